This design comes from an exercise in tuning for small area and a short achievable clock period on the open sky130 flow, not from production work. Where RTL was checked, it was by simulation tests only, not by an equivalence proof against the original. Order is by start time. A run may have started before the one above it ended, and the first run may already hold edits. The series may have gaps, and a smaller design here may also do less where the tests do not look. No functional check of the RTL was part of runs 1 to 5 and 7. Power and IR drop assume default switching activity.

`run.sh`:
```
#!/bin/bash
# synth_recipe.tcl (not shown) runs the flow's synth.tcl, then flattens the netlist and writes it again
# the make line also repeats each setting of config.mk as NAME=value (left out here)
make -C /OpenROAD-flow-scripts/flow DESIGN_CONFIG=/design/flow/config.mk WORK_HOME=/design/flow/orfs CLKGATE_MAP_FILE= SYNTH_SCRIPT=/design/flow/synth_recipe.tcl finish
```
`config.mk`:
```
export PLATFORM = sky130hd
export DESIGN_NAME = sett_blkchk
export DESIGN_NICKNAME = sett_blkchk
export VERILOG_FILES = /design/flow/design.v
export SDC_FILE = /design/flow/constraint.sdc
export NUM_CORES = 4
export LEC_CHECK = 0
export CAP_MARGIN = 60
export CORE_MARGIN = 2
export CORE_UTILIZATION = 20
export PLACE_DENSITY = 0.3
export SLEW_MARGIN = 60
```
`constraint.sdc`:
```
create_clock -name core_clock -period 15.0 [get_ports {clk}]
set_input_delay 3.0000 -clock core_clock [delete_from_list [all_inputs] [get_ports {clk}]]
set_output_delay 3.0000 -clock core_clock [all_outputs]
set_load 0.01 [all_outputs]
```
`design.v`:
```
module sett_blkchk (
    input  wire         clk,
    input  wire         rst,           
    input  wire         in_valid,
    input  wire         in_write,      
    input  wire [2:0]   in_idx,
    input  wire [73:0]  in_wword,
    input  wire [591:0] in_block,      
    input  wire [7:0]   in_rowchk,
    input  wire [73:0]  in_colchk,
    output reg          out_valid,
    output reg  [73:0]  out_word,      
    output reg  [591:0] out_block,     
    output reg  [7:0]   out_rowchk,    
    output reg  [73:0]  out_colchk,
    output reg          out_corr,      
    output reg          out_chkfix,    
    output reg          out_uncorr,    
    output reg  [2:0]   out_err_word,  
    output reg  [6:0]   out_err_bit    
);
    localparam W  = 74;    
    localparam NW = 8;     
    localparam POISON = 73;
    integer i, c;
    reg [7:0]  row_par;     
    reg [73:0] col_par;     
    reg [7:0]  row_fail;
    reg [73:0] col_fail;
    always @* begin
        for (i = 0; i < NW; i = i + 1) begin
            row_par[i]  = ^in_block[W*i +: W];
            row_fail[i] = row_par[i] ^ in_rowchk[i];
        end
        for (c = 0; c < W; c = c + 1) begin
            col_par[c] = 1'b0;
            for (i = 0; i < NW; i = i + 1)
                col_par[c] = col_par[c] ^ in_block[W*i + c];
            col_fail[c] = col_par[c] ^ in_colchk[c];
        end
    end
    reg row_any, row_many, col_any, col_many;
    always @* begin
        row_any = 1'b0; row_many = 1'b0;
        for (i = 0; i < NW; i = i + 1) begin
            row_many = row_many | (row_any & row_fail[i]);
            row_any  = row_any | row_fail[i];
        end
        col_any = 1'b0; col_many = 1'b0;
        for (c = 0; c < W; c = c + 1) begin
            col_many = col_many | (col_any & col_fail[c]);
            col_any  = col_any | col_fail[c];
        end
    end
    wire row_one  = row_any & ~row_many;
    wire col_one  = col_any & ~col_many;
    wire do_corr   = row_one & col_one;
    wire do_chkfix = (row_one & ~col_any) | (~row_any & col_one);
    wire do_uncorr = row_many | col_many;
    wire [7:0]  row_flip = {NW{do_corr}} & row_fail;
    wire [73:0] col_flip = {W{do_corr}} & col_fail;
    wire [7:0]  poison   = {NW{do_uncorr}} & (row_fail | {NW{~row_any}});
    reg [73:0] idx_word;    
    reg [73:0] fix_word;    
    reg [7:0]  fix_row;     
    reg [73:0] fix_col;     
    reg        wpar;
    reg [7:0]  new_row;
    reg [73:0] new_col;
    reg        pz_col;
    always @* begin
        idx_word = in_block[W*in_idx +: W];
        fix_word = idx_word ^ ({W{row_flip[in_idx]}} & col_flip);
        fix_word[POISON] = fix_word[POISON] | poison[in_idx];
        pz_col = 1'b0;
        for (i = 0; i < NW; i = i + 1) begin
            fix_row[i] = row_par[i] ^ row_flip[i]
                       ^ (poison[i] & ~in_block[W*i + POISON]);
            pz_col = pz_col ^ (poison[i] & ~in_block[W*i + POISON]);
        end
        fix_col = col_par ^ col_flip;
        fix_col[POISON] = fix_col[POISON] ^ pz_col;
        wpar = ^in_wword;
        for (i = 0; i < NW; i = i + 1)
            new_row[i] = (in_write && in_idx == i) ? wpar : fix_row[i];
        new_col = fix_col ^ ({W{in_write}} & (fix_word ^ in_wword));
    end
    reg [2:0] loc_word;
    reg [6:0] loc_bit;
    always @* begin
        loc_word = 3'd0;
        for (i = 0; i < NW; i = i + 1)
            if (row_fail[i]) loc_word = i[2:0];
        loc_bit = 7'd0;
        for (c = 0; c < W; c = c + 1)
            if (col_fail[c]) loc_bit = c[6:0];
    end
    reg [591:0] r_block;
    reg [73:0]  r_wword;
    reg [7:0]   r_sel;        
    reg [7:0]   r_row_flip;
    reg [73:0]  r_col_flip;
    reg [7:0]   r_poison;
    always @(posedge clk) begin
        if (rst)
            out_valid <= 1'b0;
        else
            out_valid <= in_valid;
        r_block    <= in_block;
        r_wword    <= in_wword;
        for (i = 0; i < NW; i = i + 1)
            r_sel[i] <= in_write && in_idx == i;
        r_row_flip <= row_flip;
        r_col_flip <= col_flip;
        r_poison   <= poison;
        out_word   <= in_write ? in_wword : fix_word;
        out_rowchk <= new_row;
        out_colchk <= new_col;
        out_corr   <= do_corr;
        out_chkfix <= do_chkfix;
        out_uncorr <= do_uncorr;
        out_err_word <= loc_word;
        out_err_bit  <= loc_bit;
    end
    always @* begin
        for (i = 0; i < NW; i = i + 1) begin
            for (c = 0; c < W; c = c + 1)
                out_block[W*i + c] = r_sel[i] ? r_wword[c]
                                   : r_block[W*i + c] ^ (r_row_flip[i] & r_col_flip[c]);
            if (!r_sel[i] && r_poison[i])
                out_block[W*i + POISON] = 1'b1;
        end
    end
endmodule
```
==> results of run 1 <==
synth_stat cells, types with 14 or more instances:
master,count
nand2_1,1405
xnor2_1,1307
dfxtp_1,934
o21ai_0,703
xor2_1,665
clkbuf_1,321
nor2_1,210
mux4_2,148
a21oi_1,117
buf_1,108
xnor3_1,80
mux2i_1,76
nand4_1,44
buf_2,27
xnor2_2,22
nand4b_1,21
and3_1,19
inv_1,17
nand3_1,15
nor3_1,14
worst max-delay path, stage by stage:
cell and delay [ns]:
clkdlybuf4s50_1 0.65, xnor2_1 0.14, xnor2_1 0.32, xnor3_1 0.58
nand4_1 0.50, nor4b_2 0.70, nand3b_4 0.26, o41ai_1 0.43
o21ai_1 0.11, nor4_1 0.47, nand4_1 0.28, nor3_4 0.34
buf_4 0.43, buf_12 0.37, buf_16 0.29, nand4_2 0.36
xnor2_2 0.30, xnor2_1 0.14, nand2_1 0.10, xnor2_1 0.25
kinds of logic (layout without fill, tap and decap cells):
logic type | Yosys count | after routing
AO/OA/AOI/OAI | 901 | 901
flip-flops | 934 | 934
multiplexers | 230 | 230
adder cells (fa/ha/maj) | 5 | 5
AND/OR/NAND/NOR | 1797 | 1797
other | 0 | 55
buffers and inverters | 489 | 1936
XOR/XNOR | 2087 | 2087
area by class of cell:
class	instances	area [um^2]	area share [%]
Sequential cell	934	18800	22.8
Antenna cell	55	138	0.168
Clock inverter	37	402	0.489
Multi-Input combinational cell	5020	37000	45.0
Clock buffer	208	4140	5.04
Inverter	18	67.6	0.0823
Tap cell	3743	4680	5.70
Timing Repair Buffer	1673	17000	20.7
registers in the layout (all words and copies together), names as in the netlist:
register and cells:
r_row_flip 8, out_rowchk 8, r_sel 8, out_colchk 74, out_corr 1, r_block 592
r_wword 74, out_word 74, r_poison 8, out_valid 1, out_uncorr 1, out_err_word 3
out_chkfix 1, r_col_flip 74, out_err_bit 7
metrics by stage:
step / setup slack (ns) / cell area (um^2) / power (W)
after floorplan: 8.04 / 56800 / 0.00590
after global placement: 4.45 / 75700 / 0.00894
after detailed placement: 4.68 / 77300 / 0.00904
after CTS: 5.53 / 81900 / 0.0125
after global routing: 5.34 / 82100 / 0.0129
final: 5.57 / 82100 / 0.0123
per-layer routing:
layer,part of all wire (%),up-vias
li1,-,23691
met1,43,25810
met2,49,1928
met3,5.6,397
met4,2.2,58
met5,0.088,-
how the worst max path moves through the flow:
stage,start,to,slack [ns],cells past startpoint
final,in_block[83],out_colchk[61],5.57,20
after global routing,in_block[83],out_colchk[61],5.34,20
after CTS,in_block[83],out_colchk[61],5.53,20
after detailed placement,in_block[83],out_colchk[61],4.68,20
after global placement,in_block[453],out_colchk[61],4.45,19
after floorplan,in_block[194],out_colchk[5],8.04,17
power by group through the flow:
stage               sequential [W]  combinational, W  clock, W
floorplan                  0.00297           0.00293         0
global placement           0.00301           0.00593         0
detailed placement         0.00299           0.00604         0
CTS                        0.00295           0.00609   0.00346
global route               0.00296           0.00634   0.00355
finish                     0.00294           0.00602   0.00337
==> impl_results.md, run 1 <==
* Leak pwr at 28.7 nW
* WL per Instance at 36.4 um
* Final Net Count at 8540
* Compound-Gate Fraction of Synth Area at 8.31%
* Asr flop ratio synth at 0%
* Number of flops mapped to enable cells by yosys at 0
* Total grt overflow at 0
* Cell count after synthesis at 6443
* Worst setup EP type: register
* Global route hottest layer: met2
* Hold buffer count at CTS at 0
* Psw at 0.00527 W
* Fmax at 106 MHz
* Post-Syn Area per Cell at 8.82 um^2
* Vias in the first global route at 51761
* Vias at 51884
* Worst Setup Start Kind: input port
* Critical path type: input port to register
* Min-delay worst type: input port to register
* Unrepaired setup endpoints after global routing: no
* Minimum clock period at 9.43 ns
* Crit Path Max Fanout at 41
* Hold Path End: r_block[540]
* # setup viols final at 0
* Seq pwr share at 23.9%
* Routability cong. at 0.838
* Drt pass-1 iters at 5
* Post-detail-place hpwl at 346000 um
* Clock power frac at 27.3%
* Worst EP arrival at 10.14 ns
* Number of port buffers at 1516
* Prevailing post-synth register cell: dfxtp_1
* Met1 Usage GRT at 36.3%
* Share of layout cells above drive strength 1 at 9.87%
* Commonest non-fill, non-tap cell in the layout: clkdlybuf4s50_1
* Final core utilization at 29.1%
* Initial antenna violation count at 127
* DRT antenna net count at 0
* Hold path start: in_block[540]
* Synth top area share at 32.9%
* Worst slew pin tran at 0.675 ns
* Maximum Capacitance Violations at 0
* Final routed DRC violation total at 0
* Die Wd at 537 um
* Initial DRC count at 3663
* CTS root buf: clkbuf_16
* Area contributors post-synth: dfxtp_1 33%, xnor2_1 20%, xor2_1 10%, nand2_1 9.3%, o21ai_0 6.2%
* Final hold vios at 0
* WHS Path Cells at 1
* Power per Cell Area at 150 mW/mm^2
* Filler cells at 29610
* First-pass GRT wire length at 545000 um
* Relative slew slack at 54.7%
* H-tree levels at 4
* Die H at 537 um
* CTS sink count at 934
* Vias per cell at 4.44
* Longest Clk Path Bufs at 3
* CTS tree: done
* Setup TNS at 0 ns
* Post-Place Cells at 11384
* Seq cells post-synth at 934
* Internal Pwr Total at 0.00706 W
* GRT Util Overall at 28.6%
* CTS buffer count at 138
* Mapped cell area at 0.0568 mm^2
* Slew Limit Fails at 0
* Initial core utilization at 20.1%
* Maximum VDD drop at 0.182 mV
* GR Layer Usage met3 at 5.85%
* Critical path data required time at 15.72 ns
* Layout Cells excl Fill at 11688
* Final period util at 62.8%
* Ys Warns at 1
* Row count at 195
* Largest net degree at the start of global routing at 71
* Placeable Area at 0.282 mm^2
* Synth area leader: dfxtp_1
* Simple-gate share of the synthesized area at 13.2%
* Outcome: timing/DRC/antenna clean
* Main combinational cell family by area after synthesis: XOR/XNOR gates
* Post-synthesis share of cell area spent on xor and xnor gates at 34.8%
* Die area at 0.288 mm^2
* Setup bufs post-CTS at 0
* M2 GR Usage at 49.7%
* Syn-to-layout area delta at 44.6%
* I/O Pins at 1517
* Switching portion of total power at 42.7%
* Drt total wl at 425000 um
* Most frequent cells in the layout: 1450 x clkdlybuf4s50_1, 1405 x nand2_1, 1225 x xnor2_1
* Post-synthesis adder-cell area fraction at 0.0881%
* Clk pin slew, worst setup/hold paths at 0.06 ns
* Library cells used by synthesis at 75
* Mux cell area share after synthesis at 7.33%
* Logic gate share of total power at 48.8%
* Post_cts resized at 0
* Hold Slack at 2.48 ns
* Seq/Total Area, Yosys at 32.9%
==> run 2, diff against run 1 <==
--- a/design.v
+++ b/design.v
@@ -97,8 +97,13 @@
     end
-    reg [591:0] r_block;
-    reg [73:0]  r_wword;
-    reg [7:0]   r_sel;        
-    reg [7:0]   r_row_flip;
-    reg [73:0]  r_col_flip;
-    reg [7:0]   r_poison;
+    reg [591:0] new_block;
+    always @* begin
+        for (i = 0; i < NW; i = i + 1) begin
+            for (c = 0; c < W; c = c + 1)
+                new_block[W*i + c] = in_block[W*i + c] ^ (row_flip[i] & col_flip[c]);
+            if (poison[i])
+                new_block[W*i + POISON] = 1'b1;
+            if (in_write && in_idx == i)
+                new_block[W*i +: W] = in_wword;
+        end
+    end
     always @(posedge clk) begin
@@ -108,15 +113,9 @@
             out_valid <= in_valid;
-        r_block    <= in_block;
-        r_wword    <= in_wword;
-        for (i = 0; i < NW; i = i + 1)
-            r_sel[i] <= in_write && in_idx == i;
-        r_row_flip <= row_flip;
-        r_col_flip <= col_flip;
-        r_poison   <= poison;
-        out_word   <= in_write ? in_wword : fix_word;
-        out_rowchk <= new_row;
-        out_colchk <= new_col;
-        out_corr   <= do_corr;
-        out_chkfix <= do_chkfix;
-        out_uncorr <= do_uncorr;
+        out_word     <= in_write ? in_wword : fix_word;
+        out_block    <= new_block;
+        out_rowchk   <= new_row;
+        out_colchk   <= new_col;
+        out_corr     <= do_corr;
+        out_chkfix   <= do_chkfix;
+        out_uncorr   <= do_uncorr;
         out_err_word <= loc_word;
@@ -124,11 +123,2 @@
     end
-    always @* begin
-        for (i = 0; i < NW; i = i + 1) begin
-            for (c = 0; c < W; c = c + 1)
-                out_block[W*i + c] = r_sel[i] ? r_wword[c]
-                                   : r_block[W*i + c] ^ (r_row_flip[i] & r_col_flip[c]);
-            if (!r_sel[i] && r_poison[i])
-                out_block[W*i + POISON] = 1'b1;
-        end
-    end
 endmodule
--- a/config.mk
+++ b/config.mk
@@ -11,2 +11,3 @@
 export PLACE_DENSITY = 0.3
+export SETUP_SLACK_MARGIN = 5
 export SLEW_MARGIN = 60
==> impl_results.md, run 2 <==
* Outcome: timing/DRC/antenna clean
* Commonest non-fill, non-tap cell in the layout: xnor2_1
* Post-Place Cells at 10896
* Die H at 521 um
* Initial core utilization at 20.1%
* First-pass GRT wire length at 548000 um
* Most frequent cells after synthesis: 1718 x xnor2_1, 983 x nor2_1, 762 x dfxtp_1
* CTS tree: done
* Library cells used by synthesis at 68
* Initial DRC count at 4022
* Vias at 50923
* Biggest regs: out_block: 592 flops, out_colchk: 74 flops, out_word: 74 flops
* Maximum VDD drop at 0.219 mV
* Setup bufs post-CTS at 0
* Mux cell area share after synthesis at 8.63%
* Crit Path Max Fanout at 31
* Worst Setup Start Kind: input port
* Die area at 0.271 mm^2
* Critical path data required time at 15.66 ns
* Number of flops mapped to enable cells by yosys at 0
* Final Net Count at 8238
* Synth top area share at 28.6%
* Area contributors post-synth: dfxtp_1 29%, xnor2_1 28%, xnor3_1 7.3%, nor2_1 6.9%, mux4_2 6.3%
* Maximum Capacitance Violations at 0
* Total grt overflow at 0
* Layout Cells excl Fill at 11149
* Unrepaired setup endpoints after global routing: no
* Logic gate share of total power at 55.2%
* Relative slew slack at 55.0%
* Seq pwr share at 20.4%
* Mapped cell area at 0.0534 mm^2
* Setup TNS at 0 ns
* Initial antenna violation count at 136
* WL per Instance at 38.7 um
* Die Wd at 521 um
* Psw at 0.00561 W
* Worst EP arrival at 10.28 ns
* Worst setup EP type: register
* CTS root buf: clkbuf_16
* Leak pwr at 28.7 nW
* Ys Warns at 1
* Final period util at 64.1%
* GRT Util Overall at 30.8%
* Fmax at 104 MHz
* Syn-to-layout area delta at 46.8%
* # setup viols final at 0
* Vias in the first global route at 50413
* Drt pass-1 iters at 5
* Row count at 189
* Filler cells at 28028
* Post_cts resized at 0
* Number of port buffers at 1516
* Hold buffer count at CTS at 0
* Slew Limit Fails at 0
* Seq cells post-synth at 762
* Worst slew pin tran at 0.670 ns
* Critical path type: input port to register
* Vias per cell at 4.57
* Clk pin slew, worst setup/hold paths at 0.06 ns
* CTS buffer count at 111
* Clock power frac at 24.4%
* DRT antenna net count at 0
* Seq/Total Area, Yosys at 28.6%
* Largest net degree at the start of global routing at 96
* I/O Pins at 1517
* Largest register FFs at 592
* Post-detail-place hpwl at 350000 um
* Power per Cell Area at 157 mW/mm^2
* Most common cell in the synthesized netlist: xnor2_1
* Synth area leader: dfxtp_1
* Routability cong. at 0.866
* Switching portion of total power at 45.8%
* Share of layout cells above drive strength 1 at 12.0%
* H-tree levels at 3
* Asr flop ratio synth at 0%
* Final hold vios at 0
* CTS sink count at 762
* Post-synthesis share of cell area spent on xor and xnor gates at 38.4%
* Longest Clk Path Bufs at 3
* Biggest register: out_block
* Simple-gate share of the synthesized area at 12.5%
* Most frequent cells in the layout: 1625 x xnor2_1, 1403 x clkdlybuf4s50_1, 982 x nor2_1
* Placeable Area at 0.265 mm^2
* Drt total wl at 432000 um
* Minimum clock period at 9.62 ns
* Post-synthesis adder-cell area fraction at 0.152%
* Prevailing post-synth register cell: dfxtp_1
* Post-Syn Area per Cell at 8.80 um^2
* Final routed DRC violation total at 0
* Main combinational cell family by area after synthesis: XOR/XNOR gates
* Cell count after synthesis at 6064
* Internal Pwr Total at 0.00665 W
* Compound-Gate Fraction of Synth Area at 8.53%
* Min-delay worst type: input port to register
## run 2: changes by cell type after synthesis, moves of 31 or more
cell,change
clkbuf_1,+63
xnor2_1,+411
xnor3_1,+93
nor2_1,+773
mux2_2,+31
xor2_1,-512
buf_1,-73
nand2_1,-903
a21oi_1,+262
dfxtp_1,-172
nor2_2,+32
o21ai_0,-319
## run 2: worst paths after layout
| kind | end | from | slack, ns | depth (start not counted) |
|---|---|---|---|---|
| max | out_block[571] | in_block[123] | 5.38 | 18 |
| min | out_block[154] | in_wword[6] | 2.59 | 3 |
## run 2: cell type report
| type | instances | area [um^2] | share of cell area [%] |
|---|---|---|---|
| clock buffer | 159 | 3250 | 4.15 |
| tap | 3533 | 4420 | 5.64 |
| clock inverter | 50 | 762 | 0.973 |
| multi-input combinational | 4845 | 37400 | 47.8 |
| inverter | 20 | 75.1 | 0.0959 |
| timing repair buffer | 1743 | 17000 | 21.8 |
| sequential | 762 | 15300 | 19.5 |
| antenna | 37 | 92.6 | 0.118 |
## run 2: worst max-delay path, cell delays in order
cell	delay [ns]
clkdlybuf4s50_1	0.85
xnor2_1	0.18
xnor2_1	0.30
xnor3_2	0.62
nand4_1	0.53
or3_1	0.54
maj3_2	0.34
or4_1	0.52
a221o_1	0.30
or4b_4	0.56
nor3_4	0.31
and3_2	0.59
nand2_8	0.33
buf_6	0.34
buf_4	0.35
nor2_1	0.15
xnor2_1	0.13
a21oi_1	0.09
## run 2: logic make-up (layout without fill, tap and decap cells)
group / after synthesis / in the layout
flip-flops: 762 / 762
AO/OA/AOI/OAI: 855 / 855
multiplexers: 268 / 268
buffers and inverters: 457 / 1972
other: 0 / 37
AND/OR/NAND/NOR: 1662 / 1662
XOR/XNOR: 2052 / 2052
adder cells (fa/ha/maj): 8 / 8
## run 2: metrics by stage
stage	cell area [um^2]	power [W]	utilization [%]	worst slack [ns]	hold WS [ns]
2_1_floorplan	53400	0.00566	-	7.60	3.07
3_3_place_gp	72900	0.00910	27.5	3.66	3.52
5_1_grt	78300	0.0127	29.5	5.24	2.59
4_1_cts	78000	0.0123	29.4	5.51	2.55
6_report	78300	0.0123	29.5	5.38	2.59
3_5_place_dp	74000	0.00925	27.9	4.65	3.41
## run 2: metal layers
layer  global-route usage (%)  up-vias  share of wire [%]
met5                        0        -               0.12
met4                     9.18       80                3.2
met3                     6.95      500                6.2
met2                     53.8     2145                 49
met1                     37.3    25479                 41
li1                         -    22719                  -
## run 2: power groups by stage
stage	Combinational [W]	Clock (W)	Sequential, W
3_5_place_dp	0.00670	0	0.00255
2_1_floorplan	0.00309	0	0.00257
5_1_grt	0.00703	0.00313	0.00252
6_report	0.00677	0.00299	0.00250
4_1_cts	0.00675	0.00307	0.00252
3_3_place_gp	0.00654	0	0.00256
==> run 3, diff against run 2 <==
==> flow/run.sh (new file) <==
#!/bin/bash
# Own flow: the standard ORFS layout with a few extra make settings:
# - port buffers use a plain buffer instead of the default delay-buffer cell,
# - CTS does not add dummy loads,
# - timing repair aims for extra setup slack (the SDC is unchanged).
set -euo pipefail
EXTRA="'BUFFER_PORTS_ARGS=-buffer_cell sky130_fd_sc_hd__buf_2' 'CTS_ARGS=-sink_clustering_enable -repair_clock_nets -dont_use_dummy_load' SETUP_SLACK_MARGIN=10"
sed "s|\"\${@:-finish}\"|$EXTRA \"\${@:-finish}\"|" standard.sh > own_standard.sh
grep -n make own_standard.sh > own_standard.cmd
bash own_standard.sh > own_standard.log 2>&1
==> standard.sh (new file) <==
#!/bin/bash
# synth_recipe.tcl (not shown) runs the flow's synth.tcl, then flattens the netlist and writes it again
# the make line also repeats each setting of config.mk as NAME=value (left out here)
make -C /OpenROAD-flow-scripts/flow DESIGN_CONFIG=/design/flow/config.mk WORK_HOME=/design/flow/orfs CLKGATE_MAP_FILE= SYNTH_SCRIPT=/design/flow/synth_recipe.tcl "${@:-finish}"
--- a/config.mk
+++ b/config.mk
@@ -7,7 +7,7 @@
 export LEC_CHECK = 0
+export ABC_CLOCK_PERIOD_IN_PS = 2500
 export CAP_MARGIN = 60
 export CORE_MARGIN = 2
-export CORE_UTILIZATION = 20
-export PLACE_DENSITY = 0.3
-export SETUP_SLACK_MARGIN = 5
+export CORE_UTILIZATION = 50
+export PLACE_DENSITY = 0.65
 export SLEW_MARGIN = 60
removed: run.sh
==> impl_results.md, run 3 <==
* Outcome: aborted with a tool error
* Stop stage: I/O pin placement
* First error: [ERROR PPL-0024] Number of IO pins (1517) exceeds maximum number of available positions (1194). Increase the die perimeter from 1322.78um to 2063.12um.
* Most common cell in the synthesized netlist: xnor2_1
* Post-Syn Area per Cell at 8.80 um^2
* Simple-gate share of the synthesized area at 12.5%
* Most frequent cells after synthesis: 1718 x xnor2_1, 983 x nor2_1, 762 x dfxtp_1
* Prevailing post-synth register cell: dfxtp_1
* Ys Warns at 1
* Mapped cell area at 0.0534 mm^2
* Die Wd at 331 um
* Post-synthesis share of cell area spent on xor and xnor gates at 38.4%
* Die H at 331 um
* Asr flop ratio synth at 0%
* Initial core utilization at 50.6%
* Synth top area share at 28.6%
* Main combinational cell family by area after synthesis: XOR/XNOR gates
* Compound-Gate Fraction of Synth Area at 8.53%
* Area contributors post-synth: dfxtp_1 29%, xnor2_1 28%, xnor3_1 7.3%, nor2_1 6.9%, mux4_2 6.3%
* Cell count after synthesis at 6064
* Mux cell area share after synthesis at 8.63%
* Seq cells post-synth at 762
* Synth area leader: dfxtp_1
* Post-synthesis adder-cell area fraction at 0.152%
* Seq/Total Area, Yosys at 28.6%
* Library cells used by synthesis at 68
* Number of flops mapped to enable cells by yosys at 0
* Row count at 119
## run 3: kinds of logic after synthesis
family | after synthesis
compound gates | 855
simple gates | 1662
buf+inv | 457
mux | 268
fa+ha+maj | 8
xor+xnor | 2052
flops | 762
==> run 4, diff against run 3 <==
==> design.v (replaced) <==
module sett_blkchk (
    input  wire         clk,
    input  wire         rst,           
    input  wire         in_valid,
    input  wire         in_write,      
    input  wire [2:0]   in_idx,
    input  wire [73:0]  in_wword,
    input  wire [591:0] in_block,      
    input  wire [7:0]   in_rowchk,
    input  wire [73:0]  in_colchk,
    output reg          out_valid,
    output reg  [73:0]  out_word,      
    output reg  [591:0] out_block,     
    output reg  [7:0]   out_rowchk,    
    output reg  [73:0]  out_colchk,
    output reg          out_corr,      
    output reg          out_chkfix,    
    output reg          out_uncorr,    
    output reg  [2:0]   out_err_word,  
    output reg  [6:0]   out_err_bit    
);
    localparam W  = 74;    
    localparam NW = 8;     
    localparam POISON = 73;
    integer i, c, k;
    reg [7:0]  row_par;     
    reg [73:0] col_par;     
    reg [7:0]  row_fail;
    reg [73:0] col_fail;
    always @* begin
        for (i = 0; i < NW; i = i + 1) begin
            row_par[i]  = ^in_block[W*i +: W];
            row_fail[i] = row_par[i] ^ in_rowchk[i];
        end
        for (c = 0; c < W; c = c + 1) begin
            col_par[c] = 1'b0;
            for (i = 0; i < NW; i = i + 1)
                col_par[c] = col_par[c] ^ in_block[W*i + c];
            col_fail[c] = col_par[c] ^ in_colchk[c];
        end
    end
    reg [2:0] row_hi, row_lo;
    reg [6:0] col_hi, col_lo;
    always @* begin
        for (k = 0; k < 3; k = k + 1) begin
            row_hi[k] = 1'b0;
            row_lo[k] = 1'b0;
            for (i = 0; i < NW; i = i + 1)
                if ((i >> k) & 1) row_hi[k] = row_hi[k] | row_fail[i];
                else              row_lo[k] = row_lo[k] | row_fail[i];
        end
        for (k = 0; k < 7; k = k + 1) begin
            col_hi[k] = 1'b0;
            col_lo[k] = 1'b0;
            for (c = 0; c < W; c = c + 1)
                if ((c >> k) & 1) col_hi[k] = col_hi[k] | col_fail[c];
                else              col_lo[k] = col_lo[k] | col_fail[c];
        end
    end
    wire row_any  = row_hi[0] | row_lo[0];
    wire col_any  = col_hi[0] | col_lo[0];
    wire row_many = |(row_hi & row_lo);
    wire col_many = |(col_hi & col_lo);
    wire row_one  = row_any & ~row_many;
    wire col_one  = col_any & ~col_many;
    wire do_corr   = row_one & col_one;
    wire do_chkfix = (row_one & ~col_any) | (~row_any & col_one);
    wire do_uncorr = row_many | col_many;
    wire [7:0] row_flip = {NW{do_corr}} & row_fail;
    wire [7:0] poison   = {NW{do_uncorr}} & (row_fail | {NW{~row_any}});
    wire [7:0] pz_new   = poison & ~{in_block[W*7 + POISON], in_block[W*6 + POISON],
                                     in_block[W*5 + POISON], in_block[W*4 + POISON],
                                     in_block[W*3 + POISON], in_block[W*2 + POISON],
                                     in_block[W*1 + POISON], in_block[W*0 + POISON]};
    reg [7:0]   wsel;       
    reg [591:0] new_block;
    always @* begin
        for (i = 0; i < NW; i = i + 1) begin
            wsel[i] = in_write && in_idx == i;
            for (c = 0; c < W; c = c + 1)
                new_block[W*i + c] = in_block[W*i + c] ^ (row_flip[i] & col_fail[c]);
            if (poison[i])
                new_block[W*i + POISON] = 1'b1;
            if (wsel[i])
                new_block[W*i +: W] = in_wword;
        end
    end
    reg [73:0] idx_word;    
    reg        idx_fail;    
    reg [73:0] fix_word;    
    reg        wpar;
    reg [7:0]  new_row;
    reg [73:0] new_col;
    reg        keep;        
    always @* begin
        idx_word = 74'd0;
        idx_fail = 1'b0;
        for (i = 0; i < NW; i = i + 1)
            if (in_idx == i) begin
                idx_word = in_block[W*i +: W];
                idx_fail = row_fail[i];
            end
        fix_word = idx_word ^ ({W{do_corr & idx_fail}} & col_fail);
        fix_word[POISON] = fix_word[POISON] | poison[in_idx];
        wpar = ^in_wword;
        for (i = 0; i < NW; i = i + 1)
            new_row[i] = wsel[i] ? wpar : row_par[i] ^ row_flip[i] ^ pz_new[i];
        keep = ~(in_write & idx_fail);
        for (c = 0; c < W; c = c + 1)
            new_col[c] = col_par[c] ^ (in_write & (idx_word[c] ^ in_wword[c]))
                       ^ (do_corr & keep & col_fail[c]);
        new_col[POISON] = new_col[POISON] ^ (^(pz_new & ~wsel));
    end
    always @(posedge clk) begin
        if (rst)
            out_valid <= 1'b0;
        else
            out_valid <= in_valid;
        out_word     <= in_write ? in_wword : fix_word;
        out_block    <= new_block;
        out_rowchk   <= new_row;
        out_colchk   <= new_col;
        out_corr     <= do_corr;
        out_chkfix   <= do_chkfix;
        out_uncorr   <= do_uncorr;
        out_err_word <= row_hi;
        out_err_bit  <= col_hi;
    end
endmodule
==> run.sh (new file) <==
#!/bin/bash
# synth_recipe.tcl (not shown) runs the flow's synth.tcl, then flattens the netlist and writes it again
# the make line also repeats each setting of config.mk as NAME=value (left out here)
make -C /OpenROAD-flow-scripts/flow DESIGN_CONFIG=/design/flow/config.mk WORK_HOME=/design/flow/orfs CLKGATE_MAP_FILE= SYNTH_SCRIPT=/design/flow/synth_recipe.tcl finish
--- a/config.mk
+++ b/config.mk
@@ -7,7 +7,7 @@
 export LEC_CHECK = 0
-export ABC_CLOCK_PERIOD_IN_PS = 2500
 export CAP_MARGIN = 60
 export CORE_MARGIN = 2
-export CORE_UTILIZATION = 50
-export PLACE_DENSITY = 0.65
+export CORE_UTILIZATION = 20
+export PLACE_DENSITY = 0.3
+export SETUP_SLACK_MARGIN = 5
 export SLEW_MARGIN = 60
removed: flow/run.sh
removed: standard.sh
==> impl_results.md, run 4 <==
* WL per Instance at 40.3 um
* Number of flops mapped to enable cells by yosys at 0
* Number of port buffers at 1516
* Biggest register: out_block
* Most common cell in the synthesized netlist: nand2_1
* Seq/Total Area, Yosys at 29.3%
* Largest net degree at the start of global routing at 62
* Synth area leader: dfxtp_1
* Vias in the first global route at 50737
* Area contributors post-synth: dfxtp_1 29%, xnor2_1 19%, xor2_1 13%, nand2_1 11%, o21ai_1 5.4%
* Syn-to-layout area delta at 46.3%
* Die Wd at 515 um
* Clk pin slew, worst setup/hold paths at 0.06 ns
* Worst Setup Start Kind: input port
* CTS sink count at 762
* Post-detail-place hpwl at 360000 um
* Worst setup EP type: register
* Ys Warns at 1
* CTS tree: done
* Power per Cell Area at 149 mW/mm^2
* Leak pwr at 26.8 nW
* Minimum clock period at 8.72 ns
* Most used cell, CP: xnor3_1
* Library cells used by synthesis at 67
* Filler cells at 27514
* Mapped cell area at 0.0521 mm^2
* Die area at 0.265 mm^2
* Final period util at 58.1%
* Largest register FFs at 592
* WHS Path Cells at 3
* DRT antenna net count at 0
* Initial core utilization at 20.1%
* Vias at 51834
* Initial antenna violation count at 159
* Share of layout cells above drive strength 1 at 11.0%
* Drt total wl at 450000 um
* Setup TNS at 0 ns
* First-pass GRT wire length at 567000 um
* Longest Clk Path Bufs at 3
* Min-delay worst type: input port to register
* Total grt overflow at 0
* CP peak stage delay at 0.66 ns
* Cell Chain, Critical Path: clkdlybuf4s50_1 > xnor2_1 > xnor3_1 > xnor3_1 > xnor3_1 > xnor3_1 > xor2_1 > and4_1 > inv_2 > xnor2_2 > o211ai_2 > buf_4 > nor3_4 > buf_4 > buf_6 > nand2_1 > xor2_1 > o21ai_1
* Slowest cell on the critical path: xnor3_1
* Row count at 187
* CTS root buf: clkbuf_16
* Asr flop ratio synth at 0%
* Worst EP arrival at 9.41 ns
* Critical path type: input port to register
* Worst slew pin tran at 0.685 ns
* Most frequent cells after synthesis: 1498 x nand2_1, 1140 x xnor2_1, 791 x xor2_1
* Setup bufs post-CTS at 0
* Post-Syn Area per Cell at 8.35 um^2
* # setup viols final at 0
* Fmax at 115 MHz
* Commonest non-fill, non-tap cell in the layout: nand2_1
* H-tree levels at 3
* Unrepaired setup endpoints after global routing: no
* Post_cts resized at 0
* Maximum VDD drop at 0.142 mV
* Placeable Area at 0.259 mm^2
* Most frequent cells in the layout: 1495 x nand2_1, 1382 x clkdlybuf4s50_1, 1077 x xnor2_1
* Hold buffer count at CTS at 0
* Relative slew slack at 54.0%
* Die H at 515 um
* GRT Util Overall at 32.7%
* Routability cong. at 0.898
* Vias per cell at 4.64
* Outcome: timing/DRC/antenna clean
* Initial DRC count at 4536
* Drt pass-1 iters at 5
* Final routed DRC violation total at 0
* Biggest regs: out_block: 592 flops, out_colchk: 74 flops, out_word: 74 flops
* Critical path data required time at 15.69 ns
* Final Net Count at 8368
* Cell count after synthesis at 6246
* Slew Limit Fails at 0
* Crit Path Max Fanout at 29
* Seq cells post-synth at 762
* Maximum Capacitance Violations at 0
* Final hold vios at 0
* CTS buffer count at 112
* Synth top area share at 29.3%
* Power, Total at 0.0113 W
* Prevailing post-synth register cell: dfxtp_1
* Final core utilization at 29.4%
* I/O Pins at 1517
-- run 4: final timing paths --
check,startpoint,to,slack [ns]
setup / recovery,in_block[238],out_block[339],6.28
hold / removal,in_wword[43],out_block[265],2.60
-- run 4: routing by layer --
layer	part of all wire, %	global-route usage [%]
met1	42	41.1
met2	48	55.6
met3	6.9	7.53
met4	2.7	9.25
met5	0.087	0
-- run 4: where the power goes --
group | total, W | leakage [nW] | internal, W | switching, W
clock network | 0.00297 | 1.99 | 0.00179 | 0.00119
registers | 0.00248 | 6.42 | 0.00231 | 0.000174
logic | 0.00588 | 18.4 | 0.00227 | 0.00360
-- run 4: worst max-delay path: cells and delay by family --
kind,cells,cell delay (ns)
AO/OA/AOI/OAI,2,0.29
buffers and inverters,5,1.92
XOR/XNOR,8,3.10
AND/OR/NAND/NOR,3,0.85
-- run 4: metrics by stage --
step | area (um^2) | std cells | setup slack [ns] | hold slack, ns
2_1_floorplan | 52100 | 6246 | 8.05 | 3.07
4_1_cts | 76000 | 11103 | 6.36 | 2.53
3_5_place_dp | 72000 | 10894 | 5.50 | 3.41
6_report | 76200 | 11160 | 6.28 | 2.60
3_3_place_gp | 71000 | 10853 | 4.57 | 3.53
5_1_grt | 76200 | 11133 | 6.25 | 2.59
-- run 4: cells by family (layout without fill, tap and decap cells) --
logic type / Yosys count / in the layout / share of synthesized area, %
DFF: 762 / 762 / 29.3
and+or+nand+nor: 1733 / 1733 / 13.3
AOI/OAI and AO/OA: 1002 / 1002 / 10.8
other: 0 / 50 / 0
buffers and inverters: 492 / 1954 / 3.80
xor gates and xnor gates: 2044 / 2044 / 37.5
muxes: 213 / 213 / 5.27
-- run 4: cell type report --
type / count / area [um^2] / area share [%]
multi-input combinational: 4992 / 35700 / 46.8
timing repair buffer: 1720 / 16800 / 22.0
clock inverter: 37 / 542 / 0.711
antenna: 50 / 125 / 0.164
clock buffer: 172 / 3460 / 4.54
inverter: 25 / 104 / 0.136
tap: 3402 / 4260 / 5.58
sequential: 762 / 15300 / 20.0
==> run 5, diff against run 4 <==
==> flow/run.sh (new file) <==
#!/bin/bash
# Own flow: the standard ORFS layout with a few extra make settings:
# - port buffers use a plain buffer instead of the default delay-buffer cell,
# - CTS does not add dummy loads,
# - synthesis buffers are removed at floorplan instead of a timing repair there,
# - the timing repairs after CTS and global routing aim for extra setup slack
#   on the worst endpoints (the SDC is unchanged).
set -euo pipefail
EXTRA="'BUFFER_PORTS_ARGS=-buffer_cell sky130_fd_sc_hd__buf_1' 'CTS_ARGS=-sink_clustering_enable -repair_clock_nets -dont_use_dummy_load' REMOVE_ABC_BUFFERS=1 SETUP_SLACK_MARGIN=9.5 TNS_END_PERCENT=10"
sed "s|\"\${@:-finish}\"|$EXTRA \"\${@:-finish}\"|" standard.sh > own_standard.sh
bash own_standard.sh > own_standard.log 2>&1
==> standard.sh (new file) <==
#!/bin/bash
# synth_recipe.tcl (not shown) runs the flow's synth.tcl, then flattens the netlist and writes it again
# the make line also repeats each setting of config.mk as NAME=value (left out here)
make -C /OpenROAD-flow-scripts/flow DESIGN_CONFIG=/design/flow/config.mk WORK_HOME=/design/flow/orfs CLKGATE_MAP_FILE= SYNTH_SCRIPT=/design/flow/synth_recipe.tcl "${@:-finish}"
--- a/config.mk
+++ b/config.mk
@@ -11,3 +11,2 @@
 export PLACE_DENSITY = 0.3
-export SETUP_SLACK_MARGIN = 5
 export SLEW_MARGIN = 60
removed: run.sh
==> impl_results.md, run 5 <==
* Outcome: timing/DRC/antenna clean
* Clk pin slew, worst setup/hold paths at 0.06 ns
* Vias per cell at 4.72
* Biggest register: out_block
* Most common cell in the synthesized netlist: nand2_1
* Initial core utilization at 20.1%
* DP Worst Slack at 5.37 ns
* Worst Setup Start Kind: input port
* Routability cong. at 0.873
* Synth area leader: dfxtp_1
* Share of layout cells above drive strength 1 at 24.2%
* Total grt overflow at 0
* Die Wd at 515 um
* Minimum clock period at 6.96 ns
* Most frequent cells after synthesis: 1498 x nand2_1, 1140 x xnor2_1, 791 x xor2_1
* Placeable Area at 0.259 mm^2
* Vias in the first global route at 51780
* Seq cells post-synth at 762
* Min-delay worst type: input port to register
* Largest net degree at the start of global routing at 78
* Ys Warns at 1
* I/O Pins at 1517
* Prevailing post-synth register cell: dfxtp_1
* Critical path data required time at 15.63 ns
* First-pass GRT wire length at 557000 um
* Initial DRC count at 4590
* Area contributors post-synth: dfxtp_1 29%, xnor2_1 19%, xor2_1 13%, nand2_1 11%, o21ai_1 5.4%
* Seq/Total Area, Yosys at 29.3%
* Worst EP arrival at 7.59 ns
* CTS sink count at 762
* Leak pwr at 27.8 nW
* Number of port buffers at 1516
* Cell count after synthesis at 6246
* Longest Clk Path Bufs at 3
* Most frequent cells in the layout: 1412 x nand2_1, 1003 x buf_1, 877 x xnor2_1
* Drt total wl at 446000 um
* Critical path type: input port to register
* Maximum Capacitance Violations at 0
* Syn-to-layout area delta at 43.3%
* Final routed DRC violation total at 0
* Initial antenna violation count at 108
* Biggest regs: out_block: 592 flops, out_colchk: 74 flops, out_word: 74 flops
* Post-Syn Area per Cell at 8.35 um^2
* Final Net Count at 8710
* Vias at 53814
* Hold buffer count at CTS at 0
* Filler cells at 28123
* Commonest non-fill, non-tap cell in the layout: nand2_1
* Number of flops mapped to enable cells by yosys at 0
* # setup viols final at 0
* Setup ws final at 8.04 ns
* Post-detail-place hpwl at 335000 um
* Layout Cells excl Fill at 11390
* Maximum VDD drop at 0.182 mV
* Cell Chain, Critical Path: buf_2 > xor2_1 > xnor3_2 > xnor3_2 > xnor3_2 > xnor3_2 > xor2_4 > and4_4 > inv_4 > xnor2_4 > o211ai_4 > clkbuf_16 > or3_4 > buf_12 > buf_12 > o21ai_1 > xor2_1
* H-tree levels at 3
* Final hold vios at 0
* Asr flop ratio synth at 0%
* Library cells used by synthesis at 67
* Slowest cell on the critical path: or3_4
* Unrepaired setup endpoints after global routing: yes
* Die H at 515 um
* Hold Slack at 2.37 ns
* Fmax at 144 MHz
* Most used cell, CP: xnor3_2
* CTS buffer count at 110
* Worst slew pin tran at 0.651 ns
* Largest register FFs at 592
* Final period util at 46.4%
* Final core utilization at 28.8%
* CTS root buf: clkbuf_16
* Relative slew slack at 56.3%
* Setup TNS at 0 ns
* Die area at 0.265 mm^2
* Worst setup EP type: register
* Mapped cell area at 0.0521 mm^2
* WL per Instance at 39.2 um
* Row count at 187
* Drt pass-1 iters at 5
* CP peak stage delay at 0.48 ns
* Synth top area share at 29.3%
* DRT antenna net count at 0
* Crit Path Max Fanout at 6
* Post-Place Cells at 10965
* GRT Util Overall at 32.0%
* Slew Limit Fails at 0
* CTS tree: done
* Power per Cell Area at 159 mW/mm^2
-- run 5: cell counts after synthesis --
No cell type changed its count.
-- run 5: metal layers --
layer  share of wire, %  GRT usage [%]  vias to the layer above
li1                   -              -                    23712
met1                 41           39.9                    26986
met3                7.0           6.58                      574
met4                4.2           10.3                       44
met5              0.063              0                        -
met2                 48           54.7                     2498
-- run 5: final cells by class --
cell class,count,area (um^2),area share (%)
multi-input cells,4994,39100,52.4
flip-flops and latches,762,15300,20.4
repair buffers,2062,13100,17.5
clock buffers,110,2750,3.69
diodes,35,87.6,0.117
well taps,3402,4260,5.70
inverters,25,119,0.159
-- run 5: through the flow --
| stage | total power, W | cell area [um^2] |
|---|---|---|
| 2_1_floorplan | 0.00527 | 50200 |
| 3_3_place_gp | 0.00806 | 62100 |
| 3_5_place_dp | 0.00818 | 63800 |
| 4_1_cts | 0.0114 | 71300 |
| 5_1_grt | 0.0123 | 74600 |
| 6_report | 0.0119 | 74700 |
-- run 5: cells by family after synthesis --
family / count (synthesis) / share of synthesized area (%)
xor gates and xnor gates: 2044 / 37.5
and+or+nand+nor: 1733 / 13.3
AOI/OAI and AO/OA: 1002 / 10.8
DFF: 762 / 29.3
buffers and inverters: 492 / 3.80
muxes: 213 / 5.27
-- run 5: final timing paths --
kind | start | slack (ns) | depth (start not counted) | to
max | in_block[82] | 8.04 | 17 | out_colchk[66]
min | rst | 2.37 | 2 | out_valid
-- run 5: report_power, final --
part | switching, W | leakage (nW) | internal (W)
clock | 0.00105 | 1.36 | 0.00127
combinational | 0.00433 | 20.0 | 0.00278
sequential | 0.000151 | 6.42 | 0.00231
-- run 5: worst max-delay path, delay by kind of cell --
family                 cells  cell delay, ns
XOR/XNOR                   8            2.59
AND/OR/NAND/NOR            2            0.76
buffers and inverters      5            0.86
AO/OA/AOI/OAI              2            0.34
-- run 5: timing repair --
item                       4_1_cts  5_1_grt
setup buffers                  157       78
pin swaps                      154      179
resized for setup              737      552
cloned                          29       14
setup endpoints to repair      754      751
==> run 6, diff against run 5 <==
--- a/design.v
+++ b/design.v
@@ -25,17 +25,35 @@
     integer i, c, k;
-    reg [7:0]  row_par;     
-    reg [73:0] col_par;     
-    reg [7:0]  row_fail;
-    reg [73:0] col_fail;
+    reg [7:0]  p_row;       
+    reg [73:0] p_col;       
     always @* begin
-        for (i = 0; i < NW; i = i + 1) begin
-            row_par[i]  = ^in_block[W*i +: W];
-            row_fail[i] = row_par[i] ^ in_rowchk[i];
+        for (i = 0; i < NW; i = i + 1)
+            p_row[i] = ^in_block[W*i +: W];
+        for (c = 0; c < W; c = c + 1) begin
+            p_col[c] = 1'b0;
+            for (i = 0; i < NW; i = i + 1)
+                p_col[c] = p_col[c] ^ in_block[W*i + c];
         end
-        for (c = 0; c < W; c = c + 1) begin
-            col_par[c] = 1'b0;
-            for (i = 0; i < NW; i = i + 1)
-                col_par[c] = col_par[c] ^ in_block[W*i + c];
-            col_fail[c] = col_par[c] ^ in_colchk[c];
-        end
+    end
+    reg          s1_valid;
+    reg          s1_write;
+    reg  [2:0]   s1_idx;
+    reg  [73:0]  s1_wword;
+    reg  [591:0] s1_block;
+    reg  [7:0]   row_par;
+    reg  [73:0]  col_par;
+    reg  [7:0]   row_fail;
+    reg  [73:0]  col_fail;
+    always @(posedge clk) begin
+        if (rst)
+            s1_valid <= 1'b0;
+        else
+            s1_valid <= in_valid;
+        s1_write <= in_write;
+        s1_idx   <= in_idx;
+        s1_wword <= in_wword;
+        s1_block <= in_block;
+        row_par  <= p_row;
+        col_par  <= p_col;
+        row_fail <= p_row ^ in_rowchk;
+        col_fail <= p_col ^ in_colchk;
     end
@@ -70,7 +88,10 @@
     wire [7:0] poison   = {NW{do_uncorr}} & (row_fail | {NW{~row_any}});
-    wire [7:0] pz_new   = poison & ~{in_block[W*7 + POISON], in_block[W*6 + POISON],
-                                     in_block[W*5 + POISON], in_block[W*4 + POISON],
-                                     in_block[W*3 + POISON], in_block[W*2 + POISON],
-                                     in_block[W*1 + POISON], in_block[W*0 + POISON]};
+    wire [7:0] pz_new   = poison & ~{s1_block[W*7 + POISON], s1_block[W*6 + POISON],
+                                     s1_block[W*5 + POISON], s1_block[W*4 + POISON],
+                                     s1_block[W*3 + POISON], s1_block[W*2 + POISON],
+                                     s1_block[W*1 + POISON], s1_block[W*0 + POISON]};
     reg [7:0]   wsel;       
+    reg [591:0] wr_block;   
+    reg [7:0]   flip_row;   
+    reg [7:0]   pois_row;   
     reg [591:0] new_block;
@@ -78,9 +99,11 @@
         for (i = 0; i < NW; i = i + 1) begin
-            wsel[i] = in_write && in_idx == i;
+            wsel[i] = s1_write && s1_idx == i;
+            wr_block[W*i +: W] = wsel[i] ? s1_wword : s1_block[W*i +: W];
+        end
+        flip_row = row_flip & ~wsel;
+        pois_row = poison & ~wsel;
+        for (i = 0; i < NW; i = i + 1) begin
             for (c = 0; c < W; c = c + 1)
-                new_block[W*i + c] = in_block[W*i + c] ^ (row_flip[i] & col_fail[c]);
-            if (poison[i])
-                new_block[W*i + POISON] = 1'b1;
-            if (wsel[i])
-                new_block[W*i +: W] = in_wword;
+                new_block[W*i + c] = wr_block[W*i + c] ^ (flip_row[i] & col_fail[c]);
+            new_block[W*i + POISON] = new_block[W*i + POISON] | pois_row[i];
         end
@@ -98,14 +121,15 @@
         for (i = 0; i < NW; i = i + 1)
-            if (in_idx == i) begin
-                idx_word = in_block[W*i +: W];
+            if (s1_idx == i) begin
+                idx_word = s1_block[W*i +: W];
                 idx_fail = row_fail[i];
             end
-        fix_word = idx_word ^ ({W{do_corr & idx_fail}} & col_fail);
-        fix_word[POISON] = fix_word[POISON] | poison[in_idx];
-        wpar = ^in_wword;
+        fix_word = (s1_write ? s1_wword : idx_word)
+                 ^ ({W{do_corr & idx_fail & ~s1_write}} & col_fail);
+        fix_word[POISON] = fix_word[POISON] | (poison[s1_idx] & ~s1_write);
+        wpar = ^s1_wword;
         for (i = 0; i < NW; i = i + 1)
             new_row[i] = wsel[i] ? wpar : row_par[i] ^ row_flip[i] ^ pz_new[i];
-        keep = ~(in_write & idx_fail);
+        keep = ~(s1_write & idx_fail);
         for (c = 0; c < W; c = c + 1)
-            new_col[c] = col_par[c] ^ (in_write & (idx_word[c] ^ in_wword[c]))
+            new_col[c] = col_par[c] ^ (s1_write & (idx_word[c] ^ s1_wword[c]))
                        ^ (do_corr & keep & col_fail[c]);
@@ -117,4 +141,4 @@
         else
-            out_valid <= in_valid;
-        out_word     <= in_write ? in_wword : fix_word;
+            out_valid <= s1_valid;
+        out_word     <= fix_word;
         out_block    <= new_block;
--- a/flow/run.sh
+++ b/flow/run.sh
@@ -8,3 +8,3 @@
 set -euo pipefail
-EXTRA="'BUFFER_PORTS_ARGS=-buffer_cell sky130_fd_sc_hd__buf_1' 'CTS_ARGS=-sink_clustering_enable -repair_clock_nets -dont_use_dummy_load' REMOVE_ABC_BUFFERS=1 SETUP_SLACK_MARGIN=9.5 TNS_END_PERCENT=10"
+EXTRA="'BUFFER_PORTS_ARGS=-buffer_cell sky130_fd_sc_hd__buf_1' 'CTS_ARGS=-sink_clustering_enable -repair_clock_nets -dont_use_dummy_load' REMOVE_ABC_BUFFERS=1 SETUP_SLACK_MARGIN=10.8 TNS_END_PERCENT=10"
 sed "s|\"\${@:-finish}\"|$EXTRA \"\${@:-finish}\"|" standard.sh > own_standard.sh
==> impl_results.md, run 6 <==
* Routability cong. at 0.845
* Final hold vios at 0
* Min-delay worst type: register to register
* GRT Util Overall at 27.3%
* Psw at 0.00551 W
* Post-detail-place hpwl at 373000 um
* Final period util at 29.8%
* Initial DRC count at 4158
* Logic gate share of total power at 30.9%
* Die Wd at 588 um
* Power, Total at 0.0146 W
* Mapped cell area at 0.0683 mm^2
* Post-synthesis share of cell area spent on xor and xnor gates at 27.5%
* Library cells used by synthesis at 52
* Reg2reg setup slack at 10.55 ns
* Total grt overflow at 0
* # setup viols final at 0
* DP Worst Slack at 9.00 ns
* Most common cell in the synthesized netlist: dfxtp_1
* H-tree levels at 4
* CP peak stage delay at 0.42 ns
* DRT antenna net count at 0
* Outcome: timing/DRC/antenna clean
* Layout Cells excl Fill at 12681
* WHS Path Cells at 1
* Drt total wl at 494000 um
* Crit Path Max Fanout at 1
* Maximum VDD drop at 0.0887 mV
* Final routed DRC violation total at 0
* CTS sink count at 1597
* Biggest regs: out_block: 592 flops, s1_block: 592 flops
* Critical path data required time at 12.00 ns
* First-pass GRT wire length at 617000 um
* Main combinational cell family by area after synthesis: XOR/XNOR gates
* Syn-to-layout area delta at 39.1%
* Most frequent cells after synthesis: 1597 x dfxtp_1, 1203 x xnor2_1, 956 x nand2_1
* Slew Limit Fails at 0
* Delay-heaviest family, CP: flip-flops
* Die area at 0.346 mm^2
* Seq cells post-synth at 1597
* Slowest cell on the critical path: dfxtp_1
* Fmax at 224 MHz
* Largest net degree at the start of global routing at 34
* Seq/Total Area, Yosys at 46.8%
* Clk latency of the worst-skew pair at 0.92 ns
* Crit path from: out_block[123]
* Cell Chain, Critical Path: buf_1
* Cell count after synthesis at 6442
* Internal Pwr Total at 0.00906 W
* Final Net Count at 8865
* Placeable Area at 0.340 mm^2
* Post-Place Cells at 12301
* Simple-gate share of the synthesized area at 7.41%
* R2r startpoint: col_fail[71]
* Setup ws final at 10.53 ns
* Minimum clock period at 4.47 ns
* Synth area leader: dfxtp_1
* Hold buffer count at CTS at 0
* Critical path type: register to output pin
* Row count at 214
* Vias at 54843
* Asr flop ratio synth at 0%
* Switching portion of total power at 37.8%
* Area contributors post-synth: dfxtp_1 47%, xnor2_1 15%, xor2_1 12%, mux2i_1 10%, nand2_1 5.3%
* Initial antenna violation count at 134
* WL per Instance at 38.9 um
* Prevailing post-synth register cell: dfxtp_1
* Worst slew pin tran at 0.713 ns
* CTS root buf: clkbuf_16
* Initial core utilization at 20.1%
* Worst setup EP type: output pin
* Synth top area share at 46.8%
* Share of layout cells above drive strength 1 at 25.2%
* Drt pass-1 iters at 6
* Clock power frac at 30.1%
* Number of port buffers at 1516
* Hold Slack at 0.440 ns
* Seq pwr share at 39.1%
* Maximum Capacitance Violations at 0
* Relative slew slack at 52.1%
* Worst EP arrival at 1.47 ns
* Worst Clk Skew at 0.0795 ns
* Worst reg2reg endpoint: out_block[436]
* Commonest non-fill, non-tap cell in the layout: dfxtp_1
* Die H at 588 um
* CTS buffer count at 209
* Power per Cell Area at 154 mW/mm^2
* Post-synthesis adder-cell area fraction at 0%
* Longest Clk Path Bufs at 4
* Ys Warns at 1
* CTS tree: done
* Unrepaired setup endpoints after global routing: yes
* Most frequent cells in the layout: 1244 x dfxtp_1, 940 x buf_1, 912 x xnor2_1
* End point of the critical path: out_block[123]
* R2R depth at 13
* Compound-Gate Fraction of Synth Area at 3.01%
* Vias per cell at 4.32
* Worst path bufs/invs at 1
* Vias in the first global route at 56964
* I/O Pins at 1517
* Worst Setup Start Kind: register
* Post-Syn Area per Cell at 10.6 um^2
* Mux cell area share after synthesis at 12.3%
* Clk pin slew, worst setup/hold paths at 0.06 ns
* Number of flops mapped to enable cells by yosys at 0
* Worst path depth at 1
* Leak pwr at 35.2 nW
[run 6: changes by cell type after synthesis, sizes merged, moves of 107 or more]
cell / previous run / this run
nand2: 1498 / 956
mux2: 123 / 16
o21ai: 759 / 120
dfxtp: 762 / 1597
xor2: 793 / 938
mux2i: 53 / 711
clkbuf: 374 / 224
[run 6: stage by stage]
stage	utilization (%)	cell area (um^2)	TNS, ns
floorplan	-	66300	-126.00
global placement	23.2	79000	0
detailed placement	23.9	81100	0
CTS	26.5	90100	0
global route	27.9	94800	0
finish	27.9	94900	0
[run 6: cell type report]
| cell class | instances | area, um^2 |
|---|---|---|
| Timing Repair Buffer | 1843 | 12000 |
| Fill cell | 36007 | 245000 |
| Clock buffer | 209 | 5230 |
| Tap cell | 4536 | 5680 |
| Sequential cell | 1597 | 32700 |
| Multi-Input combinational cell | 4446 | 39200 |
| Antenna cell | 37 | 92.6 |
| Inverter | 13 | 56.3 |
[run 6: power by group through the flow]
stage	Sequential, W	Clock, W	Combinational, W
floorplan	0.00544	0	0.00161
global route	0.00574	0.00464	0.00469
finish	0.00569	0.00438	0.00450
detailed placement	0.00574	0	0.00383
global placement	0.00574	0	0.00366
CTS	0.00569	0.00451	0.00409
[run 6: logic make-up (layout without fill, tap and decap cells)]
kind of cell    Yosys count  after routing
flops                  1597           1597
buf+inv                 400           2065
other cells               0             37
compound gates          309            309
xor+xnor               2141           2141
simple gates           1219           1220
mux                     776            776
[run 6: worst min-delay path by stage]
| stage | slack [ns] | start | end |
|---|---|---|---|
| finish | 0.44 | s1_valid | out_valid |
| detailed placement | 0.44 | s1_valid | out_valid |
| floorplan | 0.41 | s1_valid | out_valid |
| CTS | 0.45 | s1_valid | out_valid |
| global placement | 0.42 | s1_valid | out_valid |
| global route | 0.47 | s1_valid | out_valid |
[run 6: repair_timing]
item	in CTS	in global routing
gates resized for setup	896	982
setup buffers	67	31
pin swaps	89	167
gates cloned	26	10
setup endpoints to repair	1526	1431
[run 6: routing by layer]
metal,vias to the layer above,track usage (%),part of all wire [%]
li1,24017,-,-
met1,27881,35.1,43
met2,2251,46.0,47
met3,636,4.40,5.1
met4,58,9.69,4.3
met5,-,0,0.081
==> run 7, diff against run 6 <==
--- a/design.v
+++ b/design.v
@@ -25,35 +25,17 @@
     integer i, c, k;
-    reg [7:0]  p_row;       
-    reg [73:0] p_col;       
+    reg [7:0]  row_par;     
+    reg [73:0] col_par;     
+    reg [7:0]  row_fail;
+    reg [73:0] col_fail;
     always @* begin
-        for (i = 0; i < NW; i = i + 1)
-            p_row[i] = ^in_block[W*i +: W];
+        for (i = 0; i < NW; i = i + 1) begin
+            row_par[i]  = ^in_block[W*i +: W];
+            row_fail[i] = row_par[i] ^ in_rowchk[i];
+        end
         for (c = 0; c < W; c = c + 1) begin
-            p_col[c] = 1'b0;
+            col_par[c] = 1'b0;
             for (i = 0; i < NW; i = i + 1)
-                p_col[c] = p_col[c] ^ in_block[W*i + c];
+                col_par[c] = col_par[c] ^ in_block[W*i + c];
+            col_fail[c] = col_par[c] ^ in_colchk[c];
         end
-    end
-    reg          s1_valid;
-    reg          s1_write;
-    reg  [2:0]   s1_idx;
-    reg  [73:0]  s1_wword;
-    reg  [591:0] s1_block;
-    reg  [7:0]   row_par;
-    reg  [73:0]  col_par;
-    reg  [7:0]   row_fail;
-    reg  [73:0]  col_fail;
-    always @(posedge clk) begin
-        if (rst)
-            s1_valid <= 1'b0;
-        else
-            s1_valid <= in_valid;
-        s1_write <= in_write;
-        s1_idx   <= in_idx;
-        s1_wword <= in_wword;
-        s1_block <= in_block;
-        row_par  <= p_row;
-        col_par  <= p_col;
-        row_fail <= p_row ^ in_rowchk;
-        col_fail <= p_col ^ in_colchk;
     end
@@ -88,6 +70,6 @@
     wire [7:0] poison   = {NW{do_uncorr}} & (row_fail | {NW{~row_any}});
-    wire [7:0] pz_new   = poison & ~{s1_block[W*7 + POISON], s1_block[W*6 + POISON],
-                                     s1_block[W*5 + POISON], s1_block[W*4 + POISON],
-                                     s1_block[W*3 + POISON], s1_block[W*2 + POISON],
-                                     s1_block[W*1 + POISON], s1_block[W*0 + POISON]};
+    wire [7:0] pz_new   = poison & ~{in_block[W*7 + POISON], in_block[W*6 + POISON],
+                                     in_block[W*5 + POISON], in_block[W*4 + POISON],
+                                     in_block[W*3 + POISON], in_block[W*2 + POISON],
+                                     in_block[W*1 + POISON], in_block[W*0 + POISON]};
     reg [7:0]   wsel;       
@@ -96,7 +78,6 @@
     reg [7:0]   pois_row;   
-    reg [591:0] new_block;
     always @* begin
         for (i = 0; i < NW; i = i + 1) begin
-            wsel[i] = s1_write && s1_idx == i;
-            wr_block[W*i +: W] = wsel[i] ? s1_wword : s1_block[W*i +: W];
+            wsel[i] = in_write && in_idx == i;
+            wr_block[W*i +: W] = wsel[i] ? in_wword : in_block[W*i +: W];
         end
@@ -104,7 +85,2 @@
         pois_row = poison & ~wsel;
-        for (i = 0; i < NW; i = i + 1) begin
-            for (c = 0; c < W; c = c + 1)
-                new_block[W*i + c] = wr_block[W*i + c] ^ (flip_row[i] & col_fail[c]);
-            new_block[W*i + POISON] = new_block[W*i + POISON] | pois_row[i];
-        end
     end
@@ -121,15 +97,15 @@
         for (i = 0; i < NW; i = i + 1)
-            if (s1_idx == i) begin
-                idx_word = s1_block[W*i +: W];
+            if (in_idx == i) begin
+                idx_word = in_block[W*i +: W];
                 idx_fail = row_fail[i];
             end
-        fix_word = (s1_write ? s1_wword : idx_word)
-                 ^ ({W{do_corr & idx_fail & ~s1_write}} & col_fail);
-        fix_word[POISON] = fix_word[POISON] | (poison[s1_idx] & ~s1_write);
-        wpar = ^s1_wword;
+        fix_word = (in_write ? in_wword : idx_word)
+                 ^ ({W{do_corr & idx_fail & ~in_write}} & col_fail);
+        fix_word[POISON] = fix_word[POISON] | (poison[in_idx] & ~in_write);
+        wpar = ^in_wword;
         for (i = 0; i < NW; i = i + 1)
             new_row[i] = wsel[i] ? wpar : row_par[i] ^ row_flip[i] ^ pz_new[i];
-        keep = ~(s1_write & idx_fail);
+        keep = ~(in_write & idx_fail);
         for (c = 0; c < W; c = c + 1)
-            new_col[c] = col_par[c] ^ (s1_write & (idx_word[c] ^ s1_wword[c]))
+            new_col[c] = col_par[c] ^ (in_write & (idx_word[c] ^ in_wword[c]))
                        ^ (do_corr & keep & col_fail[c]);
@@ -137,2 +113,6 @@
     end
+    reg [591:0] r_block;      
+    reg [7:0]   r_flip_row;   
+    reg [73:0]  r_col_fail;   
+    reg [7:0]   r_pois_row;   
     always @(posedge clk) begin
@@ -141,5 +121,8 @@
         else
-            out_valid <= s1_valid;
+            out_valid <= in_valid;
         out_word     <= fix_word;
-        out_block    <= new_block;
+        r_block      <= wr_block;
+        r_flip_row   <= flip_row;
+        r_col_fail   <= col_fail;
+        r_pois_row   <= pois_row;
         out_rowchk   <= new_row;
@@ -152,2 +135,9 @@
     end
+    always @* begin
+        for (i = 0; i < NW; i = i + 1) begin
+            for (c = 0; c < W; c = c + 1)
+                out_block[W*i + c] = r_block[W*i + c] ^ (r_flip_row[i] & r_col_fail[c]);
+            out_block[W*i + POISON] = out_block[W*i + POISON] | r_pois_row[i];
+        end
+    end
 endmodule
--- a/flow/run.sh
+++ b/flow/run.sh
@@ -8,3 +8,3 @@
 set -euo pipefail
-EXTRA="'BUFFER_PORTS_ARGS=-buffer_cell sky130_fd_sc_hd__buf_1' 'CTS_ARGS=-sink_clustering_enable -repair_clock_nets -dont_use_dummy_load' REMOVE_ABC_BUFFERS=1 SETUP_SLACK_MARGIN=10.8 TNS_END_PERCENT=10"
+EXTRA="'BUFFER_PORTS_ARGS=-buffer_cell sky130_fd_sc_hd__buf_1' 'CTS_ARGS=-sink_clustering_enable -repair_clock_nets -dont_use_dummy_load' REMOVE_ABC_BUFFERS=1 SETUP_SLACK_MARGIN=10.2 TNS_END_PERCENT=10"
 sed "s|\"\${@:-finish}\"|$EXTRA \"\${@:-finish}\"|" standard.sh > own_standard.sh
==> impl_results.md, run 7 <==
* Outcome: timing/DRC/antenna clean
* Post-detail-place hpwl at 356000 um
* Switching portion of total power at 45.3%
* Initial core utilization at 20.1%
* Critical path type: input port to register
* Most common cell in the synthesized netlist: xnor2_1
* Syn-to-layout area delta at 41.3%
* Slowest cell on the critical path: xnor2_2
* Die Wd at 528 um
* Library cells used by synthesis at 64
* Prevailing post-synth register cell: dfxtp_1
* Synth top area share at 31.0%
* # setup viols final at 0
* Worst path bufs/invs at 6
* Asr flop ratio synth at 0%
* Relative slew slack at 54.2%
* Clk pin slew, worst setup/hold paths at 0.06 ns
* CTS tree: done
* Total grt overflow at 0
* Seq/Total Area, Yosys at 31.0%
* Number of port buffers at 1516
* Vias in the first global route at 52485
* Clock power frac at 21.2%
* Delay-heaviest family, CP: XOR/XNOR gates
* Post-Syn Area per Cell at 8.88 um^2
* Seq pwr share at 26.6%
* Setup TNS at 0 ns
* Share of layout cells above drive strength 1 at 27.4%
* Maximum Capacitance Violations at 0
* Largest register FFs at 592
* Die H at 528 um
* Ys Warns at 1
* First-pass GRT wire length at 579000 um
* I/O Pins at 1517
* Final routed DRC violation total at 0
* Cell count after synthesis at 6192
* Vias per cell at 4.64
* Critical path data required time at 15.61 ns
* CTS buffer count at 120
* GRT Util Overall at 31.9%
* Worst EP arrival at 7.46 ns
* Unrepaired setup endpoints after global routing: yes
* Final hold vios at 0
* Psw at 0.00543 W
* Number of flops mapped to enable cells by yosys at 0
* Final period util at 45.7%
* WL per Instance at 40.4 um
* Die area at 0.279 mm^2
* CP peak stage delay at 0.49 ns
* CTS sink count at 852
* Largest net degree at the start of global routing at 51
* Internal Pwr Total at 0.00656 W
* Most frequent cells after synthesis: 1755 x xnor2_1, 1506 x nand2_1, 852 x dfxtp_1
* Leak pwr at 30.1 nW
* Commonest non-fill, non-tap cell in the layout: xnor2_1
* H-tree levels at 3
* Slew Limit Fails at 0
* Initial antenna violation count at 121
* Longest Clk Path Bufs at 3
* Biggest register: r_block
* Logic gate share of total power at 52.2%
* Mapped cell area at 0.0550 mm^2
* Synth area leader: dfxtp_1
* Placeable Area at 0.274 mm^2
* Worst Setup Start Kind: input port
* Vias at 53164
* Final Net Count at 8579
* Drt total wl at 462000 um
* Crit Path Max Fanout at 8
* Maximum VDD drop at 0.176 mV
* Worst setup EP type: register
* Minimum clock period at 6.86 ns
* Row count at 192
* Initial DRC count at 4205
* Power per Cell Area at 154 mW/mm^2
* DRT antenna net count at 0
* Fmax at 146 MHz
* Worst slew pin tran at 0.690 ns
* Cell Chain, Critical Path: buf_2 > xnor2_2 > xnor2_1 > xnor2_2 > xnor2_2 > xnor3_2 > buf_12 > xor2_4 > and4_4 > xnor2_2 > a2111o_1 > buf_12 > nor3_4 > buf_12 > buf_16 > buf_12 > nand2_8 > xor2_4
* Seq cells post-synth at 852
* Routability cong. at 0.898
* CTS root buf: clkbuf_16
* Hold Slack at 2.38 ns
* Area contributors post-synth: dfxtp_1 31%, xnor2_1 28%, nand2_1 10%, mux2_2 8.6%, xor2_1 2.8%
* Drt pass-1 iters at 6
* Most frequent cells in the layout: 1472 x xnor2_1, 1414 x nand2_1, 1042 x buf_1
* Min-delay worst type: input port to register
## run 7: cell types whose count changed after synthesis, sizes merged, moves of 50 or more
cell / previous run / this run
clkbuf: 224 / 368
mux2i: 711 / 141
a21oi: 46 / 96
xor2: 938 / 177
mux2: 16 / 421
dfxtp: 1597 / 852
buf: 163 / 65
xnor2: 1203 / 1755
nand2: 956 / 1506
xnor3: 0 / 68
## run 7: cell families after synthesis
group / count (synthesis) / share of synthesized area (%)
buf+inv: 496 / 3.43
mux: 590 / 12.3
simple gates: 1802 / 13.0
compound gates: 413 / 4.91
xor+xnor: 2039 / 35.3
flops: 852 / 31.0
## run 7: cell type report
type | instances | area [um^2]
repair buffers | 1943 | 11700
inverters | 63 | 273
fillers | 29507 | 196000
diodes | 40 | 100
clock buffers | 120 | 3000
multi-input cells | 4844 | 41000
well taps | 3589 | 4490
flip-flops and latches | 852 | 17100
## run 7: final timing paths
| kind | endpoint | depth (start not counted) | from |
|---|---|---|---|
| worst max-delay path | out_word[25] | 18 | in_block[116] |
| worst min-delay path | out_valid | 2 | rst |
## run 7: what timing repair did
action                     in CTS  in global routing
setup buffers                 144                 48
hold endpoints to repair        0                  0
hold buffers                    0                  0
resized for setup             938                369
pin swaps                     246                138
setup endpoints to repair    1259               1258
cloned                         23                  1
## run 7: through the flow
stage	setup slack (ns)	utilization, %	total power (W)	cells	instance area, um^2
2_1_floorplan	1.32	-	0.00554	5759	53300
3_3_place_gp	5.14	23.8	0.00818	11026	65000
3_5_place_dp	5.84	24.5	0.00828	11072	67000
4_1_cts	8.37	27.5	0.0118	11359	75300
5_1_grt	8.18	28.4	0.0124	11429	77600
6_report	8.14	28.4	0.0120	11451	77700
## run 7: routing by layer
layer	routed length [um]	part of all wire, %	track usage, %	vias up
li1	-	-	-	23171
met1	194000	42	39.9	27000
met2	222000	48	54.2	2390
met3	30100	6.5	6.57	543
met4	16500	3.6	10.3	60
met5	400	0.087	0	-
## run 7: power by group through the flow
| stage | Sequential [W] | Clock, W | Combinational, W |
|---|---|---|---|
| after floorplan | 0.00299 | 0 | 0.00255 |
| after global placement | 0.00324 | 0 | 0.00494 |
| after detailed placement | 0.00323 | 0 | 0.00504 |
| after CTS | 0.00319 | 0.00261 | 0.00597 |
| after global routing | 0.00321 | 0.00267 | 0.00650 |
| final | 0.00319 | 0.00254 | 0.00626 |
==> run 8, diff against run 7 <==
==> design.v: back to that of run 6 <==
--- a/flow/run.sh
+++ b/flow/run.sh
@@ -8,3 +8,3 @@
 set -euo pipefail
-EXTRA="'BUFFER_PORTS_ARGS=-buffer_cell sky130_fd_sc_hd__buf_1' 'CTS_ARGS=-sink_clustering_enable -repair_clock_nets -dont_use_dummy_load' REMOVE_ABC_BUFFERS=1 SETUP_SLACK_MARGIN=10.2 TNS_END_PERCENT=10"
+EXTRA="'BUFFER_PORTS_ARGS=-buffer_cell sky130_fd_sc_hd__buf_1' 'CTS_ARGS=-sink_clustering_enable -repair_clock_nets -dont_use_dummy_load -buf_list {sky130_fd_sc_hd__clkbuf_4 sky130_fd_sc_hd__clkbuf_8}' REMOVE_ABC_BUFFERS=1 SETUP_SLACK_MARGIN=10.8 TNS_END_PERCENT=10"
 sed "s|\"\${@:-finish}\"|$EXTRA \"\${@:-finish}\"|" standard.sh > own_standard.sh
--- a/config.mk
+++ b/config.mk
@@ -10,3 +10,3 @@
 export CORE_UTILIZATION = 20
-export PLACE_DENSITY = 0.3
+export PLACE_DENSITY = 0.45
 export SLEW_MARGIN = 60
==> impl_results.md, run 8 <==
* Outcome: timing/DRC/antenna clean
* Post-Syn Area per Cell at 10.6 um^2
* Critical path type: input port to register
* Post-detail-place hpwl at 374000 um
* Most used cell, CP: xnor2_1
* Maximum Capacitance Violations at 0
* Final routed DRC violation total at 0
* Number of flops mapped to enable cells by yosys at 0
* Drt pass-1 iters at 5
* Largest net degree at the start of global routing at 40
* Seq/Total Area, Yosys at 46.8%
* Fmax at 211 MHz
* Relative slew slack at 53.1%
* Leak pwr at 34.6 nW
* Vias per cell at 4.46
* # setup viols final at 0
* CTS tree: done
* Most frequent cells in the layout: 1390 x dfxtp_1, 1217 x buf_1, 1073 x xnor2_1
* Most common cell in the synthesized netlist: dfxtp_1
* Critical path data required time at 15.91 ns
* Minimum clock period at 4.74 ns
* Placeable Area at 0.340 mm^2
* Worst Setup Start Kind: input port
* Filler cells at 36129
* Initial antenna violation count at 100
* CTS buffer count at 320
* Biggest regs: out_block: 592 flops, s1_block: 592 flops
* Mapped cell area at 0.0683 mm^2
* Library cells used by synthesis at 52
* CTS root buf: clkbuf_8
* Most frequent cells after synthesis: 1597 x dfxtp_1, 1203 x xnor2_1, 956 x nand2_1
* Die H at 588 um
* Prevailing post-synth register cell: dfxtp_1
* Synth top area share at 46.8%
* Final Net Count at 9031
* Seq cells post-synth at 1597
* First-pass GRT wire length at 625000 um
* Cell count after synthesis at 6442
* Area contributors post-synth: dfxtp_1 47%, xnor2_1 15%, xor2_1 12%, mux2i_1 10%, nand2_1 5.3%
* Routability cong. at 0.909
* Total grt overflow at 0
* Ys Warns at 1
* Vias in the first global route at 58327
* Min-delay worst type: register to register
* H-tree levels at 5
* I/O Pins at 1517
* Maximum VDD drop at 0.0775 mV
* Worst EP arrival at 5.65 ns
* Crit Path Max Fanout at 3
* Clk pin slew, worst setup/hold paths at 0.05 ns
* DRT antenna net count at 0
* Final period util at 31.6%
* Unrepaired setup endpoints after global routing: yes
* Multi-input gate area at 0.0384 mm^2
* Die area at 0.346 mm^2
* Register area at 0.0323 mm^2
* Final core utilization at 27.4%
* Cell Chain, Critical Path: buf_2 > xor2_4 > xnor2_1 > xnor2_1 > xnor2_2 > buf_4 > xnor2_2 > xnor2_1 > xnor2_1 > xor2_1
* Synth area leader: dfxtp_1
* Clk latency of the worst-skew pair at 1.05 ns
* Initial DRC count at 5329
* Power per Cell Area at 146 mW/mm^2
* Die Wd at 588 um
* Commonest non-fill, non-tap cell in the layout: dfxtp_1
* CP peak stage delay at 0.44 ns
* GRT Util Overall at 27.7%
* Hold buffer count at CTS at 0
* Delay-heaviest family, CP: XOR/XNOR gates
* Asr flop ratio synth at 0%
* Slowest cell on the critical path: xnor2_2
* Row count at 214
* Slew Limit Fails at 0
* Vias at 57228
* Share of layout cells above drive strength 1 at 21.7%
* Drt total wl at 508000 um
* Reg2reg setup slack at 10.47 ns
* Worst setup EP type: register
* CTS sink count at 1597
* Final hold vios at 0
* Longest Clk Path Bufs at 4
* WL per Instance at 39.5 um
* Hold Slack at 0.447 ns
* Syn-to-layout area delta at 36.5%
* Worst slew pin tran at 0.700 ns
* Number of port buffers at 1516
* Initial core utilization at 20.1%
* Worst Clk Skew at 0.111 ns
* Worst path bufs/invs at 2
run 8: timing repair:
| item | 4_1_cts | 5_1_grt |
|---|---|---|
| cloned | 37 | 19 |
| setup buffers | 74 | 42 |
| setup endpoints to repair | 1526 | 1526 |
| pin swaps | 113 | 95 |
| resized for setup | 753 | 479 |
run 8: final timing paths:
path	endpoint	cells after the start	from
max	row_fail[0]	10	in_block[31]
min	out_valid	1	s1_valid
max reg2reg	out_block[434]	16	col_fail[41]
min reg2reg	out_valid	1	s1_valid
run 8: worst reg2reg max path: cells and delay by family (launching register included):
kind | cells | cell delay (ns)
simple gates | 7 | 2.18
xor+xnor | 1 | 0.17
compound gates | 1 | 0.27
flops | 1 | 0.41
buf+inv | 7 | 1.37
run 8: cells by family (layout without fill, tap and decap cells):
kind of cell | Yosys count | after routing | share of synthesized area [%]
and+or+nand+nor | 1219 | 1219 | 7.41
muxes | 776 | 776 | 12.3
xor gates and xnor gates | 2141 | 2141 | 27.5
DFF | 1597 | 1597 | 46.8
AOI/OAI and AO/OA | 309 | 309 | 3.01
other | 0 | 35 | 0
buffers and inverters | 400 | 2232 | 2.96
run 8: stage by stage:
step	worst slack [ns]	TNS (ns)	instance area [um^2]	instances	total power (W)
after floorplan	-1.69	-126.00	66300	6055	0.00705
after global placement	6.79	0	79100	12260	0.00949
after detailed placement	8.67	0	81600	12318	0.00968
after CTS	10.24	0	90300	12749	0.0136
after global routing	10.32	0	93100	12830	0.0140
final	10.26	0	93200	12845	0.0136
run 8: layout make-up:
class	count	share of cell area, %
multi-input cells	4445	41.2
flip-flops and latches	1597	34.7
repair buffers	1899	13.1
well taps	4536	6.09
clock buffers	320	4.73
diodes	35	0.0940
inverters	13	0.0604
run 8: per-layer routing:
metal | up-vias | track usage [%] | share of wire (%) | routed length, um
met5 | - | 0 | 0.033 | 167
met4 | 24 | 14.4 | 6.2 | 31300
met3 | 887 | 4.98 | 6.4 | 32600
met2 | 3201 | 46.2 | 47 | 238000
met1 | 28853 | 34.0 | 40 | 206000
li1 | 24263 | - | - | -
run 8: where the power goes:
| group | internal, W | switching (W) |
|---|---|---|
| combinational | 0.00142 | 0.00286 |
| clock | 0.00187 | 0.00190 |
| sequential | 0.00485 | 0.000677 |
| total | 0.00814 | 0.00544 |
==> run 9, diff against run 8 <==
--- a/flow/run.sh
+++ b/flow/run.sh
@@ -8,3 +8,3 @@
 set -euo pipefail
-EXTRA="'BUFFER_PORTS_ARGS=-buffer_cell sky130_fd_sc_hd__buf_1' 'CTS_ARGS=-sink_clustering_enable -repair_clock_nets -dont_use_dummy_load -buf_list {sky130_fd_sc_hd__clkbuf_4 sky130_fd_sc_hd__clkbuf_8}' REMOVE_ABC_BUFFERS=1 SETUP_SLACK_MARGIN=10.8 TNS_END_PERCENT=10"
+EXTRA="'BUFFER_PORTS_ARGS=-buffer_cell sky130_fd_sc_hd__buf_1' 'CTS_ARGS=-sink_clustering_enable -repair_clock_nets -dont_use_dummy_load' REMOVE_ABC_BUFFERS=1 SETUP_SLACK_MARGIN=10.8 TNS_END_PERCENT=10 'PLACE_PINS_ARGS=-min_distance 1 -min_distance_in_tracks'"
 sed "s|\"\${@:-finish}\"|$EXTRA \"\${@:-finish}\"|" standard.sh > own_standard.sh
--- a/config.mk
+++ b/config.mk
@@ -8,5 +8,5 @@
 export CAP_MARGIN = 60
-export CORE_MARGIN = 2
-export CORE_UTILIZATION = 20
-export PLACE_DENSITY = 0.45
+export CORE_AREA = 2.3 2.72 377.7 377.28
+export DIE_AREA = 0 0 380 380
+export PLACE_DENSITY = 0.72
 export SLEW_MARGIN = 60
==> impl_results.md, run 9 <==
* Maximum Capacitance Violations at 0
* Number of port buffers at 1516
* Worst Setup Start Kind: register
* Ys Warns at 1
* Post-detail-place hpwl at 242000 um
* Drt total wl at 342000 um
* Post-Syn Area per Cell at 10.6 um^2
* Critical path type: register to output pin
* Power per Cell Area at 148 mW/mm^2
* Most frequent cells after synthesis: 1597 x dfxtp_1, 1203 x xnor2_1, 956 x nand2_1
* Seq cells post-synth at 1597
* Relative slew slack at 54.0%
* WL per Instance at 34.7 um
* Die Wd at 380 um
* Final Net Count at 8673
* Asr flop ratio synth at 0%
* CTS buffer count at 167
* Row count at 137
* Total grt overflow at 0
* Crit Path Max Fanout at 1
* Minimum clock period at 4.37 ns
* Vias in the first global route at 55488
* Mapped cell area at 0.0683 mm^2
* Reg2reg setup slack at 10.73 ns
* Area contributors post-synth: dfxtp_1 47%, xnor2_1 15%, xor2_1 12%, mux2i_1 10%, nand2_1 5.3%
* CTS sink count at 1597
* CP peak stage delay at 0.34 ns
* Hold Slack at 0.437 ns
* Placeable Area at 0.140 mm^2
* Worst EP arrival at 1.37 ns
* DRT antenna net count at 0
* Cell count after synthesis at 6442
* Prevailing post-synth register cell: dfxtp_1
* CTS tree: done
* Worst reg2reg endpoint: out_block[495]
* Worst Clk Skew at 0.0830 ns
* # setup viols final at 0
* Worst slew pin tran at 0.683 ns
* Worst setup EP type: output pin
* Number of flops mapped to enable cells by yosys at 0
* R2R depth at 11
* Longest Clk Path Bufs at 3
* First-pass GRT wire length at 452000 um
* Initial antenna violation count at 121
* Commonest non-fill, non-tap cell in the layout: dfxtp_1
* Delay-heaviest family, CP: flip-flops
* Final period util at 29.2%
* Synth top area share at 46.8%
* Maximum VDD drop at 0.103 mV
* Vias at 57442
* Vias per cell at 5.83
* Min-delay worst type: register to register
* Clk pin slew, worst setup/hold paths at 0.06 ns
* Synth area leader: dfxtp_1
* Fmax at 229 MHz
* Outcome: timing/DRC/antenna clean
* Slowest cell on the critical path: dfxtp_1
* Initial core utilization at 48.8%
* Die area at 0.144 mm^2
* Initial DRC count at 7090
* Share of layout cells above drive strength 1 at 19.3%
* Library cells used by synthesis at 52
* DP Worst Slack at 9.33 ns
* Unrepaired setup endpoints after global routing: yes
* I/O Pins at 1517
* Final hold vios at 0
* Biggest regs: out_block: 592 flops, s1_block: 592 flops
* Most frequent cells in the layout: 1385 x dfxtp_1, 984 x xnor2_1, 953 x nand2_1
* Clk latency of the worst-skew pair at 0.81 ns
* WHS Path Cells at 1
* H-tree levels at 4
* Slew Limit Fails at 0
* Hold Path End: out_valid
* Leak pwr at 32.2 nW
* Setup ws final at 10.63 ns
* CTS root buf: clkbuf_16
* Routability cong. at 1.05
* R2r startpoint: col_fail[71]
* Hold path start: s1_valid
* Die H at 380 um
* Seq/Total Area, Yosys at 46.8%
* GRT Util Overall at 45.2%
* Drt pass-1 iters at 6
* Syn-to-layout area delta at 25.3%
* Final routed DRC violation total at 0
* Cell Chain, Critical Path: buf_1
* Worst path bufs/invs at 1
* Largest net degree at the start of global routing at 49
* Most common cell in the synthesized netlist: dfxtp_1
* Critical path data required time at 12.00 ns
## run 9: kinds of logic after synthesis
kind of cell | share of synthesized area [%]
AOI/OAI and AO/OA | 3.01
DFF | 46.8
buffers and inverters | 2.96
muxes | 12.3
xor gates and xnor gates | 27.5
and+or+nand+nor | 7.41
## run 9: through the flow
step                util [%]  total power [W]  TNS (ns)  cell area [um^2]  std cells
finish                  61.2           0.0127         0             85600       9847
global route            61.1           0.0130         0             85500       9823
CTS                     58.9           0.0123         0             82300       9776
detailed placement      54.6          0.00864         0             76300       9569
global placement        53.8          0.00854         0             75200       9542
floorplan                  -          0.00705   -126.00             66300       6055
## run 9: what timing repair did
action	in CTS	in global routing
pin swaps	14	131
resized for setup	581	757
endpoints found under the setup margin	1520	1424
hold buffers	0	0
setup buffers	27	10
cloned	13	4
## run 9: per-layer routing
metal	wire, um	GRT usage, %	vias to the layer above
met5	932	0.364	-
met4	31900	34.6	132
met3	46100	19.2	1404
met2	139000	63.8	4696
met1	123000	53.9	27562
li1	-	-	23648
## run 9: worst register-to-register path, cell delays in order, from the launching register on
cell and delay, ns:
dfxtp_4 0.38, or4_4 0.57, or4_1 0.40, or4_4 0.51, a222oi_1 0.35, buf_4 0.19, nand3_4 0.09, or3_4 0.49
nor3_4 0.35, buf_12 0.43, nand2_1 0.17, xor2_1 0.25
## run 9: cell type report
type	count	area, um^2
Antenna cell	55	138
Clock buffer	167	4180
Fill cell	11609	54300
Inverter	13	56.3
Multi-Input combinational cell	4446	36900
Sequential cell	1597	32400
Tap cell	1876	2350
Timing Repair Buffer	1693	9620
## run 9: worst max path at each step
stage	depth (start not counted)	start	endpoint
final	1	out_block[264]	out_block[264]
after global routing	9	in_block[158]	row_fail[2]
after CTS	1	out_colchk[48]	out_colchk[48]
after detailed placement	11	col_fail[69]	out_block[290]
after global placement	11	col_fail[63]	out_block[39]
after floorplan	4	s1_idx[0]	out_block[148]
## run 9: power by group
part	total [W]	leakage (nW)	switching (W)	internal [W]
Sequential	0.00550	13.5	0.000645	0.00485
Clock	0.00357	2.06	0.00163	0.00194
Combinational	0.00362	16.7	0.00215	0.00147
Total	0.0127	32.2	0.00443	0.00826
==> run 10, diff against run 9 <==
--- a/config.mk
+++ b/config.mk
@@ -7,3 +7,3 @@
 export LEC_CHECK = 0
-export CAP_MARGIN = 60
+export CAP_MARGIN = 20
 export CORE_AREA = 2.3 2.72 377.7 377.28
@@ -11,2 +11,2 @@
 export PLACE_DENSITY = 0.72
-export SLEW_MARGIN = 60
+export SLEW_MARGIN = 20
==> impl_results.md, run 10 <==
* Outcome: timing/DRC/antenna clean
* Worst Clk Skew at 0.0742 ns
* Library cells used by synthesis at 52
* CTS tree: done
* R2r startpoint: col_fail[19]
* Final Net Count at 8645
* Hold buffer count at CTS at 0
* Worst Setup Start Kind: register
* Drt pass-1 iters at 8
* Total grt overflow at 0
* Ys Warns at 1
* Worst path depth at 1
* Worst slew pin tran at 1.20 ns
* Clock power frac at 28.6%
* Asr flop ratio synth at 0%
* Die H at 380 um
* Seq pwr share at 43.3%
* Internal Pwr Total at 0.00822 W
* Critical path type: register to output pin
* Placeable Area at 0.140 mm^2
* I/O Pins at 1517
* Maximum VDD drop at 0.109 mV
* End point of the critical path: out_word[31]
* Worst path bufs/invs at 1
* Worst setup EP type: output pin
* # setup viols final at 0
* Worst reg2reg endpoint: out_block[414]
* Synth top area share at 46.8%
* Die area at 0.144 mm^2
* Mapped cell area at 0.0683 mm^2
* R2R depth at 10
* Delay-heaviest family, CP: flip-flops
* Synth area leader: dfxtp_1
* Syn-to-layout area delta at 22.9%
* Min-delay worst type: register to register
* WHS Path Cells at 1
* Seq/Total Area, Yosys at 46.8%
* Psw at 0.00442 W
* Hold Slack at 0.438 ns
* Unrepaired setup endpoints after global routing: yes
* Vias per cell at 5.84
* CTS buffer count at 170
* Row count at 137
* Post-Syn Area per Cell at 10.6 um^2
* Die Wd at 380 um
* Slowest cell on the critical path: dfxtp_2
* Logic gate share of total power at 28.1%
* Vias at 57432
* Longest Clk Path Bufs at 3
* Fmax at 224 MHz
* Share of layout cells above drive strength 1 at 16.2%
* Register area at 0.0322 mm^2
* Final routed DRC violation total at 0
* Slew Limit Fails at 0
* Routability cong. at 1.05
* Final period util at 29.8%
* WL per Instance at 34.9 um
* Most frequent cells in the layout: 1470 x dfxtp_1, 1013 x xnor2_1, 1012 x buf_1
* Clk latency of the worst-skew pair at 0.82 ns
* Switching portion of total power at 35.0%
* Power per Cell Area at 151 mW/mm^2
* Initial core utilization at 48.8%
* CP peak stage delay at 0.46 ns
* Crit path from: out_word[31]
* Critical path data required time at 12.00 ns
* Vias in the first global route at 55089
* Number of flops mapped to enable cells by yosys at 0
* Leak pwr at 31.4 nW
* Area contributors post-synth: dfxtp_1 47%, xnor2_1 15%, xor2_1 12%, mux2i_1 10%, nand2_1 5.3%
* Minimum clock period at 4.47 ns
* Cell Chain, Critical Path: buf_1
* Clk pin slew, worst setup/hold paths at 0.05 ns
* Commonest non-fill, non-tap cell in the layout: dfxtp_1
* Cell count after synthesis at 6442
* GRT Util Overall at 45.5%
* Biggest regs: out_block: 592 flops, s1_block: 592 flops
* Reg2reg setup slack at 10.74 ns
* Final hold vios at 0
* CTS root buf: clkbuf_16
* Relative slew slack at 20.1%
* H-tree levels at 4
* Most frequent cells after synthesis: 1597 x dfxtp_1, 1203 x xnor2_1, 956 x nand2_1
* Crit Path Max Fanout at 1
* Initial antenna violation count at 123
* Post-detail-place hpwl at 237000 um
* Final instance area at 0.0839 mm^2
* DRT antenna net count at 0
* Most common cell in the synthesized netlist: dfxtp_1
* Worst EP arrival at 1.47 ns
* Number of port buffers at 1516
* Filler cells at 11920
* First-pass GRT wire length at 454000 um
* Seq cells post-synth at 1597
* Initial DRC count at 7380
* Largest net degree at the start of global routing at 83
* Drt total wl at 343000 um
* Multi-input gate area at 0.0365 mm^2
* DP Area at 0.0752 mm^2
* Maximum Capacitance Violations at 0
* Prevailing post-synth register cell: dfxtp_1
* CTS sink count at 1597
## run 10: cell counts after synthesis
Identical to the previous run, type by type.
## run 10: area by class of cell
type	instances	share of cell area [%]
Antenna cell	65	0.194
Clock buffer	170	5.07
Inverter	13	0.0641
Multi-Input combinational cell	4449	43.5
Sequential cell	1597	38.4
Tap cell	1876	2.80
Timing Repair Buffer	1659	10.0
## run 10: cell families after synthesis
| family | after synthesis | share of synthesized area, % |
|---|---|---|
| and+or+nand+nor | 1219 | 7.41 |
| AOI/OAI and AO/OA | 309 | 3.01 |
| xor gates and xnor gates | 2141 | 27.5 |
| buffers and inverters | 400 | 2.96 |
| DFF | 1597 | 46.8 |
| muxes | 776 | 12.3 |
## run 10: how the worst min path moves through the flow
stage / startpoint / end / slack (ns)
after floorplan: s1_valid / out_valid / 0.41
after global placement: s1_valid / out_valid / 0.42
after detailed placement: s1_valid / out_valid / 0.43
after CTS: s1_valid / out_valid / 0.44
after global routing: s1_valid / out_valid / 0.47
final: s1_valid / out_valid / 0.44
## run 10: metal layers
layer	wire length [um]	track usage (%)	part of all wire [%]	up-vias
li1	-	-	-	23620
met1	125000	54.6	36	27741
met2	140000	64.0	41	4603
met3	46600	19.6	14	1352
met4	30800	33.9	9.0	116
met5	716	1.19	0.21	-
## run 10: timing repair
action,4_1_cts,5_1_grt
pin swaps,20,128
gates resized for setup,605,485
setup buffers,25,8
endpoints found under the setup margin,1524,1454
cloned,16,3
## run 10: power groups by stage
| stage | registers, W | logic [W] | clock network, W |
|---|---|---|---|
| floorplan | 0.00544 | 0.00161 | 0 |
| global placement | 0.00550 | 0.00305 | 0 |
| detailed placement | 0.00550 | 0.00307 | 0 |
| CTS | 0.00542 | 0.00324 | 0.00360 |
| global route | 0.00550 | 0.00364 | 0.00377 |
| finish | 0.00548 | 0.00355 | 0.00362 |
## run 10: per-stage QoR
stage                     setup TNS [ns]  util [%]  cells  total power (W)  worst slack, ns
after floorplan                  -126.00         -   6055          0.00705            -1.69
after global placement                 0      53.8   9542          0.00854             8.87
after detailed placement               0      53.8   9542          0.00857             8.78
after CTS                              0      58.3   9753           0.0123            10.62
after global routing                   0      59.9   9797           0.0129            10.52
final                                  0      60.0   9829           0.0126            10.53
==> run 11, diff against run 10 <==
--- a/design.v
+++ b/design.v
@@ -25,7 +25,11 @@
     integer i, c, k;
-    reg [7:0]  p_row;       
+    localparam HW = W / 2;
+    reg [7:0]  p_row_a;     
+    reg [7:0]  p_row_b;     
     reg [73:0] p_col;       
     always @* begin
-        for (i = 0; i < NW; i = i + 1)
-            p_row[i] = ^in_block[W*i +: W];
+        for (i = 0; i < NW; i = i + 1) begin
+            p_row_a[i] = ^in_block[W*i +: HW];
+            p_row_b[i] = ^in_block[W*i + HW +: W - HW];
+        end
         for (c = 0; c < W; c = c + 1) begin
@@ -38,8 +42,11 @@
     reg          s1_write;
-    reg  [2:0]   s1_idx;
+    reg  [7:0]   s1_isel;     
+    reg  [7:0]   s1_wsel;     
     reg  [73:0]  s1_wword;
+    reg          s1_wpar;     
     reg  [591:0] s1_block;
-    reg  [7:0]   row_par;
+    reg  [7:0]   s1_row_a;
+    reg  [7:0]   s1_row_b;
+    reg  [7:0]   s1_rowchk;
     reg  [73:0]  col_par;
-    reg  [7:0]   row_fail;
     reg  [73:0]  col_fail;
@@ -51,10 +58,16 @@
         s1_write <= in_write;
-        s1_idx   <= in_idx;
-        s1_wword <= in_wword;
-        s1_block <= in_block;
-        row_par  <= p_row;
-        col_par  <= p_col;
-        row_fail <= p_row ^ in_rowchk;
-        col_fail <= p_col ^ in_colchk;
+        for (i = 0; i < NW; i = i + 1) begin
+            s1_isel[i] <= in_idx == i;
+            s1_wsel[i] <= in_write && in_idx == i;
+        end
+        s1_wword  <= in_wword;
+        s1_wpar   <= ^in_wword;
+        s1_block  <= in_block;
+        s1_row_a  <= p_row_a;
+        s1_row_b  <= p_row_b;
+        s1_rowchk <= in_rowchk;
+        col_par   <= p_col;
+        col_fail  <= p_col ^ in_colchk;
     end
+    wire [7:0] row_fail = s1_row_a ^ s1_row_b ^ s1_rowchk;
     reg [2:0] row_hi, row_lo;
@@ -98,6 +111,5 @@
     always @* begin
-        for (i = 0; i < NW; i = i + 1) begin
-            wsel[i] = s1_write && s1_idx == i;
+        wsel = s1_wsel;
+        for (i = 0; i < NW; i = i + 1)
             wr_block[W*i +: W] = wsel[i] ? s1_wword : s1_block[W*i +: W];
-        end
         flip_row = row_flip & ~wsel;
@@ -113,3 +125,2 @@
     reg [73:0] fix_word;    
-    reg        wpar;
     reg [7:0]  new_row;
@@ -119,14 +130,11 @@
         idx_word = 74'd0;
-        idx_fail = 1'b0;
         for (i = 0; i < NW; i = i + 1)
-            if (s1_idx == i) begin
-                idx_word = s1_block[W*i +: W];
-                idx_fail = row_fail[i];
-            end
+            idx_word = idx_word | ({W{s1_isel[i]}} & s1_block[W*i +: W]);
+        idx_fail = |(s1_isel & row_fail);
         fix_word = (s1_write ? s1_wword : idx_word)
                  ^ ({W{do_corr & idx_fail & ~s1_write}} & col_fail);
-        fix_word[POISON] = fix_word[POISON] | (poison[s1_idx] & ~s1_write);
-        wpar = ^s1_wword;
+        fix_word[POISON] = fix_word[POISON] | (|(s1_isel & poison) & ~s1_write);
         for (i = 0; i < NW; i = i + 1)
-            new_row[i] = wsel[i] ? wpar : row_par[i] ^ row_flip[i] ^ pz_new[i];
+            new_row[i] = wsel[i] ? s1_wpar
+                       : s1_rowchk[i] ^ (row_fail[i] & ~do_corr) ^ pz_new[i];
         keep = ~(s1_write & idx_fail);
--- a/config.mk
+++ b/config.mk
@@ -7,3 +7,3 @@
 export LEC_CHECK = 0
-export CAP_MARGIN = 20
+export CAP_MARGIN = 60
 export CORE_AREA = 2.3 2.72 377.7 377.28
@@ -11,2 +11,2 @@
 export PLACE_DENSITY = 0.72
-export SLEW_MARGIN = 20
+export SLEW_MARGIN = 60
==> impl_results.md, run 11 <==
* Mapped cell area at 0.0670 mm^2
* Asr flop ratio synth at 0%
* Total grt overflow at 0
* Seq cells post-synth at 1619
* Most frequent cells after synthesis: 1619 x dfxtp_1, 1172 x xnor2_1, 966 x xor2_1
* First-pass GRT wire length at 435000 um
* Worst EP arrival at 1.40 ns
* Setup TNS at 0 ns
* Cell count after synthesis at 6274
* Final core utilization at 59.2%
* Die Wd at 380 um
* Biggest regs: out_block: 592 flops, s1_block: 592 flops
* Final period util at 29.3%
* Vias at 56208
* Final Net Count at 8493
* Power, Total at 0.0124 W
* Critical path type: register to output pin
* Worst Setup Start Kind: register
* Area contributors post-synth: dfxtp_1 48%, xnor2_1 15%, xor2_1 13%, mux2i_1 9.9%, nand2_1 4.8%
* CTS tree: done
* Post-detail-place hpwl at 225000 um
* Placeable Area at 0.140 mm^2
* Final routed DRC violation total at 0
* Initial antenna violation count at 109
* Synth top area share at 48.4%
* Worst slew pin tran at 0.704 ns
* CTS sink count at 1619
* Min-delay worst type: register to register
* Routability cong. at 1.07
* Post-Syn Area per Cell at 10.7 um^2
* Register area at 0.0329 mm^2
* Delay-heaviest family, CP: flip-flops
* Unrepaired setup endpoints after global routing: yes
* Slew Limit Fails at 0
* I/O Pins at 1517
* Worst Clk Skew at 0.0672 ns
* Commonest non-fill, non-tap cell in the layout: dfxtp_1
* Multi-input gate area at 0.0336 mm^2
* Maximum VDD drop at 0.0960 mV
* DRT antenna net count at 0
* Final instance area at 0.0828 mm^2
* Largest net degree at the start of global routing at 46
* Drt total wl at 323000 um
* Prevailing post-synth register cell: dfxtp_1
* Longest Clk Path Bufs at 3
* CTS root buf: clkbuf_16
* Drt pass-1 iters at 9
* Leak pwr at 29.2 nW
* Row count at 137
* Worst setup EP type: output pin
* Seq/Total Area, Yosys at 48.4%
* Vias per cell at 5.81
* Vias in the first global route at 54414
* H-tree levels at 4
* Die H at 380 um
* Slowest cell on the critical path: dfxtp_4
* CTS buffer count at 169
* Crit Path Max Fanout at 1
* Worst path bufs/invs at 1
* Die area at 0.144 mm^2
* Most frequent cells in the layout: 1335 x dfxtp_1, 1139 x xnor2_1, 1025 x buf_1
* Number of port buffers at 1516
* Initial DRC count at 7221
* Clk pin slew, worst setup/hold paths at 0.06 ns
* Library cells used by synthesis at 46
* # setup viols final at 0
* Final hold vios at 0
* Syn-to-layout area delta at 23.6%
* Cell Chain, Critical Path: buf_6
* GRT Util Overall at 43.1%
* Ys Warns at 1
* Share of layout cells above drive strength 1 at 15.4%
* Power per Cell Area at 150 mW/mm^2
* Number of flops mapped to enable cells by yosys at 0
* Clk latency of the worst-skew pair at 0.82 ns
* WL per Instance at 33.4 um
* Outcome: timing/DRC/antenna clean
* Fmax at 227 MHz
* CP peak stage delay at 0.49 ns
* Maximum Capacitance Violations at 0
* Relative slew slack at 52.7%
* Filler cells at 11943
* DP Area at 0.0755 mm^2
* Initial core utilization at 47.9%
* Most common cell in the synthesized netlist: dfxtp_1
* Critical path data required time at 12.00 ns
* Synth area leader: dfxtp_1
* Minimum clock period at 4.40 ns
## run 11: cell types whose count changed after synthesis, sizes merged, moves of 33 or more
cell   previous run  this run
a21oi            46        11
a22o             36         0
a22oi            31       300
mux2i           711       664
mux4             49         0
nand2           956       851
nand4            13        88
nor2            110        45
o211a            33         0
o21ai           120        25
## run 11: worst paths after layout
kind	from	to	slack, ns	depth (start not counted)
setup / recovery	out_block[39]	out_block[39]	10.60	1
hold / removal	s1_valid	out_valid	0.46	1
setup reg to reg	col_fail[17]	out_block[507]	10.66	12
hold reg to reg	s1_valid	out_valid	0.46	1
## run 11: cells by family (layout without fill, tap and decap cells)
kind of cell | Yosys count | in the layout | share of synthesized area [%]
buffers and inverters | 385 | 1847 | 2.35
xor gates and xnor gates | 2153 | 2153 | 28.5
AOI/OAI and AO/OA | 371 | 371 | 4.08
and+or+nand+nor | 1082 | 1082 | 6.79
DFF | 1619 | 1619 | 48.4
muxes | 664 | 664 | 9.92
other | 0 | 70 | 0
## run 11: cell type report
type                       count  area share [%]
antenna                       70           0.212
tap                         1876            2.84
multi-input combinational   4270            40.6
inverter                       4          0.0181
clock buffer                 169            5.11
sequential                  1619            39.8
timing repair buffer        1674            11.4
## run 11: repair_timing
action / 4_1_cts / 5_1_grt
endpoints found under the setup margin: 1427 / 1367
cloned: 8 / 10
endpoints found under the hold margin: 0 / 0
pin swaps: 5 / 16
setup buffers: 10 / 25
gates resized for setup: 820 / 131
hold buffers: 0 / 0
## run 11: power by group
part           switching (W)  internal, W  leakage [nW]  total [W]
Clock                0.00163      0.00197          2.08    0.00359
Sequential          0.000780      0.00491          13.7    0.00569
Combinational        0.00183      0.00130          13.4    0.00313
Total                0.00424      0.00818          29.2     0.0124
## run 11: metal layers
layer	up-vias	wire (um)	share of wire, %	GRT usage, %
met1	27116	122000	38	53.4
met3	1332	41800	13	17.7
met4	78	29000	9.0	33.0
met5	-	610	0.19	1.75
met2	4364	130000	40	58.9
li1	23318	-	-	-
## run 11: stage by stage
step / std cells / setup slack (ns) / hold WS, ns
after floorplan: 5893 / 6.40 / 0.414
after global placement: 9350 / 9.37 / 0.430
after detailed placement: 9388 / 9.87 / 0.451
after CTS: 9575 / 10.66 / 0.459
after global routing: 9672 / 10.58 / 0.481
final: 9682 / 10.60 / 0.463
==> run 12, diff against run 11 <==
--- a/flow/run.sh
+++ b/flow/run.sh
@@ -8,3 +8,3 @@
 set -euo pipefail
-EXTRA="'BUFFER_PORTS_ARGS=-buffer_cell sky130_fd_sc_hd__buf_1' 'CTS_ARGS=-sink_clustering_enable -repair_clock_nets -dont_use_dummy_load' REMOVE_ABC_BUFFERS=1 SETUP_SLACK_MARGIN=10.8 TNS_END_PERCENT=10 'PLACE_PINS_ARGS=-min_distance 1 -min_distance_in_tracks'"
+EXTRA="'BUFFER_PORTS_ARGS=-buffer_cell sky130_fd_sc_hd__buf_1' 'CTS_ARGS=-sink_clustering_enable -repair_clock_nets -dont_use_dummy_load -sink_clustering_size 20 -sink_clustering_max_diameter 80' REMOVE_ABC_BUFFERS=1 SETUP_SLACK_MARGIN=10.8 TNS_END_PERCENT=10 'PLACE_PINS_ARGS=-min_distance 1 -min_distance_in_tracks'"
 sed "s|\"\${@:-finish}\"|$EXTRA \"\${@:-finish}\"|" standard.sh > own_standard.sh
==> impl_results.md, run 12 <==
* Outcome: timing/DRC/antenna clean
* Area contributors post-synth: dfxtp_1 48%, xnor2_1 15%, xor2_1 13%, mux2i_1 9.9%, nand2_1 4.8%
* Worst setup EP type: register
* Vias at 55473
* Final instance area at 0.0805 mm^2
* DP Worst Slack at 9.87 ns
* R2R depth at 13
* Power per Cell Area at 141 mW/mm^2
* DRT antenna net count at 0
* Share of layout cells above drive strength 1 at 10.9%
* Worst EP arrival at 4.97 ns
* Die H at 380 um
* Slew Limit Fails at 0
* GRT Util Overall at 42.7%
* Most frequent cells in the layout: 1443 x dfxtp_1, 1214 x buf_1, 1139 x xnor2_1
* Power, Total at 0.0114 W
* Total grt overflow at 0
* Hold path start: s1_valid
* WHS Path Cells at 1
* Final period util at 29.4%
* Maximum Capacitance Violations at 0
* Die area at 0.144 mm^2
* Most frequent cells after synthesis: 1619 x dfxtp_1, 1172 x xnor2_1, 966 x xor2_1
* Filler cells at 12220
* Post-detail-place hpwl at 225000 um
* R2r startpoint: col_fail[17]
* Relative slew slack at 54.6%
* Cell count after synthesis at 6274
* Initial DRC count at 7411
* DP Area at 0.0755 mm^2
* Final Net Count at 8426
* Final routed DRC violation total at 0
* CTS buffer count at 96
* Prevailing post-synth register cell: dfxtp_1
* Reg2reg setup slack at 10.67 ns
* First-pass GRT wire length at 431000 um
* CTS sink count at 1619
* Minimum clock period at 4.41 ns
* CTS tree: done
* Leak pwr at 27.8 nW
* Synth area leader: dfxtp_1
* Drt total wl at 323000 um
* CTS root buf: clkbuf_16
* Hold buffer count at CTS at 0
* Commonest non-fill, non-tap cell in the layout: dfxtp_1
* Syn-to-layout area delta at 20.1%
* Seq/Total Area, Yosys at 48.4%
* Routability cong. at 1.07
* Vias in the first global route at 53625
* Worst Clk Skew at 0.0628 ns
* # setup viols final at 0
* Post-Place Cells at 9388
* Drt pass-1 iters at 8
* Die Wd at 380 um
* Most common cell in the synthesized netlist: dfxtp_1
* Hold Path End: out_valid
* Critical path data required time at 15.56 ns
* Crit path from: in_block[499]
* Maximum VDD drop at 0.116 mV
* Number of port buffers at 1516
* Biggest regs: out_block: 592 flops, s1_block: 592 flops
* Placeable Area at 0.140 mm^2
* Clk pin slew, worst setup/hold paths at 0.07 ns
* I/O Pins at 1517
* Synth top area share at 48.4%
* Unrepaired setup endpoints after global routing: yes
* Largest net degree at the start of global routing at 46
* Longest Clk Path Bufs at 3
* Post-Syn Area per Cell at 10.7 um^2
* Worst reg2reg endpoint: out_block[78]
* Setup ws final at 10.59 ns
* Asr flop ratio synth at 0%
* Crit Path Max Fanout at 3
* Ys Warns at 1
* Worst slew pin tran at 0.676 ns
* Initial antenna violation count at 120
* Clk latency of the worst-skew pair at 0.76 ns
* Setup TNS at 0 ns
* Seq cells post-synth at 1619
* Number of flops mapped to enable cells by yosys at 0
* Vias per cell at 5.77
* Mapped cell area at 0.0670 mm^2
* Library cells used by synthesis at 46
* Final hold vios at 0
* Fmax at 227 MHz
* Initial core utilization at 47.9%
* Register area at 0.0327 mm^2
* Min-delay worst type: register to register
* Multi-input gate area at 0.0337 mm^2
* Layout Cells excl Fill at 9619
* WL per Instance at 33.5 um
* H-tree levels at 3
* Row count at 137
* Critical path type: input port to register
* Worst Setup Start Kind: input port
run 12: cell types whose count changed in the layout (fill, tap and decap cells not counted), moves of 2 or more:
| cell | previous run | this run |
|---|---|---|
| buf_1 | 1025 | 1214 |
| nand2_2 | 3 | 1 |
| clkbuf_16 | 177 | 110 |
| dfxtp_2 | 222 | 131 |
| dfxtp_4 | 62 | 45 |
| buf_4 | 58 | 42 |
| buf_6 | 86 | 46 |
| diode_2 | 70 | 74 |
| buf_2 | 399 | 268 |
| nand2_1 | 848 | 841 |
| dfxtp_1 | 1335 | 1443 |
| buf_16 | 31 | 33 |
| nand2_4 | 0 | 9 |
run 12: final cells by class:
class,count,area share [%]
antenna,74,0.230
clock buffer,96,2.99
inverter,4,0.0187
multi-input combinational,4270,41.9
sequential,1619,40.7
tap,1876,2.92
timing repair buffer,1680,11.3
run 12: how the worst max path moves through the flow:
stage | endpoint | slack [ns] | cells after the start
final | s1_row_b[6] | 10.59 | 7
after global routing | out_block[39] | 10.61 | 1
after CTS | out_block[337] | 10.69 | 1
after detailed placement | out_block[272] | 9.87 | 12
after global placement | out_block[269] | 9.37 | 12
after floorplan | out_word[73] | 6.40 | 5
run 12: logic make-up after synthesis:
logic type | Yosys count | synth area share [%]
AO/OA/AOI/OAI | 371 | 4.08
AND/OR/NAND/NOR | 1082 | 6.79
multiplexers | 664 | 9.92
buffers and inverters | 385 | 2.35
XOR/XNOR | 2153 | 28.5
flip-flops | 1619 | 48.4
run 12: per-layer routing:
layer  global-route usage (%)  part of all wire [%]  wire length [um]
met1                     52.9                    38            121000
met2                     58.6                    40            131000
met3                     17.7                    13             42600
met4                     31.6                   8.4             27100
met5                     3.04                  0.25               818
run 12: worst max-delay path: stages:
cell	delay, ns
buf_1	0.22
xor2_1	0.27
xnor2_1	0.19
xnor2_1	0.51
xnor2_2	0.21
xnor2_1	0.17
xnor2_1	0.39
run 12: repair_timing:
item                       in CTS  in global routing
cloned                          8                 15
gates resized for setup       432                177
setup endpoints to repair    1428               1365
setup buffers                  11                 25
pin swaps                       5                 25
run 12: metrics by stage:
step	hold WS [ns]	utilization [%]
CTS	0.459	56.5
finish	0.462	57.5
global placement	0.430	53.0
global route	0.482	57.5
floorplan	0.414	-
detailed placement	0.451	54.0
run 12: where the power goes:
part           total [W]  leakage (nW)  switching (W)  internal, W
clock network    0.00258          1.18        0.00145      0.00113
registers        0.00568          13.7       0.000785      0.00490
logic            0.00309          13.0        0.00183      0.00126
total             0.0114          27.8        0.00406      0.00730
==> run 13, diff against run 12 <==
--- a/design.v
+++ b/design.v
@@ -25,5 +25,6 @@
     integer i, c, k;
-    localparam HW = W / 2;
+    localparam TW = 25;     
     reg [7:0]  p_row_a;     
     reg [7:0]  p_row_b;     
+    reg [7:0]  p_row_c;     
     reg [73:0] p_col;       
@@ -31,4 +32,5 @@
         for (i = 0; i < NW; i = i + 1) begin
-            p_row_a[i] = ^in_block[W*i +: HW];
-            p_row_b[i] = ^in_block[W*i + HW +: W - HW];
+            p_row_a[i] = ^in_block[W*i +: TW];
+            p_row_b[i] = ^in_block[W*i + TW +: TW];
+            p_row_c[i] = ^in_block[W*i + 2*TW +: W - 2*TW];
         end
@@ -49,2 +51,3 @@
     reg  [7:0]   s1_row_b;
+    reg  [7:0]   s1_row_c;
     reg  [7:0]   s1_rowchk;
@@ -67,2 +70,3 @@
         s1_row_b  <= p_row_b;
+        s1_row_c  <= p_row_c;
         s1_rowchk <= in_rowchk;
@@ -71,3 +75,3 @@
     end
-    wire [7:0] row_fail = s1_row_a ^ s1_row_b ^ s1_rowchk;
+    wire [7:0] row_fail = s1_row_a ^ s1_row_b ^ s1_row_c ^ s1_rowchk;
     reg [2:0] row_hi, row_lo;
==> impl_results.md, run 13 <==
* Setup TNS at 0 ns
* Post-synthesis adder-cell area fraction at 0.0149%
* Drt pass-1 iters at 12
* Die Wd at 380 um
* # setup viols final at 0
* Vias in the first global route at 53262
* CTS buffer count at 97
* R2R depth at 11
* Minimum clock period at 4.35 ns
* Critical path type: input port to register
* Outcome: timing/DRC/antenna clean
* Seq pwr share at 50.2%
* Maximum VDD drop at 0.120 mV
* Maximum Capacitance Violations at 0
* Die area at 0.144 mm^2
* Ys Warns at 1
* End point of the critical path: s1_wpar
* Initial core utilization at 48.0%
* Final hold vios at 0
* Cell Chain, Critical Path: buf_1 > xnor2_1 > xnor2_2 > xnor2_1 > xnor2_1 > xnor2_1 > xnor2_1 > xnor2_1
* Slew Limit Fails at 0
* Share of layout cells above drive strength 1 at 10.2%
* Main combinational cell family by area after synthesis: XOR/XNOR gates
* Clock power frac at 22.8%
* Biggest regs: out_block: 592 flops, s1_block: 592 flops
* WL per Instance at 33.1 um
* Die H at 380 um
* Unrepaired setup endpoints after global routing: yes
* Synth area leader: dfxtp_1
* Mux cell area share after synthesis at 9.85%
* Post-detail-place hpwl at 230000 um
* Final instance area at 0.0793 mm^2
* Library cells used by synthesis at 53
* Number of flops mapped to enable cells by yosys at 0
* Post-synthesis share of cell area spent on xor and xnor gates at 28.2%
* Asr flop ratio synth at 0%
* Most used cell, CP: xnor2_1
* Seq cells post-synth at 1627
* Simple-gate share of the synthesized area at 6.96%
* Placeable Area at 0.140 mm^2
* Clk pin slew, worst setup/hold paths at 0.08 ns
* Initial antenna violation count at 131
* Worst Clk Skew at 0.0579 ns
* Fmax at 230 MHz
* Cell count after synthesis at 6301
* Mapped cell area at 0.0672 mm^2
* CP peak stage delay at 0.45 ns
* Clk latency of the worst-skew pair at 0.76 ns
* Worst reg2reg endpoint: out_block[314]
* Reg2reg setup slack at 10.76 ns
* Internal Pwr Total at 0.00732 W
* Switching portion of total power at 36.1%
* Total grt overflow at 0
* Vias per cell at 5.78
* Longest Clk Path Bufs at 3
* Crit path from: in_wword[44]
* Compound-Gate Fraction of Synth Area at 4.09%
* Worst setup EP type: register
* Commonest non-fill, non-tap cell in the layout: dfxtp_1
* Drt total wl at 317000 um
* Area contributors post-synth: dfxtp_1 48%, xnor2_1 15%, xor2_1 13%, mux2i_1 9.9%, nand2_1 4.8%
* Seq/Total Area, Yosys at 48.5%
* CTS tree: done
* Logic gate share of total power at 27.0%
* Synth top area share at 48.5%
* I/O Pins at 1517
* R2r startpoint: s1_row_a[5]
* Number of port buffers at 1516
* Critical path data required time at 15.65 ns
* Routability cong. at 1.12
* Initial DRC count at 7168
* Final Net Count at 8397
* Worst slew pin tran at 0.682 ns
* Power per Cell Area at 144 mW/mm^2
* Slowest cell on the critical path: xnor2_2
* Syn-to-layout area delta at 18.1%
* CTS sink count at 1627
* Row count at 137
* Most common cell in the synthesized netlist: dfxtp_1
* First-pass GRT wire length at 423000 um
* GRT Util Overall at 41.7%
* Final routed DRC violation total at 0
* Largest net degree at the start of global routing at 46
* Leak pwr at 27.5 nW
* Post-Syn Area per Cell at 10.7 um^2
* Min-delay worst type: register to register
* Prevailing post-synth register cell: dfxtp_1
* Final period util at 29.0%
* CTS root buf: clkbuf_16
* H-tree levels at 3
* Psw at 0.00414 W
* Most frequent cells after synthesis: 1627 x dfxtp_1, 1149 x xnor2_1, 980 x xor2_1
* Worst Setup Start Kind: input port
* Crit Path Max Fanout at 2
* DP Area at 0.0755 mm^2
* Hold buffer count at CTS at 0
* DRT antenna net count at 0
* Relative slew slack at 54.2%
* Vias at 55497
* Worst EP arrival at 5.01 ns
* Most frequent cells in the layout: 1445 x dfxtp_1, 1196 x buf_1, 1121 x xnor2_1
==> run 13: worst min-delay path by stage <==
stage                end  slack [ns]  cells past startpoint     start
2_1_floorplan  out_valid        0.41                      1  s1_valid
3_3_place_gp   out_valid        0.43                      1  s1_valid
3_5_place_dp   out_valid        0.45                      1  s1_valid
4_1_cts        out_valid        0.46                      1  s1_valid
5_1_grt        out_valid        0.48                      1  s1_valid
6_report       out_valid        0.47                      1  s1_valid
==> run 13: critical path, delay by kind of cell <==
kind | cells | cell delay (ns)
xor+xnor | 7 | 1.62
buf+inv | 1 | 0.39
==> run 13: cell families after synthesis <==
family | count (synthesis)
AND/OR/NAND/NOR | 1097
adder cells (fa/ha/maj) | 1
flip-flops | 1627
buffers and inverters | 395
multiplexers | 661
XOR/XNOR | 2145
AO/OA/AOI/OAI | 375
==> run 13: layer usage <==
layer	global-route usage (%)	share of wire, %
met5	0.959	0.24
met4	30.3	8.6
met3	15.3	13
met2	59.9	41
met1	51.2	37
==> run 13: area by class of cell <==
type	instances	area, um^2
tap	1876	2350
sequential	1627	32900
multi-input combinational	4279	33500
inverter	14	65.1
antenna	78	195
clock buffer	97	2430
fill	12234	60500
timing repair buffer	1623	7960
==> run 13: power groups by stage <==
stage               combinational, W  clock, W  sequential, W
floorplan                    0.00163         0        0.00555
global placement             0.00283         0        0.00579
detailed placement           0.00293         0        0.00579
CTS                          0.00299   0.00261        0.00570
global route                 0.00321   0.00275        0.00578
finish                       0.00310   0.00261        0.00575
==> run 13: timing repair <==
action | CTS | global route
cloned | 0 | 6
hold endpoints to repair | 0 | 0
resized for setup | 341 | 181
setup buffers | 0 | 5
pin swaps | 0 | 2
setup endpoints to repair | 956 | 1109
==> run 13: metrics by stage <==
step                      power (W)  std cells  utilization [%]  setup WS, ns  hold WS [ns]
after floorplan             0.00718       5920                -          7.08         0.414
after global placement      0.00862       9373             53.1          9.58         0.429
after detailed placement    0.00872       9406             54.0          9.94         0.449
after CTS                    0.0113       9503             56.1         10.68         0.463
after global routing         0.0117       9573             56.7         10.67         0.483
final                        0.0115       9594             56.7         10.65         0.467
==> run 14, diff against run 13 <==
--- a/design.v
+++ b/design.v
@@ -47,3 +47,3 @@
     reg  [73:0]  s1_wword;
-    reg          s1_wpar;     
+    reg  [2:0]   s1_wpar;     
     reg  [591:0] s1_block;
@@ -66,3 +66,3 @@
         s1_wword  <= in_wword;
-        s1_wpar   <= ^in_wword;
+        s1_wpar   <= {^in_wword[W-1:2*TW], ^in_wword[2*TW-1:TW], ^in_wword[TW-1:0]};
         s1_block  <= in_block;
@@ -141,3 +141,3 @@
         for (i = 0; i < NW; i = i + 1)
-            new_row[i] = wsel[i] ? s1_wpar
+            new_row[i] = wsel[i] ? ^s1_wpar
                        : s1_rowchk[i] ^ (row_fail[i] & ~do_corr) ^ pz_new[i];
==> impl_results.md, run 14 <==
* Outcome: timing/DRC/antenna clean
* Slew Limit Fails at 0
* Commonest non-fill, non-tap cell in the layout: dfxtp_1
* Seq cells post-synth at 1629
* Min-delay worst type: register to register
* Initial core utilization at 48.0%
* Maximum Capacitance Violations at 0
* Critical path type: input port to register
* Total grt overflow at 0
* Mapped cell area at 0.0672 mm^2
* Prevailing post-synth register cell: dfxtp_1
* Global route hottest layer: met2
* Die area at 0.144 mm^2
* Routability cong. at 1.04
* CTS buffer count at 99
* First-pass GRT wire length at 416000 um
* Largest net degree at the start of global routing at 46
* CTS sink count at 1629
* Power per Cell Area at 144 mW/mm^2
* Die Wd at 380 um
* Setup TNS at 0 ns
* Delay-heaviest family, CP: XOR/XNOR gates
* WL per Instance at 32.2 um
* Worst EP arrival at 4.93 ns
* Number of port buffers at 1516
* Crit Path Max Fanout at 3
* Library cells used by synthesis at 57
* Worst setup EP type: register
* Number of flops mapped to enable cells by yosys at 0
* CTS tree: done
* Vias in the first global route at 53118
* Fmax at 229 MHz
* Worst Clk Skew at 0.0596 ns
* Initial antenna violation count at 116
* Drt pass-1 iters at 8
* Synth top area share at 48.6%
* Most frequent cells after synthesis: 1629 x dfxtp_1, 1140 x xnor2_1, 984 x xor2_1
* Critical path data required time at 15.57 ns
* Worst Setup Start Kind: input port
* # setup viols final at 0
* Final instance area at 0.0802 mm^2
* Filler cells at 12181
* Longest Clk Path Bufs at 3
* Cell count after synthesis at 6295
* Vias per cell at 5.73
* Minimum clock period at 4.36 ns
* DRT antenna net count at 0
* Seq/Total Area, Yosys at 48.6%
* Vias at 55048
* Most common cell in the synthesized netlist: dfxtp_1
* Clk latency of the worst-skew pair at 0.74 ns
* Relative slew slack at 57.7%
* Clk pin slew, worst setup/hold paths at 0.09 ns
* Placeable Area at 0.140 mm^2
* Leak pwr at 27.5 nW
* CP peak stage delay at 0.53 ns
* Asr flop ratio synth at 0%
* Syn-to-layout area delta at 19.5%
* Share of layout cells above drive strength 1 at 9.82%
* Initial DRC count at 6873
* Final Net Count at 8427
* Die H at 380 um
* Most frequent cells in the layout: 1476 x dfxtp_1, 1243 x buf_1, 1108 x xnor2_1
* Final period util at 29.1%
* Met1 Usage GRT at 48.8%
* Row count at 137
* Worst slew pin tran at 0.629 ns
* Setup ws final at 10.64 ns
* Cell Chain, Critical Path: buf_1 > xnor2_1 > xnor2_1 > xnor2_1 > xnor2_1 > xnor2_1
* Drt total wl at 310000 um
* H-tree levels at 3
* DP Worst Slack at 9.81 ns
* GRT Util Overall at 41.0%
* Unrepaired setup endpoints after global routing: yes
* Post-detail-place hpwl at 222000 um
* M2 GR Usage at 59.2%
* Power, Total at 0.0116 W
* CTS root buf: clkbuf_16
* Final routed DRC violation total at 0
* GR Layer Usage met3 at 15.8%
* Post-Syn Area per Cell at 10.7 um^2
* Maximum VDD drop at 0.106 mV
* Ys Warns at 1
* DP Area at 0.0756 mm^2
* Area contributors post-synth: dfxtp_1 49%, xnor2_1 15%, xor2_1 13%, mux2i_1 9.8%, nand2_1 4.7%
* Synth area leader: dfxtp_1
* Worst path bufs/invs at 1
* I/O Pins at 1517
* Most used cell, CP: xnor2_1
* Hold Slack at 0.447 ns
* Final hold vios at 0
* Slowest cell on the critical path: xnor2_1
* Biggest regs: out_block: 592 flops, s1_block: 592 flops
-- run 14: power breakdown --
part           leakage, nW  internal (W)  switching (W)
clock network         1.22       0.00117        0.00147
logic                 12.5       0.00132        0.00198
registers             13.8       0.00493       0.000702
total                 27.5       0.00742        0.00415
-- run 14: what timing repair did --
| action | CTS | global route |
|---|---|---|
| hold buffers | 0 | 0 |
| gates resized for setup | 166 | 494 |
| endpoints found under the setup margin | 1491 | 1177 |
| pin swaps | 2 | 4 |
| setup buffers | 12 | 13 |
| cloned | 6 | 6 |
-- run 14: layout make-up --
type | count | area (um^2) | area share (%)
Antenna cell | 65 | 163 | 0.203
Clock buffer | 99 | 2480 | 3.09
Inverter | 8 | 30.0 | 0.0374
Multi-Input combinational cell | 4269 | 33500 | 41.7
Sequential cell | 1629 | 32900 | 41.0
Tap cell | 1876 | 2350 | 2.93
Timing Repair Buffer | 1665 | 8850 | 11.0
-- run 14: kinds of logic (layout without fill, tap and decap cells) --
kind of cell	Yosys count	after routing	synth area share [%]
and+or+nand+nor	1074	1075	6.76
DFF	1629	1629	48.6
muxes	658	658	9.81
other	0	65	0
xor gates and xnor gates	2135	2135	28.1
AOI/OAI and AO/OA	401	401	4.34
buffers and inverters	398	1772	2.47
-- run 14: per-layer routing --
metal  vias to the layer above  routed length (um)
met5                         -                 567
met4                        88               28300
met2                      4196              129000
li1                      23183                   -
met3                      1183               39300
met1                     26398              113000
-- run 14: through the flow --
step	cells	utilization, %
global route	9591	57.3
floorplan	5905	-
global placement	9359	53.0
detailed placement	9405	54.0
finish	9611	57.4
CTS	9522	56.2
-- run 14: worst paths after layout --
| path | to | depth (start not counted) | from | slack, ns |
|---|---|---|---|---|
| max | s1_row_a[3] | 6 | in_block[229] | 10.64 |
| min | out_valid | 1 | s1_valid | 0.45 |
| max reg2reg | out_block[431] | 12 | col_fail[3] | 10.80 |
| min reg2reg | out_valid | 1 | s1_valid | 0.45 |
==> run 15, diff against run 14 <==
--- a/design.v
+++ b/design.v
@@ -47,3 +47,3 @@
     reg  [73:0]  s1_wword;
-    reg  [2:0]   s1_wpar;     
+    reg          s1_wpar;     
     reg  [591:0] s1_block;
@@ -66,3 +66,3 @@
         s1_wword  <= in_wword;
-        s1_wpar   <= {^in_wword[W-1:2*TW], ^in_wword[2*TW-1:TW], ^in_wword[TW-1:0]};
+        s1_wpar   <= ^in_wword;
         s1_block  <= in_block;
@@ -141,3 +141,3 @@
         for (i = 0; i < NW; i = i + 1)
-            new_row[i] = wsel[i] ? ^s1_wpar
+            new_row[i] = wsel[i] ? s1_wpar
                        : s1_rowchk[i] ^ (row_fail[i] & ~do_corr) ^ pz_new[i];
--- a/config.mk
+++ b/config.mk
@@ -8,5 +8,5 @@
 export CAP_MARGIN = 60
-export CORE_AREA = 2.3 2.72 377.7 377.28
-export DIE_AREA = 0 0 380 380
-export PLACE_DENSITY = 0.72
+export CORE_AREA = 2.3 2.72 397.7 397.28
+export DIE_AREA = 0 0 400 400
+export PLACE_DENSITY = 0.65
 export SLEW_MARGIN = 60
==> impl_results.md, run 15 <==
* Outcome: timing/DRC/antenna clean
* Final routed DRC violation total at 0
* Power per Cell Area at 145 mW/mm^2
* Final core utilization at 51.8%
* Largest net degree at the start of global routing at 43
* Maximum Capacitance Violations at 0
* DP Area at 0.0755 mm^2
* R2r startpoint: col_fail[41]
* Most frequent cells after synthesis: 1627 x dfxtp_1, 1149 x xnor2_1, 980 x xor2_1
* Number of flops mapped to enable cells by yosys at 0
* Post-Syn Area per Cell at 10.7 um^2
* Drt total wl at 330000 um
* H-tree levels at 3
* # setup viols final at 0
* Minimum clock period at 4.36 ns
* Final Net Count at 8402
* Maximum VDD drop at 0.118 mV
* Row count at 145
* Routability cong. at 1.04
* Min-delay worst type: register to register
* DRT antenna net count at 0
* Clk latency of the worst-skew pair at 0.75 ns
* Fmax at 230 MHz
* Die Wd at 400 um
* Library cells used by synthesis at 53
* Post-Place Cells at 9584
* Prevailing post-synth register cell: dfxtp_1
* Vias per cell at 5.71
* Initial antenna violation count at 113
* Synth top area share at 48.5%
* Die H at 400 um
* Power, Total at 0.0117 W
* Seq/Total Area, Yosys at 48.5%
* Initial core utilization at 43.1%
* GRT Util Overall at 39.7%
* Number of port buffers at 1516
* Worst setup EP type: register
* WL per Instance at 33.8 um
* Worst slew pin tran at 0.686 ns
* Vias at 55874
* CTS root buf: clkbuf_16
* Layout Cells excl Fill at 9780
* Leak pwr at 28.2 nW
* Setup TNS at 0 ns
* Asr flop ratio synth at 0%
* Crit path from: in_block[228]
* Post-detail-place hpwl at 236000 um
* CTS buffer count at 103
* Cell count after synthesis at 6301
* Drt pass-1 iters at 7
* Final hold vios at 0
* I/O Pins at 1517
* Crit Path Max Fanout at 3
* Register area at 0.0332 mm^2
* Clk pin slew, worst setup/hold paths at 0.08 ns
* Placeable Area at 0.156 mm^2
* R2R depth at 13
* Seq cells post-synth at 1627
* Worst Setup Start Kind: input port
* Vias in the first global route at 53739
* Die area at 0.160 mm^2
* CTS sink count at 1627
* Most common cell in the synthesized netlist: dfxtp_1
* Hold buffer count at CTS at 0
* Syn-to-layout area delta at 20.1%
* Unrepaired setup endpoints after global routing: yes
* Commonest non-fill, non-tap cell in the layout: dfxtp_1
* Final period util at 29.0%
* Worst EP arrival at 4.95 ns
* Reg2reg setup slack at 10.77 ns
* Critical path type: input port to register
* Initial DRC count at 6911
* Worst Clk Skew at 0.0720 ns
* CTS tree: done
* Share of layout cells above drive strength 1 at 15.2%
* Relative slew slack at 54.3%
* WHS Path Cells at 1
* Area contributors post-synth: dfxtp_1 48%, xnor2_1 15%, xor2_1 13%, mux2i_1 9.9%, nand2_1 4.8%
* First-pass GRT wire length at 437000 um
* Total grt overflow at 0
* Hold Path End: out_valid
* Slew Limit Fails at 0
* Longest Clk Path Bufs at 3
* Mapped cell area at 0.0672 mm^2
* Ys Warns at 1
* Critical path data required time at 15.59 ns
* Filler cells at 14126
* Final instance area at 0.0807 mm^2
* Hold path start: s1_valid
* Biggest regs: out_block: 592 flops, s1_block: 592 flops
* Worst reg2reg endpoint: out_block[150]
* Multi-input gate area at 0.0337 mm^2
* Synth area leader: dfxtp_1
* Most frequent cells in the layout: 1273 x dfxtp_1, 1107 x xnor2_1, 1007 x buf_1
-- run 15: cell types whose count changed after synthesis, sizes merged, moves of 10 or more --
cell    delta
buf       -38
clkbuf    +29
o21ai     -22
nand2     +20
nor3      +13
or4       -13
o21a      -10
-- run 15: cell families after synthesis --
kind of cell               share of synthesized area (%)
and+or+nand+nor                                     6.96
DFF                                                 48.5
xor gates and xnor gates                            28.2
muxes                                               9.85
adders and majority gates                         0.0149
buffers and inverters                               2.36
AOI/OAI and AO/OA                                   4.09
-- run 15: worst max path at each step --
| stage | cells past startpoint | to |
|---|---|---|
| 3_5_place_dp | 8 | s1_wpar |
| 2_1_floorplan | 8 | out_word[73] |
| 5_1_grt | 1 | out_block[269] |
| 6_report | 6 | s1_row_a[3] |
| 4_1_cts | 1 | out_colchk[6] |
| 3_3_place_gp | 8 | s1_wpar |
-- run 15: layout make-up --
| type | count | share of cell area [%] |
|---|---|---|
| Sequential cell | 1627 | 41.1 |
| Multi-Input combinational cell | 4279 | 41.7 |
| Antenna cell | 77 | 0.239 |
| Clock buffer | 103 | 3.19 |
| Inverter | 14 | 0.0806 |
| Tap cell | 2058 | 3.19 |
| Timing Repair Buffer | 1622 | 10.5 |
-- run 15: timing repair --
| action | 4_1_cts | 5_1_grt |
|---|---|---|
| gates cloned | 0 | 3 |
| resized for setup | 969 | 49 |
| endpoints found under the setup margin | 933 | 940 |
| hold endpoints to repair | 0 | 0 |
| setup buffers | 0 | 11 |
| pin swaps | 8 | 11 |
-- run 15: worst max-delay path, stage by stage --
cell and delay (ns):
buf_1 0.15, xnor2_1 0.27, xnor2_1 0.20, xnor2_1 0.58, xnor2_1 0.33, xnor2_1 0.41
-- run 15: power by group --
group	internal (W)	total, W	switching, W
logic	0.00134	0.00328	0.00194
clock network	0.00121	0.00270	0.00149
registers	0.00494	0.00576	0.000816
-- run 15: per-layer routing --
metal / global-route usage [%] / part of all wire (%)
met5: 1.66 / 0.21
met3: 13.2 / 12
met4: 31.2 / 9.6
met2: 58.2 / 42
met1: 47.6 / 36
-- run 15: metrics by stage --
step                hold slack [ns]  worst slack [ns]
floorplan                     0.414              7.08
global placement              0.424              9.29
detailed placement            0.439              9.74
CTS                           0.456             10.71
global route                  0.476             10.64
finish                        0.452             10.64
==> run 16, diff against run 15 <==
--- a/flow/run.sh
+++ b/flow/run.sh
@@ -8,3 +8,3 @@
 set -euo pipefail
-EXTRA="'BUFFER_PORTS_ARGS=-buffer_cell sky130_fd_sc_hd__buf_1' 'CTS_ARGS=-sink_clustering_enable -repair_clock_nets -dont_use_dummy_load -sink_clustering_size 20 -sink_clustering_max_diameter 80' REMOVE_ABC_BUFFERS=1 SETUP_SLACK_MARGIN=10.8 TNS_END_PERCENT=10 'PLACE_PINS_ARGS=-min_distance 1 -min_distance_in_tracks'"
+EXTRA="'BUFFER_PORTS_ARGS=-buffer_cell sky130_fd_sc_hd__buf_1' 'CTS_ARGS=-sink_clustering_enable -repair_clock_nets -dont_use_dummy_load -sink_clustering_size 25 -sink_clustering_max_diameter 90' REMOVE_ABC_BUFFERS=1 SETUP_SLACK_MARGIN=10.8 TNS_END_PERCENT=10 'PLACE_PINS_ARGS=-min_distance 1 -min_distance_in_tracks'"
 sed "s|\"\${@:-finish}\"|$EXTRA \"\${@:-finish}\"|" standard.sh > own_standard.sh
--- a/config.mk
+++ b/config.mk
@@ -8,5 +8,5 @@
 export CAP_MARGIN = 60
-export CORE_AREA = 2.3 2.72 397.7 397.28
-export DIE_AREA = 0 0 400 400
-export PLACE_DENSITY = 0.65
+export CORE_AREA = 2.3 2.72 377.7 377.28
+export DIE_AREA = 0 0 380 380
+export PLACE_DENSITY = 0.72
 export SLEW_MARGIN = 60
==> impl_results.md, run 16 <==
* First-pass GRT wire length at 422000 um
* Asr flop ratio synth at 0%
* Worst slew pin tran at 0.689 ns
* WHS Path Cells at 1
* CTS buffer count at 77
* Ys Warns at 1
* Clk latency of the worst-skew pair at 0.74 ns
* Maximum Capacitance Violations at 0
* Synth area leader: dfxtp_1
* Worst EP arrival at 4.88 ns
* Worst Clk Skew at 0.0599 ns
* Worst reg2reg endpoint: out_block[313]
* Biggest regs: out_block: 592 flops, s1_block: 592 flops
* Initial core utilization at 48.0%
* Initial antenna violation count at 115
* Post-Syn Area per Cell at 10.7 um^2
* Prevailing post-synth register cell: dfxtp_1
* Hold Path End: out_valid
* Power per Cell Area at 142 mW/mm^2
* Number of port buffers at 1516
* R2R depth at 12
* Leak pwr at 27.2 nW
* Final instance area at 0.0789 mm^2
* Slew Limit Fails at 0
* Hold buffer count at CTS at 0
* Library cells used by synthesis at 53
* Die H at 380 um
* Power, Total at 0.0112 W
* Syn-to-layout area delta at 17.5%
* R2r startpoint: col_fail[57]
* Die area at 0.144 mm^2
* Seq/Total Area, Yosys at 48.5%
* DP Area at 0.0755 mm^2
* Unrepaired setup endpoints after global routing: yes
* Vias at 55098
* CTS sink count at 1627
* Mapped cell area at 0.0672 mm^2
* Final hold vios at 0
* Final period util at 28.8%
* DRT antenna net count at 0
* Most common cell in the synthesized netlist: dfxtp_1
* Longest Clk Path Bufs at 3
* Hold path start: s1_valid
* Critical path data required time at 15.57 ns
* Minimum clock period at 4.32 ns
* Fmax at 232 MHz
* # setup viols final at 0
* Seq cells post-synth at 1627
* Most frequent cells after synthesis: 1627 x dfxtp_1, 1149 x xnor2_1, 980 x xor2_1
* Clk pin slew, worst setup/hold paths at 0.10 ns
* Largest net degree at the start of global routing at 46
* Drt total wl at 316000 um
* I/O Pins at 1517
* Number of flops mapped to enable cells by yosys at 0
* Min-delay worst type: register to register
* Placeable Area at 0.140 mm^2
* Final routed DRC violation total at 0
* Reg2reg setup slack at 10.81 ns
* Layout Cells excl Fill at 9566
* Initial DRC count at 7034
* GRT Util Overall at 41.7%
* Hold Slack at 0.467 ns
* Most frequent cells in the layout: 1437 x dfxtp_1, 1212 x buf_1, 1115 x xnor2_1
* Cell count after synthesis at 6301
* Outcome: timing/DRC/antenna clean
* Routability cong. at 1.12
* Post-detail-place hpwl at 230000 um
* Maximum VDD drop at 0.0919 mV
* Synth top area share at 48.5%
* Total grt overflow at 0
* Final Net Count at 8376
* Filler cells at 12306
* Vias in the first global route at 53264
* WL per Instance at 33.0 um
* CTS tree: done
* H-tree levels at 3
* Die Wd at 380 um
* Worst Setup Start Kind: input port
* CTS root buf: clkbuf_16
* Share of layout cells above drive strength 1 at 9.95%
* Row count at 137
* Critical path type: input port to register
* Setup TNS at 0 ns
* Post-Place Cells at 9406
* Worst setup EP type: register
* Crit Path Max Fanout at 2
* Area contributors post-synth: dfxtp_1 48%, xnor2_1 15%, xor2_1 13%, mux2i_1 9.9%, nand2_1 4.8%
* Commonest non-fill, non-tap cell in the layout: dfxtp_1
* Relative slew slack at 54.0%
* Vias per cell at 5.76
* Drt pass-1 iters at 13
-- run 16: cell counts after synthesis --
Identical to the previous run, type by type.
-- run 16: area by class of cell --
cell class | instances | area, um^2 | share of cell area, %
diodes | 71 | 178 | 0.225
clock buffers | 77 | 1930 | 2.44
inverters | 14 | 65.1 | 0.0825
multi-input cells | 4279 | 33600 | 42.5
flip-flops and latches | 1627 | 32900 | 41.7
well taps | 1876 | 2350 | 2.97
repair buffers | 1622 | 7930 | 10.0
-- run 16: timing repair --
| item | in CTS | in global routing |
|---|---|---|
| setup buffers | 0 | 5 |
| pin swaps | 0 | 3 |
| endpoints found under the setup margin | 951 | 1080 |
| gates resized for setup | 432 | 77 |
| gates cloned | 0 | 4 |
-- run 16: cell families after synthesis --
| logic type | Yosys count | synth area share (%) |
|---|---|---|
| xor+xnor | 2145 | 28.2 |
| flops | 1627 | 48.5 |
| simple gates | 1097 | 6.96 |
| mux | 661 | 9.85 |
| buf+inv | 395 | 2.36 |
| compound gates | 375 | 4.09 |
| fa+ha+maj | 1 | 0.0149 |
-- run 16: report_power, final --
| part | total [W] | leakage [nW] | switching [W] | internal (W) |
|---|---|---|---|---|
| logic | 0.00312 | 12.5 | 0.00186 | 0.00126 |
| registers | 0.00576 | 13.7 | 0.000827 | 0.00493 |
| clock network | 0.00234 | 0.949 | 0.00141 | 0.000924 |
-- run 16: critical path, stage by stage --
cell and delay [ns]:
buf_1 0.46, xnor2_4 0.22, xnor2_1 0.18, xnor2_1 0.38, xnor2_1 0.17, xnor2_1 0.20
xnor2_1 0.17, xnor2_1 0.09
-- run 16: through the flow --
stage               setup slack, ns  utilization [%]
finish                        10.68             56.4
global route                  10.68             56.4
CTS                           10.70             55.8
detailed placement             9.94             54.0
global placement               9.58             53.1
floorplan                      7.08                -
-- run 16: routing by layer --
metal  GRT usage, %  part of all wire, %
met3           16.2                   13
met2           59.7                   41
met4           30.4                  8.6
met1           50.6                   37
met5           1.26                 0.21
-- run 16: worst max-delay path by stage --
stage	startpoint	to	slack, ns	cells past startpoint
after floorplan	s1_isel[4]	out_word[73]	7.08	8
after global placement	in_wword[40]	s1_wpar	9.58	8
after detailed placement	in_wword[40]	s1_wpar	9.94	8
after CTS	out_block[18]	out_block[18]	10.70	1
after global routing	out_block[399]	out_block[399]	10.68	1
final	in_wword[42]	s1_wpar	10.68	8
==> run 17, diff against run 16 <==
--- a/flow/run.sh
+++ b/flow/run.sh
@@ -8,3 +8,3 @@
 set -euo pipefail
-EXTRA="'BUFFER_PORTS_ARGS=-buffer_cell sky130_fd_sc_hd__buf_1' 'CTS_ARGS=-sink_clustering_enable -repair_clock_nets -dont_use_dummy_load -sink_clustering_size 25 -sink_clustering_max_diameter 90' REMOVE_ABC_BUFFERS=1 SETUP_SLACK_MARGIN=10.8 TNS_END_PERCENT=10 'PLACE_PINS_ARGS=-min_distance 1 -min_distance_in_tracks'"
+EXTRA="'BUFFER_PORTS_ARGS=-buffer_cell sky130_fd_sc_hd__buf_1' 'CTS_ARGS=-sink_clustering_enable -repair_clock_nets -dont_use_dummy_load -sink_clustering_size 25 -sink_clustering_max_diameter 90' REMOVE_ABC_BUFFERS=1 SETUP_SLACK_MARGIN=10.8 TNS_END_PERCENT=0 'PLACE_PINS_ARGS=-min_distance 1 -min_distance_in_tracks'"
 sed "s|\"\${@:-finish}\"|$EXTRA \"\${@:-finish}\"|" standard.sh > own_standard.sh
==> impl_results.md, run 17 <==
* Outcome: timing/DRC/antenna clean
* Minimum clock period at 4.39 ns
* Critical path type: input port to register
* Area contributors post-synth: dfxtp_1 48%, xnor2_1 15%, xor2_1 13%, mux2i_1 9.9%, nand2_1 4.8%
* Drt total wl at 313000 um
* Unrepaired setup endpoints after global routing: yes
* Initial DRC count at 7016
* Min-delay worst type: register to register
* Relative slew slack at 55.7%
* Final period util at 29.3%
* Clk latency of the worst-skew pair at 0.74 ns
* Fmax at 228 MHz
* Power per Cell Area at 142 mW/mm^2
* WL per Instance at 32.8 um
* Die area at 0.144 mm^2
* # setup viols final at 0
* CTS sink count at 1627
* Initial core utilization at 48.0%
* Share of layout cells above drive strength 1 at 9.71%
* Slew Limit Fails at 0
* Leak pwr at 27.1 nW
* Final routed DRC violation total at 0
* Largest net degree at the start of global routing at 46
* CTS tree: done
* Longest Clk Path Bufs at 3
* Asr flop ratio synth at 0%
* Cell count after synthesis at 6301
* Die H at 380 um
* Maximum VDD drop at 0.0917 mV
* Worst Setup Start Kind: input port
* DP Worst Slack at 9.94 ns
* Setup bufs post-CTS at 0
* Drt pass-1 iters at 12
* Setup TNS at 0 ns
* Biggest regs: out_block: 592 flops, s1_block: 592 flops
* Vias per cell at 5.73
* I/O Pins at 1517
* Synth top area share at 48.5%
* Clk pin slew, worst setup/hold paths at 0.10 ns
* Worst Clk Skew at 0.0576 ns
* DRT antenna net count at 0
* Setup ws final at 10.61 ns
* H-tree levels at 3
* Vias in the first global route at 53285
* Commonest non-fill, non-tap cell in the layout: dfxtp_1
* Routability cong. at 1.12
* Ys Warns at 1
* Die Wd at 380 um
* Seq/Total Area, Yosys at 48.5%
* DP Area at 0.0755 mm^2
* Vias at 54753
* CTS root buf: clkbuf_16
* Most common cell in the synthesized netlist: dfxtp_1
* Final hold vios at 0
* Number of port buffers at 1516
* Row count at 137
* Most frequent cells after synthesis: 1627 x dfxtp_1, 1149 x xnor2_1, 980 x xor2_1
* Number of flops mapped to enable cells by yosys at 0
* Final instance area at 0.0786 mm^2
* Most frequent cells in the layout: 1439 x dfxtp_1, 1214 x buf_1, 1120 x xnor2_1
* Crit Path Max Fanout at 2
* Prevailing post-synth register cell: dfxtp_1
* Synth area leader: dfxtp_1
* Initial antenna violation count at 124
* Seq cells post-synth at 1627
* First-pass GRT wire length at 422000 um
* Mapped cell area at 0.0672 mm^2
* CTS buffer count at 77
* Post-Syn Area per Cell at 10.7 um^2
* Syn-to-layout area delta at 17.1%
* Maximum Capacitance Violations at 0
* Library cells used by synthesis at 53
* Critical path data required time at 15.62 ns
* Placeable Area at 0.140 mm^2
* Worst slew pin tran at 0.664 ns
* Worst EP arrival at 5.02 ns
* Total grt overflow at 0
* Worst setup EP type: register
* GRT Util Overall at 41.7%
* Post-detail-place hpwl at 230000 um
* Final Net Count at 8367
## run 17: layout make-up
| cell class | instances | area [um^2] |
|---|---|---|
| antenna | 77 | 193 |
| clock buffer | 77 | 1930 |
| fill | 12330 | 61200 |
| inverter | 14 | 65.1 |
| multi-input combinational | 4279 | 33500 |
| sequential | 1627 | 32900 |
| tap | 1876 | 2350 |
| timing repair buffer | 1613 | 7750 |
## run 17: stage by stage
stage / power [W] / cells / utilization, % / hold slack [ns]
floorplan: 0.00718 / 5920 / - / 0.414
global route: 0.0115 / 9544 / 56.2 / 0.486
CTS: 0.0110 / 9483 / 55.8 / 0.465
global placement: 0.00862 / 9373 / 53.1 / 0.429
detailed placement: 0.00872 / 9406 / 54.0 / 0.449
finish: 0.0112 / 9563 / 56.2 / 0.470
## run 17: per-layer routing
layer	vias up	GRT usage, %	wire length (um)
li1	23096	-	-
met1	26327	50.5	116000
met2	4032	59.6	129000
met3	1196	16.2	39500
met4	102	30.5	27700
met5	-	1.65	794
## run 17: worst paths after layout
check        cells after the start  slack [ns]        endpoint          from
max                              8       10.61         s1_wpar  in_wword[44]
min                              1        0.47       out_valid      s1_valid
max reg2reg                     11       10.75  out_block[313]   s1_row_a[5]
min reg2reg                      1        0.47       out_valid      s1_valid
## run 17: repair_timing
item | in CTS | in global routing
hold buffers | 0 | 0
gates cloned | 0 | 1
resized for setup | 425 | 61
setup endpoints to repair | 951 | 1080
pin swaps | 0 | 1
## run 17: worst max-delay path, cell delays in order
cell	delay [ns]
buf_1	0.36
xnor2_1	0.18
xnor2_2	0.48
xnor2_1	0.25
xnor2_1	0.27
xnor2_1	0.16
xnor2_1	0.17
xnor2_1	0.14
## run 17: kinds of logic (layout without fill, tap and decap cells)
logic type | Yosys count | in the layout | synth area share [%]
compound gates | 375 | 375 | 4.09
xor+xnor | 2145 | 2145 | 28.2
fa+ha+maj | 1 | 1 | 0.0149
buf+inv | 395 | 1704 | 2.36
flops | 1627 | 1627 | 48.5
mux | 661 | 661 | 9.85
other cells | 0 | 77 | 0
simple gates | 1097 | 1097 | 6.96
## run 17: power by group
group	internal [W]	leakage, nW	switching, W	total (W)
combinational	0.00125	12.4	0.00185	0.00310
clock	0.000924	0.949	0.00141	0.00233
sequential	0.00493	13.7	0.000827	0.00576
==> run 18, diff against run 17 <==
--- a/design.v
+++ b/design.v
@@ -47,3 +47,3 @@
     reg  [73:0]  s1_wword;
-    reg          s1_wpar;     
+    reg  [2:0]   s1_wpar;     
     reg  [591:0] s1_block;
@@ -66,3 +66,3 @@
         s1_wword  <= in_wword;
-        s1_wpar   <= ^in_wword;
+        s1_wpar   <= {^in_wword[W-1:2*TW], ^in_wword[2*TW-1:TW], ^in_wword[TW-1:0]};
         s1_block  <= in_block;
@@ -141,3 +141,3 @@
         for (i = 0; i < NW; i = i + 1)
-            new_row[i] = wsel[i] ? s1_wpar
+            new_row[i] = wsel[i] ? ^s1_wpar
                        : s1_rowchk[i] ^ (row_fail[i] & ~do_corr) ^ pz_new[i];
--- a/flow/run.sh
+++ b/flow/run.sh
@@ -8,3 +8,3 @@
 set -euo pipefail
-EXTRA="'BUFFER_PORTS_ARGS=-buffer_cell sky130_fd_sc_hd__buf_1' 'CTS_ARGS=-sink_clustering_enable -repair_clock_nets -dont_use_dummy_load -sink_clustering_size 25 -sink_clustering_max_diameter 90' REMOVE_ABC_BUFFERS=1 SETUP_SLACK_MARGIN=10.8 TNS_END_PERCENT=0 'PLACE_PINS_ARGS=-min_distance 1 -min_distance_in_tracks'"
+EXTRA="'BUFFER_PORTS_ARGS=-buffer_cell sky130_fd_sc_hd__buf_1' 'CTS_ARGS=-sink_clustering_enable -repair_clock_nets -dont_use_dummy_load -sink_clustering_size 25 -sink_clustering_max_diameter 90' REMOVE_ABC_BUFFERS=1 SETUP_SLACK_MARGIN=10.8 TNS_END_PERCENT=10 'PLACE_PINS_ARGS=-min_distance 1 -min_distance_in_tracks'"
 sed "s|\"\${@:-finish}\"|$EXTRA \"\${@:-finish}\"|" standard.sh > own_standard.sh
==> impl_results.md, run 18 <==
* Asr flop ratio synth at 0%
* Synth area leader: dfxtp_1
* CTS root buf: clkbuf_16
* Worst path bufs/invs at 1
* Slowest cell on the critical path: xnor2_1
* Share of layout cells above drive strength 1 at 8.77%
* Crit Path Max Fanout at 3
* Vias per cell at 5.74
* Critical path type: input port to register
* Worst EP arrival at 4.94 ns
* Largest net degree at the start of global routing at 46
* Longest Clk Path Bufs at 3
* First-pass GRT wire length at 415000 um
* Initial core utilization at 48.0%
* Number of flops mapped to enable cells by yosys at 0
* DRT antenna net count at 0
* Maximum Capacitance Violations at 0
* I/O Pins at 1517
* Cell count after synthesis at 6295
* Fmax at 226 MHz
* Clk pin slew, worst setup/hold paths at 0.09 ns
* Biggest regs: out_block: 592 flops, s1_block: 592 flops
* CTS buffer count at 78
* Maximum VDD drop at 0.101 mV
* Clk latency of the worst-skew pair at 0.74 ns
* Drt pass-1 iters at 6
* Worst Clk Skew at 0.0737 ns
* # setup viols final at 0
* Seq/Total Area, Yosys at 48.6%
* Most frequent cells in the layout: 1527 x dfxtp_1, 1263 x buf_1, 1109 x xnor2_1
* Row count at 137
* Minimum clock period at 4.42 ns
* Worst setup EP type: register
* Final hold vios at 0
* Slew Limit Fails at 0
* Post-Place Cells at 9405
* Initial DRC count at 7261
* Power, Total at 0.0113 W
* Layout Cells excl Fill at 9602
* Delay-heaviest family, CP: XOR/XNOR gates
* Outcome: timing/DRC/antenna clean
* Number of port buffers at 1516
* Most common cell in the synthesized netlist: dfxtp_1
* Routability cong. at 1.04
* Power per Cell Area at 142 mW/mm^2
* Die H at 380 um
* Setup TNS at 0 ns
* Final period util at 29.4%
* Library cells used by synthesis at 57
* Syn-to-layout area delta at 18.3%
* Mapped cell area at 0.0672 mm^2
* CTS sink count at 1629
* WL per Instance at 32.7 um
* CTS tree: done
* GRT Util Overall at 40.9%
* Most frequent cells after synthesis: 1629 x dfxtp_1, 1140 x xnor2_1, 984 x xor2_1
* CP peak stage delay at 0.57 ns
* Total grt overflow at 0
* Most used cell, CP: xnor2_1
* Initial antenna violation count at 116
* Relative slew slack at 56.1%
* Placeable Area at 0.140 mm^2
* Post-Syn Area per Cell at 10.7 um^2
* Area contributors post-synth: dfxtp_1 49%, xnor2_1 15%, xor2_1 13%, mux2i_1 9.8%, nand2_1 4.7%
* Unrepaired setup endpoints after global routing: yes
* Drt total wl at 314000 um
* Post-detail-place hpwl at 222000 um
* Vias in the first global route at 53055
* Ys Warns at 1
* Die Wd at 380 um
* Die area at 0.144 mm^2
* Leak pwr at 27.1 nW
* Critical path data required time at 15.52 ns
* Vias at 55078
* Cell Chain, Critical Path: buf_1 > xnor2_1 > xnor2_1 > xnor2_1 > xnor2_1 > xnor2_1
* Seq cells post-synth at 1629
* H-tree levels at 3
* Min-delay worst type: register to register
* Final routed DRC violation total at 0
* Final Net Count at 8416
* Worst Setup Start Kind: input port
* Prevailing post-synth register cell: dfxtp_1
* Worst slew pin tran at 0.654 ns
* Synth top area share at 48.6%
* Commonest non-fill, non-tap cell in the layout: dfxtp_1
-- run 18: cell count changes after synthesis, moves of 7 or more --
cell | previous run | this run
buf_6 | 9 | 1
buf_4 | 0 | 28
or4_1 | 0 | 14
xnor2_1 | 1149 | 1140
clkbuf_1 | 236 | 207
o31ai_1 | 15 | 7
nand2_1 | 867 | 847
buf_2 | 28 | 44
nor3_1 | 21 | 12
o21ai_0 | 8 | 31
o21a_1 | 0 | 10
nor4_1 | 33 | 26
-- run 18: stage by stage --
stage	setup WS, ns	hold slack, ns	area [um^2]	util [%]
floorplan	7.41	0.414	65500	-
global placement	8.20	0.431	74100	53.0
detailed placement	9.81	0.432	75600	54.0
CTS	10.70	0.454	78300	56.0
global route	10.65	0.472	79400	56.8
finish	10.58	0.448	79400	56.8
-- run 18: metal layers --
layer  routed length, um  global-route usage, %  vias up
met4               28600                   31.1      102
met3               40700                   15.7     1181
met2              131000                   59.1     4228
li1                    -                      -    23149
met5                 801                  0.992        -
met1              114000                   48.8    26418
-- run 18: timing repair --
| action | CTS | global route |
|---|---|---|
| hold buffers | 0 | 0 |
| pin swaps | 3 | 8 |
| setup buffers | 12 | 15 |
| gates resized for setup | 325 | 72 |
| endpoints found under the setup margin | 1487 | 1382 |
| gates cloned | 6 | 15 |
-- run 18: power breakdown --
part	leakage (nW)	internal (W)	switching, W
combinational	12.4	0.00129	0.00198
clock	0.962	0.000935	0.00142
sequential	13.8	0.00493	0.000697
-- run 18: area by class of cell --
type	instances	area [um^2]
clock buffers	78	1950
inverters	8	30.0
fillers	12310	60400
diodes	67	168
repair buffers	1675	8650
well taps	1876	2350
multi-input cells	4269	33500
flip-flops and latches	1629	32800
-- run 18: worst reg2reg max path, delay by kind of cell, from the launching register on --
| family | cells | cell delay (ns) |
|---|---|---|
| AO/OA/AOI/OAI | 1 | 0.23 |
| XOR/XNOR | 1 | 0.25 |
| buffers and inverters | 4 | 0.86 |
| flip-flops | 1 | 0.47 |
| AND/OR/NAND/NOR | 8 | 2.34 |
-- run 18: final timing paths --
path                 start              to  cells after the start  slack [ns]
max reg2reg    col_fail[0]  out_block[347]                     14       10.77
max          in_block[466]     s1_row_a[6]                      6       10.58
min               s1_valid       out_valid                      1        0.45
min reg2reg       s1_valid       out_valid                      1        0.45
-- run 18: kinds of logic after synthesis --
family                 Yosys count  share of synthesized area (%)
flip-flops                    1629                           48.6
XOR/XNOR                      2135                           28.1
AND/OR/NAND/NOR               1074                           6.76
AO/OA/AOI/OAI                  401                           4.34
multiplexers                   658                           9.81
buffers and inverters          398                           2.47

==> separate check: timing with driven ports <==
The flow's constraints put no driver on any port. The routed layouts listed below were extracted and timed again, unchanged, in two steps.
Step 1 sets driving cells, clkbuf_16 on the clock port and buf_2 on the other inputs (assumed; they add their load-dependent delay and slew).
Step 2 times the ports against the registers' clock, not the clock port: input delays grow and output delays shrink by t, the midpoint of the rising clock arrivals with the driver on.
Slacks: no drivers / after step 1 / after step 2; pairs: no drivers / after step 1.
| run | t, ns | setup WS [ns] | worst setup path after step 2 | pins driven straight from the clock port |
|---|---|---|---|---|
| run 1 | 0.903 | 5.575 / 5.662 / 4.759 | input to register | 1 |
| run 2 | 0.882 | 5.378 / 5.451 / 4.569 | input to register | 1 |
| run 4 | 0.873 | 6.280 / 6.344 / 5.471 | input to register | 1 |
| run 5 | 0.846 | 8.041 / 8.079 / 7.234 | input to register | 1 |
| run 6 | 0.981 | 10.528 / 10.422 / 9.625 | input to register | 1 |
| run 7 | 0.862 | 8.145 / 8.140 / 7.278 | input to register | 1 |
| run 8 | 1.111 | 10.263 / 10.285 / 9.202 | input to register | 1 |
| run 9 | 0.857 | 10.627 / 10.539 / 9.806 | input to register | 1 |
| run 10 | 0.875 | 10.530 / 10.443 / 9.728 | input to register | 1 |
| run 11 | 0.871 | 10.603 / 10.519 / 9.809 | input to register | 1 |
| run 12 | 0.809 | 10.590 / 10.545 / 9.830 | input to register | 1 |
| run 13 | 0.807 | 10.647 / 10.591 / 9.883 | input to register | 1 |
| run 14 | 0.798 | 10.636 / 10.602 / 9.889 | input to register | 1 |
| run 15 | 0.794 | 10.644 / 10.564 / 9.911 | input to register | 1 |
| run 16 | 0.788 | 10.684 / 10.614 / 9.931 | input to register | 1 |
| run 17 | 0.787 | 10.605 / 10.619 / 9.860 | input to register | 1 |
| run 18 | 0.785 | 10.583 / 10.589 / 9.856 | input to register | 1 |
After both steps every run listed still meets setup and hold. For run 8, which loses most, drivers alone change the setup slack by +0.022 ns; drivers and shift together by -1.061 ns.
